Background: an optimization exercise with open tools, aiming at small area and a short achievable clock period. Do not read the settings as production practice. Where RTL was checked, it was by simulation tests only, not by an equivalence proof against the original. Order is by start time. A run may have started before the one above it ended, and the first run may already hold edits. Some runs may be left out. An edit can pass the tests and still lose a function that they never use. Function not checked in runs 8 and 18: the RTL went through the layout flow alone. In runs 11 to 18 the design's own scripts or RTL, not TritonCTS, make the clock network. The flow treats the clock pin as an ideal source. Dropping or thinning the clock tree relies on that and would not hold on a real chip.

### design/flow/constraint.sdc
create_clock -name core_clock -period 55.0 [get_ports {clk}]
set_input_delay 11.0000 -clock core_clock [delete_from_list [all_inputs] [get_ports {clk}]]
set_output_delay 11.0000 -clock core_clock [all_outputs]
set_load 0.01 [all_outputs]
### design/flow/run.sh
#!/bin/bash
# synth_recipe.tcl (not shown) runs the flow's synth.tcl, then flattens the netlist and writes it again
# the make line also repeats each setting of config.mk as NAME=value (left out here)
make -C /OpenROAD-flow-scripts/flow DESIGN_CONFIG=/design/flow/config.mk WORK_HOME=/design/flow/orfs CLKGATE_MAP_FILE= SYNTH_SCRIPT=/design/flow/synth_recipe.tcl finish
### design/flow/config.mk
export PLATFORM = sky130hd
export DESIGN_NAME = comp_pixel
export DESIGN_NICKNAME = comp_pixel
export VERILOG_FILES = /design/flow/design.v
export SDC_FILE = /design/flow/constraint.sdc
export NUM_CORES = 4
export LEC_CHECK = 0
export CAP_MARGIN = 20
export CORE_MARGIN = 2
export CORE_UTILIZATION = 40
export PLACE_DENSITY = 0.6
export SLEW_MARGIN = 20
### design/flow/design.v
module comp_bilerp (
    input  wire [15:0] t00,
    input  wire [15:0] t10,
    input  wire [15:0] t01,
    input  wire [15:0] t11,
    input  wire [7:0]  fu,
    input  wire [7:0]  fv,
    output wire [15:0] q
);
    wire [8:0]  wu0 = 9'd256 - {1'b0, fu};
    wire [8:0]  wv0 = 9'd256 - {1'b0, fv};
    wire [24:0] row0 = t00 * wu0 + t10 * fu;
    wire [24:0] row1 = t01 * wu0 + t11 * fu;
    wire [33:0] acc  = row0 * wv0 + row1 * fv + 34'd32768;
    assign q = acc[31:16];
endmodule
module comp_pixel (
    input  wire        clk,
    input  wire        rst,
    input  wire        in_valid,
    input  wire        in_on_canvas,
    input  wire [3:0]  in_layer_en,      
    input  wire        in_base_hit,      
    input  wire [15:0] in_b00,
    input  wire [15:0] in_b10,
    input  wire [15:0] in_b01,
    input  wire [15:0] in_b11,
    input  wire [7:0]  in_bfu,
    input  wire [7:0]  in_bfv,
    input  wire [15:0] in_s00,
    input  wire [15:0] in_s10,
    input  wire [15:0] in_s01,
    input  wire [15:0] in_s11,
    input  wire [7:0]  in_sfu,
    input  wire [7:0]  in_sfv,
    input  wire [15:0] in_floor,
    input  wire [15:0] in_ceil,
    input  wire [7:0]  in_crema,
    input  wire        in_stitch_en,
    input  wire [16:0] in_wn,            
    input  wire        in_unif_en,
    input  wire [15:0] in_gain,          
    output reg         out_valid,
    output reg  [15:0] out_v,
    output reg  [15:0] out_pre,
    output reg         out_sat,
    output reg         out_l3
);
    reg        r_valid;
    reg        r_on_canvas;
    reg [3:0]  r_layer_en;
    reg        r_base_hit;
    reg [15:0] r_b00, r_b10, r_b01, r_b11;
    reg [7:0]  r_bfu, r_bfv;
    reg [15:0] r_s00, r_s10, r_s01, r_s11;
    reg [7:0]  r_sfu, r_sfv;
    reg [15:0] r_floor, r_ceil;
    reg [7:0]  r_crema;
    reg        r_stitch_en;
    reg [16:0] r_wn;
    reg        r_unif_en;
    reg [15:0] r_gain;
    always @(posedge clk) begin
        if (rst)
            r_valid <= 1'b0;
        else
            r_valid <= in_valid;
    end
    always @(posedge clk) begin
        r_on_canvas <= in_on_canvas;
        r_layer_en  <= in_layer_en;
        r_base_hit  <= in_base_hit;
        r_b00 <= in_b00;  r_b10 <= in_b10;  r_b01 <= in_b01;  r_b11 <= in_b11;
        r_bfu <= in_bfu;  r_bfv <= in_bfv;
        r_s00 <= in_s00;  r_s10 <= in_s10;  r_s01 <= in_s01;  r_s11 <= in_s11;
        r_sfu <= in_sfu;  r_sfv <= in_sfv;
        r_floor     <= in_floor;
        r_ceil      <= in_ceil;
        r_crema     <= in_crema;
        r_stitch_en <= in_stitch_en;
        r_wn        <= in_wn;
        r_unif_en   <= in_unif_en;
        r_gain      <= in_gain;
    end
    wire [15:0] base_q, sig_q;
    comp_bilerp u_base (
        .t00(r_b00), .t10(r_b10), .t01(r_b01), .t11(r_b11),
        .fu(r_bfu), .fv(r_bfv), .q(base_q)
    );
    comp_bilerp u_sig (
        .t00(r_s00), .t10(r_s10), .t01(r_s01), .t11(r_s11),
        .fu(r_sfu), .fv(r_sfv), .q(sig_q)
    );
    wire [15:0] b_val = (r_layer_en[0] && r_base_hit) ? base_q : 16'd0;
    wire [15:0] s_val = r_layer_en[1] ? sig_q   : 16'd0;
    wire [7:0]  a_val = r_layer_en[2] ? r_crema : 8'd0;
    wire [15:0] f_val = r_layer_en[3] ? r_floor : 16'd0;
    wire [15:0] c_val = r_layer_en[3] ? r_ceil  : 16'hFFFF;
    wire [23:0] att_num = b_val * (8'd255 - a_val) + 24'd127;
    wire [15:0] t_val   = att_num / 24'd255;
    wire [16:0] ts_sum  = t_val + s_val;
    wire        sat_add = ts_sum[16];
    wire [15:0] ts_val  = sat_add ? 16'hFFFF : ts_sum[15:0];
    wire        l3_conf = f_val > c_val;
    wire [15:0] fl_val  = (ts_val < f_val) ? f_val : ts_val;
    wire [15:0] cl_val  = (fl_val > c_val) ? c_val : fl_val;
    wire [16:0] wn_val  = r_stitch_en ? r_wn : 17'd65536;
    wire [33:0] st_prod = cl_val * wn_val + 34'd32768;
    wire [15:0] pre_val = st_prod[31:16];
    wire [15:0] g_val   = r_unif_en ? r_gain : 16'd32768;
    wire [32:0] g_prod  = pre_val * g_val + 33'd16384;
    wire [17:0] g_q     = g_prod[32:15];
    wire        sat_g   = g_q > 18'd65535;
    wire [15:0] fin_val = sat_g ? 16'hFFFF : g_q[15:0];
    always @(posedge clk) begin
        if (rst)
            out_valid <= 1'b0;
        else
            out_valid <= r_valid;
    end
    always @(posedge clk) begin
        if (r_on_canvas) begin
            out_v   <= fin_val;
            out_pre <= pre_val;
            out_sat <= sat_add | sat_g;
            out_l3  <= l3_conf;
        end else begin
            out_v   <= 16'd0;
            out_pre <= 16'd0;
            out_sat <= 1'b0;
            out_l3  <= 1'b0;
        end
    end
endmodule
==> results of run 1 <==
[routing by layer]
| layer | global-route usage | vias to the layer above |
|---|---|---|
| met5 | 0 | - |
| met4 | 0.0668 | 4 |
| met3 | 0.0228 | 390 |
| met2 | 0.381 | 1827 |
| met1 | 0.276 | 35510 |
| li1 | - | 31900 |
[cells in the final DEF, fill, tap and decap left out, types with 149 or more instances in the layout]
cell type        synthesis  final
and2_1                 879    879
clkdlybuf4s50_1          0    278
xnor2_1                272    248
o21bai_1               158    149
dfxtp_1                277    269
a21oi_1                276    265
inv_1                 2351   2350
ha_1                   972    968
nor2_1                 519    516
fa_1                  2006   2006
nand2_1               1515   1513
buf_4                   10    183
[Yosys cell counts, drive strengths merged, types with 30 or more instances]
cell type and count:
buf 78, nor2 520, o21ai 92, a21oi 279
clkbuf 294, nor2b 66, ha 972, nand3 85
nand4 30, nand2 1517, and2 882, dfxtp 277
o21a 65, o21bai 158, fa 2006, inv 2353
nand2b 59, xor2 92, nor3 64, a21o 56
xnor2 273
[timing repair]
item / 4_1_cts / 5_1_grt
resized for setup: 3 / 139
cloned: 0 / 2
setup buffers: 0 / 43
hold endpoints to repair: 0 / 0
endpoints found under the setup margin: 16 / 17
pin swaps: 0 / 27
[worst register-to-register path: cells and delay by family (launching register included)]
family / cells / cell delay, ns
xor gates and xnor gates: 6 / 1.20
adders and majority gates: 41 / 18.54
AOI/OAI and AO/OA: 93 / 19.55
buffers and inverters: 27 / 2.32
DFF: 1 / 0.50
and+or+nand+nor: 45 / 8.13
muxes: 5 / 1.26
[logic make-up (layout without fill, tap and decap cells)]
| kind of cell | after synthesis | after routing | share of synthesized area |
|---|---|---|---|
| adder cells (fa/ha/maj) | 2980 | 2980 | 0.560 |
| XOR/XNOR | 366 | 366 | 0.0347 |
| other | 0 | 6 | 0 |
| buffers and inverters | 2726 | 2898 | 0.110 |
| AO/OA/AOI/OAI | 850 | 852 | 0.0631 |
| AND/OR/NAND/NOR | 3352 | 3352 | 0.170 |
| flip-flops | 277 | 277 | 0.0593 |
| multiplexers | 20 | 20 | 0.00260 |
[stage by stage]
stage / cells / instance area (sq um) / setup WS, ns
2_1_floorplan: 10571 / 93500 / 5.30
3_3_place_gp: 13669 / 99900 / 0.893
3_5_place_dp: 13669 / 99900 / -0.0168
4_1_cts: 13743 / 101000 / 0.154
5_1_grt: 13791 / 103000 / -0.123
6_report: 13794 / 103000 / 3.42
[path summary, 6_finish.rpt]
| kind | start | slack [ns] | cells after the start | to |
|---|---|---|---|---|
| setup / recovery | r_b11[0] | 3.42 | 217 | out_v[9] |
| setup reg to reg | r_b11[0] | 3.42 | 217 | out_v[9] |
| hold / removal | r_valid | 0.45 | 1 | out_valid |
| hold reg to reg | r_valid | 0.45 | 1 | out_valid |
[flip-flops by register name (all words and copies together), names as in the netlist, 16 cells and up]
register and count:
r_wn 17, r_b11 16, r_s10 16, r_b10 16, r_s01 16, out_pre 16, r_s00 16, r_gain 16
out_v 16, r_s11 16, r_floor 16, r_b01 16, r_b00 16, r_ceil 16
[layout make-up]
class                   instances  area (sq um)  area share
diodes                          6          15.0    0.000146
inverters                    2354          8840      0.0862
multi-input cells            7570         78500       0.766
clock buffers                  48          1070      0.0105
flip-flops and latches        277          5560      0.0542
repair buffers                470          4280      0.0417
clock inverters                26           427     0.00416
well taps                    3043          3810      0.0371
==> metrics.md, run 1 <==
| Metric | Value |
|---|---|
| Crit Path Max Fanout | 17 |
| Yosys warns | 1 |
| Gp weighted congestion | 0.925 |
| Avg Cell Area, Syn | 8.84 sq um |
| Synthesized flop and latch total | 277 |
| Tmin final | 51.58 ns |
| Sequential share of the synthesized area | 0.0593 |
| Slew at the pin closest to its max-slew limit | 1.12 ns |
| Max clock buf depth | 3 |
| Ports | 279 |
| Hold WS | 0.454 ns |
| Total Routing Usage GR | 0.216 |
| Area leader, netlist | fa_1 |
| Core Rows | 177 |
| Area Overhead vs Synth | 9.71% |
| Pre-Repair DR Iteration Count | 5 |
| Status | no timing/DRC/antenna violations |
| Slowest CP cell | or4_4 |
| Critical Path Source Type | register |
| Utilization after layout | 0.441 |
| Max Clock Freq | 19.4 MHz |
| Met3 WL | 11.5 mm |
| Share of cells above drive strength 1 | 0.0465 |
| Die X | 487 microns |
| Total clock sinks | 277 |
| CTS Buf Count | 40 |
| Total wire length | 248 mm |
| Critical path required time | 55.59 ns |
| Cell mode on critical path | fa_1 |
| Post-Route Setup TNS | 0 ns |
| Avg WL per Cell | 18.0 microns |
| Via density | 5.05 |
| Detail Route Antenna Nets | 0 |
| Number of antenna violations at the first check in global routing | 7 |
| Post-synth top area share | 0.430 |
| Most used DFF post-synth | dfxtp_1 |
| Met2 WL | 124 mm |
| Final setup viols | 0 |
| Root buf cell | clkbuf_16 |
| Largest net degree at the start of global routing | 51 |
| Share of synthesized registers carrying an async set or reset | 0 |
| Arrival @ worst endpoint | 52.17 ns |
| Yosys cell types | 134 |
| Pins over their slew limit | 0 |
| Worst hold path class | register to register |
| Overflow after GRT | 0 |
| Area contributors post-synth | fa_1, ha_1, inv_1 |
| Clock latency on the worst-skew pair | 0.68 ns |
| Die height | 487 microns |
| Synth Cell Area | 0.0935 sq mm |
| CP endpoint kind | register |
| Clock Skews | 0.0380 ns |
| Drt initial violations | 3721 |
| # DRC | 0 |
| Crit-path max cell delay | 0.63 ns |
| Worst-path clk slew | 0.06 ns |
| Vias in the first global route | 77393 |
| H-Tree Depth | 2 |
| Initial Util | 0.402 |
| Final Hold Vio Count | 0 |
| Setup CP Type | register to register |
| EDFF count, synth | 0 |
| WP buf/inv | 27 |
| Dpl hpwl | 208 mm |
| DIE AREA | 0.238 sq mm |
| Cells after Synth | 10571 |
| Final Net Count | 13935 |
| CTS tree | done |
| Ratio of final minimum period to clock period | 0.938 |
| DR vias | 69631 |
| Port bufs | 278 |
| FILL cells | 22633 |
| Max-cap viol count | 0 |
| Metal-1 WL | 105 mm |
| CTS Hold Buffers Added | 0 |
| Worst path top cell family by delay | compound AO/OA/AOI/OAI gates |
| Max_slew headroom | 0.253 |
| First-pass GRT wire length | 411 mm |
| Core area | 0.233 sq mm |
| Top sig layer | met5 |
Power of run 1 is not shown: default switching activity piles up to over one toggle a cycle in this logic, so the estimate is an artifact.
==> inputs of run 2 (changes only) <==
--- a/design/flow/design.v
+++ b/design/flow/design.v
@@ -1,2 +1,20 @@
+module comp_bilerp_row #(parameter W = 16) (
+    input  wire [W-1:0] a,       
+    input  wire [W-1:0] b,       
+    input  wire [7:0]   f,
+    output wire [W+7:0] r
+);
+    wire [W-1:0] s0 = f[0] ? b : a;
+    wire [W-1:0] s1 = f[1] ? b : a;
+    wire [W-1:0] s2 = f[2] ? b : a;
+    wire [W-1:0] s3 = f[3] ? b : a;
+    wire [W-1:0] s4 = f[4] ? b : a;
+    wire [W-1:0] s5 = f[5] ? b : a;
+    wire [W-1:0] s6 = f[6] ? b : a;
+    wire [W-1:0] s7 = f[7] ? b : a;
+    assign r = {8'd0, a} + {8'd0, s0} + {7'd0, s1, 1'b0} + {6'd0, s2, 2'b0}
+             + {5'd0, s3, 3'b0} + {4'd0, s4, 4'b0} + {3'd0, s5, 5'b0}
+             + {2'd0, s6, 6'b0} + {1'd0, s7, 7'b0};
+endmodule
 module comp_bilerp (
     input  wire [15:0] t00,
@@ -8,10 +26,11 @@
     output wire [15:0] q
 );
-    wire [8:0]  wu0 = 9'd256 - {1'b0, fu};
-    wire [8:0]  wv0 = 9'd256 - {1'b0, fv};
-    wire [24:0] row0 = t00 * wu0 + t10 * fu;
-    wire [24:0] row1 = t01 * wu0 + t11 * fu;
-    wire [33:0] acc  = row0 * wv0 + row1 * fv + 34'd32768;
-    assign q = acc[31:16];
+    wire [23:0] row0, row1;
+    wire [31:0] acc;
+    comp_bilerp_row #(16) u_r0 (.a(t00), .b(t10), .f(fu), .r(row0));
+    comp_bilerp_row #(16) u_r1 (.a(t01), .b(t11), .f(fu), .r(row1));
+    comp_bilerp_row #(24) u_v  (.a(row0), .b(row1), .f(fv), .r(acc));
+    wire [31:0] accr = acc + 32'd32768;
+    assign q = accr[31:16];
 endmodule
 module comp_pixel (
@@ -92,22 +111,51 @@
         .fu(r_sfu), .fv(r_sfv), .q(sig_q)
     );
-    wire [15:0] b_val = (r_layer_en[0] && r_base_hit) ? base_q : 16'd0;
-    wire [15:0] s_val = r_layer_en[1] ? sig_q   : 16'd0;
-    wire [7:0]  a_val = r_layer_en[2] ? r_crema : 8'd0;
-    wire [15:0] f_val = r_layer_en[3] ? r_floor : 16'd0;
-    wire [15:0] c_val = r_layer_en[3] ? r_ceil  : 16'hFFFF;
-    wire [23:0] att_num = b_val * (8'd255 - a_val) + 24'd127;
-    wire [15:0] t_val   = att_num / 24'd255;
-    wire [16:0] ts_sum  = t_val + s_val;
-    wire        sat_add = ts_sum[16];
-    wire [15:0] ts_val  = sat_add ? 16'hFFFF : ts_sum[15:0];
-    wire        l3_conf = f_val > c_val;
-    wire [15:0] fl_val  = (ts_val < f_val) ? f_val : ts_val;
-    wire [15:0] cl_val  = (fl_val > c_val) ? c_val : fl_val;
-    wire [16:0] wn_val  = r_stitch_en ? r_wn : 17'd65536;
-    wire [33:0] st_prod = cl_val * wn_val + 34'd32768;
+    reg        p1_valid;
+    reg [15:0] p1_b, p1_s, p1_f, p1_c, p1_g;
+    reg [7:0]  p1_a;
+    reg [16:0] p1_wn;
+    always @(posedge clk) begin
+        if (rst)
+            p1_valid <= 1'b0;
+        else
+            p1_valid <= r_valid;
+    end
+    always @(posedge clk) begin
+        p1_b  <= (r_on_canvas && r_layer_en[0] && r_base_hit) ? base_q : 16'd0;
+        p1_s  <= (r_on_canvas && r_layer_en[1]) ? sig_q : 16'd0;
+        p1_a  <= r_layer_en[2] ? r_crema : 8'd0;
+        p1_f  <= (r_on_canvas && r_layer_en[3]) ? r_floor : 16'd0;
+        p1_c  <= r_layer_en[3] ? r_ceil : 16'hFFFF;
+        p1_wn <= r_stitch_en ? r_wn : 17'd65536;
+        p1_g  <= r_unif_en ? r_gain : 16'd32768;
+    end
+    wire [23:0] att_p = p1_b * (8'd255 - p1_a);
+    wire [40:0] ts_acc = {17'd0, att_p} + {9'd0, att_p, 8'd0} + {1'd0, att_p, 16'd0}
+                       + {1'b0, p1_s, 24'd0} + 41'h807F7F;
+    wire        sat_add = ts_acc[40];
+    wire [15:0] ts_val  = sat_add ? 16'hFFFF : ts_acc[39:24];
+    wire        l3_conf = p1_f > p1_c;
+    wire [15:0] fl_val  = (ts_val < p1_f) ? p1_f : ts_val;
+    wire [15:0] cl_val  = (fl_val > p1_c) ? p1_c : fl_val;
+    reg        p2_valid;
+    reg [15:0] p2_v, p2_g;
+    reg [16:0] p2_wn;
+    reg        p2_sat, p2_l3;
+    always @(posedge clk) begin
+        if (rst)
+            p2_valid <= 1'b0;
+        else
+            p2_valid <= p1_valid;
+    end
+    always @(posedge clk) begin
+        p2_v   <= cl_val;
+        p2_sat <= sat_add;
+        p2_l3  <= l3_conf;
+        p2_wn  <= p1_wn;
+        p2_g   <= p1_g;
+    end
+    wire [33:0] st_prod = p2_v * p2_wn + 34'd32768;
     wire [15:0] pre_val = st_prod[31:16];
-    wire [15:0] g_val   = r_unif_en ? r_gain : 16'd32768;
-    wire [32:0] g_prod  = pre_val * g_val + 33'd16384;
+    wire [32:0] g_prod  = pre_val * p2_g + 33'd16384;
     wire [17:0] g_q     = g_prod[32:15];
     wire        sat_g   = g_q > 18'd65535;
@@ -117,18 +165,11 @@
             out_valid <= 1'b0;
         else
-            out_valid <= r_valid;
+            out_valid <= p2_valid;
     end
     always @(posedge clk) begin
-        if (r_on_canvas) begin
-            out_v   <= fin_val;
-            out_pre <= pre_val;
-            out_sat <= sat_add | sat_g;
-            out_l3  <= l3_conf;
-        end else begin
-            out_v   <= 16'd0;
-            out_pre <= 16'd0;
-            out_sat <= 1'b0;
-            out_l3  <= 1'b0;
-        end
+        out_v   <= fin_val;
+        out_pre <= pre_val;
+        out_sat <= p2_sat | sat_g;
+        out_l3  <= p2_l3;
     end
 endmodule
==> run 2 against run 1 <==
  * Still clean
  * Global-route usage fell by 1.8 points
  * Critical path depth fell by 165
  * Via count fell by 31%
  * Die area fell by 26%
  * Count of clock-buffer cells in the layout rose by 17
  * Clock skew rose by 0.021 ns
  * First-iteration DRC count fell by 34%
  * Sequential share of layout area rose by 6.1 points
  * Final area fell by 26%
  * Core utilization rose by 0.35 points
  * Highest routed layer is now met4
==> metrics.md, run 2 <==
| Metric | Value |
|---|---|
| Status | no timing/DRC/antenna violations |
| Root buf cell | clkbuf_16 |
| Max_slew headroom | 0.264 (+0.0115) |
| Synthesized flop and latch total | 435 (+57%) |
| Avg WL per Cell | 17.7 microns (-1.5%) |
| Cells after Synth | 7173 (-32%) |
| Core Rows | 151 (-15%) |
| Leading registers by flop count | p1_wn (17), p2_wn (17), r_wn (17) |
| Slowest CP cell | dfxtp_1 |
| Ratio of final minimum period to clock period | 0.254 (-0.684) |
| Max Clock Freq | 71.7 MHz (+270%) |
| Synth Cell Area | 0.0686 sq mm (-27%) |
| Share of cells above drive strength 1 | 0.0397 (-0.00685) |
| Commonest non-fill, non-tap cell in the layout | inv_1 |
| Crit-path max cell delay | 0.72 ns (+0.09 ns) |
| Worst Reg-to-Reg Cells | 52 (-76%) |
| Yosys warns | 1 (unchanged) |
| Pre-Repair DR Iteration Count | 5 (unchanged) |
| Max-cap viol count | 0 (unchanged) |
| Die height | 418 microns (-14%) |
| First-pass GRT wire length | 279 mm (-32%) |
| Ports | 279 (unchanged) |
| Gp weighted congestion | 0.844 (-8.7%) |
| Clock Skews | 0.0588 ns (+0.0208 ns) |
| CTS Hold Buffers Added | 0 (unchanged) |
| Number of antenna violations at the first check in global routing | 2 (-5) |
| DIE AREA | 0.175 sq mm (-26%) |
| FILL cells | 16261 (-28%) |
| Reg2Reg Setup Slack | 41.05 ns (+37.63 ns) |
| Initial Util | 0.404 (+0.00170) |
| CTS tree | done |
| CTS resizes | 0 (-3) |
| Largest net degree at the start of global routing | 57 (+12%) |
| # DRC | 0 (unchanged) |
| Via density | 5.07 (+0.37%) |
| H-Tree Depth | 2 (unchanged) |
| Final Hold Vio Count | 0 (unchanged) |
| Worst-path clk slew | 0.07 ns (about the same) |
| Worst Setup SP | p1_a[4] |
| Area leader, netlist | fa_1 |
| RSZ-0062 raised after global routing | no |
| Cells on Worst Hold Path | 0 (-1) |
| EDFF count, synth | 0 (unchanged) |
| Final worst setup slack | 41.05 ns (+37.63 ns) |
| Footprint of the multi-input gates | 0.0534 sq mm (-32%) |
| Arrival @ worst endpoint | 14.52 ns (-37.65 ns) |
| Slew at the pin closest to its max-slew limit | 1.10 ns (-0.0213 ns) |
| Drt initial violations | 2457 (-34%) |
| Register area | 0.00873 sq mm (+57%) |
| Avg Cell Area, Syn | 9.56 sq um (+8.1%) |
| Share of synthesized registers carrying an async set or reset | 0 (unchanged) |
| Hold Path End | p2_wn[4] |
| RR Endpoint | p2_v[6] |
| Final setup viols | 0 (unchanged) |
| Clock latency on the worst-skew pair | 0.73 ns (+0.05 ns) |
| Max clock buf depth | 3 (unchanged) |
| Pre-CTS WS | 40.96 ns (+40.97 ns) |
| Pins over their slew limit | 0 (unchanged) |
| Post-synth top area share | 0.355 (-0.0746) |
| Vias in the first global route | 52433 (-32%) |
| Final Net Count | 9486 (-32%) |
| Area Overhead vs Synth | 10.1% |
| Dpl hpwl | 134 mm (-36%) |
| Area contributors post-synth | fa_1, ha_1, dfxtp_1 |
| Total clock sinks | 435 (+57%) |
| Critical path required time | 55.57 ns (-0.02 ns) |
| Post-CTS setup buffers | 0 (unchanged) |
| CP endpoint kind | register |
| Critical Path Source Type | register |
| Port bufs | 278 (unchanged) |
| Total wire length | 169 mm (-32%) |
| Worst Hold Launch | p1_wn[4] |
| Detail Route Antenna Nets | 0 (unchanged) |
| CTS Buf Count | 56 (+40%) |
| Worst hold path class | register to register |
| Core area | 0.170 sq mm (-27%) |
| Yosys cell types | 83 (-38%) |
| Sequential share of the synthesized area | 0.127 (+0.0677) |
| Worst R2R Start | p1_a[4] |
| Post-Route Setup TNS | 0 ns (unchanged) |
| DR vias | 48264 (-31%) |
| Commonest non-fill, non-tap cells in the layout | inv_1, fa_1, ha_1 |
| Setup CP Type | register to register |
| Count leader, synth | inv_1 |
| Most used DFF post-synth | dfxtp_1 |
| Crit Path Max Fanout | 24 (+7) |
| Total Routing Usage GR | 0.198 (-0.0178) |
| Overflow after GRT | 0 (unchanged) |
| Post-synth top cells | inv_1, fa_1, ha_1 |
| Die X | 418 microns (-14%) |
| Tmin final | 13.95 ns (-37.63 ns) |
## run 2: cell types whose count changed in the layout (fill, tap and decap cells not counted), moves of 59 or more
cell / previous run / this run
o21ai_0: 54 / 260
nand2_1: 1513 / 541
xnor2_1: 248 / 105
nor2_1: 516 / 264
inv_1: 2350 / 1401
mux2_2: 6 / 65
o21bai_1: 149 / 10
fa_1: 2006 / 1216
mux2i_1: 5 / 523
dfxtp_1: 269 / 419
and2_1: 879 / 299
ha_1: 968 / 764
buf_4: 183 / 66
## run 2: worst max-delay path, delay by kind of cell (launching register included)
kind | cells | cell delay [ns]
AOI/OAI and AO/OA | 21 | 4.56
xor gates and xnor gates | 2 | 0.78
adders and majority gates | 12 | 4.70
buffers and inverters | 6 | 0.58
DFF | 1 | 0.72
muxes | 3 | 0.95
and+or+nand+nor | 8 | 1.46
## run 2: worst max path at each step
stage               end  slack, ns  cells after the start
2_1_floorplan  p2_v[10]      42.66                     55
5_1_grt        p2_v[13]      40.09                     57
3_3_place_gp    p2_v[1]      41.09                     53
6_report        p2_v[6]      41.05                     52
3_5_place_dp    p2_v[6]      40.96                     51
4_1_cts         p2_v[8]      40.83                     52
## run 2: cells by family (layout without fill, tap and decap cells)
| group | Yosys count | in the layout | share of synthesized area |
|---|---|---|---|
| muxes | 589 | 589 | 0.0872 |
| and+or+nand+nor | 1517 | 1517 | 0.108 |
| buffers and inverters | 1715 | 1849 | 0.0943 |
| DFF | 435 | 435 | 0.127 |
| adders and majority gates | 1980 | 1980 | 0.495 |
| AOI/OAI and AO/OA | 771 | 771 | 0.0675 |
| xor gates and xnor gates | 166 | 166 | 0.0215 |
| other | 0 | 1 | 0 |
## run 2: per-layer routing
metal | vias up | GRT usage | share of wire
met5 | - | 0 | 0
met4 | 0 | 0.0487 | 0.022
met3 | 216 | 0.0208 | 0.039
met2 | 948 | 0.345 | 0.49
met1 | 24433 | 0.262 | 0.44
li1 | 22667 | - | -
## run 2: area by class of cell
class / count / area share
multi-input combinational: 5023 / 0.708
sequential: 435 / 0.116
inverter: 1402 / 0.0697
timing repair buffer: 344 / 0.0434
tap: 2218 / 0.0368
clock buffer: 65 / 0.0195
clock inverter: 38 / 0.00704
antenna: 1 / 0.0000331
## run 2: metrics by stage
step                hold WS [ns]   util  instance area (sq um)  instances
global placement           0.313  0.432                  73400       9422
CTS                        0.317  0.444                  75500       9525
floorplan                  0.310      -                  68600       7173
detailed placement         0.312  0.432                  73500       9422
global route               0.327  0.444                  75500       9525
finish                     0.318  0.444                  75500       9526
Power of run 2 is left out for the same reason.
==> inputs of run 3 (changes only) <==
--- a/design/flow/design.v
+++ b/design/flow/design.v
@@ -3,4 +3,5 @@
     input  wire [W-1:0] b,       
     input  wire [7:0]   f,
+    input  wire [W-1:0] c,       
     output wire [W+7:0] r
 );
@@ -15,5 +16,5 @@
     assign r = {8'd0, a} + {8'd0, s0} + {7'd0, s1, 1'b0} + {6'd0, s2, 2'b0}
              + {5'd0, s3, 3'b0} + {4'd0, s4, 4'b0} + {3'd0, s5, 5'b0}
-             + {2'd0, s6, 6'b0} + {1'd0, s7, 7'b0};
+             + {2'd0, s6, 6'b0} + {1'd0, s7, 7'b0} + {8'd0, c};
 endmodule
 module comp_bilerp (
@@ -28,9 +29,8 @@
     wire [23:0] row0, row1;
     wire [31:0] acc;
-    comp_bilerp_row #(16) u_r0 (.a(t00), .b(t10), .f(fu), .r(row0));
-    comp_bilerp_row #(16) u_r1 (.a(t01), .b(t11), .f(fu), .r(row1));
-    comp_bilerp_row #(24) u_v  (.a(row0), .b(row1), .f(fv), .r(acc));
-    wire [31:0] accr = acc + 32'd32768;
-    assign q = accr[31:16];
+    comp_bilerp_row #(16) u_r0 (.a(t00), .b(t10), .f(fu), .c(16'd0), .r(row0));
+    comp_bilerp_row #(16) u_r1 (.a(t01), .b(t11), .f(fu), .c(16'd0), .r(row1));
+    comp_bilerp_row #(24) u_v  (.a(row0), .b(row1), .f(fv), .c(24'd32768), .r(acc));
+    assign q = acc[31:16];
 endmodule
 module comp_pixel (
@@ -136,6 +136,8 @@
     wire [15:0] ts_val  = sat_add ? 16'hFFFF : ts_acc[39:24];
     wire        l3_conf = p1_f > p1_c;
-    wire [15:0] fl_val  = (ts_val < p1_f) ? p1_f : ts_val;
-    wire [15:0] cl_val  = (fl_val > p1_c) ? p1_c : fl_val;
+    wire        v_lo    = ts_val < p1_f;
+    wire        v_hi    = ts_val > p1_c;
+    wire [15:0] cl_val  = (l3_conf || (v_hi && !v_lo)) ? p1_c :
+                          v_lo ? p1_f : ts_val;
     reg        p2_valid;
     reg [15:0] p2_v, p2_g;
@@ -156,6 +158,20 @@
     end
     wire [33:0] st_prod = p2_v * p2_wn + 34'd32768;
-    wire [15:0] pre_val = st_prod[31:16];
-    wire [32:0] g_prod  = pre_val * p2_g + 33'd16384;
+    reg        p3_valid;
+    reg [15:0] p3_pre, p3_g;
+    reg        p3_sat, p3_l3;
+    always @(posedge clk) begin
+        if (rst)
+            p3_valid <= 1'b0;
+        else
+            p3_valid <= p2_valid;
+    end
+    always @(posedge clk) begin
+        p3_pre <= st_prod[31:16];
+        p3_g   <= p2_g;
+        p3_sat <= p2_sat;
+        p3_l3  <= p2_l3;
+    end
+    wire [32:0] g_prod  = p3_pre * p3_g + 33'd16384;
     wire [17:0] g_q     = g_prod[32:15];
     wire        sat_g   = g_q > 18'd65535;
@@ -165,11 +181,11 @@
             out_valid <= 1'b0;
         else
-            out_valid <= p2_valid;
+            out_valid <= p3_valid;
     end
     always @(posedge clk) begin
         out_v   <= fin_val;
-        out_pre <= pre_val;
-        out_sat <= p2_sat | sat_g;
-        out_l3  <= p2_l3;
+        out_pre <= p3_pre;
+        out_sat <= p3_sat | sat_g;
+        out_l3  <= p3_l3;
     end
 endmodule
==> run 3 against run 2 <==
  * Setup slack gained 1.4 ns
  * Synthesized cell count grew 1.6%
  * Still clean on timing, DRC and antenna
  * Flip-flop and latch count grew 35
  * Worst hold slack gained 0.0043 ns
  * Maximum frequency grew 11%
==> metrics.md, run 3 <==
| Metric | Value |
|---|---|
| Status | no timing/DRC/antenna violations |
| CP endpoint kind | output pin |
| Yosys cell types | 75 (-9.6%) |
| Port bufs | 278 (unchanged) |
| Share of synthesized registers carrying an async set or reset | 0 (unchanged) |
| Tmin final | 12.57 ns (-1.38 ns) |
| Core area | 0.172 sq mm (+1.2%) |
| Core Rows | 152 (+0.66%) |
| Area leader, netlist | fa_1 |
| Mux contribution to synthesized area | 0.0754 (-0.0118) |
| Drt initial violations | 2439 (-0.73%) |
| Post-synthesis compound-gate area fraction | 0.0755 (+0.00798) |
| Largest family of logic cells by synthesized area | adder cells |
| Global Route met1 Usage | 0.251 (-0.0109) |
| Max_slew headroom | 0.249 (-0.0151) |
| CTS tree | done |
| Max-cap viol count | 0 (unchanged) |
| H-Tree Depth | 2 (unchanged) |
| Ratio of final minimum period to clock period | 0.229 (-0.0251) |
| Worst path top cell family by delay | buffers and inverters |
| Initial Util | 0.404 (about the same) |
| GR Layer Usage met3 | 0.0202 (-0.000612) |
| Die X | 421 microns (+0.62%) |
| Post-synth top area share | 0.351 (-0.00437) |
| WP buf/inv | 1 (-5) |
| Crit Path Max Fanout | 1 (-96%) |
| Vias in the first global route | 52725 (+0.56%) |
| Total wire length | 164 mm (-2.9%) |
| CTS resizes | 0 (unchanged) |
| CTS Hold Buffers Added | 0 (unchanged) |
| Worst Hold Launch | p1_wn[3] |
| Avg WL per Cell | 16.9 microns (-4.8%) |
| Setup CP Type | register to output pin |
| Final setup viols | 0 (unchanged) |
| Avg Cell Area, Syn | 9.52 sq um (-0.38%) |
| Gr busiest metal | met2 |
| DIE AREA | 0.177 sq mm (+1.2%) |
| Crit path cell chain | clkdlybuf4s50_1 |
| Total clock sinks | 470 (+8.0%) |
| # DRC | 0 (unchanged) |
| Final Hold Vio Count | 0 (unchanged) |
| Slowest CP cell | clkdlybuf4s50_1 |
| Leading registers by flop count | p1_wn (17), p2_wn (17), r_wn (17) |
| Reg2Reg Setup Slack | 42.89 ns (+1.84 ns) |
| Critical path required time | 44.00 ns (-11.57 ns) |
| Max clock buf depth | 3 (unchanged) |
| Simple-gate share of the synthesized area | 0.113 (+0.00532) |
| Detail Route Antenna Nets | 0 (unchanged) |
| Slew at the pin closest to its max-slew limit | 1.12 ns (+0.0225 ns) |
| Die height | 421 microns (+0.62%) |
| Post-synthesis adder-cell area fraction | 0.488 (-0.00609) |
| Pins over their slew limit | 0 (unchanged) |
| Worst Setup SP | out_v[11] |
| Crit-path max cell delay | 0.56 ns (-0.16 ns) |
| Post-Route Setup TNS | 0 ns (unchanged) |
| Clock Skews | 0.0359 ns (-0.0229 ns) |
| Number of antenna violations at the first check in global routing | 3 (+1) |
| Xor and xnor area share after synthesis | 0.0193 (-0.00223) |
| Cells after Synth | 7290 (+1.6%) |
| Area Overhead vs Synth | 9.82% |
| Post-CTS setup buffers | 0 (unchanged) |
| Pre-Repair DR Iteration Count | 8 (+3) |
| Final worst setup slack | 42.43 ns (+1.38 ns) |
| Ports | 279 (unchanged) |
| Gp weighted congestion | 0.867 (+2.7%) |
| Largest net degree at the start of global routing | 57 (unchanged) |
| EDFF count, synth | 0 (unchanged) |
| Synthesized flop and latch total | 470 (+8.0%) |
| Commonest non-fill, non-tap cells in the layout | inv_1, fa_1, ha_1 |
| Root buf cell | clkbuf_16 |
| Max Clock Freq | 79.6 MHz (+11%) |
| Worst hold path class | register to register |
| Count leader, synth | inv_1 |
| Pre-CTS WS | 43.02 ns (+2.06 ns) |
| Worst R2R Start | p1_a[7] |
| Overflow after GRT | 0 (unchanged) |
| CTS Buf Count | 54 (-3.6%) |
| Arrival @ worst endpoint | 1.57 ns (-12.95 ns) |
| Area contributors post-synth | fa_1, ha_1, dfxtp_1 |
| Worst-path clk slew | 0.06 ns (about the same) |
| Post-synth top cells | inv_1, fa_1, ha_1 |
| Grt met2 use | 0.336 (-0.00966) |
| Synth Cell Area | 0.0694 sq mm (+1.2%) |
| RSZ-0062 raised after global routing | no |
| Critical Path Source Type | register |
| Commonest non-fill, non-tap cell in the layout | inv_1 |
| Most used DFF post-synth | dfxtp_1 |
| First-pass GRT wire length | 274 mm (-1.7%) |
| Total Routing Usage GR | 0.191 (-0.00671) |
| Final Net Count | 9579 (+0.98%) |
| Clock latency on the worst-skew pair | 0.71 ns (-0.02 ns) |
| Dpl hpwl | 131 mm (-2.4%) |
| Sequential share of the synthesized area | 0.136 (+0.00853) |
| Share of cells above drive strength 1 | 0.0431 (+0.00342) |
| Via density | 5.02 (-0.84%) |
| DR vias | 48809 (+1.1%) |
| Yosys warns | 1 (unchanged) |
-- run 3: cell types whose count changed in the layout (fill, tap and decap cells not counted), sizes merged, moves of 17 or more --
cell / previous run / this run
o21ai: 265 / 341
nand2: 541 / 654
dfxtp: 435 / 470
a22o: 0 / 17
nor3b: 5 / 29
inv: 1414 / 1387
a21oi: 254 / 227
a31oi: 33 / 15
mux2i: 523 / 408
and2: 299 / 255
mux2: 66 / 102
nor3: 49 / 79
-- run 3: cell families after synthesis --
| family | after synthesis |
|---|---|
| adder cells (fa/ha/maj) | 1980 |
| AO/OA/AOI/OAI | 857 |
| XOR/XNOR | 153 |
| flip-flops | 470 |
| AND/OR/NAND/NOR | 1619 |
| multiplexers | 510 |
| buffers and inverters | 1701 |
-- run 3: final cells by class --
cell class	count	area [sq um]
Timing Repair Buffer	330	3170
Inverter	1380	5180
Antenna cell	5	12.5
Clock inverter	32	429
Tap cell	2310	2890
Clock buffer	69	1500
Multi-Input combinational cell	5119	53600
Fill cell	16660	95700
Sequential cell	470	9430
-- run 3: worst paths after layout --
check / endpoint / cells past startpoint
worst max-delay path: out_v[11] / 1
worst min-delay path: p2_wn[3] / 0
worst max register to register: p2_v[15] / 45
worst min register to register: p2_wn[3] / 0
-- run 3: metal layers --
layer  up-vias  wire length, microns  share of wire
met5         -                     0              0
met3       188                  6710          0.041
met1     24549                 71900           0.44
met4         0                  3750          0.023
met2      1010                 81700           0.50
li1      23062                     -              -
-- run 3: per-stage QoR --
stage          area (sq um)  hold slack [ns]  instances  utilization
3_5_place_dp          74300            0.312       9608        0.432
3_3_place_gp          74300            0.312       9608        0.432
2_1_floorplan         69400            0.310       7290            -
6_report              76200            0.322       9715        0.443
4_1_cts               76200            0.325       9709        0.443
5_1_grt               76200            0.330       9714        0.443
-- run 3: worst register-to-register path, delay by kind of cell, from the launching register on --
family	cells	cell delay [ns]
xor+xnor	1	0.17
compound gates	22	4.95
fa+ha+maj	11	4.16
simple gates	6	1.77
buf+inv	5	0.28
flops	1	0.69
Power of run 3 is left out for the same reason.
==> run 4: too many edits to list; what changed since run 3 <==
design/flow/design.v: 191 -> 4007 lines; modules unchanged: 0
  comp_bilerp: edited, 16 -> 1563 lines, shown in part
  comp_pixel: edited, 156 -> 154 lines
  comp_atten: new, 534 lines
  comp_stitch: new, 905 lines, not shown
  comp_gain: new, 851 lines, not shown
  removed: comp_bilerp_row
==> module comp_bilerp, changes in run 4, first 105 of 1561 lines <==
@@ -8,9 +8,1556 @@
     output wire [15:0] q
 );
-    wire [23:0] row0, row1;
+    wire [23:0] row0;
+    wire bl_1;
+    wire bl_2;
+    wire bl_3;
+    wire bl_4;
+    wire bl_5;
+    wire bl_6;
+    wire bl_7;
+    wire bl_8;
+    wire bl_9;
+    wire bl_10;
+    wire bl_11;
+    wire bl_12;
+    wire bl_13;
+    wire bl_14;
+    wire bl_15;
+    wire bl_16;
+    wire bl_17;
+    wire bl_18;
+    wire bl_19;
+    wire bl_20;
+    wire bl_21;
+    wire bl_22;
+    wire bl_23;
+    wire bl_24;
+    wire bl_25;
+    wire bl_26;
+    wire bl_27;
+    wire bl_28;
+    wire bl_29;
+    wire bl_30;
+    wire bl_31;
+    wire bl_32;
+    wire bl_33;
+    wire bl_34;
+    wire bl_35;
+    wire bl_36;
+    wire bl_37;
+    wire bl_38;
+    wire bl_39;
+    wire bl_40;
+    wire bl_41;
+    wire bl_42;
+    wire bl_43;
+    wire bl_44;
+    wire bl_45;
+    wire bl_46;
+    wire bl_47;
+    wire bl_48;
+    wire bl_49;
+    wire bl_50;
+    wire bl_51;
+    wire bl_52;
+    wire bl_53;
+    wire bl_54;
+    wire bl_55;
+    wire bl_56;
+    wire bl_57;
+    wire bl_58;
+    wire bl_59;
+    wire bl_60;
+    wire bl_61;
+    wire bl_62;
+    wire bl_63;
+    wire bl_64;
+    wire bl_65;
+    wire bl_66;
+    wire bl_67;
+    wire bl_68;
+    wire bl_69;
+    wire bl_70;
+    wire bl_71;
+    wire bl_72;
+    wire bl_73;
+    wire bl_74;
+    wire bl_75;
+    wire bl_76;
+    wire bl_77;
+    wire bl_78;
+    wire bl_79;
+    wire bl_80;
+    wire bl_81;
+    wire bl_82;
+    wire bl_83;
+    wire bl_84;
+    wire bl_85;
+    wire bl_86;
+    wire bl_87;
+    wire bl_88;
+    wire bl_89;
+    wire bl_90;
+    wire bl_91;
+    wire bl_92;
+    wire bl_93;
+    wire bl_94;
+    wire bl_95;
+    wire bl_96;
+    wire bl_97;
+    wire bl_98;
+    wire bl_99;
+    wire bl_100;
==> module comp_pixel, changes in run 4 <==
@@ -95,9 +95,7 @@
         p1_g  <= r_unif_en ? r_gain : 16'd32768;
     end
-    wire [23:0] att_p = p1_b * (8'd255 - p1_a);
-    wire [40:0] ts_acc = {17'd0, att_p} + {9'd0, att_p, 8'd0} + {1'd0, att_p, 16'd0}
-                       + {1'b0, p1_s, 24'd0} + 41'h807F7F;
-    wire        sat_add = ts_acc[40];
-    wire [15:0] ts_val  = sat_add ? 16'hFFFF : ts_acc[39:24];
+    wire [15:0] ts_val;
+    wire        sat_add;
+    comp_atten u_att (.b(p1_b), .a(p1_a), .s(p1_s), .v(ts_val), .sat(sat_add));
     wire        l3_conf = p1_f > p1_c;
     wire        v_lo    = ts_val < p1_f;
@@ -122,5 +120,6 @@
         p2_g   <= p1_g;
     end
-    wire [33:0] st_prod = p2_v * p2_wn + 34'd32768;
+    wire [15:0] pre_val;
+    comp_stitch u_st (.v(p2_v), .wn(p2_wn), .pre(pre_val));
     reg        p3_valid;
     reg [15:0] p3_pre, p3_g;
@@ -133,13 +132,12 @@
     end
     always @(posedge clk) begin
-        p3_pre <= st_prod[31:16];
+        p3_pre <= pre_val;
         p3_g   <= p2_g;
         p3_sat <= p2_sat;
         p3_l3  <= p2_l3;
     end
-    wire [32:0] g_prod  = p3_pre * p3_g + 33'd16384;
-    wire [17:0] g_q     = g_prod[32:15];
-    wire        sat_g   = g_q > 18'd65535;
-    wire [15:0] fin_val = sat_g ? 16'hFFFF : g_q[15:0];
+    wire [15:0] fin_val;
+    wire        sat_g;
+    comp_gain u_g (.p(p3_pre), .g(p3_g), .v(fin_val), .sat(sat_g));
     always @(posedge clk) begin
         if (rst)
==> module comp_atten as of run 4 <==
module comp_atten (
    input  wire [15:0] b,
    input  wire [7:0]  a,
    input  wire [15:0] s,
    output wire [15:0] v,
    output wire        sat
);
    wire [23:0] p;
    wire at_1;
    wire at_2;
    wire at_3;
    wire at_4;
    wire at_5;
    wire at_6;
    wire at_7;
    wire at_8;
    wire at_9;
    wire at_10;
    wire at_11;
    wire at_12;
    wire at_13;
    wire at_14;
    wire at_15;
    wire at_16;
    wire at_17;
    wire at_18;
    wire at_19;
    wire at_20;
    wire at_21;
    wire at_22;
    wire at_23;
    wire at_24;
    wire at_25;
    wire at_26;
    wire at_27;
    wire at_28;
    wire at_29;
    wire at_30;
    wire at_31;
    wire at_32;
    wire at_33;
    wire at_34;
    wire at_35;
    wire at_36;
    wire at_37;
    wire at_38;
    wire at_39;
    wire at_40;
    wire at_41;
    wire at_42;
    wire at_43;
    wire at_44;
    wire at_45;
    wire at_46;
    wire at_47;
    wire at_48;
    wire at_49;
    wire at_50;
    wire at_51;
    wire at_52;
    wire at_53;
    wire at_54;
    wire at_55;
    wire at_56;
    wire at_57;
    wire at_58;
    wire at_59;
    wire at_60;
    wire at_61;
    wire at_62;
    wire at_63;
    wire at_64;
    wire at_65;
    wire at_66;
    wire at_67;
    wire at_68;
    wire at_69;
    wire at_70;
    wire at_71;
    wire at_72;
    wire at_73;
    wire at_74;
    wire at_75;
    wire at_76;
    wire at_77;
    wire at_78;
    wire at_79;
    wire at_80;
    wire at_81;
    wire at_82;
    wire at_83;
    wire at_84;
    wire at_85;
    wire at_86;
    wire at_87;
    wire at_88;
    wire at_89;
    wire at_90;
    wire at_91;
    wire at_92;
    wire at_93;
    wire at_94;
    wire at_95;
    wire at_96;
    wire at_97;
    wire at_98;
    wire at_99;
    wire at_100;
    wire at_101;
    wire at_102;
    wire at_103;
    wire at_104;
    wire at_105;
    wire at_106;
    wire at_107;
    wire at_108;
    wire at_109;
    wire at_110;
    wire at_111;
    wire at_112;
    wire at_113;
    wire at_114;
    wire at_115;
    wire at_116;
    wire at_117;
    wire at_118;
    wire at_119;
    wire at_120;
    wire at_121;
    wire at_122;
    wire at_123;
    wire at_124;
    wire at_125;
    wire at_126;
    wire at_127;
    wire at_128;
    wire at_129;
    wire at_130;
    wire at_131;
    wire at_132;
    wire at_133;
    wire at_134;
    wire at_135;
    wire at_136;
    wire at_137;
    wire at_138;
    wire at_139;
    wire at_140;
    wire at_141;
    wire at_142;
    wire at_143;
    wire at_144;
    wire at_145;
    wire at_146;
    wire at_147;
    wire at_148;
    wire at_149;
    wire at_150;
    wire at_151;
    wire at_152;
    wire at_153;
    wire at_154;
    wire at_155;
    wire at_156;
    wire at_157;
    wire at_158;
    wire at_159;
    wire at_160;
    wire at_161;
    wire at_162;
    wire at_163;
    wire at_164;
    wire at_165;
    wire at_166;
    wire at_167;
    wire at_168;
    wire at_169;
    wire at_170;
    wire at_171;
    wire at_172;
    wire at_173;
    wire at_174;
    wire at_175;
    wire at_176;
    wire at_177;
    wire at_178;
    wire at_179;
    wire at_180;
    wire [40:0] ts;
    wire at_181;
    wire at_182;
    wire at_183;
    wire at_184;
    wire at_185;
    wire at_186;
    wire at_187;
    wire at_188;
    wire at_189;
    wire at_190;
    wire at_191;
    wire at_192;
    wire at_193;
    wire at_194;
    wire at_195;
    wire at_196;
    wire at_197;
    wire at_198;
    wire at_199;
    wire at_200;
    wire at_201;
    wire at_202;
    wire at_203;
    wire at_204;
    wire at_205;
    wire at_206;
    wire at_207;
    wire at_208;
    wire at_209;
    wire at_210;
    wire at_211;
    wire at_212;
    wire at_213;
    wire at_214;
    wire at_215;
    wire at_216;
    wire at_217;
    wire at_218;
    wire at_219;
    wire at_220;
    wire at_221;
    wire at_222;
    wire at_223;
    wire at_224;
    wire at_225;
    wire at_226;
    wire at_227;
    wire at_228;
    wire at_229;
    wire at_230;
    wire at_231;
    wire at_232;
    wire at_233;
    wire at_234;
    wire at_235;
    wire at_236;
    wire at_237;
    wire at_238;
    wire at_239;
    wire at_240;
    wire at_241;
    wire at_242;
    wire at_243;
    wire at_244;
    wire at_245;
    wire at_246;
    wire at_247;
    wire at_248;
    wire at_249;
    wire at_250;
    wire at_251;
    wire at_252;
    wire at_253;
    wire at_254;
    wire at_255;
    wire at_256;
    wire at_257;
    wire at_258;
    wire at_259;
    wire at_260;
    assign at_1 = (b[0] & ~a[6]) ^ (b[1] & ~a[5]);
    assign at_2 = (b[0] & ~a[6]) & (b[1] & ~a[5]);
    assign at_3 = (b[0] & ~a[7]) ^ (b[1] & ~a[6]) ^ (b[2] & ~a[5]);
    assign at_4 = ((b[0] & ~a[7]) & (b[1] & ~a[6])) | ((b[2] & ~a[5]) & ((b[0] & ~a[7]) ^ (b[1] & ~a[6])));
    assign at_5 = (b[3] & ~a[4]) ^ (b[4] & ~a[3]);
    assign at_6 = (b[3] & ~a[4]) & (b[4] & ~a[3]);
    assign at_7 = (b[1] & ~a[7]) ^ (b[2] & ~a[6]) ^ (b[3] & ~a[5]);
    assign at_8 = ((b[1] & ~a[7]) & (b[2] & ~a[6])) | ((b[3] & ~a[5]) & ((b[1] & ~a[7]) ^ (b[2] & ~a[6])));
    assign at_9 = (b[4] & ~a[4]) ^ (b[5] & ~a[3]) ^ (b[6] & ~a[2]);
    assign at_10 = ((b[4] & ~a[4]) & (b[5] & ~a[3])) | ((b[6] & ~a[2]) & ((b[4] & ~a[4]) ^ (b[5] & ~a[3])));
    assign at_11 = (b[2] & ~a[7]) ^ (b[3] & ~a[6]) ^ (b[4] & ~a[5]);
    assign at_12 = ((b[2] & ~a[7]) & (b[3] & ~a[6])) | ((b[4] & ~a[5]) & ((b[2] & ~a[7]) ^ (b[3] & ~a[6])));
    assign at_13 = (b[5] & ~a[4]) ^ (b[6] & ~a[3]) ^ (b[7] & ~a[2]);
    assign at_14 = ((b[5] & ~a[4]) & (b[6] & ~a[3])) | ((b[7] & ~a[2]) & ((b[5] & ~a[4]) ^ (b[6] & ~a[3])));
    assign at_15 = (b[3] & ~a[7]) ^ (b[4] & ~a[6]) ^ (b[5] & ~a[5]);
    assign at_16 = ((b[3] & ~a[7]) & (b[4] & ~a[6])) | ((b[5] & ~a[5]) & ((b[3] & ~a[7]) ^ (b[4] & ~a[6])));
    assign at_17 = (b[6] & ~a[4]) ^ (b[7] & ~a[3]) ^ (b[8] & ~a[2]);
    assign at_18 = ((b[6] & ~a[4]) & (b[7] & ~a[3])) | ((b[8] & ~a[2]) & ((b[6] & ~a[4]) ^ (b[7] & ~a[3])));
    assign at_19 = (b[4] & ~a[7]) ^ (b[5] & ~a[6]) ^ (b[6] & ~a[5]);
    assign at_20 = ((b[4] & ~a[7]) & (b[5] & ~a[6])) | ((b[6] & ~a[5]) & ((b[4] & ~a[7]) ^ (b[5] & ~a[6])));
    assign at_21 = (b[7] & ~a[4]) ^ (b[8] & ~a[3]) ^ (b[9] & ~a[2]);
    assign at_22 = ((b[7] & ~a[4]) & (b[8] & ~a[3])) | ((b[9] & ~a[2]) & ((b[7] & ~a[4]) ^ (b[8] & ~a[3])));
    assign at_23 = (b[5] & ~a[7]) ^ (b[6] & ~a[6]) ^ (b[7] & ~a[5]);
    assign at_24 = ((b[5] & ~a[7]) & (b[6] & ~a[6])) | ((b[7] & ~a[5]) & ((b[5] & ~a[7]) ^ (b[6] & ~a[6])));
    assign at_25 = (b[8] & ~a[4]) ^ (b[9] & ~a[3]) ^ (b[10] & ~a[2]);
    assign at_26 = ((b[8] & ~a[4]) & (b[9] & ~a[3])) | ((b[10] & ~a[2]) & ((b[8] & ~a[4]) ^ (b[9] & ~a[3])));
    assign at_27 = (b[6] & ~a[7]) ^ (b[7] & ~a[6]) ^ (b[8] & ~a[5]);
    assign at_28 = ((b[6] & ~a[7]) & (b[7] & ~a[6])) | ((b[8] & ~a[5]) & ((b[6] & ~a[7]) ^ (b[7] & ~a[6])));
    assign at_29 = (b[9] & ~a[4]) ^ (b[10] & ~a[3]) ^ (b[11] & ~a[2]);
    assign at_30 = ((b[9] & ~a[4]) & (b[10] & ~a[3])) | ((b[11] & ~a[2]) & ((b[9] & ~a[4]) ^ (b[10] & ~a[3])));
    assign at_31 = (b[7] & ~a[7]) ^ (b[8] & ~a[6]) ^ (b[9] & ~a[5]);
    assign at_32 = ((b[7] & ~a[7]) & (b[8] & ~a[6])) | ((b[9] & ~a[5]) & ((b[7] & ~a[7]) ^ (b[8] & ~a[6])));
    assign at_33 = (b[10] & ~a[4]) ^ (b[11] & ~a[3]) ^ (b[12] & ~a[2]);
    assign at_34 = ((b[10] & ~a[4]) & (b[11] & ~a[3])) | ((b[12] & ~a[2]) & ((b[10] & ~a[4]) ^ (b[11] & ~a[3])));
    assign at_35 = (b[8] & ~a[7]) ^ (b[9] & ~a[6]) ^ (b[10] & ~a[5]);
    assign at_36 = ((b[8] & ~a[7]) & (b[9] & ~a[6])) | ((b[10] & ~a[5]) & ((b[8] & ~a[7]) ^ (b[9] & ~a[6])));
    assign at_37 = (b[11] & ~a[4]) ^ (b[12] & ~a[3]) ^ (b[13] & ~a[2]);
    assign at_38 = ((b[11] & ~a[4]) & (b[12] & ~a[3])) | ((b[13] & ~a[2]) & ((b[11] & ~a[4]) ^ (b[12] & ~a[3])));
    assign at_39 = (b[9] & ~a[7]) ^ (b[10] & ~a[6]) ^ (b[11] & ~a[5]);
    assign at_40 = ((b[9] & ~a[7]) & (b[10] & ~a[6])) | ((b[11] & ~a[5]) & ((b[9] & ~a[7]) ^ (b[10] & ~a[6])));
    assign at_41 = (b[12] & ~a[4]) ^ (b[13] & ~a[3]);
    assign at_42 = (b[12] & ~a[4]) & (b[13] & ~a[3]);
    assign at_43 = (b[10] & ~a[7]) ^ (b[11] & ~a[6]) ^ (b[12] & ~a[5]);
    assign at_44 = ((b[10] & ~a[7]) & (b[11] & ~a[6])) | ((b[12] & ~a[5]) & ((b[10] & ~a[7]) ^ (b[11] & ~a[6])));
    assign at_45 = (b[0] & ~a[4]) ^ (b[1] & ~a[3]);
    assign at_46 = (b[0] & ~a[4]) & (b[1] & ~a[3]);
    assign at_47 = (b[0] & ~a[5]) ^ (b[1] & ~a[4]) ^ (b[2] & ~a[3]);
    assign at_48 = ((b[0] & ~a[5]) & (b[1] & ~a[4])) | ((b[2] & ~a[3]) & ((b[0] & ~a[5]) ^ (b[1] & ~a[4])));
    assign at_49 = (b[3] & ~a[2]) ^ (b[4] & ~a[1]);
    assign at_50 = (b[3] & ~a[2]) & (b[4] & ~a[1]);
    assign at_51 = (b[2] & ~a[4]) ^ (b[3] & ~a[3]) ^ (b[4] & ~a[2]);
    assign at_52 = ((b[2] & ~a[4]) & (b[3] & ~a[3])) | ((b[4] & ~a[2]) & ((b[2] & ~a[4]) ^ (b[3] & ~a[3])));
    assign at_53 = (b[5] & ~a[1]) ^ (b[6] & ~a[0]) ^ at_1;
    assign at_54 = ((b[5] & ~a[1]) & (b[6] & ~a[0])) | (at_1 & ((b[5] & ~a[1]) ^ (b[6] & ~a[0])));
    assign at_55 = (b[5] & ~a[2]) ^ (b[6] & ~a[1]) ^ (b[7] & ~a[0]);
    assign at_56 = ((b[5] & ~a[2]) & (b[6] & ~a[1])) | ((b[7] & ~a[0]) & ((b[5] & ~a[2]) ^ (b[6] & ~a[1])));
    assign at_57 = at_2 ^ at_5 ^ at_3;
    assign at_58 = (at_2 & at_5) | (at_3 & (at_2 ^ at_5));
    assign at_59 = (b[7] & ~a[1]) ^ (b[8] & ~a[0]) ^ at_6;
    assign at_60 = ((b[7] & ~a[1]) & (b[8] & ~a[0])) | (at_6 & ((b[7] & ~a[1]) ^ (b[8] & ~a[0])));
    assign at_61 = at_4 ^ at_7 ^ at_9;
    assign at_62 = (at_4 & at_7) | (at_9 & (at_4 ^ at_7));
    assign at_63 = (b[8] & ~a[1]) ^ (b[9] & ~a[0]) ^ at_8;
    assign at_64 = ((b[8] & ~a[1]) & (b[9] & ~a[0])) | (at_8 & ((b[8] & ~a[1]) ^ (b[9] & ~a[0])));
    assign at_65 = at_10 ^ at_11 ^ at_13;
    assign at_66 = (at_10 & at_11) | (at_13 & (at_10 ^ at_11));
    assign at_67 = (b[9] & ~a[1]) ^ (b[10] & ~a[0]) ^ at_12;
    assign at_68 = ((b[9] & ~a[1]) & (b[10] & ~a[0])) | (at_12 & ((b[9] & ~a[1]) ^ (b[10] & ~a[0])));
    assign at_69 = at_14 ^ at_15 ^ at_17;
    assign at_70 = (at_14 & at_15) | (at_17 & (at_14 ^ at_15));
    assign at_71 = (b[10] & ~a[1]) ^ (b[11] & ~a[0]) ^ at_16;
    assign at_72 = ((b[10] & ~a[1]) & (b[11] & ~a[0])) | (at_16 & ((b[10] & ~a[1]) ^ (b[11] & ~a[0])));
    assign at_73 = at_18 ^ at_19 ^ at_21;
    assign at_74 = (at_18 & at_19) | (at_21 & (at_18 ^ at_19));
    assign at_75 = (b[11] & ~a[1]) ^ (b[12] & ~a[0]) ^ at_20;
    assign at_76 = ((b[11] & ~a[1]) & (b[12] & ~a[0])) | (at_20 & ((b[11] & ~a[1]) ^ (b[12] & ~a[0])));
    assign at_77 = at_22 ^ at_23 ^ at_25;
    assign at_78 = (at_22 & at_23) | (at_25 & (at_22 ^ at_23));
    assign at_79 = (b[12] & ~a[1]) ^ (b[13] & ~a[0]) ^ at_24;
    assign at_80 = ((b[12] & ~a[1]) & (b[13] & ~a[0])) | (at_24 & ((b[12] & ~a[1]) ^ (b[13] & ~a[0])));
    assign at_81 = at_26 ^ at_27 ^ at_29;
    assign at_82 = (at_26 & at_27) | (at_29 & (at_26 ^ at_27));
    assign at_83 = (b[13] & ~a[1]) ^ (b[14] & ~a[0]) ^ at_28;
    assign at_84 = ((b[13] & ~a[1]) & (b[14] & ~a[0])) | (at_28 & ((b[13] & ~a[1]) ^ (b[14] & ~a[0])));
    assign at_85 = at_30 ^ at_31 ^ at_33;
    assign at_86 = (at_30 & at_31) | (at_33 & (at_30 ^ at_31));
    assign at_87 = (b[14] & ~a[1]) ^ (b[15] & ~a[0]) ^ at_32;
    assign at_88 = ((b[14] & ~a[1]) & (b[15] & ~a[0])) | (at_32 & ((b[14] & ~a[1]) ^ (b[15] & ~a[0])));
    assign at_89 = at_34 ^ at_35 ^ at_37;
    assign at_90 = (at_34 & at_35) | (at_37 & (at_34 ^ at_35));
    assign at_91 = (b[14] & ~a[2]) ^ (b[15] & ~a[1]) ^ at_41;
    assign at_92 = ((b[14] & ~a[2]) & (b[15] & ~a[1])) | (at_41 & ((b[14] & ~a[2]) ^ (b[15] & ~a[1])));
    assign at_93 = at_36 ^ at_38 ^ at_39;
    assign at_94 = (at_36 & at_38) | (at_39 & (at_36 ^ at_38));
    assign at_95 = (b[13] & ~a[4]) ^ (b[14] & ~a[3]) ^ (b[15] & ~a[2]);
    assign at_96 = ((b[13] & ~a[4]) & (b[14] & ~a[3])) | ((b[15] & ~a[2]) & ((b[13] & ~a[4]) ^ (b[14] & ~a[3])));
    assign at_97 = at_42 ^ at_40 ^ at_43;
    assign at_98 = (at_42 & at_40) | (at_43 & (at_42 ^ at_40));
    assign at_99 = (b[11] & ~a[7]) ^ (b[12] & ~a[6]) ^ (b[13] & ~a[5]);
    assign at_100 = ((b[11] & ~a[7]) & (b[12] & ~a[6])) | ((b[13] & ~a[5]) & ((b[11] & ~a[7]) ^ (b[12] & ~a[6])));
    assign at_101 = (b[14] & ~a[4]) ^ (b[15] & ~a[3]) ^ at_44;
    assign at_102 = ((b[14] & ~a[4]) & (b[15] & ~a[3])) | (at_44 & ((b[14] & ~a[4]) ^ (b[15] & ~a[3])));
    assign at_103 = (b[12] & ~a[7]) ^ (b[13] & ~a[6]) ^ (b[14] & ~a[5]);
    assign at_104 = ((b[12] & ~a[7]) & (b[13] & ~a[6])) | ((b[14] & ~a[5]) & ((b[12] & ~a[7]) ^ (b[13] & ~a[6])));
    assign at_105 = (b[0] & ~a[3]) ^ (b[1] & ~a[2]);
    assign at_106 = (b[0] & ~a[3]) & (b[1] & ~a[2]);
    assign at_107 = (b[2] & ~a[2]) ^ (b[3] & ~a[1]) ^ (b[4] & ~a[0]);
    assign at_108 = ((b[2] & ~a[2]) & (b[3] & ~a[1])) | ((b[4] & ~a[0]) & ((b[2] & ~a[2]) ^ (b[3] & ~a[1])));
    assign at_109 = (b[5] & ~a[0]) ^ at_46 ^ at_49;
    assign at_110 = ((b[5] & ~a[0]) & at_46) | (at_49 & ((b[5] & ~a[0]) ^ at_46));
    assign at_111 = at_50 ^ at_48 ^ at_51;
    assign at_112 = (at_50 & at_48) | (at_51 & (at_50 ^ at_48));
    assign at_113 = at_52 ^ at_55 ^ at_54;
    assign at_114 = (at_52 & at_55) | (at_54 & (at_52 ^ at_55));
    assign at_115 = at_56 ^ at_59 ^ at_58;
    assign at_116 = (at_56 & at_59) | (at_58 & (at_56 ^ at_59));
    assign at_117 = at_60 ^ at_63 ^ at_62;
    assign at_118 = (at_60 & at_63) | (at_62 & (at_60 ^ at_63));
    assign at_119 = at_64 ^ at_67 ^ at_66;
    assign at_120 = (at_64 & at_67) | (at_66 & (at_64 ^ at_67));
    assign at_121 = at_68 ^ at_71 ^ at_70;
    assign at_122 = (at_68 & at_71) | (at_70 & (at_68 ^ at_71));
    assign at_123 = at_72 ^ at_75 ^ at_74;
    assign at_124 = (at_72 & at_75) | (at_74 & (at_72 ^ at_75));
    assign at_125 = at_76 ^ at_79 ^ at_78;
    assign at_126 = (at_76 & at_79) | (at_78 & (at_76 ^ at_79));
    assign at_127 = at_80 ^ at_83 ^ at_82;
    assign at_128 = (at_80 & at_83) | (at_82 & (at_80 ^ at_83));
    assign at_129 = at_84 ^ at_87 ^ at_86;
    assign at_130 = (at_84 & at_87) | (at_86 & (at_84 ^ at_87));
    assign at_131 = at_91 ^ at_88 ^ at_90;
    assign at_132 = (at_91 & at_88) | (at_90 & (at_91 ^ at_88));
    assign at_133 = at_95 ^ at_92 ^ at_94;
    assign at_134 = (at_95 & at_92) | (at_94 & (at_95 ^ at_92));
    assign at_135 = at_96 ^ at_99 ^ at_101;
    assign at_136 = (at_96 & at_99) | (at_101 & (at_96 ^ at_99));
    assign at_137 = (b[15] & ~a[4]) ^ at_100 ^ at_103;
    assign at_138 = ((b[15] & ~a[4]) & at_100) | (at_103 & ((b[15] & ~a[4]) ^ at_100));
    assign at_139 = (b[13] & ~a[7]) ^ (b[14] & ~a[6]) ^ (b[15] & ~a[5]);
    assign at_140 = ((b[13] & ~a[7]) & (b[14] & ~a[6])) | ((b[15] & ~a[5]) & ((b[13] & ~a[7]) ^ (b[14] & ~a[6])));
    assign at_141 = (b[0] & ~a[2]) ^ (b[1] & ~a[1]);
    assign at_142 = (b[0] & ~a[2]) & (b[1] & ~a[1]);
    assign at_143 = (b[2] & ~a[1]) ^ (b[3] & ~a[0]) ^ at_105;
    assign at_144 = ((b[2] & ~a[1]) & (b[3] & ~a[0])) | (at_105 & ((b[2] & ~a[1]) ^ (b[3] & ~a[0])));
    assign at_145 = at_106 ^ at_45 ^ at_107;
    assign at_146 = (at_106 & at_45) | (at_107 & (at_106 ^ at_45));
    assign at_147 = at_108 ^ at_47 ^ at_109;
    assign at_148 = (at_108 & at_47) | (at_109 & (at_108 ^ at_47));
    assign at_149 = at_110 ^ at_53 ^ at_111;
    assign at_150 = (at_110 & at_53) | (at_111 & (at_110 ^ at_53));
    assign at_151 = at_112 ^ at_57 ^ at_113;
    assign at_152 = (at_112 & at_57) | (at_113 & (at_112 ^ at_57));
    assign at_153 = at_61 ^ at_114 ^ at_115;
    assign at_154 = (at_61 & at_114) | (at_115 & (at_61 ^ at_114));
    assign at_155 = at_65 ^ at_116 ^ at_117;
    assign at_156 = (at_65 & at_116) | (at_117 & (at_65 ^ at_116));
    assign at_157 = at_69 ^ at_118 ^ at_119;
    assign at_158 = (at_69 & at_118) | (at_119 & (at_69 ^ at_118));
    assign at_159 = at_73 ^ at_120 ^ at_121;
    assign at_160 = (at_73 & at_120) | (at_121 & (at_73 ^ at_120));
    assign at_161 = at_77 ^ at_122 ^ at_123;
    assign at_162 = (at_77 & at_122) | (at_123 & (at_77 ^ at_122));
    assign at_163 = at_81 ^ at_124 ^ at_125;
    assign at_164 = (at_81 & at_124) | (at_125 & (at_81 ^ at_124));
    assign at_165 = at_85 ^ at_126 ^ at_127;
    assign at_166 = (at_85 & at_126) | (at_127 & (at_85 ^ at_126));
    assign at_167 = at_89 ^ at_128 ^ at_129;
    assign at_168 = (at_89 & at_128) | (at_129 & (at_89 ^ at_128));
    assign at_169 = at_93 ^ at_130 ^ at_131;
    assign at_170 = (at_93 & at_130) | (at_131 & (at_93 ^ at_130));
    assign at_171 = at_97 ^ at_132 ^ at_133;
    assign at_172 = (at_97 & at_132) | (at_133 & (at_97 ^ at_132));
    assign at_173 = at_98 ^ at_134 ^ at_135;
    assign at_174 = (at_98 & at_134) | (at_135 & (at_98 ^ at_134));
    assign at_175 = at_102 ^ at_137 ^ at_136;
    assign at_176 = (at_102 & at_137) | (at_136 & (at_102 ^ at_137));
    assign at_177 = at_104 ^ at_139 ^ at_138;
    assign at_178 = (at_104 & at_139) | (at_138 & (at_104 ^ at_139));
    assign at_179 = (b[14] & ~a[7]) ^ (b[15] & ~a[6]) ^ at_140;
    assign at_180 = ((b[14] & ~a[7]) & (b[15] & ~a[6])) | (at_140 & ((b[14] & ~a[7]) ^ (b[15] & ~a[6])));
    assign p = {1'b0, (b[15] & ~a[7]), at_179, at_177, at_175, at_173, at_171, at_169, at_167, at_165, at_163, at_161, at_159, at_157, at_155, at_153, at_151, at_149, at_147, at_145, at_143, (b[2] & ~a[0]), (b[0] & ~a[1]), (b[0] & ~a[0])} + {1'b0, at_180, at_178, at_176, at_174, at_172, at_170, at_168, at_166, at_164, at_162, at_160, at_158, at_156, at_154, at_152, at_150, at_148, at_146, at_144, at_142, at_141, (b[1] & ~a[0]), 1'b0};
    assign at_181 = ~p[23];
    assign at_182 = s[0] ^ p[16];
    assign at_183 = s[0] & p[16];
    assign at_184 = s[1] ^ p[17];
    assign at_185 = s[1] & p[17];
    assign at_186 = s[2] ^ p[18];
    assign at_187 = s[2] & p[18];
    assign at_188 = s[3] ^ p[19];
    assign at_189 = s[3] & p[19];
    assign at_190 = s[4] ^ p[20];
    assign at_191 = s[4] & p[20];
    assign at_192 = s[5] ^ p[21];
    assign at_193 = s[5] & p[21];
    assign at_194 = s[6] ^ p[22];
    assign at_195 = s[6] & p[22];
    assign at_196 = s[7] ^ p[23];
    assign at_197 = s[7] & p[23];
    assign at_198 = ~p[8];
    assign at_199 = 1'b1 ^ p[9] ^ p[1];
    assign at_200 = (1'b1 & p[9]) | (p[1] & (1'b1 ^ p[9]));
    assign at_201 = 1'b1 ^ p[10] ^ p[2];
    assign at_202 = (1'b1 & p[10]) | (p[2] & (1'b1 ^ p[10]));
    assign at_203 = 1'b1 ^ p[11] ^ p[3];
    assign at_204 = (1'b1 & p[11]) | (p[3] & (1'b1 ^ p[11]));
    assign at_205 = 1'b1 ^ p[12] ^ p[4];
    assign at_206 = (1'b1 & p[12]) | (p[4] & (1'b1 ^ p[12]));
    assign at_207 = 1'b1 ^ p[13] ^ p[5];
    assign at_208 = (1'b1 & p[13]) | (p[5] & (1'b1 ^ p[13]));
    assign at_209 = 1'b1 ^ p[14] ^ p[6];
    assign at_210 = (1'b1 & p[14]) | (p[6] & (1'b1 ^ p[14]));
    assign at_211 = p[15] ^ p[7];
    assign at_212 = p[15] & p[7];
    assign at_213 = p[16] ^ p[8] ^ p[0];
    assign at_214 = (p[16] & p[8]) | (p[0] & (p[16] ^ p[8]));
    assign at_215 = p[17] ^ p[9] ^ p[1];
    assign at_216 = (p[17] & p[9]) | (p[1] & (p[17] ^ p[9]));
    assign at_217 = p[18] ^ p[10] ^ p[2];
    assign at_218 = (p[18] & p[10]) | (p[2] & (p[18] ^ p[10]));
    assign at_219 = p[19] ^ p[11] ^ p[3];
    assign at_220 = (p[19] & p[11]) | (p[3] & (p[19] ^ p[11]));
    assign at_221 = p[20] ^ p[12] ^ p[4];
    assign at_222 = (p[20] & p[12]) | (p[4] & (p[20] ^ p[12]));
    assign at_223 = p[21] ^ p[13] ^ p[5];
    assign at_224 = (p[21] & p[13]) | (p[5] & (p[21] ^ p[13]));
    assign at_225 = p[22] ^ p[14] ^ p[6];
    assign at_226 = (p[22] & p[14]) | (p[6] & (p[22] ^ p[14]));
    assign at_227 = at_181 ^ p[15] ^ p[7];
    assign at_228 = (at_181 & p[15]) | (p[7] & (at_181 ^ p[15]));
    assign at_229 = p[8] ^ p[23] ^ at_182;
    assign at_230 = (p[8] & p[23]) | (at_182 & (p[8] ^ p[23]));
    assign at_231 = p[9] ^ at_183 ^ at_184;
    assign at_232 = (p[9] & at_183) | (at_184 & (p[9] ^ at_183));
    assign at_233 = p[10] ^ at_185 ^ at_186;
    assign at_234 = (p[10] & at_185) | (at_186 & (p[10] ^ at_185));
    assign at_235 = p[11] ^ at_187 ^ at_188;
    assign at_236 = (p[11] & at_187) | (at_188 & (p[11] ^ at_187));
    assign at_237 = p[12] ^ at_189 ^ at_190;
    assign at_238 = (p[12] & at_189) | (at_190 & (p[12] ^ at_189));
    assign at_239 = p[13] ^ at_191 ^ at_192;
    assign at_240 = (p[13] & at_191) | (at_192 & (p[13] ^ at_191));
    assign at_241 = p[14] ^ at_193 ^ at_194;
    assign at_242 = (p[14] & at_193) | (at_194 & (p[14] ^ at_193));
    assign at_243 = p[15] ^ at_195 ^ at_196;
    assign at_244 = (p[15] & at_195) | (at_196 & (p[15] ^ at_195));
    assign at_245 = s[8] ^ p[16] ^ at_197;
    assign at_246 = (s[8] & p[16]) | (at_197 & (s[8] ^ p[16]));
    assign at_247 = s[9] ^ p[17];
    assign at_248 = s[9] & p[17];
    assign at_249 = s[10] ^ p[18];
    assign at_250 = s[10] & p[18];
    assign at_251 = s[11] ^ p[19];
    assign at_252 = s[11] & p[19];
    assign at_253 = s[12] ^ p[20];
    assign at_254 = s[12] & p[20];
    assign at_255 = s[13] ^ p[21];
    assign at_256 = s[13] & p[21];
    assign at_257 = s[14] ^ p[22];
    assign at_258 = s[14] & p[22];
    assign at_259 = s[15] ^ p[23];
    assign at_260 = s[15] & p[23];
    assign ts = {at_260, at_259, at_257, at_255, at_253, at_251, at_249, at_247, at_245, at_243, at_241, at_239, at_237, at_235, at_233, at_231, at_229, at_227, at_225, at_223, at_221, at_219, at_217, at_215, at_213, at_211, at_209, at_207, at_205, at_203, at_201, at_199, p[0], p[7], 1'b1, 1'b1, 1'b1, 1'b1, 1'b1, 1'b1, 1'b1} + {1'b0, at_258, at_256, at_254, at_252, at_250, at_248, at_246, at_244, at_242, at_240, at_238, at_236, at_234, at_232, at_230, at_228, at_226, at_224, at_222, at_220, at_218, at_216, at_214, at_212, at_210, at_208, at_206, at_204, at_202, at_200, p[8], at_198, 1'b0, p[6], p[5], p[4], p[3], p[2], p[1], p[0]};
    assign sat = ts[40];
    assign v = ts[40] ? 16'hFFFF : ts[39:24];
endmodule
==> run 4 against run 3 <==
  * Clock skew is 0.0079 ns lower
  * Wire length is 1.1% lower
  * Count of clock-buffer cells in the layout fell by 6
  * Final area fell by 7.1%
  * Worst hold slack improved by 0.0020 ns
  * Non-clock buffer count rose by 29
  * First-iteration DRC count is 1.5% higher
  * Sequential share of layout area is 0.94 points higher
  * Register-to-register slack better by 0.97 ns
  * Via count fell by 6.3%
  * Final cell count fell by 7.9%
  * Maximum frequency increased by 0.50%
  * Largest cell class unchanged
==> metrics.md, run 4 <==
| Metric | Value |
|---|---|
| Status | no timing/DRC/antenna violations |
| Avg WL per Cell | 18.1 microns (+7.4%) |
| # DRC | 0 (unchanged) |
| Avg Cell Area, Syn | 9.58 sq um (+0.57%) |
| Via density | 5.11 (+1.7%) |
| Tmin final | 12.51 ns (-0.0628 ns) |
| Number of antenna violations at the first check in global routing | 2 (-1) |
| Clock Skews | 0.0280 ns (-0.00792 ns) |
| CTS tree | done |
| Yosys warns | 1 (unchanged) |
| Crit-path max cell delay | 0.54 ns (-0.02 ns) |
| Count leader, synth | fa_1 |
| DR vias | 45720 (-6.3%) |
| Crit path cell chain | clkdlybuf4s50_1 |
| First-pass GRT wire length | 266 mm (-2.9%) |
| Max Clock Freq | 80.0 MHz (+0.50%) |
| Largest net degree at the start of global routing | 47 (-18%) |
| Slowest CP cell | clkdlybuf4s50_1 |
| Die height | 404 microns (-3.9%) |
| # diodes | 0 (-5) |
| Reg2Reg Setup Slack | 43.86 ns (+0.97 ns) |
| Worst hold path class | register to register |
| Detail Route Antenna Nets | 0 (unchanged) |
| Root buf cell | clkbuf_16 |
| Critical path endpoint | out_pre[13] |
| Commonest non-fill, non-tap cells in the layout | fa_1, inv_1, nand2_1 |
| Critical path required time | 44.00 ns (about the same) |
| Total Routing Usage GR | 0.203 (+0.0121) |
| Critical Path Source Type | register |
| Synth Cell Area | 0.0641 sq mm (-7.7%) |
| Synthesized flop and latch total | 470 (unchanged) |
| Final Hold Vio Count | 0 (unchanged) |
| Worst Setup SP | out_pre[13] |
| Sequential share of the synthesized area | 0.147 (+0.0113) |
| Max_slew headroom | 0.233 (-0.0166) |
| Port bufs | 278 (unchanged) |
| Area leader, netlist | fa_1 |
| Overflow after GRT | 0 (unchanged) |
| Post-synth top area share | 0.386 (+0.0348) |
| Dpl hpwl | 127 mm (-3.3%) |
| Pins over their slew limit | 0 (unchanged) |
| Die X | 404 microns (-3.9%) |
| CTS Buf Count | 51 (-5.6%) |
| Slew at the pin closest to its max-slew limit | 1.14 ns (+0.0248 ns) |
| Total wire length | 162 mm (-1.1%) |
| RSZ-0062 raised after global routing | no |
| Most used DFF post-synth | dfxtp_1 |
| Max clock buf depth | 3 (unchanged) |
| Commonest non-fill, non-tap cell in the layout | fa_1 |
| WP buf/inv | 1 (unchanged) |
| Arrival @ worst endpoint | 1.51 ns (-0.06 ns) |
| Worst Reg-to-Reg Cells | 44 (-2.2%) |
| H-Tree Depth | 2 (unchanged) |
| Yosys cell types | 92 (+23%) |
| Area contributors post-synth | fa_1, dfxtp_1, ha_1 |
| Ports | 279 (unchanged) |
| Total clock sinks | 470 (unchanged) |
| Drt initial violations | 2475 (+1.5%) |
| Setup CP Type | register to output pin |
| Worst path depth | 1 (unchanged) |
| Clock latency on the worst-skew pair | 0.67 ns (-0.04 ns) |
| Max-cap viol count | 0 (unchanged) |
| Share of cells above drive strength 1 | 0.0665 (+0.0234) |
| Core area | 0.159 sq mm (-7.7%) |
| Vias in the first global route | 49854 (-5.4%) |
| CTS Hold Buffers Added | 0 (unchanged) |
| Crit Path Max Fanout | 1 (unchanged) |
| Cells after Synth | 6692 (-8.2%) |
| Worst-path clk slew | 0.06 ns (about the same) |
| DIE AREA | 0.163 sq mm (-7.6%) |
| CP endpoint kind | output pin |
| Ratio of final minimum period to clock period | 0.227 (-0.00114) |
| Final Net Count | 8695 (-9.2%) |
| EDFF count, synth | 0 (unchanged) |
| Worst R2R Start | p1_a[6] |
| Core Rows | 146 (-3.9%) |
| Area Overhead vs Synth | 10.6% |
| Leading registers by flop count | p1_wn (17), p2_wn (17), r_wn (17) |
| Pre-Repair DR Iteration Count | 5 (-3) |
| CTS resizes | 0 (unchanged) |
| Post-CTS setup buffers | 0 (unchanged) |
| Post-Route Setup TNS | 0 ns (unchanged) |
| Worst path top cell family by delay | buffers and inverters |
| Share of synthesized registers carrying an async set or reset | 0 (unchanged) |
| Post-synth top cells | fa_1, inv_1, nand2_1 |
| Initial Util | 0.404 (about the same) |
| RR Endpoint | p2_v[15] |
| Final setup viols | 0 (unchanged) |
| Gp weighted congestion | 0.868 (+0.20%) |
run 4: cell count changes in the layout (fill, tap and decap cells not counted), sizes merged, moves of 19 or more:
| cell | delta |
|---|---|
| a21o | +19 |
| inv | -156 |
| nand2 | +27 |
| o21ai | +19 |
| nor3b | -27 |
| ha | -381 |
| mux2 | +106 |
| a21oi | +35 |
| mux2i | -113 |
| xor2 | +29 |
| buf | +30 |
| nor3 | -51 |
run 4: layout make-up:
type | instances | area, sq um
Sequential cell | 470 | 9430
Clock inverter | 30 | 393
Clock buffer | 63 | 1380
Timing Repair Buffer | 359 | 3390
Tap cell | 2072 | 2590
Multi-Input combinational cell | 4726 | 49100
Fill cell | 15157 | 87900
Inverter | 1226 | 4600
run 4: worst min path at each step:
stage / to / slack (ns) / from / cells after the start
after floorplan: out_l3 / 0.31 / p3_l3 / 0
after global routing: p3_g[2] / 0.33 / p2_g[2] / 0
after CTS: p2_g[0] / 0.33 / p1_g[0] / 0
final: p2_g[9] / 0.32 / p1_g[9] / 0
after detailed placement: p2_g[0] / 0.31 / p1_g[0] / 0
after global placement: p2_g[6] / 0.31 / p1_g[6] / 0
run 4: through the flow:
step,util,hold WS [ns],std cells,instance area (sq um),worst slack [ns]
final,0.446,0.324,8946,70800,42.49
after global routing,0.446,0.332,8946,70800,42.40
after CTS,0.446,0.327,8946,70800,42.41
after detailed placement,0.435,0.312,8853,69000,43.16
after global placement,0.435,0.312,8853,69000,43.17
after floorplan,-,0.310,6692,64100,43.67
run 4: cells by family (layout without fill, tap and decap cells):
logic type,Yosys count,in the layout,synth area share
buf+inv,1496,1678,0.0882
flops,470,470,0.147
compound gates,903,903,0.0843
mux,503,503,0.0827
simple gates,1535,1535,0.114
fa+ha+maj,1617,1617,0.460
xor+xnor,168,168,0.0233
run 4: per-layer routing:
layer	track usage	wire length, microns	vias up
li1	-	-	21137
met1	0.261	69500	23260
met2	0.362	81500	1072
met3	0.0213	7040	251
met4	0.0556	4240	0
met5	0	0	-
run 4: worst reg2reg max path, delay by kind of cell, from the launching register on:
| kind | cells | cell delay (ns) |
|---|---|---|
| adders and majority gates | 9 | 3.24 |
| AOI/OAI and AO/OA | 19 | 4.26 |
| xor gates and xnor gates | 1 | 0.15 |
| buffers and inverters | 5 | 0.39 |
| and+or+nand+nor | 10 | 2.22 |
| DFF | 1 | 0.79 |
Power of run 4 is left out for the same reason.
==> inputs of run 5 (changes only) <==
==> design/flow/flow/run.sh (new file) <==
#!/bin/bash
# Layout flow: the standard synthesis, an inverter clean-up around the full
# adders of its netlist (flow/fixinv.py), then the standard layout steps with
# the smallest buffer on the ports.
set -euo pipefail
here=$(pwd)
res=$here/orfs/results/sky130hd/comp_pixel/base

bash standard.sh synth > "$here/synth.log" 2>&1

python3 flow/fixinv.py "$res/1_2_yosys.v" "$here/1_2_yosys.fixinv.v" > "$here/fixinv.log" 2>&1
cp "$res/1_2_yosys.v" "$here/1_2_yosys.standard.v"
cp "$here/1_2_yosys.fixinv.v" "$res/1_2_yosys.v"
touch "$res/1_2_yosys.v"

bash standard.sh "BUFFER_PORTS_ARGS=-buffer_cell sky130_fd_sc_hd__buf_1" finish > "$here/layout.log" 2>&1
==> design/flow/flow/fixinv.py (new file) <==
#!/usr/bin/env python3
"""Inverter clean-up around full adders in a Yosys netlist of sky130hd cells.

A full adder is self-dual: FA(~a, ~b, ~c) = (~sum, ~cout). Each full adder may
therefore be replaced by one that takes and gives the complements of its
signals, which moves inverters from its inputs to its outputs or back. This
picks, by local search, which full adders to complement so that as few
inverters as possible remain, then rewires each inverter tree: every load that
needs the complement of a signal is fed from one inverter.

usage: fixinv.py IN.v OUT.v
"""
import re, sys, random

INV = re.compile(r"sky130_fd_sc_hd__(inv|clkinv)_\d+$")
FA = re.compile(r"sky130_fd_sc_hd__fa_\d+$")
OUTPINS = {"X", "Y", "Q", "Q_N", "SUM", "COUT", "HI", "LO"}

def main(src, dst):
    text = open(src).read()
    m = re.search(r"\bmodule\b.*?;\n", text, re.S)
    head_end = m.end()
    endm = text.rindex("endmodule")
    body = text[head_end:endm]
    # split the body into declarations and cell instances
    cell_re = re.compile(r"^  (\S+) (\\\S+ |\S+) \(\n(.*?)\n  \);\n", re.S | re.M)
    cells = []
    pos = 0
    decl = []
    for cm in cell_re.finditer(body):
        decl.append(body[pos:cm.start()])
        pos = cm.end()
        typ, name, pins = cm.group(1), cm.group(2), cm.group(3)
        conns = []
        for pm in re.finditer(r"\.(\w+)\((.*?)\)(?:,|$)", pins, re.M):
            conns.append([pm.group(1), pm.group(2).strip()])
        cells.append(dict(typ=typ, name=name, conns=conns, alive=True))
    decl.append(body[pos:])
    decl_text = "".join(decl)
    if re.search(r"^\s*assign\b", decl_text, re.M):
        sys.exit("fixinv: netlist has assign statements")
    ports = set()
    for pm in re.finditer(r"^\s*(input|output|inout)\s+(\[(\d+):(\d+)\]\s+)?(\S+);", decl_text, re.M):
        name = pm.group(5)
        if pm.group(2):
            hi, lo = int(pm.group(3)), int(pm.group(4))
            for i in range(min(hi, lo), max(hi, lo) + 1):
                ports.add(f"{name}[{i}]")
        else:
            ports.add(name)

    driver = {}
    loads = {}
    for ci, c in enumerate(cells):
        for k, (pin, net) in enumerate(c["conns"]):
            if pin in OUTPINS:
                driver[net] = (ci, pin)
            else:
                loads.setdefault(net, []).append((ci, k))

    def is_inv(ci): return INV.match(cells[ci]["typ"]) is not None
    def is_fa(ci): return FA.match(cells[ci]["typ"]) is not None

    # inverter trees: root net (not driven by an inverter) -> leaves (cell, conn index, parity);
    # the leaf -1 stands for an output port
    trees = {}
    for net in set(loads) | set(driver):
        d = driver.get(net)
        if d is not None and is_inv(d[0]):
            continue
        leaves = []
        invs = []
        ok = True
        stack = [(net, 0)]
        while stack:
            n, par = stack.pop()
            if n in ports and n != net:
                ok = False
            for ci, k in loads.get(n, []):
                if is_inv(ci):
                    invs.append(ci)
                    out = [x for p, x in cells[ci]["conns"] if p == "Y"][0]
                    stack.append((out, par ^ 1))
                else:
                    leaves.append((ci, k, par))
        if not ok:
            continue
        if invs or any(is_fa(ci) for ci, k, par in leaves if ci >= 0) or (d is not None and is_fa(d[0])):
            trees[net] = dict(leaves=leaves, invs=invs)

    # variables: one per full adder (not one that drives a port)
    flip = {ci: 0 for ci in range(len(cells)) if is_fa(ci)
            and not any(pin in OUTPINS and net in ports for pin, net in cells[ci]["conns"])}
    # for each FA: roots of the trees it loads, and trees it drives
    fa_in = {ci: set() for ci in flip}
    fa_out = {ci: set() for ci in flip}
    for root, t in trees.items():
        for ci, k, par in t["leaves"]:
            if ci in flip:
                fa_in[ci].add(root)
        d = driver.get(root)
        if d is not None and d[0] in flip:
            fa_out[d[0]].add(root)

    def tree_cost(root):
        t = trees[root]
        d = driver.get(root)
        xd = flip.get(d[0], 0) if d is not None else 0
        need = False
        for ci, k, par in t["leaves"]:
            if par ^ flip.get(ci, 0) ^ xd:
                need = True
                break
        return 1 if need else 0

    # a full adder that feeds or is fed by a tree left alone is kept as it is
    for root in list(trees):
        pass
    skip = set()
    for ci in flip:
        for pin, net in cells[ci]["conns"]:
            root = net
            while root in driver and is_inv(driver[root][0]):
                root = [x for p, x in cells[driver[root][0]]["conns"] if p == "A"][0]
            if root not in trees:
                skip.add(ci)
    for ci in skip:
        del flip[ci]
    fa_in = {ci: set() for ci in flip}
    fa_out = {ci: set() for ci in flip}
    for root, t in trees.items():
        for ci, k, par in t["leaves"]:
            if ci in flip:
                fa_in[ci].add(root)
        d = driver.get(root)
        if d is not None and d[0] in flip:
            fa_out[d[0]].add(root)

    before = sum(tree_cost(r) for r in trees)
    ninv_before = sum(1 for ci in range(len(cells)) if is_inv(ci))
    rng = random.Random(1)
    order = list(flip)
    cost = before
    best = cost; best_flip = dict(flip)
    steps = 200 * len(order)
    import math
    for step in range(steps):
        temp = 0.6 * (1 - step / steps) + 0.01
        ci = order[rng.randrange(len(order))]
        aff = fa_in[ci] | fa_out[ci]
        c0 = sum(tree_cost(r) for r in aff)
        flip[ci] ^= 1
        c1 = sum(tree_cost(r) for r in aff)
        dlt = c1 - c0
        if dlt <= 0 or rng.random() < math.exp(-dlt / temp):
            cost += dlt
            if cost < best:
                best = cost; best_flip = dict(flip)
        else:
            flip[ci] ^= 1
    flip.update(best_flip)
    after = sum(tree_cost(r) for r in trees)

    # rebuild every tree
    newcells = []
    newwires = []
    nid = 0
    for root, t in trees.items():
        d = driver.get(root)
        xd = flip.get(d[0], 0) if d is not None else 0
        needs = [(ci, k) for ci, k, par in t["leaves"] if ci >= 0 and (par ^ flip.get(ci, 0) ^ xd)]
        if not t["invs"] and not needs:
            continue
        for ci in t["invs"]:
            cells[ci]["alive"] = False
        for ci, k, par in t["leaves"]:
            if ci >= 0:
                cells[ci]["conns"][k][1] = root
        if needs:
            nid += 1
            w = f"fixinv_n{nid}"
            newwires.append(w)
            newcells.append(dict(typ="sky130_fd_sc_hd__inv_1", name=f"fixinv_{nid}",
                                 conns=[["A", root], ["Y", w]], alive=True))
            for ci, k in needs:
                cells[ci]["conns"][k][1] = w
    # the loads of a root whose tree has an output port leaf keep the port net
    out = [text[:head_end], decl_text.rstrip("\n") + "\n"]
    for w in newwires:
        out.append(f"  wire {w};\n")
    for c in cells + newcells:
        if not c["alive"]:
            continue
        out.append(f"  {c['typ']} {c['name']} (\n")
        out.append(",\n".join(f"    .{p}({n}{' ' if n.startswith(chr(92)) else ''})" for p, n in c["conns"]))
        out.append("\n  );\n")
    out.append(text[endm:])
    open(dst, "w").write("".join(out))
    ninv_after = sum(1 for c in cells + newcells if c["alive"] and INV.match(c["typ"]))
    print(f"fixinv: {len(flip)} full adders, {sum(flip.values())} complemented; "
          f"inverters {ninv_before} -> {ninv_after}")

if __name__ == "__main__":
    main(sys.argv[1], sys.argv[2])
==> design/flow/standard.sh (new file) <==
#!/bin/bash
# synth_recipe.tcl (not shown) runs the flow's synth.tcl, then flattens the netlist and writes it again
# the make line also repeats each setting of config.mk as NAME=value (left out here)
make -C /OpenROAD-flow-scripts/flow DESIGN_CONFIG=/design/flow/config.mk WORK_HOME=/design/flow/orfs CLKGATE_MAP_FILE= SYNTH_SCRIPT=/design/flow/synth_recipe.tcl "${@:-finish}"
removed: design/flow/run.sh
==> run 5 against run 4 <==
  * Final area is 5.7% lower
  * Die area is 3.5% lower
  * Setup slack better by 0.36 ns
  * Largest cell class unchanged
==> metrics.md, run 5 <==
| Metric | Value |
|---|---|
| Status | no timing/DRC/antenna violations |
| Final Net Count | 8075 (-7.1%) |
| Pre-CTS WS | 43.55 ns (+0.390 ns) |
| Reg2Reg Setup Slack | 43.93 ns (+0.07 ns) |
| CTS Buf Count | 53 (+3.9%) |
| RR Endpoint | p2_v[15] |
| Dpl hpwl | 120 mm (-5.4%) |
| First-pass GRT wire length | 254 mm (-4.7%) |
| Core Rows | 144 (-1.4%) |
| Worst R2R Start | p1_a[6] |
| Final setup viols | 0 (unchanged) |
| Critical Path Source Type | register |
| Critical path required time | 44.00 ns (about the same) |
| Setup CP Type | register to output pin |
| DR vias | 43374 (-5.1%) |
| Slew at the pin closest to its max-slew limit | 1.16 ns (+0.0124 ns) |
| Total Routing Usage GR | 0.201 (-0.00259) |
| Number of antenna violations at the first check in global routing | 2 (unchanged) |
| Commonest non-fill, non-tap cells in the layout | fa_1, nand2_1, inv_1 |
| Clock latency on the worst-skew pair | 0.68 ns (about the same) |
| Total clock sinks | 470 (unchanged) |
| Max_slew headroom | 0.227 (-0.00541) |
| Avg Cell Area, Syn | 10.2 sq um (+6.0%) |
| CTS Hold Buffers Added | 0 (unchanged) |
| CP endpoint kind | output pin |
| FILL cells | 14819 (-2.2%) |
| Post-Route Setup TNS | 0 ns (unchanged) |
| Tmin final | 12.15 ns (-0.359 ns) |
| Share of cells above drive strength 1 | 0.0709 (+0.00447) |
| Yosys warns | 1 (unchanged) |
| Crit path cell chain | buf_1 |
| Port bufs | 278 (unchanged) |
| Cells on Worst Hold Path | 0 (unchanged) |
| Max-cap viol count | 0 (unchanged) |
| Synth Cell Area | 0.0618 sq mm (-3.5%) |
| RSZ-0062 raised after global routing | no |
| Overflow after GRT | 0 (unchanged) |
| # DRC | 0 (unchanged) |
| Worst Setup SP | out_pre[4] |
| Worst-path clk slew | 0.07 ns (about the same) |
| CTS resizes | 0 (unchanged) |
| Pre-Repair DR Iteration Count | 8 (+3) |
| Final worst setup slack | 42.85 ns (+0.359 ns) |
| Slowest CP cell | dfxtp_1 |
| Crit Path Max Fanout | 1 (unchanged) |
| Via density | 5.22 (+2.2%) |
| Ports | 279 (unchanged) |
| Final Hold Vio Count | 0 (unchanged) |
| H-Tree Depth | 2 (unchanged) |
| Detail Route Antenna Nets | 0 (unchanged) |
| CTS tree | done |
| Worst hold path class | register to register |
| Worst Reg-to-Reg Cells | 39 (-11%) |
| Pins over their slew limit | 0 (unchanged) |
| Worst Hold Launch | p1_g[2] |
| Hold Path End | p2_g[2] |
| Arrival @ worst endpoint | 1.15 ns (-0.36 ns) |
| Leading registers by flop count | p1_wn (17), p2_wn (17), r_wn (17) |
| DIE AREA | 0.158 sq mm (-3.5%) |
| Largest net degree at the start of global routing | 47 (unchanged) |
| Drt initial violations | 2492 (+0.69%) |
| Root buf cell | clkbuf_16 |
| Initial Util | 0.402 (-0.00147) |
| Avg WL per Cell | 18.8 microns (+3.7%) |
| Die X | 397 microns (-1.8%) |
| Ratio of final minimum period to clock period | 0.221 (-0.00652) |
| Max clock buf depth | 3 (unchanged) |
| Total wire length | 156 mm (-3.8%) |
| WP buf/inv | 1 (unchanged) |
| Gp weighted congestion | 0.875 (+0.82%) |
| Max Clock Freq | 82.3 MHz (+3.0%) |
| Crit-path max cell delay | 0.32 ns (-0.22 ns) |
| Post-CTS setup buffers | 0 (unchanged) |
| Cells after Synth | 6088 (-9.0%) |
| Clock Skews | 0.0373 ns (+0.00932 ns) |
| Commonest non-fill, non-tap cell in the layout | fa_1 |
| Worst path top cell family by delay | flip-flops |
| Area Overhead vs Synth | 8.03% |
| Vias in the first global route | 46711 (-6.3%) |
| Die height | 397 microns (-1.8%) |
| Core area | 0.154 sq mm (-3.2%) |
[run 5: per-stage QoR]
stage / util / instances / hold slack [ns] / instance area (sq um)
finish: 0.435 / 8303 / 0.323 / 66800
global route: 0.434 / 8302 / 0.331 / 66800
CTS: 0.434 / 8301 / 0.316 / 66700
detailed placement: 0.422 / 8202 / 0.312 / 64900
global placement: 0.422 / 8202 / 0.311 / 64900
floorplan: - / 6088 / 0.310 / 61800
[run 5: worst max path at each step]
stage	to	slack (ns)	cells after the start
after floorplan	out_l3	43.67	0
after global placement	out_pre[11]	43.56	1
after detailed placement	out_v[12]	43.55	1
after CTS	out_pre[4]	42.79	1
after global routing	out_pre[12]	42.80	1
final	out_pre[4]	42.85	1
[run 5: cell type report]
type / count / area [sq um] / area share
clock inverters: 30 / 393 / 0.00588
repair buffers: 341 / 1520 / 0.0227
flip-flops and latches: 470 / 9430 / 0.141
inverters: 622 / 2330 / 0.0350
multi-input cells: 4726 / 49000 / 0.734
diodes: 1 / 2.50 / 0.0000375
clock buffers: 69 / 1500 / 0.0224
well taps: 2044 / 2560 / 0.0383
[run 5: worst register-to-register path: cells and delay by family (launching register included)]
| family | cells | cell delay (ns) |
|---|---|---|
| and+or+nand+nor | 10 | 2.18 |
| xor gates and xnor gates | 1 | 0.71 |
| AOI/OAI and AO/OA | 19 | 4.11 |
| adders and majority gates | 9 | 3.23 |
| DFF | 1 | 0.73 |
[run 5: layer usage]
metal  wire length, microns  share of wire  track usage
met5                      0              0            0
met4                   3380          0.022       0.0484
met3                   7960          0.051       0.0250
met2                  76100           0.49        0.343
met1                  68600           0.44        0.271
Power of run 5 is left out for the same reason.
==> inputs of run 6 (changes only) <==
==> design/flow/run.sh (new file) <==
#!/bin/bash
# synth_recipe.tcl (not shown) runs the flow's synth.tcl, then flattens the netlist and writes it again
# the make line also repeats each setting of config.mk as NAME=value (left out here)
make -C /OpenROAD-flow-scripts/flow DESIGN_CONFIG=/design/flow/config.mk WORK_HOME=/design/flow/orfs CLKGATE_MAP_FILE= SYNTH_SCRIPT=/design/flow/synth_recipe.tcl finish
--- a/design/flow/config.mk
+++ b/design/flow/config.mk
@@ -8,5 +8,7 @@
 export CAP_MARGIN = 20
 export CORE_MARGIN = 2
-export CORE_UTILIZATION = 40
-export PLACE_DENSITY = 0.6
+export CORE_UTILIZATION = 60
+export CTS_BUF_LIST = sky130_fd_sc_hd__clkbuf_4 sky130_fd_sc_hd__clkbuf_8
+export CTS_CLUSTER_SIZE = 20
+export PLACE_DENSITY = 0.7
 export SLEW_MARGIN = 20
removed: design/flow/flow/run.sh
removed: design/flow/flow/fixinv.py
removed: design/flow/standard.sh
==> run 6 against run 5 <==
  * Largest cell class unchanged
  * Highest routed layer is now met5
  * Non-clock buffer count increased by 2
  * Die area decreased by 31%
  * Worst hold slack got worse by 0.034 ns
  * Final cell count about the same
  * Flip-flop and latch count unchanged
  * First-iteration DRC count increased by 16%
  * Global-route usage increased by 9.6 points
  * Still clean
  * Critical path depth unchanged
  * Final area increased by 4.7%
  * Sequential share of layout area decreased by 0.64 points
  * Maximum frequency decreased by 3.8%
  * Critical endpoint is now out_pre[14]
==> metrics.md, run 6 <==
| Metric | Value |
|---|---|
| Yosys warns | 1 (unchanged) |
| Largest net degree at the start of global routing | 47 (unchanged) |
| Total wire length | 155 mm (-0.57%) |
| Share of synthesized registers carrying an async set or reset | 0 |
| Top sig layer | met5 |
| Pre-CTS WS | 43.15 ns (-0.397 ns) |
| Worst-path clk slew | 0.08 ns (about the same) |
| # DRC | 0 (unchanged) |
| Final Net Count | 8707 (+7.8%) |
| CTS Buf Count | 79 (+49%) |
| Crit-path max cell delay | 0.54 ns (+0.22 ns) |
| Overflow after GRT | 0 (unchanged) |
| Max_slew headroom | 0.235 (+0.00790) |
| Crit Path Max Fanout | 1 (unchanged) |
| Area contributors post-synth | fa_1, dfxtp_1, ha_1 |
| Post-Route Setup TNS | 0 ns (unchanged) |
| Initial Util | 0.607 (+0.205) |
| Root buf cell | clkbuf_8 |
| Post-synth top area share | 0.386 |
| Detail Route Antenna Nets | 0 (unchanged) |
| Gp weighted congestion | 0.921 (+5.2%) |
| Ratio of final minimum period to clock period | 0.229 (+0.00861) |
| Final non-filler cell total | 8297 (-0.072%) |
| Commonest non-fill, non-tap cell in the layout | fa_1 |
| Setup CP Type | register to output pin |
| Dpl hpwl | 120 mm (-0.11%) |
| Share of cells above drive strength 1 | 0.0708 (-0.000131) |
| Number of antenna violations at the first check in global routing | 5 (+3) |
| Most used DFF post-synth | dfxtp_1 |
| Leading registers by flop count | p1_wn (17), p2_wn (17), r_wn (17) |
| CTS tree | done |
| Max-cap viol count | 0 (unchanged) |
| Status | no timing/DRC/antenna violations |
| Worst path top cell family by delay | buffers and inverters |
| First-pass GRT wire length | 258 mm (+1.8%) |
| Cells after Synth | 6692 (+9.9%) |
| Port bufs | 278 (unchanged) |
| Pins over their slew limit | 0 (unchanged) |
| RSZ-0062 raised after global routing | no |
| Max clock buf depth | 3 (unchanged) |
| Drt initial violations | 2902 (+16%) |
| Arrival @ worst endpoint | 1.62 ns (+0.47 ns) |
| WP buf/inv | 1 (unchanged) |
| Post-placement cell count | 8155 (-0.57%) |
| H-Tree Depth | 3 (+1) |
| Tmin final | 12.62 ns (+0.474 ns) |
| Post-CTS setup buffers | 0 (unchanged) |
| Core Rows | 119 (-17%) |
| Area leader, netlist | fa_1 |
| Slew at the pin closest to its max-slew limit | 1.14 ns (-0.0161 ns) |
| Pre-Repair DR Iteration Count | 6 (-2) |
| Hold WS | 0.289 ns (-0.0338 ns) |
| Yosys cell types | 92 |
| Count leader, synth | fa_1 |
| Avg Cell Area, Syn | 9.58 sq um (-5.7%) |
| Worst hold path class | register to register |
| Sequential share of the synthesized area | 0.147 |
| Clock latency on the worst-skew pair | 0.77 ns (+0.09 ns) |
| Synthesized flop and latch total | 470 |
| Vias in the first global route | 49951 (+6.9%) |
| Core area | 0.106 sq mm (-31%) |
| Final Hold Vio Count | 0 (unchanged) |
| Commonest non-fill, non-tap cells in the layout | fa_1, inv_1, nand2_1 |
| Critical path required time | 44.00 ns (about the same) |
| Crit path cell chain | clkdlybuf4s50_1 |
| DIE AREA | 0.109 sq mm (-31%) |
| Total Routing Usage GR | 0.296 (+0.0955) |
| Clock Skews | 0.0446 ns (+0.00730 ns) |
| Avg WL per Cell | 18.7 microns (-0.50%) |
| DR vias | 46187 (+6.5%) |
| Ports | 279 (unchanged) |
| CP endpoint kind | output pin |
| Final setup viols | 0 (unchanged) |
| CTS Hold Buffers Added | 0 (unchanged) |
| Slowest CP cell | clkdlybuf4s50_1 |
| Die height | 331 microns (-17%) |
| Final worst setup slack | 42.38 ns (-0.474 ns) |
| Via density | 5.57 (+6.6%) |
| EDFF count, synth | 0 |
| Met2 WL | 78.5 mm (+3.1%) |
| Area Overhead vs Synth | 9.13% |
| Synth Cell Area | 0.0641 sq mm (+3.7%) |
| Die X | 331 microns (-17%) |
| CTS resizes | 0 (unchanged) |
| Post-synth top cells | fa_1, inv_1, nand2_1 |
| Metal-1 WL | 62.9 mm (-8.3%) |
| Critical Path Source Type | register |
| Max Clock Freq | 79.2 MHz (-3.8%) |
| Met3 WL | 8.58 mm (+7.8%) |
| Total clock sinks | 470 (unchanged) |
==> run 6: area by class of cell <==
type	count	area (sq um)
Sequential cell	470	9430
Fill cell	8616	35600
Inverter	1226	4600
Timing Repair Buffer	343	3270
Clock inverter	33	453
Clock buffer	107	1420
Tap cell	1391	1740
Multi-Input combinational cell	4726	49000
Antenna cell	1	2.50
==> run 6: metal layers <==
metal  GRT usage  vias up
met5           0        -
met4      0.0997        2
met3      0.0387      355
met2       0.517     1474
met1       0.381    23170
li1            -    21186
==> run 6: final timing paths <==
check                           cells after the start   startpoint           to  slack [ns]
worst min-delay path                                0     p2_g[15]     p3_g[15]        0.29
worst max register to register                     44      p1_a[6]     p2_v[15]       43.95
worst min register to register                      0     p2_g[15]     p3_g[15]        0.29
worst max-delay path                                1  out_pre[14]  out_pre[14]       42.38
==> run 6: through the flow <==
stage                      util  cell area [sq um]
after floorplan               -              64100
after global placement    0.645              68100
after detailed placement  0.645              68100
after CTS                 0.662              69900
after global routing      0.662              69900
final                     0.662              69900
==> run 6: cell families after synthesis <==
logic type,after synthesis,synth area share
flip-flops,470,0.147
buffers and inverters,1496,0.0882
XOR/XNOR,168,0.0233
AO/OA/AOI/OAI,903,0.0843
AND/OR/NAND/NOR,1535,0.114
multiplexers,503,0.0827
adder cells (fa/ha/maj),1617,0.460
Power of run 6 is left out for the same reason.
==> inputs of run 7 (changes only) <==
==> design/flow/flow/run.sh (new file) <==
#!/bin/bash
# Layout flow: the standard synthesis, an inverter clean-up around the full
# adders of its netlist (flow/fixinv.py), then the standard layout steps with
# the smallest buffer on the ports.
set -euo pipefail
here=$(pwd)
res=$here/orfs/results/sky130hd/comp_pixel/base

bash standard.sh synth > "$here/synth.log" 2>&1

python3 flow/fixinv.py "$res/1_2_yosys.v" "$here/1_2_yosys.fixinv.v" > "$here/fixinv.log" 2>&1
cp "$res/1_2_yosys.v" "$here/1_2_yosys.standard.v"
cp "$here/1_2_yosys.fixinv.v" "$res/1_2_yosys.v"
touch "$res/1_2_yosys.v"

bash standard.sh "BUFFER_PORTS_ARGS=-buffer_cell sky130_fd_sc_hd__buf_1" finish > "$here/layout.log" 2>&1
==> design/flow/flow/fixinv.py: back to that of run 5 <==
==> design/flow/standard.sh (new file) <==
#!/bin/bash
# synth_recipe.tcl (not shown) runs the flow's synth.tcl, then flattens the netlist and writes it again
# the make line also repeats each setting of config.mk as NAME=value (left out here)
make -C /OpenROAD-flow-scripts/flow DESIGN_CONFIG=/design/flow/config.mk WORK_HOME=/design/flow/orfs CLKGATE_MAP_FILE= SYNTH_SCRIPT=/design/flow/synth_recipe.tcl "${@:-finish}"
==> design/flow/config.mk (replaced) <==
export PLATFORM = sky130hd
export DESIGN_NAME = comp_pixel
export DESIGN_NICKNAME = comp_pixel
export VERILOG_FILES = /design/flow/design.v
export SDC_FILE = /design/flow/constraint.sdc
export NUM_CORES = 4
export LEC_CHECK = 0
export CAP_MARGIN = 20
export CORE_MARGIN = 2
export CORE_UTILIZATION = 50
export CTS_BUF_LIST = sky130_fd_sc_hd__clkbuf_16
export CTS_CLUSTER_DIAMETER = 100
export CTS_CLUSTER_SIZE = 40
export PLACE_DENSITY = 0.65
export SLEW_MARGIN = 20
removed: design/flow/run.sh
==> run 7 against run 6 <==
  * Still clean
  * Sequential share of layout area increased by 0.92 points
  * Die area increased by 16%
  * Worst hold slack got worse by 0.014 ns
  * Wire length decreased by 4.8%
  * Via count decreased by 6.4%
  * Synthesized cell count decreased by 9.0%
  * Setup slack improved by 0.46 ns
  * Core utilization decreased by 13 points
  * Count of clock-buffer cells in the layout decreased by 81
  * First-iteration DRC count decreased by 9.0%
==> metrics.md, run 7 <==
| Metric | Value |
|---|---|
| H-Tree Depth | 1 (-2) |
| Total wire length | 148 mm (-4.8%) |
| DIE AREA | 0.126 sq mm (+16%) |
| Crit Path Max Fanout | 1 (unchanged) |
| Root buf cell | clkbuf_16 |
| Ports | 279 (unchanged) |
| Ratio of final minimum period to clock period | 0.221 (-0.00842) |
| Die X | 356 microns (+7.5%) |
| Register area | 0.00943 sq mm (unchanged) |
| Footprint of the multi-input gates | 0.0490 sq mm (about the same) |
| Detail Route Antenna Nets | 0 (unchanged) |
| Total Routing Usage GR | 0.238 (-0.0579) |
| Yosys warns | 1 (unchanged) |
| Clock latency on the worst-skew pair | 0.67 ns (-0.10 ns) |
| Cells after Synth | 6088 (-9.0%) |
| Worst hold path class | register to register |
| DR vias | 43242 (-6.4%) |
| Reg2Reg Setup Slack | 44.11 ns (+0.16 ns) |
| Final setup viols | 0 (unchanged) |
| Tmin final | 12.16 ns (-0.463 ns) |
| Avg Cell Area, Syn | 10.2 sq um (+6.0%) |
| Overflow after GRT | 0 (unchanged) |
| CTS Buf Count | 26 (-67%) |
| Total clock sinks | 470 (unchanged) |
| Worst-path clk slew | 0.12 ns (+0.04 ns) |
| Crit-path max cell delay | 0.34 ns (-0.20 ns) |
| Commonest non-fill, non-tap cell in the layout | fa_1 |
| Critical path required time | 44.00 ns (about the same) |
| Critical Path Source Type | register |
| Slew at the pin closest to its max-slew limit | 1.13 ns (-0.00645 ns) |
| Max_slew headroom | 0.239 (+0.00433) |
| # DRC | 0 (unchanged) |
| Vias in the first global route | 46307 (-7.3%) |
| Core Rows | 129 (+8.4%) |
| First-pass GRT wire length | 245 mm (-5.2%) |
| Die height | 356 microns (+7.5%) |
| Largest net degree at the start of global routing | 47 (unchanged) |
| Pins over their slew limit | 0 (unchanged) |
| Via density | 5.51 (-0.93%) |
| CTS tree | done |
| Port bufs | 278 (unchanged) |
| CP endpoint kind | output pin |
| Max clock buf depth | 3 (unchanged) |
| CTS Hold Buffers Added | 0 (unchanged) |
| Max Clock Freq | 82.3 MHz (+3.8%) |
| # diodes | 0 (-1) |
| Post-Route Setup TNS | 0 ns (unchanged) |
| Setup CP Type | register to output pin |
| Final Net Count | 8045 (-7.6%) |
| Cells on Worst Hold Path | 0 (unchanged) |
| Leading registers by flop count | p1_wn (17), p2_wn (17), r_wn (17) |
| Crit path cell chain | buf_1 |
| Max-cap viol count | 0 (unchanged) |
| Hold Path End | p3_g[15] |
| Commonest non-fill, non-tap cells in the layout | fa_1, nand2_1, inv_1 |
| Final Hold Vio Count | 0 (unchanged) |
| Core area | 0.123 sq mm (+17%) |
| Initial Util | 0.502 (-0.105) |
| Avg WL per Cell | 18.8 microns (+0.71%) |
| Drt initial violations | 2642 (-9.0%) |
| Worst Hold Launch | p2_g[15] |
| Slowest CP cell | dfxtp_1 |
| Gp weighted congestion | 0.882 (-4.3%) |
| Worst Reg-to-Reg Cells | 35 (-20%) |
| Worst path top cell family by delay | flip-flops |
| Synth Cell Area | 0.0618 sq mm (-3.5%) |
| Arrival @ worst endpoint | 1.16 ns (-0.46 ns) |
| Dpl hpwl | 113 mm (-5.2%) |
| Pre-Repair DR Iteration Count | 7 (+1) |
| WP buf/inv | 1 (unchanged) |
| FILL cells | 11127 (+29%) |
| CTS resizes | 0 (unchanged) |
| Status | no timing/DRC/antenna violations |
| Worst R2R Start | r_bfu[2] |
| Share of cells above drive strength 1 | 0.0633 (-0.00747) |
| Area Overhead vs Synth | 5.88% |
| RSZ-0062 raised after global routing | no |
| Number of antenna violations at the first check in global routing | 3 (-2) |
| Post-CTS setup buffers | 0 (unchanged) |
| RR Endpoint | p1_b[15] |
| Clock Skews | 0.0458 ns (+0.00123 ns) |
## run 7: final cells by class
class | count | area share
Clock buffer | 26 | 0.00994
Timing Repair Buffer | 338 | 0.0228
Sequential cell | 470 | 0.144
Clock inverter | 22 | 0.00717
Multi-Input combinational cell | 4726 | 0.749
Inverter | 622 | 0.0357
Tap cell | 1637 | 0.0313
## run 7: worst max-delay path by stage
stage                          start          to  slack, ns  depth (start not counted)
after floorplan               out_l3      out_l3      43.67                          0
after global routing      out_pre[3]  out_pre[3]      42.76                          1
after detailed placement  out_pre[3]  out_pre[3]      43.54                          1
after global placement     out_valid   out_valid      43.56                          1
after CTS                 out_pre[3]  out_pre[3]      42.77                          1
final                     out_pre[3]  out_pre[3]      42.84                          1
## run 7: layer usage
metal | vias to the layer above | routed length, microns | GRT usage | part of all wire
met5 | - | 0 | 0 | 0
met1 | 21975 | 64900 | 0.329 | 0.44
met3 | 158 | 7730 | 0.0242 | 0.052
met2 | 1269 | 72400 | 0.408 | 0.49
li1 | 19840 | - | - | -
met4 | 0 | 2690 | 0.0489 | 0.018
## run 7: metrics by stage
step | cells | util | hold WS, ns | setup slack (ns) | cell area (sq um)
floorplan | 6088 | - | 0.310 | 43.67 | 61800
global placement | 7793 | 0.522 | 0.310 | 43.56 | 64300
detailed placement | 7793 | 0.522 | 0.312 | 43.54 | 64300
CTS | 7841 | 0.531 | 0.275 | 42.77 | 65400
global route | 7841 | 0.531 | 0.269 | 42.76 | 65400
finish | 7841 | 0.531 | 0.276 | 42.84 | 65400
Power of run 7 is left out for the same reason.
==> run 8: too many edits to list; what changed since run 7 <==
design/flow/design.v: 4007 -> 4007 lines; modules unchanged: 4
  comp_bilerp: edited, 1563 -> 1563 lines, shown in part
==> module comp_bilerp as of run 8, first 108 of 1563 lines <==
module comp_bilerp (
    input  wire [15:0] t00,
    input  wire [15:0] t10,
    input  wire [15:0] t01,
    input  wire [15:0] t11,
    input  wire [7:0]  fu,
    input  wire [7:0]  fv,
    output wire [15:0] q
);
    wire [23:0] row0;
    wire bl_1;
    wire bl_2;
    wire bl_3;
    wire bl_4;
    wire bl_5;
    wire bl_6;
    wire bl_7;
    wire bl_8;
    wire bl_9;
    wire bl_10;
    wire bl_11;
    wire bl_12;
    wire bl_13;
    wire bl_14;
    wire bl_15;
    wire bl_16;
    wire bl_17;
    wire bl_18;
    wire bl_19;
    wire bl_20;
    wire bl_21;
    wire bl_22;
    wire bl_23;
    wire bl_24;
    wire bl_25;
    wire bl_26;
    wire bl_27;
    wire bl_28;
    wire bl_29;
    wire bl_30;
    wire bl_31;
    wire bl_32;
    wire bl_33;
    wire bl_34;
    wire bl_35;
    wire bl_36;
    wire bl_37;
    wire bl_38;
    wire bl_39;
    wire bl_40;
    wire bl_41;
    wire bl_42;
    wire bl_43;
    wire bl_44;
    wire bl_45;
    wire bl_46;
    wire bl_47;
    wire bl_48;
    wire bl_49;
    wire bl_50;
    wire bl_51;
    wire bl_52;
    wire bl_53;
    wire bl_54;
    wire bl_55;
    wire bl_56;
    wire bl_57;
    wire bl_58;
    wire bl_59;
    wire bl_60;
    wire bl_61;
    wire bl_62;
    wire bl_63;
    wire bl_64;
    wire bl_65;
    wire bl_66;
    wire bl_67;
    wire bl_68;
    wire bl_69;
    wire bl_70;
    wire bl_71;
    wire bl_72;
    wire bl_73;
    wire bl_74;
    wire bl_75;
    wire bl_76;
    wire bl_77;
    wire bl_78;
    wire bl_79;
    wire bl_80;
    wire bl_81;
    wire bl_82;
    wire bl_83;
    wire bl_84;
    wire bl_85;
    wire bl_86;
    wire bl_87;
    wire bl_88;
    wire bl_89;
    wire bl_90;
    wire bl_91;
    wire bl_92;
    wire bl_93;
    wire bl_94;
    wire bl_95;
    wire bl_96;
    wire bl_97;
    wire bl_98;
--- a/design/flow/config.mk
+++ b/design/flow/config.mk
@@ -11,5 +11,5 @@
 export CTS_BUF_LIST = sky130_fd_sc_hd__clkbuf_16
 export CTS_CLUSTER_DIAMETER = 100
-export CTS_CLUSTER_SIZE = 40
+export CTS_CLUSTER_SIZE = 30
 export PLACE_DENSITY = 0.65
 export SLEW_MARGIN = 20
==> run 8 against run 7 <==
  * Non-clock buffer count rose by 7
  * Final area barely moved
  * Core utilization rose by 0.52 points
  * Setup slack got worse by 0.0086 ns
  * Clock skew fell by 0.014 ns
  * Area after synthesis fell by 0.19%
  * Global-route usage rose by 0.38 points
  * Critical path type unchanged
==> metrics.md, run 8 <==
| Metric | Value |
|---|---|
| Critical Path Source Type | register |
| Area Overhead vs Synth | 6.15% |
| WP buf/inv | 1 (unchanged) |
| Reg2Reg Setup Slack | 43.54 ns (-0.57 ns) |
| Pre-CTS WS | 43.54 ns (-0.00820 ns) |
| Port bufs | 278 (unchanged) |
| FILL cells | 10938 (-1.7%) |
| Vias in the first global route | 46236 (-0.15%) |
| Worst-path clk slew | 0.11 ns (about the same) |
| Pins over their slew limit | 0 (unchanged) |
| Tmin final | 12.17 ns (+0.00860 ns) |
| First-pass GRT wire length | 248 mm (+1.2%) |
| Worst R2R Start | r_bfu[0] |
| Max-cap viol count | 0 (unchanged) |
| Overflow after GRT | 0 (unchanged) |
| Final worst setup slack | 42.83 ns (-0.00860 ns) |
| Dpl hpwl | 115 mm (+1.9%) |
| Worst Reg-to-Reg Cells | 33 (-5.7%) |
| Worst hold path class | register to register |
| Root buf cell | clkbuf_16 |
| Total clock sinks | 470 (unchanged) |
| Detail Route Antenna Nets | 0 (unchanged) |
| # diodes | 0 (unchanged) |
| Die height | 355 microns (about the same) |
| Crit Path Max Fanout | 1 (unchanged) |
| RSZ-0062 raised after global routing | no |
| Total Routing Usage GR | 0.242 (+0.00379) |
| DR vias | 42994 (-0.57%) |
| CTS Buf Count | 30 (+15%) |
| Gp weighted congestion | 0.859 (-2.6%) |
| Commonest non-fill, non-tap cells in the layout | fa_1, nand2_1, inv_1 |
| Setup CP Type | register to output pin |
| Clock latency on the worst-skew pair | 0.68 ns (about the same) |
| Crit-path max cell delay | 0.34 ns (about the same) |
| Drt initial violations | 2885 (+9.2%) |
| Worst Hold Launch | p1_wn[9] |
| Share of cells above drive strength 1 | 0.0801 (+0.0167) |
| Footprint of the multi-input gates | 0.0491 sq mm (+0.24%) |
| Largest net degree at the start of global routing | 45 (-4.3%) |
| H-Tree Depth | 1 (unchanged) |
| Max clock buf depth | 3 (unchanged) |
| Total wire length | 149 mm (+1.1%) |
| Final Net Count | 7957 (-1.1%) |
| CTS tree | done |
| DIE AREA | 0.126 sq mm (-0.19%) |
| Die X | 355 microns (about the same) |
| Ports | 279 (unchanged) |
| Final Hold Vio Count | 0 (unchanged) |
| CTS resizes | 0 (unchanged) |
| Slew at the pin closest to its max-slew limit | 1.15 ns (+0.0151 ns) |
| Max_slew headroom | 0.229 (-0.0101) |
| Worst path top cell family by delay | flip-flops |
| Cells on Worst Hold Path | 0 (unchanged) |
| Worst Setup SP | out_pre[14] |
| Post-CTS setup buffers | 0 (unchanged) |
| Synth Cell Area | 0.0617 sq mm (-0.19%) |
| Clock Skews | 0.0321 ns (-0.0137 ns) |
| Final setup viols | 0 (unchanged) |
| CTS Hold Buffers Added | 0 (unchanged) |
| Crit path cell chain | buf_1 |
| Register area | 0.00942 sq mm (about the same) |
| Avg Cell Area, Syn | 10.3 sq um (+1.2%) |
| Cells after Synth | 6003 (-1.4%) |
| Hold Path End | p2_wn[9] |
| Status | no timing/DRC/antenna violations |
| Arrival @ worst endpoint | 1.17 ns (about the same) |
| Post-Route Setup TNS | 0 ns (unchanged) |
| Initial Util | 0.506 (+0.00360) |
| Slowest CP cell | dfxtp_1 |
| Avg WL per Cell | 19.2 microns (+2.1%) |
| Max Clock Freq | 82.2 MHz (about the same) |
| Core area | 0.122 sq mm (-0.91%) |
| Critical path required time | 44.00 ns (about the same) |
| Via density | 5.53 (+0.35%) |
| Leading registers by flop count | p1_wn (17), p2_wn (17), r_wn (17) |
| Yosys warns | 1 (unchanged) |
| CP endpoint kind | output pin |
| Core Rows | 128 (-0.78%) |
| # DRC | 0 (unchanged) |
| Pre-Repair DR Iteration Count | 7 (unchanged) |
| RR Endpoint | p1_b[15] |
| Ratio of final minimum period to clock period | 0.221 (about the same) |
| Number of antenna violations at the first check in global routing | 3 (unchanged) |
| Commonest non-fill, non-tap cell in the layout | fa_1 |
-- run 8: worst max path at each step --
stage | slack [ns] | cells past startpoint | to
finish | 42.83 | 1 | out_pre[14]
global route | 42.75 | 1 | out_pre[14]
CTS | 42.76 | 1 | out_pre[14]
detailed placement | 43.54 | 1 | out_pre[14]
global placement | 43.57 | 1 | out_valid
floorplan | 43.67 | 0 | out_l3
-- run 8: stage by stage --
stage	instance area (sq um)	hold WS, ns	cells	util
3_5_place_dp	64300	0.312	7717	0.527
6_report	65500	0.326	7769	0.537
5_1_grt	65500	0.331	7769	0.537
3_3_place_gp	64300	0.310	7717	0.527
2_1_floorplan	61700	0.310	6003	-
4_1_cts	65500	0.328	7769	0.536
-- run 8: area by class of cell --
| type | count | share of cell area |
|---|---|---|
| sequential | 470 | 0.144 |
| multi-input combinational | 4696 | 0.750 |
| clock inverter | 22 | 0.00632 |
| clock buffer | 30 | 0.0115 |
| timing repair buffer | 345 | 0.0236 |
| inverter | 581 | 0.0333 |
| tap | 1625 | 0.0310 |
-- run 8: routing by layer --
layer	track usage	vias to the layer above	wire length (microns)
met5	0	-	13
met4	0.0573	2	3640
met3	0.0237	220	7360
met2	0.424	1159	75200
met1	0.324	21895	63300
li1	-	19718	-
Power of run 8 is left out for the same reason.
==> inputs of run 9 (changes only) <==
==> design/flow/design.v: back to that of run 4 <==
--- a/design/flow/flow/run.sh
+++ b/design/flow/flow/run.sh
@@ -14,3 +14,3 @@
 touch "$res/1_2_yosys.v"
 
-bash standard.sh "BUFFER_PORTS_ARGS=-buffer_cell sky130_fd_sc_hd__buf_1" finish > "$here/layout.log" 2>&1
+bash standard.sh REMOVE_ABC_BUFFERS=1 "BUFFER_PORTS_ARGS=-buffer_cell sky130_fd_sc_hd__buf_1" finish > "$here/layout.log" 2>&1
==> run 9 against run 8 <==
  * Critical path depth unchanged
  * Non-clock buffer count unchanged
  * Clock skew about the same
  * Still clean on timing, DRC and antenna
  * First-iteration DRC count decreased by 26%
  * Area after synthesis increased by 0.19%
  * Global-route usage decreased by 0.28 points
  * Sequential share of layout area about the same
  * Count of clock-buffer cells in the layout decreased by 3
  * Largest cell class unchanged
==> metrics.md, run 9 <==
| Metric | Value |
|---|---|
| Avg WL per Cell | 19.0 microns (-1.4%) |
| CTS resizes | 0 (unchanged) |
| Final non-filler cell total | 7844 (+0.97%) |
| Ports | 279 (unchanged) |
| Slew at the pin closest to its max-slew limit | 1.11 ns (-0.0382 ns) |
| # diodes | 0 (unchanged) |
| Detail Route Antenna Nets | 0 (unchanged) |
| Share of cells above drive strength 1 | 0.0636 (-0.0164) |
| Core area | 0.123 sq mm (+0.91%) |
| Leading registers by flop count | p1_wn (17), p2_wn (17), r_wn (17) |
| CTS Hold Buffers Added | 0 (unchanged) |
| Overflow after GRT | 0 (unchanged) |
| Arrival @ worst endpoint | 1.32 ns (+0.15 ns) |
| Reg2Reg Setup Slack | 44.19 ns (+0.65 ns) |
| Yosys warns | 1 (unchanged) |
| Critical path required time | 44.00 ns (about the same) |
| Worst hold path class | register to register |
| First-pass GRT wire length | 244 mm (-1.3%) |
| # DRC | 0 (unchanged) |
| CTS Buf Count | 27 (-10%) |
| Via density | 5.48 (-0.98%) |
| Core Rows | 129 (+0.78%) |
| Max Clock Freq | 81.2 MHz (-1.2%) |
| Drt initial violations | 2146 (-26%) |
| Final Net Count | 8053 (+1.2%) |
| Area after detailed placement | 0.0644 sq mm (+0.12%) |
| Setup CP Type | register to output pin |
| Root buf cell | clkbuf_16 |
| H-Tree Depth | 1 (unchanged) |
| Initial Util | 0.502 (-0.00360) |
| Gp weighted congestion | 0.885 (+3.1%) |
| Post-placement cell count | 7800 (+1.1%) |
| Worst path depth | 1 (unchanged) |
| Port bufs | 278 (unchanged) |
| CTS tree | done |
| Cells on Worst Hold Path | 0 (unchanged) |
| DR vias | 42982 (-0.028%) |
| Slowest CP cell | dfxtp_1 |
| Worst Reg-to-Reg Cells | 31 (-6.1%) |
| Die height | 356 microns (about the same) |
| Utilization after layout | 0.531 (-0.00579) |
| Avg Cell Area, Syn | 10.2 sq um (-1.2%) |
| Status | no timing/DRC/antenna violations |
| Max-cap viol count | 0 (unchanged) |
| Design area | 0.0654 sq mm (-0.18%) |
| Number of antenna violations at the first check in global routing | 0 (-3) |
| Worst-path clk slew | 0.08 ns (-0.03 ns) |
| Area Overhead vs Synth | 5.75% |
| Pre-Repair DR Iteration Count | 6 (-1) |
| Largest net degree at the start of global routing | 47 (+4.4%) |
| Commonest non-fill, non-tap cell in the layout | fa_1 |
| Total clock sinks | 470 (unchanged) |
| Crit path cell chain | buf_1 |
| Clock latency on the worst-skew pair | 0.66 ns (-0.02 ns) |
| RSZ-0062 raised after global routing | no |
| Crit-path max cell delay | 0.47 ns (+0.13 ns) |
| WP buf/inv | 1 (unchanged) |
| Vias in the first global route | 46544 (+0.67%) |
| Worst path top cell family by delay | flip-flops |
| Tmin final | 12.32 ns (+0.153 ns) |
| Synth Cell Area | 0.0618 sq mm (+0.19%) |
| Critical Path Source Type | register |
| Final Hold Vio Count | 0 (unchanged) |
| Total Routing Usage GR | 0.239 (-0.00284) |
| Post-Route Setup TNS | 0 ns (unchanged) |
| Commonest non-fill, non-tap cells in the layout | fa_1, nand2_1, inv_1 |
| Post-CTS setup buffers | 0 (unchanged) |
| Ratio of final minimum period to clock period | 0.224 (+0.00279) |
| Max_slew headroom | 0.260 (+0.0310) |
| Max clock buf depth | 3 (unchanged) |
| Clock Skews | 0.0325 ns (+0.000402 ns) |
| Pins over their slew limit | 0 (unchanged) |
| CP endpoint kind | output pin |
| Final setup viols | 0 (unchanged) |
| DIE AREA | 0.126 sq mm (+0.19%) |
| Total wire length | 149 mm (-0.50%) |
| Dpl hpwl | 115 mm (-0.70%) |
| Cells after Synth | 6088 (+1.4%) |
| Die X | 356 microns (about the same) |
| Crit Path Max Fanout | 1 (unchanged) |
## run 9: worst paths after layout
path / start / end
max: out_valid / out_valid
min: p1_wn[2] / p2_wn[2]
max reg2reg: r_sfu[0] / p1_s[15]
min reg2reg: p1_wn[2] / p2_wn[2]
## run 9: layout make-up
type,instances,area [sq um]
Tap cell,1637,2050
Multi-Input combinational cell,4726,49000
Clock inverter,17,309
Clock buffer,27,676
Timing Repair Buffer,345,1550
Sequential cell,470,9430
Inverter,622,2330
Fill cell,11088,57800
## run 9: layer usage
| layer | vias up | part of all wire | global-route usage |
|---|---|---|---|
| li1 | 19863 | - | - |
| met1 | 21740 | 0.42 | 0.310 |
| met2 | 1159 | 0.51 | 0.430 |
| met3 | 220 | 0.047 | 0.0225 |
| met4 | 0 | 0.027 | 0.0594 |
| met5 | - | 0 | 0 |
## run 9: metrics by stage
| stage | setup slack, ns | hold slack, ns |
|---|---|---|
| finish | 42.68 | 0.334 |
| global route | 42.66 | 0.340 |
| CTS | 42.62 | 0.335 |
| detailed placement | 43.37 | 0.312 |
| global placement | 43.37 | 0.311 |
| floorplan | 43.67 | 0.310 |
Power of run 9 is left out for the same reason.
==> inputs of run 10 (changes only) <==
==> design/flow/flow/run.sh (replaced) <==
#!/bin/bash
# Layout flow: the standard synthesis, a polarity clean-up of its netlist
# (flow/fixpol.py: full adders taken in complemented form and gates swapped
# for their complements where that removes inverters), then the standard
# layout steps with the smallest buffer on the ports.
set -euo pipefail
here=$(pwd)
res=$here/orfs/results/sky130hd/comp_pixel/base
lib=$FLOW_HOME/platforms/sky130hd/lib/sky130_fd_sc_hd__tt_025C_1v80.lib

bash standard.sh synth > "$here/synth.log" 2>&1

python3 flow/fixpol.py "$lib" "$res/1_2_yosys.v" "$here/1_2_yosys.fixpol.v" > "$here/fixpol.log" 2>&1
cp "$res/1_2_yosys.v" "$here/1_2_yosys.standard.v"
cp "$here/1_2_yosys.fixpol.v" "$res/1_2_yosys.v"
touch "$res/1_2_yosys.v"

bash standard.sh REMOVE_ABC_BUFFERS=1 "BUFFER_PORTS_ARGS=-buffer_cell sky130_fd_sc_hd__buf_1" finish > "$here/layout.log" 2>&1
==> design/flow/flow/fixpol.py (new file) <==
#!/usr/bin/env python3
"""Polarity clean-up of a Yosys netlist of sky130hd cells.

Two kinds of freedom are used:
  * a full adder is self-dual, FA(~a, ~b, ~c) = (~sum, ~cout), so it may take
    and give the complements of its signals;
  * a single-output gate may be swapped for the library gate with the same
    inputs that gives the complement of its output (and2 <-> nand2,
    mux2 <-> mux2i, a21o <-> a21oi, ...).
A local search (simulated annealing) picks these choices to minimise the area
of the gates plus the inverters still needed; each inverter tree is then
rebuilt so that every load that needs the complement of a signal is fed from
one inverter.

usage: fixpol.py LIB IN.v OUT.v
"""
import re, sys, random, math, itertools

INV_AREA = 3.75
OUTPINS = {"X", "Y", "Q", "Q_N", "SUM", "COUT", "HI", "LO"}

def read_lib(path):
    lib = open(path).read()
    cells = {}
    for m in re.finditer(r'\n\s*cell\s*\(\s*"?(\w+)"?\s*\)\s*\{', lib):
        name = m.group(1)
        i = m.end(); depth = 1
        while depth:
            c = lib[i]
            if c == "{": depth += 1
            elif c == "}": depth -= 1
            i += 1
        body = lib[m.end():i]
        area = float(re.search(r'\n\s*area\s*:\s*([\d.]+)', body).group(1))
        ins, outs = [], []
        for pm in re.finditer(r'\n\s*pin\s*\(\s*"?(\w+)"?\s*\)\s*\{', body):
            j = pm.end(); d = 1
            while d:
                if body[j] == "{": d += 1
                elif body[j] == "}": d -= 1
                j += 1
            pb = body[pm.end():j]
            dr = re.search(r'direction\s*:\s*"?(\w+)"?', pb).group(1)
            fn = re.search(r'\n\s*function\s*:\s*"([^"]*)"', pb)
            if dr == "input":
                ins.append(pm.group(1))
            elif dr == "output":
                outs.append((pm.group(1), fn.group(1) if fn else None))
        ff = re.search(r'\bff\s*\(', body) or re.search(r'\blatch\s*\(', body)
        cells[name] = dict(area=area, ins=ins, outs=outs, seq=bool(ff))
    return cells

def truth(fn, ins):
    expr = fn.replace("!", " not ").replace("&", " and ").replace("|", " or ").replace("^", " != ")
    expr = re.sub(r"\)\s*\(", ") and (", expr)
    code = compile(expr, "f", "eval")
    t = 0
    for k, vals in enumerate(itertools.product([0, 1], repeat=len(ins))):
        env = {p: bool(v) for p, v in zip(ins, vals)}
        if eval(code, {}, env):
            t |= 1 << k
    return t

def complements(lib):
    """cell -> (complement cell, old output pin, new output pin)"""
    bad = re.compile(r"lpflow|probe|clkbuf|clkinv|dlygate|dlymetal|clkdly|buf_|inv_|bufinv|einv|ebuf|conb|tap|fill|decap|diode")
    table = {}
    single = {}
    for n, c in lib.items():
        if c["seq"] or len(c["outs"]) != 1 or c["outs"][0][1] is None or bad.search(n):
            continue
        if "+" in c["outs"][0][1]:
            continue
        key = tuple(sorted(c["ins"]))
        ins = sorted(c["ins"])
        try:
            single[n] = (key, truth(c["outs"][0][1], ins), c["outs"][0][0])
        except Exception:
            pass
    by = {}
    for n, (key, t, op) in single.items():
        by.setdefault((key, t), []).append(n)
    for n, (key, t, op) in single.items():
        full = (1 << (1 << len(key))) - 1
        cands = by.get((key, t ^ full), [])
        if cands:
            best = min(cands, key=lambda x: (lib[x]["area"], x))
            table[n] = (best, op, single[best][2])
    return table

def main(libpath, src, dst):
    lib = read_lib(libpath)
    comp = complements(lib)
    text = open(src).read()
    m = re.search(r"\bmodule\b.*?;\n", text, re.S)
    head_end = m.end()
    endm = text.rindex("endmodule")
    body = text[head_end:endm]
    cell_re = re.compile(r"^  (\S+) (\\\S+ |\S+) \(\n(.*?)\n  \);\n", re.S | re.M)
    cells = []
    pos = 0
    decl = []
    for cm in cell_re.finditer(body):
        decl.append(body[pos:cm.start()])
        pos = cm.end()
        conns = [[pm.group(1), pm.group(2).strip()]
                 for pm in re.finditer(r"\.(\w+)\((.*?)\)(?:,|$)", cm.group(3), re.M)]
        cells.append(dict(typ=cm.group(1), name=cm.group(2), conns=conns, alive=True))
    decl.append(body[pos:])
    decl_text = "".join(decl)
    if re.search(r"^\s*assign\b", decl_text, re.M):
        sys.exit("fixpol: netlist has assign statements")
    ports = set()
    for pm in re.finditer(r"^\s*(input|output|inout)\s+(\[(\d+):(\d+)\]\s+)?(\S+);", decl_text, re.M):
        name = pm.group(5)
        if pm.group(2):
            hi, lo = int(pm.group(3)), int(pm.group(4))
            for i in range(min(hi, lo), max(hi, lo) + 1):
                ports.add(f"{name}[{i}]")
        else:
            ports.add(name)

    P = "sky130_fd_sc_hd__"
    driver, loads = {}, {}
    for ci, c in enumerate(cells):
        for k, (pin, net) in enumerate(c["conns"]):
            if pin in OUTPINS:
                driver[net] = (ci, pin)
            else:
                loads.setdefault(net, []).append((ci, k))

    def base(ci): return cells[ci]["typ"]
    def is_inv(ci): return re.fullmatch(P + r"(inv|clkinv)_\d+", base(ci)) is not None
    def is_fa(ci): return re.fullmatch(P + r"fa_\d+", base(ci)) is not None

    # variables
    var = {}       # ci -> ("fa", 0) or ("gate", area delta when flipped)
    for ci, c in enumerate(cells):
        if any(pin in OUTPINS and net in ports for pin, net in c["conns"]):
            continue
        if is_fa(ci):
            var[ci] = 0.0
        elif c["typ"] in comp:
            var[ci] = lib[comp[c["typ"]][0]]["area"] - lib[c["typ"]]["area"]

    trees = {}
    for net in set(loads) | set(driver):
        d = driver.get(net)
        if d is not None and is_inv(d[0]):
            continue
        leaves, invs, ok = [], [], True
        stack = [(net, 0)]
        while stack:
            n, par = stack.pop()
            if n in ports and n != net:
                ok = False
            for ci, k in loads.get(n, []):
                if is_inv(ci):
                    invs.append(ci)
                    out = [x for p, x in cells[ci]["conns"] if p == "Y"][0]
                    stack.append((out, par ^ 1))
                else:
                    leaves.append((ci, k, par))
        if not ok:
            continue
        if invs or any(is_fa(ci) and ci in var for ci, k, par in leaves) or (d is not None and d[0] in var):
            trees[net] = dict(leaves=leaves, invs=invs)

    # a variable cell with a signal in a tree left alone keeps its form
    def root_of(net):
        while net in driver and is_inv(driver[net][0]):
            net = [x for p, x in cells[driver[net][0]]["conns"] if p == "A"][0]
        return net
    for ci in list(var):
        nets = [net for pin, net in cells[ci]["conns"] if pin in OUTPINS or is_fa(ci)]
        if any(root_of(n) not in trees for n in nets):
            del var[ci]
    flip = {ci: 0 for ci in var}
    v_in = {ci: set() for ci in var}
    v_out = {ci: set() for ci in var}
    for root, t in trees.items():
        for ci, k, par in t["leaves"]:
            if ci in var and is_fa(ci):
                v_in[ci].add(root)
        d = driver.get(root)
        if d is not None and d[0] in var:
            v_out[d[0]].add(root)

    def tree_need(root):
        t = trees[root]
        d = driver.get(root)
        xd = flip.get(d[0], 0) if d is not None else 0
        for ci, k, par in t["leaves"]:
            if par ^ (flip.get(ci, 0) if is_fa(ci) else 0) ^ xd:
                return 1
        return 0
    fa_leaf = {ci for ci in var if is_fa(ci)}

    def local(ci):
        aff = v_in[ci] | v_out[ci]
        return INV_AREA * sum(tree_need(r) for r in aff) + (var[ci] if flip[ci] else 0.0)

    total = INV_AREA * sum(tree_need(r) for r in trees)
    start = total
    rng = random.Random(1)
    order = list(var)
    steps = 300 * len(order)
    cost = total
    best, best_flip = cost, dict(flip)
    for step in range(steps):
        temp = 3.0 * (1 - step / steps) + 0.02
        ci = order[rng.randrange(len(order))]
        c0 = local(ci)
        flip[ci] ^= 1
        c1 = local(ci)
        dlt = c1 - c0
        if dlt <= 0 or rng.random() < math.exp(-dlt / temp):
            cost += dlt
            if cost < best - 1e-9:
                best, best_flip = cost, dict(flip)
        else:
            flip[ci] ^= 1
    flip.update(best_flip)

    # rebuild
    newcells, newwires, nid = [], [], 0
    for root, t in trees.items():
        d = driver.get(root)
        xd = flip.get(d[0], 0) if d is not None else 0
        needs = [(ci, k) for ci, k, par in t["leaves"]
                 if par ^ (flip.get(ci, 0) if is_fa(ci) else 0) ^ xd]
        if not t["invs"] and not needs:
            continue
        for ci in t["invs"]:
            cells[ci]["alive"] = False
        for ci, k, par in t["leaves"]:
            cells[ci]["conns"][k][1] = root
        if needs:
            nid += 1
            w = f"fixpol_n{nid}"
            newwires.append(w)
            newcells.append(dict(typ=P + "inv_1", name=f"fixpol_{nid}",
                                 conns=[["A", root], ["Y", w]], alive=True))
            for ci, k in needs:
                cells[ci]["conns"][k][1] = w
    nswap = 0
    for ci, f in flip.items():
        if f and not is_fa(ci):
            new, op, np_ = comp[cells[ci]["typ"]]
            cells[ci]["typ"] = new
            for c in cells[ci]["conns"]:
                if c[0] == op:
                    c[0] = np_
            nswap += 1
    out = [text[:head_end], decl_text.rstrip("\n") + "\n"]
    for w in newwires:
        out.append(f"  wire {w};\n")
    for c in cells + newcells:
        if not c["alive"]:
            continue
        out.append(f"  {c['typ']} {c['name']} (\n")
        out.append(",\n".join(f"    .{p}({n}{' ' if n.startswith(chr(92)) else ''})" for p, n in c["conns"]))
        out.append("\n  );\n")
    out.append(text[endm:])
    open(dst, "w").write("".join(out))
    ninv0 = sum(1 for ci in range(len(cells)) if is_inv(ci))
    ninv1 = sum(1 for c in cells + newcells if c["alive"] and re.fullmatch(P + r"(inv|clkinv)_\d+", c["typ"]))
    nfa = sum(1 for ci, f in flip.items() if f and is_fa(ci))
    print(f"fixpol: {len(var)} cells free, {nfa} full adders complemented, {nswap} gates swapped; "
          f"inverters {ninv0} -> {ninv1}; estimated area change {best - start:+.1f} um2")

if __name__ == "__main__":
    main(sys.argv[1], sys.argv[2], sys.argv[3])
removed: design/flow/flow/fixinv.py
==> run 10 against run 9 <==
  * Sequential share of layout area grew 0.25 points
  * Die area fell by 2.3%
  * Core utilization grew 0.47 points
  * Critical path type unchanged
  * Critical endpoint is now out_v[15]
  * Largest cell class unchanged
==> metrics.md, run 10 <==
| Metric | Value |
|---|---|
| Status | no timing/DRC/antenna violations |
| Worst-path clk slew | 0.10 ns (+0.02 ns) |
| Gp weighted congestion | 0.899 (+1.6%) |
| Cells after Synth | 5764 (-5.3%) |
| Avg WL per Cell | 19.7 microns (+3.7%) |
| Die X | 352 microns (-1.1%) |
| Post-CTS setup buffers | 0 (unchanged) |
| Port bufs | 278 (unchanged) |
| Final worst setup slack | 42.79 ns (+0.110 ns) |
| Clock Skews | 0.0404 ns (+0.00782 ns) |
| Initial Util | 0.504 (+0.00208) |
| DR vias | 42039 (-2.2%) |
| Commonest non-fill, non-tap cells in the layout | fa_1, nand2_1, dfxtp_1 |
| CTS Hold Buffers Added | 0 (unchanged) |
| Critical path required time | 44.00 ns (about the same) |
| Crit path cell chain | buf_1 |
| Overflow after GRT | 0 (unchanged) |
| Critical Path Source Type | register |
| Worst path top cell family by delay | flip-flops |
| Post-Route Setup TNS | 0 ns (unchanged) |
| Arrival @ worst endpoint | 1.21 ns (-0.11 ns) |
| Total Routing Usage GR | 0.245 (+0.00557) |
| RSZ-0062 raised after global routing | no |
| # diodes | 0 (unchanged) |
| CP endpoint kind | output pin |
| DIE AREA | 0.124 sq mm (-2.3%) |
| Via density | 5.60 (+2.2%) |
| H-Tree Depth | 1 (unchanged) |
| CTS Buf Count | 30 (+11%) |
| Vias in the first global route | 45107 (-3.1%) |
| First-pass GRT wire length | 242 mm (-0.89%) |
| Core area | 0.120 sq mm (-2.7%) |
| Drt initial violations | 2572 (+20%) |
| Avg Cell Area, Syn | 10.5 sq um (+3.2%) |
| Pins over their slew limit | 0 (unchanged) |
| Reg2Reg Setup Slack | 44.24 ns (+0.05 ns) |
| Final Hold Vio Count | 0 (unchanged) |
| Final setup viols | 0 (unchanged) |
| Commonest non-fill, non-tap cell in the layout | fa_1 |
| Root buf cell | clkbuf_16 |
| Pre-Repair DR Iteration Count | 6 (unchanged) |
| Max-cap viol count | 0 (unchanged) |
| CTS resizes | 0 (unchanged) |
| Share of cells above drive strength 1 | 0.0601 (-0.00357) |
| Largest net degree at the start of global routing | 47 (unchanged) |
| Setup CP Type | register to output pin |
| Max_slew headroom | 0.251 (-0.00924) |
| Clock latency on the worst-skew pair | 0.71 ns (+0.05 ns) |
| Final Net Count | 7734 (-4.0%) |
| Total wire length | 148 mm (-0.74%) |
| Slew at the pin closest to its max-slew limit | 1.12 ns (+0.0101 ns) |
| Slowest CP cell | dfxtp_1 |
| Yosys warns | 1 (unchanged) |
| # DRC | 0 (unchanged) |
| Number of antenna violations at the first check in global routing | 0 (unchanged) |
| Dpl hpwl | 114 mm (-0.31%) |
| Utilization after layout | 0.535 (+0.00467) |
| Core Rows | 127 (-1.6%) |
| Tmin final | 12.21 ns (-0.110 ns) |
| Crit Path Max Fanout | 1 (unchanged) |
| Die height | 352 microns (-1.1%) |
| Detail Route Antenna Nets | 0 (unchanged) |
| Max Clock Freq | 81.9 MHz (+0.90%) |
| Pre-CTS WS | 43.53 ns (+0.169 ns) |
| Crit-path max cell delay | 0.35 ns (-0.12 ns) |
| WP buf/inv | 1 (unchanged) |
| Total clock sinks | 470 (unchanged) |
| Ports | 279 (unchanged) |
| Max clock buf depth | 3 (unchanged) |
| CTS tree | done |
| Worst hold path class | register to register |
| Area Overhead vs Synth | 6.24% |
| Synth Cell Area | 0.0604 sq mm (-2.3%) |
| Leading registers by flop count | p1_wn (17), p2_wn (17), r_wn (17) |
| Ratio of final minimum period to clock period | 0.222 (-0.00200) |
-- run 10: cell count changes in the layout (fill, tap and decap cells not counted), moves of 12 or more --
| cell | change |
|---|---|
| a21o_1 | +34 |
| a21oi_1 | -30 |
| and2_1 | -196 |
| and2b_1 | +47 |
| dfxtp_1 | +12 |
| dfxtp_2 | -12 |
| inv_1 | -325 |
| mux2_1 | +233 |
| mux2_2 | -13 |
| mux2i_1 | -219 |
| nand2_1 | +195 |
| nand2b_1 | -47 |
-- run 10: worst paths after layout --
| kind | from | to | cells past startpoint |
|---|---|---|---|
| setup / recovery | out_v[15] | out_v[15] | 1 |
| hold / removal | p2_g[1] | p3_g[1] | 0 |
| setup reg to reg | p1_a[5] | p2_v[15] | 39 |
| hold reg to reg | p2_g[1] | p3_g[1] | 0 |
-- run 10: layer usage --
layer | up-vias | wire (microns) | part of all wire | track usage
met5 | - | 0 | 0 | 0
met4 | 0 | 3450 | 0.023 | 0.0543
met3 | 213 | 8530 | 0.058 | 0.0295
met2 | 1286 | 71600 | 0.49 | 0.418
met1 | 21312 | 64000 | 0.43 | 0.335
li1 | 19228 | - | - | -
-- run 10: layout make-up --
class | instances | area [sq um]
Clock buffer | 30 | 751
Clock inverter | 22 | 478
Fill cell | 10687 | 55700
Inverter | 298 | 1120
Multi-Input combinational cell | 4726 | 48800
Sequential cell | 470 | 9410
Tap cell | 1612 | 2020
Timing Repair Buffer | 347 | 1560
-- run 10: metrics by stage --
step           cells  hold WS (ns)  cell area (sq um)
6_report        7505         0.332              64200
3_3_place_gp    7453         0.310              62900
2_1_floorplan   5494         0.310              59300
4_1_cts         7505         0.333              64100
5_1_grt         7505         0.340              64200
3_5_place_dp    7453         0.312              62900
Power of run 10 is left out for the same reason.
==> inputs of run 11 (changes only) <==
==> design/flow/flow/run.sh (replaced) <==
#!/bin/bash
# Layout flow: the standard synthesis, a polarity clean-up of its netlist
# (flow/fixpol.py: full adders taken in complemented form and gates swapped
# for their complements where that removes inverters), the standard
# floorplan and placement with the smallest buffer on the ports, a two-level
# clock tree (flow/mycts.tcl: four root buffers by the clock port, one leaf
# buffer per cluster of about 20 flip-flops), then the standard routing and
# finishing steps.
set -euo pipefail
here=$(pwd)
res=$here/orfs/results/sky130hd/comp_pixel/base
export PLATFORM_DIR=$FLOW_HOME/platforms/sky130hd
lib=$PLATFORM_DIR/lib/sky130_fd_sc_hd__tt_025C_1v80.lib
knobs=(REMOVE_ABC_BUFFERS=1 "BUFFER_PORTS_ARGS=-buffer_cell sky130_fd_sc_hd__buf_1")

bash standard.sh synth > "$here/synth.log" 2>&1

python3 flow/fixpol.py "$lib" "$res/1_2_yosys.v" "$here/1_2_yosys.fixpol.v" > "$here/fixpol.log" 2>&1
cp "$res/1_2_yosys.v" "$here/1_2_yosys.standard.v"
cp "$here/1_2_yosys.fixpol.v" "$res/1_2_yosys.v"
touch "$res/1_2_yosys.v"

bash standard.sh "${knobs[@]}" place > "$here/place.log" 2>&1

mkdir -p "$here/cts"
CTS_IN=$res/3_place.odb CTS_SDC=$res/3_place.sdc CTS_OUT=$res/4_1_cts.odb \
CTS_OUT_SDC=$res/4_cts.sdc CTS_LIB=$lib CTS_DIR=$here/cts CTS_FLOW=$here/flow \
CTS_K=24 CTS_ROOTS=4 openroad -no_init -exit flow/mycts.tcl > "$here/cts.log" 2>&1

bash standard.sh "${knobs[@]}" finish > "$here/layout.log" 2>&1
==> design/flow/flow/cluster.py (new file) <==
#!/usr/bin/env python3
"""k-means clusters of flip-flop locations, balanced in size.
usage: cluster.py SINKS OUT K   (OUT lines: x y name...)"""
import sys, random, math
pts = []
for line in open(sys.argv[1]):
    n, x, y = line.split()
    pts.append((n, int(x), int(y)))
K = int(sys.argv[3])
cap = math.ceil(len(pts) / K * 1.15)
rng = random.Random(1)
cent = [(p[1], p[2]) for p in rng.sample(pts, K)]
for it in range(60):
    # balanced assignment: nearest centre with room, points in order of their best distance
    order = sorted(pts, key=lambda p: min((p[1]-c[0])**2 + (p[2]-c[1])**2 for c in cent))
    groups = [[] for _ in range(K)]
    for p in order:
        ds = sorted(range(K), key=lambda j: (p[1]-cent[j][0])**2 + (p[2]-cent[j][1])**2)
        for j in ds:
            if len(groups[j]) < cap:
                groups[j].append(p); break
    new = []
    for j in range(K):
        g = groups[j]
        if g:
            new.append((sum(p[1] for p in g) // len(g), sum(p[2] for p in g) // len(g)))
        else:
            new.append(cent[j])
    if new == cent:
        break
    cent = new
with open(sys.argv[2], "w") as f:
    for j in range(K):
        if groups[j]:
            f.write(f"{cent[j][0]} {cent[j][1]} " + " ".join(p[0] for p in groups[j]) + "\n")
==> design/flow/flow/mycts.tcl (new file) <==
read_liberty $::env(CTS_LIB)
read_db $::env(CTS_IN)
read_sdc $::env(CTS_SDC)
source $::env(PLATFORM_DIR)/setRC.tcl
set block [ord::get_db_block]
set db [ord::get_db]
set clknet [$block findNet clk]
set buf [$db findMaster sky130_fd_sc_hd__clkbuf_16]

# flip-flop clock pins and their locations
set f [open $::env(CTS_DIR)/sinks.txt w]
set sinks {}
set i 0
foreach it [$clknet getITerms] {
  set inst [$it getInst]
  lassign [$inst getLocation] x y
  puts $f "$i $x $y"
  lappend sinks $it
  incr i
}
close $f
set bt [lindex [$clknet getBTerms] 0]
set pin [lindex [$bt getBPins] 0]
set bb [lindex [$pin getBoxes] 0]
set px [expr {([$bb xMin] + [$bb xMax]) / 2}]
set py [expr {([$bb yMin] + [$bb yMax]) / 2}]
set core [$block getCoreArea]
exec python3 $::env(CTS_FLOW)/cluster.py $::env(CTS_DIR)/sinks.txt $::env(CTS_DIR)/clusters.txt $::env(CTS_K)

# root buffers next to the clock port, one per group of leaf clusters
# (groups from flow/cluster.py: a k-means of the leaf centres)
set rx [expr {max([$core xMin], min([$core xMax] - 10000, $px))}]
set ry [expr {max([$core yMin], min([$core yMax] - 10000, $py))}]
set leaves {}
set f [open $::env(CTS_DIR)/clusters.txt r]
set k 0
while {[gets $f line] >= 0} {
  set cx [lindex $line 0]; set cy [lindex $line 1]
  set leaf [odb::dbInst_create $block $buf clkbuf_leaf_$k]
  $leaf setLocation $cx $cy
  $leaf setPlacementStatus PLACED
  set net [odb::dbNet_create $block clknet_leaf_$k]
  $net setSigType CLOCK
  [$leaf findITerm X] connect $net
  foreach idx [lrange $line 2 end] {
    set it [lindex $sinks $idx]
    $it disconnect
    $it connect $net
  }
  lappend leaves $leaf
  incr k
}
close $f
set f [open $::env(CTS_DIR)/leaves.txt w]
set i 0
foreach leaf $leaves {
  lassign [$leaf getLocation] x y
  puts $f "$i $x $y"
  incr i
}
close $f
exec python3 $::env(CTS_FLOW)/cluster.py $::env(CTS_DIR)/leaves.txt $::env(CTS_DIR)/groups.txt $::env(CTS_ROOTS)
set f [open $::env(CTS_DIR)/groups.txt r]
set r 0
while {[gets $f line] >= 0} {
  set root [odb::dbInst_create $block $buf clkbuf_root_$r]
  $root setLocation [expr {$rx + 6000 * ($r % 2)}] [expr {$ry + 6000 * ($r / 2)}]
  $root setPlacementStatus PLACED
  set rootnet [odb::dbNet_create $block clknet_root_$r]
  $rootnet setSigType CLOCK
  [$root findITerm A] connect $clknet
  [$root findITerm X] connect $rootnet
  foreach idx [lrange $line 2 end] {
    [[lindex $leaves $idx] findITerm A] connect $rootnet
  }
  incr r
}
close $f
puts "mycts: $k leaf buffers, $r root buffers"
detailed_placement
set_propagated_clock [all_clocks]
estimate_parasitics -placement
report_clock_latency
report_worst_slack -min
report_worst_slack -max
write_db $::env(CTS_OUT)
write_sdc $::env(CTS_OUT_SDC)
==> run 11 against run 10 <==
  * Die area unchanged
  * Setup slack improved by 0.35 ns
  * Worst hold slack got worse by 0.0068 ns
  * Wire length decreased by 1.2%
==> metrics.md, run 11 <==
| Metric | Value |
|---|---|
| Total wire length | 146 mm (-1.2%) |
| Footprint of the multi-input gates | 0.0488 sq mm (about the same) |
| Crit path cell chain | buf_1 |
| Pins over their slew limit | 0 (unchanged) |
| Cells after Synth | 5764 (unchanged) |
| Avg WL per Cell | 19.5 microns (-0.84%) |
| Port bufs | 278 (unchanged) |
| Commonest non-fill, non-tap cell in the layout | fa_1 |
| Final Net Count | 7731 (-0.039%) |
| Area Overhead vs Synth | 5.37% |
| Number of antenna violations at the first check in global routing | 0 (unchanged) |
| Ratio of final minimum period to clock period | 0.216 (-0.00628) |
| Initial Util | 0.504 (unchanged) |
| Avg Cell Area, Syn | 10.5 sq um (unchanged) |
| Worst Hold Launch | p1_g[3] |
| Worst path top cell family by delay | flip-flops |
| Max_slew headroom | 0.262 (+0.0113) |
| Slew at the pin closest to its max-slew limit | 1.10 ns (-0.0169 ns) |
| Design area | 0.0636 sq mm (-0.82%) |
| RR Endpoint | p1_b[15] |
| Overflow after GRT | 0 (unchanged) |
| Utilization after layout | 0.531 (-0.00440) |
| Status | no timing/DRC/antenna violations |
| RSZ-0062 raised after global routing | no |
| Yosys warns | 1 (unchanged) |
| Clock Skews | 0.0587 ns (+0.0183 ns) |
| WP buf/inv | 1 (unchanged) |
| Pre-CTS WS | 43.52 ns (-0.0120 ns) |
| GR Layer Usage met3 | 0.0236 (-0.00585) |
| Detail Route Antenna Nets | 0 (unchanged) |
| Dpl hpwl | 113 mm (-0.69%) |
| Final Hold Vio Count | 0 (unchanged) |
| Worst-path clk slew | 0.09 ns (about the same) |
| Grt met2 use | 0.414 (-0.00434) |
| Critical Path Source Type | register |
| Register area | 0.00941 sq mm (about the same) |
| Gr busiest metal | met2 |
| # DRC | 0 (unchanged) |
| Core area | 0.120 sq mm (unchanged) |
| Worst Setup SP | out_v[15] |
| Die X | 352 microns (unchanged) |
| Final setup viols | 0 (unchanged) |
| DIE AREA | 0.124 sq mm (unchanged) |
| Drt initial violations | 2543 (-1.1%) |
| Slowest CP cell | dfxtp_1 |
| DR vias | 42144 (+0.25%) |
| Worst hold path class | register to register |
| CP endpoint kind | output pin |
| Worst R2R Start | r_bfu[3] |
| First-pass GRT wire length | 240 mm (-0.99%) |
| Total Routing Usage GR | 0.240 (-0.00485) |
| Final worst setup slack | 43.14 ns (+0.345 ns) |
| Global Route met1 Usage | 0.329 (-0.00629) |
| Crit Path Max Fanout | 1 (unchanged) |
| Gp weighted congestion | 0.880 (-2.1%) |
| Critical path required time | 44.00 ns (about the same) |
| Tmin final | 11.86 ns (-0.345 ns) |
| Post-Route Setup TNS | 0 ns (unchanged) |
| Area after detailed placement | 0.0629 sq mm (about the same) |
| Worst path depth | 1 (unchanged) |
| Arrival @ worst endpoint | 0.86 ns (-0.35 ns) |
| Commonest non-fill, non-tap cells in the layout | fa_1, nand2_1, dfxtp_1 |
| Leading registers by flop count | p1_wn (17), p2_wn (17), r_wn (17) |
| Via density | 5.63 (+0.57%) |
| Core Rows | 127 (unchanged) |
| Die height | 352 microns (unchanged) |
| Worst Reg-to-Reg Cells | 34 (-13%) |
| FILL cells | 10726 (+0.36%) |
| Vias in the first global route | 45333 (+0.50%) |
| Critical path endpoint | out_v[15] |
| Clock latency on the worst-skew pair | 0.42 ns (-0.29 ns) |
| Max-cap viol count | 0 (unchanged) |
| Synth Cell Area | 0.0604 sq mm (unchanged) |
| Crit-path max cell delay | 0.35 ns (about the same) |
| Setup CP Type | register to output pin |
| Max Clock Freq | 84.3 MHz (+2.9%) |
| Ports | 279 (unchanged) |
| Largest net degree at the start of global routing | 47 (unchanged) |
| Reg2Reg Setup Slack | 44.29 ns (+0.05 ns) |
| Pre-Repair DR Iteration Count | 5 (-1) |
| Share of cells above drive strength 1 | 0.0562 (-0.00383) |
run 11: how the worst min path moves through the flow:
stage	endpoint	slack (ns)	cells past startpoint
detailed placement	p3_g[9]	0.31	0
finish	p2_g[3]	0.33	0
global placement	p2_g[3]	0.31	0
global route	p2_g[11]	0.34	0
floorplan	out_l3	0.31	0
run 11: routing by layer:
layer  routed length [microns]  part of all wire  vias to the layer above
met3                      8370             0.057                      196
met5                         0                 0                        -
met2                     71200              0.49                     1347
met4                      3450             0.024                        0
met1                     62800              0.43                    21421
li1                          -                 -                    19180
run 11: through the flow:
step           hold WS, ns  std cells
6_report             0.325       7481
5_1_grt              0.335       7480
3_5_place_dp         0.312       7451
3_3_place_gp         0.310       7451
2_1_floorplan        0.310       5494
run 11: cell type report:
| type | instances | area share |
|---|---|---|
| Antenna cell | 1 | 0.0000393 |
| Buffer | 28 | 0.0110 |
| Inverter | 298 | 0.0176 |
| Multi-Input combinational cell | 4726 | 0.767 |
| Sequential cell | 470 | 0.148 |
| Tap cell | 1612 | 0.0317 |
| Timing Repair Buffer | 346 | 0.0244 |
Power of run 11 is left out for the same reason.
==> inputs of run 12 (changes only) <==
==> design/flow/config.mk (replaced) <==
export PLATFORM = sky130hd
export DESIGN_NAME = comp_pixel
export DESIGN_NICKNAME = comp_pixel
export VERILOG_FILES = /design/flow/design.v
export SDC_FILE = /design/flow/constraint.sdc
export NUM_CORES = 4
export LEC_CHECK = 0
export CAP_MARGIN = 10
export CORE_MARGIN = 2
export CORE_UTILIZATION = 65
export CTS_BUF_LIST = sky130_fd_sc_hd__clkbuf_16
export CTS_CLUSTER_DIAMETER = 100
export CTS_CLUSTER_SIZE = 30
export PLACE_DENSITY = 0.75
export SLEW_MARGIN = 10
==> run 12 against run 11 <==
  * Wire length shrank 2.7%
  * Still clean
  * Sequential share of layout area grew 0.14 points
  * Area after synthesis is the same
  * Global-route usage grew 6.5 points
  * Flip-flop and latch count is the same
  * Core utilization grew 16 points
  * First-iteration DRC count grew 18%
  * Synthesized cell count is the same
  * Final cell count shrank 5.1%
  * Critical endpoint is now out_v[7]
==> metrics.md, run 12 <==
| Metric | Value |
|---|---|
| Status | no timing/DRC/antenna violations |
| Final Net Count | 7717 (-0.18%) |
| First-pass GRT wire length | 234 mm (-2.5%) |
| Area Overhead vs Synth | 4.41% |
| Total wire length | 142 mm (-2.7%) |
| Worst Reg-to-Reg Cells | 39 (+15%) |
| Clock Skews | 0.0781 ns (+0.0194 ns) |
| Die height | 309 microns (-12%) |
| Drt initial violations | 3002 (+18%) |
| Slowest CP cell | dfxtp_1 |
| Worst-path clk slew | 0.08 ns (about the same) |
| Cells on Worst Hold Path | 0 (unchanged) |
| Core Rows | 111 (-13%) |
| Tmin final | 11.88 ns (+0.0202 ns) |
| # diodes | 0 (-1) |
| Final setup viols | 0 (unchanged) |
| Via density | 6.00 (+6.6%) |
| Total Routing Usage GR | 0.305 (+0.0649) |
| Commonest non-fill, non-tap cell in the layout | fa_1 |
| Synth Cell Area | 0.0604 sq mm (unchanged) |
| Die X | 309 microns (-12%) |
| Slew at the pin closest to its max-slew limit | 1.10 ns (+0.00175 ns) |
| Post-Route Setup TNS | 0 ns (unchanged) |
| Share of cells above drive strength 1 | 0.0538 (-0.00243) |
| Critical Path Source Type | register |
| Reg2Reg Setup Slack | 44.10 ns (-0.19 ns) |
| FILL cells | 7078 (-34%) |
| Arrival @ worst endpoint | 0.88 ns (+0.02 ns) |
| Dpl hpwl | 110 mm (-2.9%) |
| Hold Path End | p2_g[15] |
| WP buf/inv | 1 (unchanged) |
| RSZ-0062 raised after global routing | no |
| Vias in the first global route | 45806 (+1.0%) |
| Commonest non-fill, non-tap cells in the layout | fa_1, nand2_1, dfxtp_1 |
| Crit Path Max Fanout | 1 (unchanged) |
| # DRC | 0 (unchanged) |
| Max Clock Freq | 84.1 MHz (-0.17%) |
| Footprint of the multi-input gates | 0.0488 sq mm (about the same) |
| Worst Hold Launch | p1_g[15] |
| Avg Cell Area, Syn | 10.5 sq um (unchanged) |
| DIE AREA | 0.0954 sq mm (-23%) |
| Worst R2R Start | p1_a[5] |
| Ratio of final minimum period to clock period | 0.216 (+0.000367) |
| Overflow after GRT | 0 (unchanged) |
| Avg WL per Cell | 20.0 microns (+2.6%) |
| Pre-Repair DR Iteration Count | 5 (unchanged) |
| Worst path top cell family by delay | flip-flops |
| Clock latency on the worst-skew pair | 0.43 ns (about the same) |
| Cells after Synth | 5764 (unchanged) |
| CP endpoint kind | output pin |
| Max-cap viol count | 0 (unchanged) |
| Leading registers by flop count | p1_wn (17), p2_wn (17), r_wn (17) |
| Register area | 0.00941 sq mm (about the same) |
| Core area | 0.0918 sq mm (-23%) |
| Number of antenna violations at the first check in global routing | 1 (+1) |
| Largest net degree at the start of global routing | 47 (unchanged) |
| Final Hold Vio Count | 0 (unchanged) |
| Ports | 279 (unchanged) |
| Yosys warns | 1 (unchanged) |
| Max_slew headroom | 0.261 (-0.00117) |
| Setup CP Type | register to output pin |
| Detail Route Antenna Nets | 0 (unchanged) |
| Crit-path max cell delay | 0.33 ns (-0.02 ns) |
| Pins over their slew limit | 0 (unchanged) |
| Gp weighted congestion | 0.900 (+2.2%) |
| Port bufs | 278 (unchanged) |
| DR vias | 42602 (+1.1%) |
| RR Endpoint | p2_v[10] |
| Worst hold path class | register to register |
| Initial Util | 0.658 (+0.154) |
| Critical path required time | 44.00 ns (about the same) |
| Crit path cell chain | buf_1 |
-- run 12: layout make-up --
type | count | share of cell area
Multi-Input combinational cell | 4726 | 0.774
Buffer | 28 | 0.0111
Inverter | 298 | 0.0177
Sequential cell | 470 | 0.149
Timing Repair Buffer | 332 | 0.0230
Tap cell | 1243 | 0.0247
-- run 12: through the flow --
step / instance area [sq um] / cells / util / setup slack, ns / hold slack, ns
after global routing: 63000 / 7097 / 0.687 / 43.07 / 0.333
final: 63000 / 7097 / 0.687 / 43.12 / 0.317
after floorplan: 59300 / 5494 / - / 43.67 / 0.310
after detailed placement: 62300 / 7069 / 0.679 / 43.55 / 0.312
after global placement: 62300 / 7069 / 0.679 / 43.55 / 0.310
-- run 12: worst max path at each step --
stage	start	endpoint	depth (start not counted)
3_5_place_dp	out_pre[12]	out_pre[12]	1
2_1_floorplan	out_l3	out_l3	0
5_1_grt	out_v[7]	out_v[7]	1
3_3_place_gp	out_v[11]	out_v[11]	1
6_report	out_v[7]	out_v[7]	1
-- run 12: layer usage --
| metal | wire (microns) | part of all wire | vias up | global-route usage |
|---|---|---|---|---|
| li1 | - | - | 19172 | - |
| met1 | 57700 | 0.41 | 21533 | 0.406 |
| met2 | 70300 | 0.50 | 1613 | 0.529 |
| met3 | 10300 | 0.072 | 282 | 0.0446 |
| met4 | 3690 | 0.026 | 2 | 0.0728 |
| met5 | 20 | 0.00014 | - | 0 |
Power of run 12 is left out for the same reason.
==> inputs of run 13 (changes only) <==
--- a/design/flow/design.v
+++ b/design/flow/design.v
@@ -1595,7 +1595,5 @@
 );
     reg        r_valid;
-    reg        r_on_canvas;
-    reg [3:0]  r_layer_en;
-    reg        r_base_hit;
+    reg        r_b_en, r_s_en;       
     reg [15:0] r_b00, r_b10, r_b01, r_b11;
     reg [7:0]  r_bfu, r_bfv;
@@ -1604,7 +1602,5 @@
     reg [15:0] r_floor, r_ceil;
     reg [7:0]  r_crema;
-    reg        r_stitch_en;
     reg [16:0] r_wn;
-    reg        r_unif_en;
     reg [15:0] r_gain;
     always @(posedge clk) begin
@@ -1615,18 +1611,15 @@
     end
     always @(posedge clk) begin
-        r_on_canvas <= in_on_canvas;
-        r_layer_en  <= in_layer_en;
-        r_base_hit  <= in_base_hit;
+        r_b_en <= in_on_canvas && in_layer_en[0] && in_base_hit;
+        r_s_en <= in_on_canvas && in_layer_en[1];
         r_b00 <= in_b00;  r_b10 <= in_b10;  r_b01 <= in_b01;  r_b11 <= in_b11;
         r_bfu <= in_bfu;  r_bfv <= in_bfv;
         r_s00 <= in_s00;  r_s10 <= in_s10;  r_s01 <= in_s01;  r_s11 <= in_s11;
         r_sfu <= in_sfu;  r_sfv <= in_sfv;
-        r_floor     <= in_floor;
-        r_ceil      <= in_ceil;
-        r_crema     <= in_crema;
-        r_stitch_en <= in_stitch_en;
-        r_wn        <= in_wn;
-        r_unif_en   <= in_unif_en;
-        r_gain      <= in_gain;
+        r_floor <= (in_on_canvas && in_layer_en[3]) ? in_floor : 16'd0;
+        r_ceil  <= in_layer_en[3] ? in_ceil : 16'hFFFF;
+        r_crema <= in_layer_en[2] ? in_crema : 8'd0;
+        r_wn    <= in_stitch_en ? in_wn : 17'd65536;
+        r_gain  <= in_unif_en ? in_gain : 16'd32768;
     end
     wire [15:0] base_q, sig_q;
@@ -1650,11 +1643,11 @@
     end
     always @(posedge clk) begin
-        p1_b  <= (r_on_canvas && r_layer_en[0] && r_base_hit) ? base_q : 16'd0;
-        p1_s  <= (r_on_canvas && r_layer_en[1]) ? sig_q : 16'd0;
-        p1_a  <= r_layer_en[2] ? r_crema : 8'd0;
-        p1_f  <= (r_on_canvas && r_layer_en[3]) ? r_floor : 16'd0;
-        p1_c  <= r_layer_en[3] ? r_ceil : 16'hFFFF;
-        p1_wn <= r_stitch_en ? r_wn : 17'd65536;
-        p1_g  <= r_unif_en ? r_gain : 16'd32768;
+        p1_b  <= r_b_en ? base_q : 16'd0;
+        p1_s  <= r_s_en ? sig_q : 16'd0;
+        p1_a  <= r_crema;
+        p1_f  <= r_floor;
+        p1_c  <= r_ceil;
+        p1_wn <= r_wn;
+        p1_g  <= r_gain;
     end
     wire [15:0] ts_val;
--- a/design/flow/flow/fixpol.py
+++ b/design/flow/flow/fixpol.py
@@ -18,4 +18,5 @@
 
 INV_AREA = 3.75
+STEPS = 500
 OUTPINS = {"X", "Y", "Q", "Q_N", "SUM", "COUT", "HI", "LO"}
 
@@ -133,26 +134,36 @@
     def is_inv(ci): return re.fullmatch(P + r"(inv|clkinv)_\d+", base(ci)) is not None
     def is_fa(ci): return re.fullmatch(P + r"fa_\d+", base(ci)) is not None
+    def is_ha(ci): return re.fullmatch(P + r"ha_\d+", base(ci)) is not None
 
-    # variables
-    var = {}       # ci -> ("fa", 0) or ("gate", area delta when flipped)
+    # polarity variables: one per full adder (its inputs and outputs), one per
+    # gate that has a complement, two per half adder (its outputs)
+    vals = []
+    out_var = {}      # (cell, output pin) -> variable
+    fa_var = {}       # full adder cell -> variable
+    gate_var = {}     # gate cell -> (variable, area delta when flipped)
+    ha_cells = set()
+    def newvar():
+        vals.append(0); return len(vals) - 1
     for ci, c in enumerate(cells):
         if any(pin in OUTPINS and net in ports for pin, net in c["conns"]):
             continue
         if is_fa(ci):
-            var[ci] = 0.0
+            v = newvar(); fa_var[ci] = v
+            out_var[(ci, "SUM")] = v; out_var[(ci, "COUT")] = v
+        elif is_ha(ci):
+            ha_cells.add(ci)
+            out_var[(ci, "SUM")] = newvar(); out_var[(ci, "COUT")] = newvar()
         elif c["typ"] in comp:
-            var[ci] = lib[comp[c["typ"]][0]]["area"] - lib[c["typ"]]["area"]
+            v = newvar()
+            gate_var[ci] = (v, lib[comp[c["typ"]][0]]["area"] - lib[c["typ"]]["area"])
+            out_var[(ci, comp[c["typ"]][1])] = v
 
-    trees = {}
-    for net in set(loads) | set(driver):
-        d = driver.get(net)
-        if d is not None and is_inv(d[0]):
-            continue
-        leaves, invs, ok = [], [], True
+    def build_tree(net):
+        leaves, invs = [], []
         stack = [(net, 0)]
         while stack:
             n, par = stack.pop()
             if n in ports and n != net:
-                ok = False
+                return None
             for ci, k in loads.get(n, []):
                 if is_inv(ci):
@@ -162,72 +173,166 @@
                 else:
                     leaves.append((ci, k, par))
-        if not ok:
+        return dict(leaves=leaves, invs=invs)
+
+    trees = {}
+    bad_roots = set()
+    for net in set(loads) | set(driver):
+        d = driver.get(net)
+        if d is not None and is_inv(d[0]):
+            continue
+        t = build_tree(net)
+        if t is None:
+            bad_roots.add(net)
             continue
-        if invs or any(is_fa(ci) and ci in var for ci, k, par in leaves) or (d is not None and d[0] in var):
-            trees[net] = dict(leaves=leaves, invs=invs)
+        if t["invs"] or (d is not None and d in out_var) or any(
+                ci in fa_var or ci in ha_cells for ci, k, par in t["leaves"]):
+            trees[net] = t
 
-    # a variable cell with a signal in a tree left alone keeps its form
     def root_of(net):
         while net in driver and is_inv(driver[net][0]):
             net = [x for p, x in cells[driver[net][0]]["conns"] if p == "A"][0]
         return net
-    for ci in list(var):
-        nets = [net for pin, net in cells[ci]["conns"] if pin in OUTPINS or is_fa(ci)]
-        if any(root_of(n) not in trees for n in nets):
-            del var[ci]
-    flip = {ci: 0 for ci in var}
-    v_in = {ci: set() for ci in var}
-    v_out = {ci: set() for ci in var}
-    for root, t in trees.items():
-        for ci, k, par in t["leaves"]:
-            if ci in var and is_fa(ci):
-                v_in[ci].add(root)
+    # a cell with a signal in a tree left alone keeps its form
+    frozen = set()
+    for ci in set(fa_var) | ha_cells | set(gate_var):
+        for pin, net in cells[ci]["conns"]:
+            if pin in OUTPINS or ci in fa_var or ci in ha_cells:
+                if root_of(net) not in trees:
+                    frozen.add(ci)
+    for ci in frozen:
+        for pin, net in cells[ci]["conns"]:
+            if (ci, pin) in out_var:
+                del out_var[(ci, pin)]
+        fa_var.pop(ci, None); gate_var.pop(ci, None); ha_cells.discard(ci)
+
+    def pol(root):
         d = driver.get(root)
-        if d is not None and d[0] in var:
-            v_out[d[0]].add(root)
+        if d is None:
+            return 0
+        v = out_var.get(d)
+        return vals[v] if v is not None else 0
+
+    def leaf_need(root, ci, par):
+        n = par ^ pol(root)
+        if ci in fa_var:
+            n ^= vals[fa_var[ci]]
+        return n
 
     def tree_need(root):
-        t = trees[root]
-        d = driver.get(root)
-        xd = flip.get(d[0], 0) if d is not None else 0
-        for ci, k, par in t["leaves"]:
-            if par ^ (flip.get(ci, 0) if is_fa(ci) else 0) ^ xd:
+        for ci, k, par in trees[root]["leaves"]:
+            if ci in ha_cells:
+                continue
+            if leaf_need(root, ci, par):
                 return 1
         return 0
-    fa_leaf = {ci for ci in var if is_fa(ci)}
 
-    def local(ci):
-        aff = v_in[ci] | v_out[ci]
-        return INV_AREA * sum(tree_need(r) for r in aff) + (var[ci] if flip[ci] else 0.0)
+    # half adder pins: (root, parity) of A and B
+    ha_in = {}
+    for root, t in trees.items():
+        for ci, k, par in t["leaves"]:
+            if ci in ha_cells:
+                pin = cells[ci]["conns"][k][0]
+                ha_in.setdefault(ci, {})[pin] = (root, par)
+    for ci in list(ha_cells):
+        if set(ha_in.get(ci, {})) != {"A", "B"}:
+            ha_cells.discard(ci)
+            for p in ("SUM", "COUT"):
+                out_var.pop((ci, p), None)
+    carry_cells = {
+        (0, 0, 0): ("and2_1", "A", "B", "X"), (0, 0, 1): ("nand2_1", "A", "B", "Y"),
+        (1, 0, 0): ("nor2b_1", "A", "B_N", "Y"), (1, 0, 1): ("nand2b_1", "A_N", "B", "Y"),
+        (0, 1, 0): ("nor2b_1", "B_N", "A", "Y"), (0, 1, 1): ("nand2b_1", "B", "A_N", "Y"),
+        (1, 1, 0): ("nor2_1", "A", "B", "Y"), (1, 1, 1): ("or2_1", "A", "B", "X"),
+    }
+    # check the carry cells: f(a, b) = ((a ^ ia) & (b ^ ib)) ^ oc
+    for (ia, ib, oc), (cn, pa, pb, po) in carry_cells.items():
+        c = lib[P + cn]
+        fn = [f for p, f in c["outs"] if p == po][0]
+        for a_, b_ in itertools.product([0, 1], repeat=2):
+            env = {pa: a_, pb: b_}
+            e = fn.replace("!", " not ").replace("&", " and ").replace("|", " or ")
+            got = int(bool(eval(e, {}, {k: bool(v) for k, v in env.items()})))
+            assert got == (((a_ ^ ia) & (b_ ^ ib)) ^ oc), (cn, ia, ib, oc)
+    HA_AREA = lib[P + "ha_1"]["area"]
+    XOR_AREA = lib[P + "xor2_1"]["area"]
+    def ha_state(ci):
+        ra, pa = ha_in[ci]["A"]; rb, pb = ha_in[ci]["B"]
+        ia = pa ^ pol(ra); ib = pb ^ pol(rb)
+        os_ = vals[out_var[(ci, "SUM")]]; oc = vals[out_var[(ci, "COUT")]]
+        return ia, ib, os_, oc
+    def ha_cost(ci):
+        st = ha_state(ci)
+        if st == (0, 0, 0, 0):
+            return 0.0
+        ia, ib, os_, oc = st
+        return XOR_AREA + lib[P + carry_cells[(ia, ib, oc)][0]]["area"] - HA_AREA
+
+    # what a variable touches
+    owner = {}
+    for (ci, pin), v in out_var.items():
+        owner.setdefault(v, set()).add(ci)
+    v_trees = {v: set() for v in range(len(vals))}
+    for root, t in trees.items():
+        d = driver.get(root)
+        if d in out_var:
+            v_trees[out_var[d]].add(root)
+        for ci, k, par in t["leaves"]:
+            if ci in fa_var:
+                v_trees[fa_var[ci]].add(root)
+    tree_has = {root: [ci for ci, k, par in t["leaves"] if ci in ha_cells] for root, t in trees.items()}
+    gate_of = {v: (ci, dl) for ci, (v, dl) in gate_var.items()}
+
+    def local(v):
+        ts = v_trees[v]
+        cost = INV_AREA * sum(tree_need(r) for r in ts)
+        has = set(c for r in ts for c in tree_has[r]) | (owner.get(v, set()) & ha_cells)
+        cost += sum(ha_cost(c) for c in has)
+        if v in gate_of and vals[v]:
+            cost += gate_of[v][1]
+        return cost
 
-    total = INV_AREA * sum(tree_need(r) for r in trees)
-    start = total
+    live = [v for v in range(len(vals)) if v in owner]
+    start = INV_AREA * sum(tree_need(r) for r in trees) + sum(ha_cost(c) for c in ha_cells)
     rng = random.Random(1)
-    order = list(var)
-    steps = 300 * len(order)
-    cost = total
-    best, best_flip = cost, dict(flip)
+    steps = STEPS * len(live)
+    cost = start
+    best, best_vals = cost, list(vals)
     for step in range(steps):
         temp = 3.0 * (1 - step / steps) + 0.02
-        ci = order[rng.randrange(len(order))]
-        c0 = local(ci)
-        flip[ci] ^= 1
-        c1 = local(ci)
+        v = live[rng.randrange(len(live))]
+        c0 = local(v)
+        vals[v] ^= 1
+        c1 = local(v)
         dlt = c1 - c0
         if dlt <= 0 or rng.random() < math.exp(-dlt / temp):
             cost += dlt
             if cost < best - 1e-9:
-                best, best_flip = cost, dict(flip)
+                best, best_vals = cost, list(vals)
         else:
-            flip[ci] ^= 1
-    flip.update(best_flip)
+            vals[v] ^= 1
+    vals[:] = best_vals
 
-    # rebuild
+    # rebuild: half adders first (their state reads the trees as they are)
     newcells, newwires, nid = [], [], 0
+    nsplit = 0
+    for ci in sorted(ha_cells):
+        st = ha_state(ci)
+        if st == (0, 0, 0, 0):
+            continue
+        ia, ib, os_, oc = st
+        ra = ha_in[ci]["A"][0]; rb = ha_in[ci]["B"][0]
+        conns = dict((p, n) for p, n in cells[ci]["conns"])
+        name = cells[ci]["name"].strip()
+        cells[ci]["alive"] = False
+        if ia ^ ib ^ os_:
+            newcells.append(dict(typ=P + "xnor2_1", name=f"fixpol_hs{ci}", conns=[["A", ra], ["B", rb], ["Y", conns["SUM"]]], alive=True))
+        else:
+            newcells.append(dict(typ=P + "xor2_1", name=f"fixpol_hs{ci}", conns=[["A", ra], ["B", rb], ["X", conns["SUM"]]], alive=True))
+        cn, pa, pb, po = carry_cells[(ia, ib, oc)]
+        newcells.append(dict(typ=P + cn, name=f"fixpol_hc{ci}", conns=[[pa, ra], [pb, rb], [po, conns["COUT"]]], alive=True))
+        nsplit += 1
     for root, t in trees.items():
-        d = driver.get(root)
-        xd = flip.get(d[0], 0) if d is not None else 0
         needs = [(ci, k) for ci, k, par in t["leaves"]
-                 if par ^ (flip.get(ci, 0) if is_fa(ci) else 0) ^ xd]
+                 if ci not in ha_cells and leaf_need(root, ci, par)]
         if not t["invs"] and not needs:
             continue
@@ -245,6 +350,6 @@
                 cells[ci]["conns"][k][1] = w
     nswap = 0
-    for ci, f in flip.items():
-        if f and not is_fa(ci):
+    for ci, (v, dl) in gate_var.items():
+        if vals[v]:
             new, op, np_ = comp[cells[ci]["typ"]]
             cells[ci]["typ"] = new
@@ -266,7 +371,7 @@
     ninv0 = sum(1 for ci in range(len(cells)) if is_inv(ci))
     ninv1 = sum(1 for c in cells + newcells if c["alive"] and re.fullmatch(P + r"(inv|clkinv)_\d+", c["typ"]))
-    nfa = sum(1 for ci, f in flip.items() if f and is_fa(ci))
-    print(f"fixpol: {len(var)} cells free, {nfa} full adders complemented, {nswap} gates swapped; "
-          f"inverters {ninv0} -> {ninv1}; estimated area change {best - start:+.1f} um2")
+    nfa = sum(1 for ci, v in fa_var.items() if vals[v])
+    print(f"fixpol: {len(live)} polarity choices, {nfa} full adders complemented, {nswap} gates swapped, "
+          f"{nsplit} half adders split; inverters {ninv0} -> {ninv1}; estimated area change {best - start:+.1f} um2")
 
 if __name__ == "__main__":
==> design/flow/config.mk (replaced) <==
export PLATFORM = sky130hd
export DESIGN_NAME = comp_pixel
export DESIGN_NICKNAME = comp_pixel
export VERILOG_FILES = /design/flow/design.v
export SDC_FILE = /design/flow/constraint.sdc
export NUM_CORES = 4
export LEC_CHECK = 0
export CAP_MARGIN = 20
export CORE_MARGIN = 2
export CORE_UTILIZATION = 50
export CTS_BUF_LIST = sky130_fd_sc_hd__clkbuf_16
export CTS_CLUSTER_DIAMETER = 100
export CTS_CLUSTER_SIZE = 30
export PLACE_DENSITY = 0.65
export SLEW_MARGIN = 20
==> run 13 against run 12 <==
  * Clock skew fell by 0.022 ns
  * Global-route usage fell by 6.2 points
  * Area after synthesis barely moved
  * Sequential share of layout area fell by 0.30 points
  * Wire length rose by 4.2%
  * Core utilization fell by 16 points
  * Synthesized cell count rose by 2.8%
  * Maximum frequency fell by 0.17%
  * Critical path depth did not move
  * Die area rose by 30%
  * First-iteration DRC count fell by 6.0%
  * Flip-flop and latch count fell by 6
==> metrics.md, run 13 <==
| Metric | Value |
|---|---|
| First-pass GRT wire length | 242 mm (+3.4%) |
| Largest net degree at the start of global routing | 47 (unchanged) |
| Initial Util | 0.504 (-0.154) |
| Tmin final | 11.90 ns (+0.0198 ns) |
| Port bufs | 278 (unchanged) |
| Worst R2R Start | p1_a[7] |
| Crit-path max cell delay | 0.33 ns (about the same) |
| Pre-CTS WS | 42.76 ns (-0.791 ns) |
| Design area | 0.0636 sq mm (+0.88%) |
| Vias in the first global route | 45440 (-0.80%) |
| Clock latency on the worst-skew pair | 0.42 ns (about the same) |
| RSZ-0062 raised after global routing | no |
| Pins over their slew limit | 0 (unchanged) |
| Core area | 0.120 sq mm (+31%) |
| Total Routing Usage GR | 0.243 (-0.0619) |
| Arrival @ worst endpoint | 0.90 ns (+0.02 ns) |
| Core Rows | 127 (+14%) |
| Max-cap viol count | 0 (unchanged) |
| Setup CP Type | register to output pin |
| Worst Reg-to-Reg Cells | 37 (-5.1%) |
| Yosys warns | 1 (unchanged) |
| Slowest CP cell | dfxtp_1 |
| Final Hold Vio Count | 0 (unchanged) |
| Pre-Repair DR Iteration Count | 5 (unchanged) |
| Status | no timing/DRC/antenna violations |
| Drt initial violations | 2822 (-6.0%) |
| Final worst setup slack | 43.10 ns (-0.0198 ns) |
| Share of cells above drive strength 1 | 0.0457 (-0.00814) |
| Avg Cell Area, Syn | 10.2 sq um (-2.8%) |
| Max Clock Freq | 84.0 MHz (-0.17%) |
| Cells after Synth | 5927 (+2.8%) |
| Worst Hold Launch | p1_wn[2] |
| Worst-path clk slew | 0.08 ns (about the same) |
| Worst path top cell family by delay | flip-flops |
| CP endpoint kind | output pin |
| # DRC | 0 (unchanged) |
| Clock Skews | 0.0563 ns (-0.0218 ns) |
| Hold Path End | p2_wn[2] |
| Die height | 352 microns (+14%) |
| Critical path required time | 44.00 ns (about the same) |
| Total wire length | 148 mm (+4.2%) |
| Die X | 352 microns (+14%) |
| Critical Path Source Type | register |
| Area Overhead vs Synth | 5.33% |
| Reg2Reg Setup Slack | 43.94 ns (-0.16 ns) |
| Dpl hpwl | 114 mm (+3.5%) |
| Crit Path Max Fanout | 1 (unchanged) |
| Final Net Count | 7646 (-0.92%) |
| Area after detailed placement | 0.0629 sq mm (+0.82%) |
| Hold WS | 0.326 ns (+0.00840 ns) |
| Ratio of final minimum period to clock period | 0.216 (+0.000360) |
| Leading registers by flop count | p1_wn (17), p2_wn (17), r_wn (17) |
| Via density | 5.62 (-6.3%) |
| Commonest non-fill, non-tap cells in the layout | fa_1, nand2_1, dfxtp_1 |
| Post-Route Setup TNS | 0 ns (unchanged) |
| Max_slew headroom | 0.183 (-0.0786) |
| Synth Cell Area | 0.0604 sq mm (about the same) |
| Avg WL per Cell | 19.4 microns (-3.1%) |
| DR vias | 42939 (+0.79%) |
| Gp weighted congestion | 0.868 (-3.6%) |
| Commonest non-fill, non-tap cell in the layout | fa_1 |
| Crit path cell chain | buf_1 |
| WP buf/inv | 1 (unchanged) |
| Worst hold path class | register to register |
| RR Endpoint | p2_v[13] |
| Ports | 279 (unchanged) |
| Slew at the pin closest to its max-slew limit | 1.19 ns (+0.0875 ns) |
| Number of antenna violations at the first check in global routing | 3 (+2) |
| DIE AREA | 0.124 sq mm (+30%) |
| Detail Route Antenna Nets | 0 (unchanged) |
| Cells on Worst Hold Path | 0 (unchanged) |
| Final setup viols | 0 (unchanged) |
| Overflow after GRT | 0 (unchanged) |
-- run 13: changes by cell type in the layout (fill, tap and decap cells not counted), moves of 105 or more --
cell	previous run	this run
mux2i_1	75	309
mux2_1	233	106
xnor2_1	80	190
xor2_1	88	193
inv_1	298	191
ha_1	383	145
-- run 13: worst max-delay path by stage --
stage / start / end / slack, ns / depth (start not counted)
6_report: out_pre[14] / out_pre[14] / 43.10 / 1
3_3_place_gp: in_on_canvas / r_b_en / 42.81 / 2
5_1_grt: out_pre[14] / out_pre[14] / 43.02 / 1
2_1_floorplan: out_l3 / out_l3 / 43.67 / 0
3_5_place_dp: in_layer_en[3] / r_floor[7] / 42.76 / 2
-- run 13: final cells by class --
type                            count  area [sq um]
Antenna cell                        1          2.50
Buffer                             28           701
Fill cell                       10882         56200
Inverter                          191           717
Multi-Input combinational cell   5004         49400
Sequential cell                   464          9310
Tap cell                         1612          2020
Timing Repair Buffer              334          1470
-- run 13: routing by layer --
layer	wire [microns]	track usage	vias up
li1	-	-	19731
met4	2880	0.0458	4
met5	27	0	-
met3	9480	0.0319	186
met1	62900	0.329	21780
met2	72600	0.421	1238
-- run 13: metrics by stage --
| stage | std cells | util |
|---|---|---|
| 6_report | 7634 | 0.531 |
| 5_1_grt | 7633 | 0.531 |
| 3_5_place_dp | 7605 | 0.525 |
| 3_3_place_gp | 7605 | 0.525 |
| 2_1_floorplan | 5659 | - |
Power of run 13 is left out for the same reason.
==> inputs of run 14 (changes only) <==
--- a/design/flow/design.v
+++ b/design/flow/design.v
@@ -1595,5 +1595,7 @@
 );
     reg        r_valid;
-    reg        r_b_en, r_s_en;       
+    reg        r_on_canvas;
+    reg [3:0]  r_layer_en;
+    reg        r_base_hit;
     reg [15:0] r_b00, r_b10, r_b01, r_b11;
     reg [7:0]  r_bfu, r_bfv;
@@ -1602,5 +1604,7 @@
     reg [15:0] r_floor, r_ceil;
     reg [7:0]  r_crema;
+    reg        r_stitch_en;
     reg [16:0] r_wn;
+    reg        r_unif_en;
     reg [15:0] r_gain;
     always @(posedge clk) begin
@@ -1611,15 +1615,18 @@
     end
     always @(posedge clk) begin
-        r_b_en <= in_on_canvas && in_layer_en[0] && in_base_hit;
-        r_s_en <= in_on_canvas && in_layer_en[1];
+        r_on_canvas <= in_on_canvas;
+        r_layer_en  <= in_layer_en;
+        r_base_hit  <= in_base_hit;
         r_b00 <= in_b00;  r_b10 <= in_b10;  r_b01 <= in_b01;  r_b11 <= in_b11;
         r_bfu <= in_bfu;  r_bfv <= in_bfv;
         r_s00 <= in_s00;  r_s10 <= in_s10;  r_s01 <= in_s01;  r_s11 <= in_s11;
         r_sfu <= in_sfu;  r_sfv <= in_sfv;
-        r_floor <= (in_on_canvas && in_layer_en[3]) ? in_floor : 16'd0;
-        r_ceil  <= in_layer_en[3] ? in_ceil : 16'hFFFF;
-        r_crema <= in_layer_en[2] ? in_crema : 8'd0;
-        r_wn    <= in_stitch_en ? in_wn : 17'd65536;
-        r_gain  <= in_unif_en ? in_gain : 16'd32768;
+        r_floor     <= in_floor;
+        r_ceil      <= in_ceil;
+        r_crema     <= in_crema;
+        r_stitch_en <= in_stitch_en;
+        r_wn        <= in_wn;
+        r_unif_en   <= in_unif_en;
+        r_gain      <= in_gain;
     end
     wire [15:0] base_q, sig_q;
@@ -1643,11 +1650,11 @@
     end
     always @(posedge clk) begin
-        p1_b  <= r_b_en ? base_q : 16'd0;
-        p1_s  <= r_s_en ? sig_q : 16'd0;
-        p1_a  <= r_crema;
-        p1_f  <= r_floor;
-        p1_c  <= r_ceil;
-        p1_wn <= r_wn;
-        p1_g  <= r_gain;
+        p1_b  <= (r_on_canvas && r_layer_en[0] && r_base_hit) ? base_q : 16'd0;
+        p1_s  <= (r_on_canvas && r_layer_en[1]) ? sig_q : 16'd0;
+        p1_a  <= r_layer_en[2] ? r_crema : 8'd0;
+        p1_f  <= (r_on_canvas && r_layer_en[3]) ? r_floor : 16'd0;
+        p1_c  <= r_layer_en[3] ? r_ceil : 16'hFFFF;
+        p1_wn <= r_stitch_en ? r_wn : 17'd65536;
+        p1_g  <= r_unif_en ? r_gain : 16'd32768;
     end
     wire [15:0] ts_val;
==> run 14 against run 13 <==
  * Still clean
  * Critical path depth unchanged
  * Setup slack worse by 0.025 ns
  * Via count down 1.7%
  * Register-to-register slack worse by 0.14 ns
==> metrics.md, run 14 <==
| Metric | Value |
|---|---|
| Vias in the first global route | 45591 (+0.33%) |
| Worst path top cell family by delay | flip-flops |
| Share of cells above drive strength 1 | 0.0507 (+0.00498) |
| Total wire length | 146 mm (-1.4%) |
| Core Rows | 126 (-0.79%) |
| Max-cap viol count | 0 (unchanged) |
| Total Routing Usage GR | 0.241 (-0.00181) |
| Die height | 350 microns (-0.41%) |
| Clock latency on the worst-skew pair | 0.42 ns (about the same) |
| Max Clock Freq | 83.8 MHz (-0.21%) |
| Die X | 350 microns (-0.41%) |
| Crit Path Max Fanout | 1 (unchanged) |
| Crit-path max cell delay | 0.33 ns (about the same) |
| Post-Route Setup TNS | 0 ns (unchanged) |
| Detail Route Antenna Nets | 0 (unchanged) |
| Final Hold Vio Count | 0 (unchanged) |
| Gp weighted congestion | 0.881 (+1.6%) |
| Slowest CP cell | dfxtp_1 |
| Commonest non-fill, non-tap cells in the layout | fa_1, nand2_1, dfxtp_1 |
| First-pass GRT wire length | 240 mm (-0.94%) |
| Clock Skews | 0.0984 ns (+0.0421 ns) |
| Cells after Synth | 5847 (-1.3%) |
| Synth Cell Area | 0.0599 sq mm (-0.82%) |
| Overflow after GRT | 0 (unchanged) |
| Slew at the pin closest to its max-slew limit | 1.07 ns (-0.122 ns) |
| Drt initial violations | 2585 (-8.4%) |
| Avg WL per Cell | 19.3 microns (-0.25%) |
| CP endpoint kind | output pin |
| Yosys warns | 1 (unchanged) |
| Worst hold path class | register to register |
| Critical path required time | 44.00 ns (about the same) |
| Core area | 0.118 sq mm (-1.2%) |
| Worst-path clk slew | 0.08 ns (about the same) |
| Commonest non-fill, non-tap cell in the layout | fa_1 |
| Largest net degree at the start of global routing | 47 (unchanged) |
| Avg Cell Area, Syn | 10.2 sq um (+0.54%) |
| Arrival @ worst endpoint | 0.93 ns (+0.03 ns) |
| Initial Util | 0.506 (+0.00185) |
| DR vias | 42205 (-1.7%) |
| Pins over their slew limit | 0 (unchanged) |
| Final Net Count | 7598 (-0.63%) |
| Final setup viols | 0 (unchanged) |
| Setup CP Type | register to output pin |
| Pre-Repair DR Iteration Count | 5 (unchanged) |
| Area Overhead vs Synth | 5.33% (about the same) |
| Crit path cell chain | buf_1 |
| Leading registers by flop count | p1_wn (17), p2_wn (17), r_wn (17) |
| Tmin final | 11.93 ns (+0.0246 ns) |
| Port bufs | 278 (unchanged) |
| Max_slew headroom | 0.281 (+0.0987) |
| Ratio of final minimum period to clock period | 0.217 (+0.000447) |
| Dpl hpwl | 113 mm (-0.68%) |
| Status | no timing/DRC/antenna violations |
| Critical Path Source Type | register |
| Number of antenna violations at the first check in global routing | 3 (unchanged) |
| Ports | 279 (unchanged) |
| WP buf/inv | 1 (unchanged) |
| RSZ-0062 raised after global routing | no |
| Via density | 5.59 (-0.54%) |
| # DRC | 0 (unchanged) |
| DIE AREA | 0.123 sq mm (-0.81%) |
-- run 14: stage by stage --
step	area, sq um	utilization	instances	hold slack (ns)	setup slack [ns]
finish	63100	0.533	7544	0.316	43.07
global placement	62300	0.527	7514	0.311	43.56
global route	63100	0.533	7542	0.326	43.00
floorplan	58800	-	5577	0.310	43.67
detailed placement	62300	0.527	7514	0.312	43.54
-- run 14: layout make-up --
class,count,area [sq um]
Timing Repair Buffer,337,1490
Antenna cell,2,5.00
Tap cell,1600,2000
Sequential cell,470,9430
Fill cell,10613,55300
Multi-Input combinational cell,4933,48800
Inverter,174,653
Buffer,28,701
-- run 14: layer usage --
layer / routed length, microns / vias to the layer above / global-route usage
li1: - / 19357 / -
met1: 61300 / 21266 / 0.322
met2: 72300 / 1353 / 0.422
met3: 8840 / 221 / 0.0265
met4: 3360 / 8 / 0.0557
met5: 45 / - / 0
-- run 14: final timing paths --
check	from	end	slack, ns	cells after the start
worst max-delay path	out_l3	out_l3	43.07	1
worst min-delay path	p1_g[10]	p2_g[10]	0.32	0
worst max register to register	p1_a[6]	p2_v[15]	43.80	40
worst min register to register	p1_g[10]	p2_g[10]	0.32	0
Power of run 14 is left out for the same reason.
==> inputs of run 15 (changes only) <==
==> design/flow/flow/run.sh (replaced) <==
#!/bin/bash
# Layout flow: the standard synthesis, then two netlist clean-ups before the
# standard floorplan:
#   flow/fixpol.py  full adders taken in complemented form, gates swapped for
#                   their complements and half adders split where that
#                   removes inverters;
#   reabc           the logic between the adders and registers mapped again
#                   by ABC (flow/models.py, flow/reabc.ys.in);
# then the standard floorplan and placement with the smallest buffer on the
# ports, a two-level clock tree (flow/mycts.tcl: four root buffers by the
# clock port, one leaf buffer per cluster of about 20 flip-flops), and the
# standard routing and finishing steps.
set -euo pipefail
here=$(pwd)
res=$here/orfs/results/sky130hd/comp_pixel/base
export PLATFORM_DIR=$FLOW_HOME/platforms/sky130hd
lib=$PLATFORM_DIR/lib/sky130_fd_sc_hd__tt_025C_1v80.lib
knobs=(REMOVE_ABC_BUFFERS=1 "BUFFER_PORTS_ARGS=-buffer_cell sky130_fd_sc_hd__buf_1")
YOSYS=$(command -v yosys || echo "$FLOW_HOME/../tools/install/yosys/bin/yosys")

bash standard.sh synth > "$here/synth.log" 2>&1
cp "$res/1_2_yosys.v" "$here/1_2_yosys.standard.v"

python3 flow/fixpol.py "$lib" "$here/1_2_yosys.standard.v" "$here/1_2_yosys.fixpol.v" > "$here/fixpol.log" 2>&1

python3 flow/models.py "$lib" "$here/1_2_yosys.fixpol.v" > "$here/reabc_models.v"
dontuse=$(grep -o -- '-dont_use [^ ]*' "$here/orfs/logs/sky130hd/comp_pixel/base/1_2_yosys.log" | sort -u | tr '\n' ' ')
sed -e "s#@MODELS@#$here/reabc_models.v#" -e "s#@IN@#$here/1_2_yosys.fixpol.v#" \
    -e "s#@TOP@#$FLOW_TOP#" -e "s#@LIB@#$lib#g" -e "s#@DONTUSE@#$dontuse#" \
    -e "s#@OUT@#$here/1_2_yosys.reabc.v#" flow/reabc.ys.in > "$here/reabc.ys"
"$YOSYS" -l "$here/reabc.log" -s "$here/reabc.ys" > /dev/null 2>&1

cp "$here/1_2_yosys.reabc.v" "$res/1_2_yosys.v"
touch "$res/1_2_yosys.v"

bash standard.sh "${knobs[@]}" place > "$here/place.log" 2>&1

mkdir -p "$here/cts"
CTS_IN=$res/3_place.odb CTS_SDC=$res/3_place.sdc CTS_OUT=$res/4_1_cts.odb \
CTS_OUT_SDC=$res/4_cts.sdc CTS_LIB=$lib CTS_DIR=$here/cts CTS_FLOW=$here/flow \
CTS_K=24 CTS_ROOTS=4 openroad -no_init -exit flow/mycts.tcl > "$here/cts.log" 2>&1

bash standard.sh "${knobs[@]}" finish > "$here/layout.log" 2>&1
==> design/flow/flow/models.py (new file) <==
#!/usr/bin/env python3
"""Verilog models, from the liberty functions, of the sky130hd cells a netlist
uses: full and half adders, flip-flops and tie cells as black boxes, every
other cell as its logic function, so that Yosys can flatten the netlist and
ABC map the logic between the adders and registers again.
usage: models.py LIB NETLIST > models.v"""
import re, sys
lib = open(sys.argv[1]).read()
used = set(re.findall(r"(sky130_fd_sc_hd__\w+)\s+\S+\s*\(", open(sys.argv[2]).read()))
keep = re.compile(r"__(fa|ha|df\w*|conb)_\d+$")
out = []
for m in re.finditer(r'\n\s*cell\s*\(\s*"?(\w+)"?\s*\)\s*\{', lib):
    name = m.group(1)
    if name not in used:
        continue
    i = m.end(); depth = 1
    while depth:
        if lib[i] == "{": depth += 1
        elif lib[i] == "}": depth -= 1
        i += 1
    body = lib[m.end():i]
    pins = []
    for pm in re.finditer(r'\n\s*pin\s*\(\s*"?(\w+)"?\s*\)\s*\{', body):
        j = pm.end(); d = 1
        while d:
            if body[j] == "{": d += 1
            elif body[j] == "}": d -= 1
            j += 1
        pb = body[pm.end():j]
        dr = re.search(r'direction\s*:\s*"?(\w+)"?', pb).group(1)
        fn = re.search(r'\n\s*function\s*:\s*"([^"]*)"', pb)
        pins.append((pm.group(1), dr, fn.group(1) if fn else None))
    lines = []
    if keep.search(name):
        lines.append("(* blackbox *)")
    lines.append(f"module {name} ({', '.join(p for p, d, f in pins)});")
    for p, d, f in pins:
        lines.append(f"  {'input' if d == 'input' else 'output'} {p};")
    if not keep.search(name):
        for p, d, f in pins:
            if d == "output":
                if not f:
                    sys.exit(f"models: {name} has no function for {p}")
                f = f.replace("!", "~")
                f = re.sub(r"(\w)\s+(\w|\(|~)", r"\1 & \2", f)
                lines.append(f"  assign {p} = {f};")
    lines.append("endmodule")
    out.append("\n".join(lines))
print("\n".join(out))
==> design/flow/flow/reabc.ys.in (new file) <==
# Map the logic between the adders and registers again with ABC: the netlist
# is flattened into the logic functions of its cells (flow/models.py), with
# full and half adders, flip-flops and tie cells kept as they are.
read_verilog @MODELS@
read_verilog @IN@
hierarchy -top @TOP@
flatten
techmap
opt -fast
abc -liberty @LIB@ @DONTUSE@ -D 5000 -script +strash;dch;map,-D,5000;topo;buffer,-c;upsize,-c;dnsize,-c
opt_clean -purge
splitnets
opt_clean -purge
stat -liberty @LIB@
write_verilog -noattr @OUT@
==> run 15 against run 14 <==
  * Synthesized cell count up 12%
  * Critical path depth is the same
  * Final cell count increased by 11%
  * Critical endpoint is now out_pre[4]
  * Largest cell class unchanged
==> metrics.md, run 15 <==
| Metric | Value |
|---|---|
| Status | no timing/DRC/antenna violations |
| Die height | 343 microns (-2.0%) |
| Final Net Count | 8531 (+12%) |
| Area after detailed placement | 0.0606 sq mm (-2.8%) |
| Pins over their slew limit | 0 (unchanged) |
| Detail Route Antenna Nets | 0 (unchanged) |
| Critical path required time | 44.00 ns (about the same) |
| Critical Path Source Type | register |
| First-pass GRT wire length | 242 mm (+0.90%) |
| Area Overhead vs Synth | 6.68% |
| Clock latency on the worst-skew pair | 0.40 ns (-0.02 ns) |
| DIE AREA | 0.118 sq mm (-4.0%) |
| Crit path cell chain | buf_1 |
| Post-Route Setup TNS | 0 ns (unchanged) |
| Utilization after layout | 0.537 (+0.00414) |
| Final non-filler cell total | 8387 (+11%) |
| WP buf/inv | 1 (unchanged) |
| Core area | 0.114 sq mm (-3.6%) |
| Crit Path Max Fanout | 1 (unchanged) |
| Pre-Repair DR Iteration Count | 6 (+1) |
| # diodes | 0 (-2) |
| Design area | 0.0613 sq mm (-2.8%) |
| Commonest non-fill, non-tap cells in the layout | nand2_1, fa_1, o21ai_0 |
| Crit-path max cell delay | 0.33 ns (about the same) |
| Drt initial violations | 3386 (+31%) |
| Vias in the first global route | 46800 (+2.7%) |
| Cells after Synth | 6569 (+12%) |
| Worst hold path class | register to register |
| Dpl hpwl | 114 mm (+0.97%) |
| Avg Cell Area, Syn | 8.75 sq um (-15%) |
| Core Rows | 124 (-1.6%) |
| Avg WL per Cell | 17.5 microns (-9.5%) |
| Worst-path clk slew | 0.09 ns (about the same) |
| Max_slew headroom | 0.239 (-0.0423) |
| Setup CP Type | register to output pin |
| Max-cap viol count | 0 (unchanged) |
| Gp weighted congestion | 0.893 (+1.3%) |
| Final setup viols | 0 (unchanged) |
| Share of cells above drive strength 1 | 0.0317 (-0.0189) |
| Max Clock Freq | 83.8 MHz (about the same) |
| Slowest CP cell | dfxtp_1 |
| Slew at the pin closest to its max-slew limit | 1.13 ns (+0.0631 ns) |
| Ports | 279 (unchanged) |
| Leading registers by flop count | p1_wn (17), p2_wn (17), r_wn (17) |
| FILL cells | 10608 (-0.047%) |
| Tmin final | 11.93 ns (+0.00570 ns) |
| Total wire length | 147 mm (+0.59%) |
| DR vias | 45914 (+8.8%) |
| Die X | 343 microns (-2.0%) |
| Arrival @ worst endpoint | 0.93 ns (about the same) |
| Total Routing Usage GR | 0.252 (+0.0104) |
| Number of antenna violations at the first check in global routing | 3 (unchanged) |
| Via density | 5.47 (-2.1%) |
| Worst path top cell family by delay | flip-flops |
| Footprint of the multi-input gates | 0.0455 sq mm (-6.7%) |
| CP endpoint kind | output pin |
| # DRC | 0 (unchanged) |
| Register area | 0.00943 sq mm (about the same) |
| Commonest non-fill, non-tap cell in the layout | nand2_1 |
| Synth Cell Area | 0.0575 sq mm (-4.0%) |
| Yosys warns | 1 (unchanged) |
| Clock Skews | 0.134 ns (+0.0356 ns) |
| Initial Util | 0.503 (-0.00254) |
| Overflow after GRT | 0 (unchanged) |
| Port bufs | 278 (unchanged) |
| Ratio of final minimum period to clock period | 0.217 (about the same) |
| Post-placement cell count | 8358 (+11%) |
| RSZ-0062 raised after global routing | no |
| Final Hold Vio Count | 0 (unchanged) |
| Largest net degree at the start of global routing | 65 (+38%) |
[run 15: stage by stage]
stage	hold slack (ns)	worst slack [ns]
global placement	0.310	43.56
finish	0.308	43.07
floorplan	0.310	43.67
global route	0.303	42.73
detailed placement	0.312	43.54
[run 15: path summary, 6_finish.rpt]
path / from / endpoint / slack (ns) / cells past startpoint
worst max-delay path: out_pre[4] / out_pre[4] / 43.07 / 1
worst min-delay path: p1_wn[10] / p2_wn[10] / 0.31 / 0
worst max register to register: r_sfu[0] / p1_s[15] / 43.88 / 60
worst min register to register: p1_wn[10] / p2_wn[10] / 0.31 / 0
[run 15: cell type report]
cell class	count	area share
inverters	610	0.0377
well taps	1512	0.0309
repair buffers	332	0.0238
multi-input cells	5435	0.742
plain buffers	28	0.0114
flip-flops and latches	470	0.154
[run 15: layer usage]
layer / up-vias / wire [microns] / track usage
met4: 0 / 2960 / 0.0474
li1: 21578 / - / -
met3: 187 / 10400 / 0.0271
met5: - / 0 / 0
met1: 22438 / 63300 / 0.353
met2: 1711 / 70000 / 0.427
Power of run 15 is left out for the same reason.
==> inputs of run 16 (changes only) <==
--- a/design/flow/flow/fixpol.py
+++ b/design/flow/flow/fixpol.py
@@ -7,5 +7,8 @@
   * a single-output gate may be swapped for the library gate with the same
     inputs that gives the complement of its output (and2 <-> nand2,
-    mux2 <-> mux2i, a21o <-> a21oi, ...).
+    mux2 <-> mux2i, a21o <-> a21oi, ...);
+  * a half adder may be split into an xor2/xnor2 and an and-type gate
+    (and2, nand2, nor2, nor2b, nand2b, or2), which take either polarity of
+    its inputs and give either polarity of its outputs.
 A local search (simulated annealing) picks these choices to minimise the area
 of the gates plus the inverters still needed; each inverter tree is then
==> run 16 against run 15 <==
  * Worst hold slack worse by 0.018 ns
  * Synthesized cell count stayed put
  * Global-route usage increased by 0.17 points
  * Final area shrank 0.44%
  * Clock skew down 0.075 ns
  * First-iteration DRC count up 0.80%
  * Critical path depth unchanged
==> metrics.md, run 16 <==
| Metric | Value |
|---|---|
| Share of cells above drive strength 1 | 0.0247 (-0.00697) |
| Area Overhead vs Synth | 6.65% (about the same) |
| Die height | 342 microns (-0.20%) |
| Port bufs | 278 (unchanged) |
| Die X | 342 microns (-0.20%) |
| Slowest CP cell | dfxtp_1 |
| Yosys warns | 1 (unchanged) |
| Largest net degree at the start of global routing | 65 (unchanged) |
| RSZ-0062 raised after global routing | no |
| Ratio of final minimum period to clock period | 0.216 (-0.000569) |
| Core Rows | 124 (unchanged) |
| FILL cells | 10657 (+0.46%) |
| Critical path endpoint | out_v[2] |
| # DRC | 0 (unchanged) |
| Final Net Count | 8527 (-0.047%) |
| Avg WL per Cell | 17.5 microns (-0.11%) |
| Tmin final | 11.90 ns (-0.0313 ns) |
| Total Routing Usage GR | 0.253 (+0.00174) |
| Max-cap viol count | 0 (unchanged) |
| First-pass GRT wire length | 242 mm (+0.23%) |
| Vias in the first global route | 47332 (+1.1%) |
| Detail Route Antenna Nets | 0 (unchanged) |
| Hold WS | 0.290 ns (-0.0178 ns) |
| Slew at the pin closest to its max-slew limit | 1.10 ns (-0.0330 ns) |
| Synth Cell Area | 0.0572 sq mm (-0.41%) |
| Worst Setup SP | out_v[2] |
| Via density | 5.50 (+0.49%) |
| Register area | 0.00943 sq mm (unchanged) |
| Setup CP Type | register to output pin |
| Commonest non-fill, non-tap cells in the layout | nand2_1, fa_1, o21ai_0 |
| RR Endpoint | p2_v[4] |
| Core area | 0.114 sq mm (-0.27%) |
| Worst Reg-to-Reg Cells | 41 (-32%) |
| Pre-Repair DR Iteration Count | 5 (-1) |
| DR vias | 46123 (+0.46%) |
| Arrival @ worst endpoint | 0.90 ns (-0.03 ns) |
| Worst hold path class | register to register |
| Critical Path Source Type | register |
| Max_slew headroom | 0.265 (+0.0266) |
| DIE AREA | 0.117 sq mm (-0.41%) |
| Status | no timing/DRC/antenna violations |
| Pins over their slew limit | 0 (unchanged) |
| Crit-path max cell delay | 0.32 ns (about the same) |
| Overflow after GRT | 0 (unchanged) |
| CP endpoint kind | output pin |
| Reg2Reg Setup Slack | 44.06 ns (+0.18 ns) |
| Gp weighted congestion | 0.908 (+1.7%) |
| Commonest non-fill, non-tap cell in the layout | nand2_1 |
| Leading registers by flop count | p1_wn (17), p2_wn (17), r_wn (17) |
| Worst path depth | 1 (unchanged) |
| Footprint of the multi-input gates | 0.0453 sq mm (-0.47%) |
| Avg Cell Area, Syn | 8.71 sq um (-0.41%) |
| Cells after Synth | 6569 (unchanged) |
| Clock latency on the worst-skew pair | 0.44 ns (+0.04 ns) |
| Dpl hpwl | 115 mm (+0.28%) |
| Initial Util | 0.503 (-0.000694) |
| Total wire length | 146 mm (-0.15%) |
| WP buf/inv | 1 (unchanged) |
| Post-Route Setup TNS | 0 ns (unchanged) |
| Cells on Worst Hold Path | 0 (unchanged) |
| Worst R2R Start | p1_a[5] |
| Ports | 279 (unchanged) |
| Pre-CTS WS | 43.55 ns (+0.00720 ns) |
| Final Hold Vio Count | 0 (unchanged) |
| Crit path cell chain | buf_1 |
| Clock Skews | 0.0588 ns (-0.0752 ns) |
| Max Clock Freq | 84.0 MHz (+0.26%) |
| Number of antenna violations at the first check in global routing | 1 (-2) |
| Utilization after layout | 0.536 (-0.000888) |
| Drt initial violations | 3413 (+0.80%) |
| Critical path required time | 44.00 ns (about the same) |
| Worst-path clk slew | 0.10 ns (about the same) |
| Crit Path Max Fanout | 1 (unchanged) |
| Final setup viols | 0 (unchanged) |
| Worst path top cell family by delay | flip-flops |
| Final worst setup slack | 43.10 ns (+0.0313 ns) |
-- run 16: layout make-up --
| type | count | share of cell area |
|---|---|---|
| diodes | 1 | 0.0000410 |
| plain buffers | 28 | 0.0115 |
| repair buffers | 329 | 0.0234 |
| well taps | 1512 | 0.0310 |
| multi-input cells | 5438 | 0.742 |
| inverters | 606 | 0.0374 |
| flip-flops and latches | 470 | 0.154 |
-- run 16: how the worst min path moves through the flow --
stage	start	to	slack (ns)
final	p2_g[9]	p3_g[9]	0.29
after global routing	p2_g[9]	p3_g[9]	0.29
after detailed placement	p2_g[5]	p3_g[5]	0.31
after global placement	p1_wn[3]	p2_wn[3]	0.31
after floorplan	p3_l3	out_l3	0.31
-- run 16: metal layers --
metal	GRT usage	vias to the layer above	part of all wire	wire [microns]
li1	-	21565	-	-
met3	0.0235	226	0.069	10000
met1	0.355	22623	0.43	62900
met4	0.0470	0	0.022	3200
met5	0	-	0	0
met2	0.433	1709	0.48	70200
-- run 16: through the flow --
stage | area [sq um] | instances
after floorplan | 57000 | 6514
after global placement | 60300 | 8355
after detailed placement | 60300 | 8355
after global routing | 61000 | 8383
final | 61000 | 8384
Power of run 16 is left out for the same reason.
==> inputs of run 17 (changes only) <==
--- a/design/flow/design.v
+++ b/design/flow/design.v
@@ -1595,7 +1595,5 @@
 );
     reg        r_valid;
-    reg        r_on_canvas;
-    reg [3:0]  r_layer_en;
-    reg        r_base_hit;
+    reg        r_b_en, r_s_en;       
     reg [15:0] r_b00, r_b10, r_b01, r_b11;
     reg [7:0]  r_bfu, r_bfv;
@@ -1604,7 +1602,5 @@
     reg [15:0] r_floor, r_ceil;
     reg [7:0]  r_crema;
-    reg        r_stitch_en;
     reg [16:0] r_wn;
-    reg        r_unif_en;
     reg [15:0] r_gain;
     always @(posedge clk) begin
@@ -1615,18 +1611,15 @@
     end
     always @(posedge clk) begin
-        r_on_canvas <= in_on_canvas;
-        r_layer_en  <= in_layer_en;
-        r_base_hit  <= in_base_hit;
+        r_b_en <= in_on_canvas && in_layer_en[0] && in_base_hit;
+        r_s_en <= in_on_canvas && in_layer_en[1];
         r_b00 <= in_b00;  r_b10 <= in_b10;  r_b01 <= in_b01;  r_b11 <= in_b11;
         r_bfu <= in_bfu;  r_bfv <= in_bfv;
         r_s00 <= in_s00;  r_s10 <= in_s10;  r_s01 <= in_s01;  r_s11 <= in_s11;
         r_sfu <= in_sfu;  r_sfv <= in_sfv;
-        r_floor     <= in_floor;
-        r_ceil      <= in_ceil;
-        r_crema     <= in_crema;
-        r_stitch_en <= in_stitch_en;
-        r_wn        <= in_wn;
-        r_unif_en   <= in_unif_en;
-        r_gain      <= in_gain;
+        r_floor <= (in_on_canvas && in_layer_en[3]) ? in_floor : 16'd0;
+        r_ceil  <= in_layer_en[3] ? in_ceil : 16'hFFFF;
+        r_crema <= in_layer_en[2] ? in_crema : 8'd0;
+        r_wn    <= in_stitch_en ? in_wn : 17'd65536;
+        r_gain  <= in_unif_en ? in_gain : 16'd32768;
     end
     wire [15:0] base_q, sig_q;
@@ -1650,11 +1643,11 @@
     end
     always @(posedge clk) begin
-        p1_b  <= (r_on_canvas && r_layer_en[0] && r_base_hit) ? base_q : 16'd0;
-        p1_s  <= (r_on_canvas && r_layer_en[1]) ? sig_q : 16'd0;
-        p1_a  <= r_layer_en[2] ? r_crema : 8'd0;
-        p1_f  <= (r_on_canvas && r_layer_en[3]) ? r_floor : 16'd0;
-        p1_c  <= r_layer_en[3] ? r_ceil : 16'hFFFF;
-        p1_wn <= r_stitch_en ? r_wn : 17'd65536;
-        p1_g  <= r_unif_en ? r_gain : 16'd32768;
+        p1_b  <= r_b_en ? base_q : 16'd0;
+        p1_s  <= r_s_en ? sig_q : 16'd0;
+        p1_a  <= r_crema;
+        p1_f  <= r_floor;
+        p1_c  <= r_ceil;
+        p1_wn <= r_wn;
+        p1_g  <= r_gain;
     end
     wire [15:0] ts_val;
==> run 17 against run 16 <==
  * Still clean
  * Global-route usage is 0.48 points higher
  * Core utilization rose by 0.17 points
  * Worst hold slack got worse by 0.0093 ns
  * Maximum frequency barely moved
  * Flip-flop and latch count down 6
  * Via count rose by 0.36%
  * Final cell count rose by 1.5%
  * Clock skew is 0.0013 ns higher
  * First-iteration DRC count grew 3.0%
  * Wire length is 2.5% higher
  * Highest routed layer unchanged
==> metrics.md, run 17 <==
| Metric | Value |
|---|---|
| Status | no timing/DRC/antenna violations |
| Dpl hpwl | 117 mm (+2.1%) |
| Commonest non-fill, non-tap cells in the layout | nand2_1, fa_1, o21ai_0 |
| Cells after Synth | 6678 (+1.7%) |
| Area Overhead vs Synth | 6.77% |
| Worst path top cell family by delay | flip-flops |
| Setup CP Type | register to output pin |
| Reg2Reg Setup Slack | 44.00 ns (-0.06 ns) |
| WP buf/inv | 1 (unchanged) |
| Final Hold Vio Count | 0 (unchanged) |
| Core Rows | 124 (unchanged) |
| Final setup viols | 0 (unchanged) |
| DR vias | 46287 (+0.36%) |
| Total Routing Usage GR | 0.258 (+0.00484) |
| Met3 WL | 10.4 mm (+3.6%) |
| Number of antenna violations at the first check in global routing | 1 (unchanged) |
| Slowest CP cell | dfxtp_1 |
| Arrival @ worst endpoint | 0.91 ns (about the same) |
| Hold WS | 0.281 ns (-0.00926 ns) |
| Cells on Worst Hold Path | 0 (unchanged) |
| Ports | 279 (unchanged) |
| CP endpoint kind | output pin |
| Worst-path clk slew | 0.09 ns (about the same) |
| Max_slew headroom | 0.271 (+0.00519) |
| Post-Route Setup TNS | 0 ns (unchanged) |
| Met2 WL | 72.6 mm (+3.4%) |
| Core area | 0.114 sq mm (+0.27%) |
| Crit Path Max Fanout | 1 (unchanged) |
| Max Clock Freq | 84.0 MHz (about the same) |
| # DRC | 0 (unchanged) |
| Top sig layer | met4 |
| Worst R2R Start | r_bfu[1] |
| Vias in the first global route | 47555 (+0.47%) |
| Crit path cell chain | buf_1 |
| Total wire length | 150 mm (+2.5%) |
| Tmin final | 11.91 ns (+0.00520 ns) |
| RR Endpoint | p1_b[12] |
| Initial Util | 0.504 (+0.00108) |
| Pins over their slew limit | 0 (unchanged) |
| Commonest non-fill, non-tap cell in the layout | nand2_1 |
| Synth Cell Area | 0.0575 sq mm (+0.49%) |
| Max-cap viol count | 0 (unchanged) |
| Hold Path End | p1_g[5] |
| Drt initial violations | 3517 (+3.0%) |
| Utilization after layout | 0.538 (+0.00173) |
| Avg WL per Cell | 17.6 microns (+0.98%) |
| Yosys warns | 1 (unchanged) |
| Port bufs | 278 (unchanged) |
| Critical path required time | 44.00 ns (about the same) |
| RSZ-0062 raised after global routing | no |
| Slew at the pin closest to its max-slew limit | 1.08 ns (-0.0158 ns) |
| Pre-Repair DR Iteration Count | 8 (+3) |
| Largest net degree at the start of global routing | 65 (unchanged) |
| DIE AREA | 0.118 sq mm (+0.48%) |
| Avg Cell Area, Syn | 8.61 sq um (-1.2%) |
| Critical Path Source Type | register |
| Clock Skews | 0.0602 ns (+0.00134 ns) |
| Worst Reg-to-Reg Cells | 52 (+27%) |
| Worst Hold Launch | r_gain[5] |
| Die height | 343 microns (+0.24%) |
| Die X | 343 microns (+0.24%) |
| First-pass GRT wire length | 246 mm (+1.6%) |
| Worst hold path class | register to register |
| Gp weighted congestion | 0.905 (-0.37%) |
| Share of cells above drive strength 1 | 0.0299 (+0.00514) |
| Clock latency on the worst-skew pair | 0.43 ns (about the same) |
| Ratio of final minimum period to clock period | 0.217 (about the same) |
| Final Net Count | 8619 (+1.1%) |
| Via density | 5.44 (-1.1%) |
| Crit-path max cell delay | 0.33 ns (about the same) |
| Detail Route Antenna Nets | 0 (unchanged) |
| Leading registers by flop count | p1_wn (17), p2_wn (17), r_wn (17) |
| Overflow after GRT | 0 (unchanged) |
| Metal-1 WL | 63.7 mm (+1.2%) |
[run 17: cell types whose count changed in the layout (fill, tap and decap cells not counted), moves of 14 or more]
cell	delta
nor2_1	+31
ha_1	-31
a31oi_1	+17
nand3_1	+14
a21oi_1	+20
o21ai_0	+15
inv_1	+67
nor3_1	-30
xnor2_1	+17
nand2_1	-21
[run 17: metrics by stage]
step,instance area [sq um],setup slack [ns],instances
6_report,61400,43.09,8507
3_5_place_dp,60700,42.75,8478
3_3_place_gp,60700,42.77,8478
5_1_grt,61400,43.01,8506
2_1_floorplan,57300,43.28,6636
[run 17: cell type report]
type                            instances  area, sq um
Timing Repair Buffer                  330         1430
Multi-Input combinational cell       5493        45500
Buffer                                 28          701
Inverter                              679         2570
Tap cell                             1512         1890
Fill cell                           10879        52800
Sequential cell                       464         9320
Antenna cell                            1         2.50
[run 17: per-layer routing]
layer / global-route usage / vias up
met2: 0.443 / 1676
met4: 0.0530 / 0
met3: 0.0260 / 211
met1: 0.357 / 22481
li1: - / 21919
met5: 0 / -
[run 17: worst max path at each step]
stage / from / endpoint / cells past startpoint
after global placement: in_stitch_en / r_wn[16] / 3
after detailed placement: in_stitch_en / r_wn[16] / 3
after global routing: out_pre[12] / out_pre[12] / 1
after floorplan: in_stitch_en / r_wn[16] / 2
final: out_pre[15] / out_pre[15] / 1
Power of run 17 is left out for the same reason.
==> inputs of run 18 (changes only) <==
--- a/design/flow/design.v
+++ b/design/flow/design.v
@@ -1595,5 +1595,5 @@
 );
     reg        r_valid;
-    reg        r_b_en, r_s_en;       
+    reg        r_s_en;               
     reg [15:0] r_b00, r_b10, r_b01, r_b11;
     reg [7:0]  r_bfu, r_bfv;
@@ -1611,5 +1611,4 @@
     end
     always @(posedge clk) begin
-        r_b_en <= in_on_canvas && in_layer_en[0] && in_base_hit;
         r_s_en <= in_on_canvas && in_layer_en[1];
         r_b00 <= in_b00;  r_b10 <= in_b10;  r_b01 <= in_b01;  r_b11 <= in_b11;
@@ -1619,5 +1618,6 @@
         r_floor <= (in_on_canvas && in_layer_en[3]) ? in_floor : 16'd0;
         r_ceil  <= in_layer_en[3] ? in_ceil : 16'hFFFF;
-        r_crema <= in_layer_en[2] ? in_crema : 8'd0;
+        r_crema <= !(in_on_canvas && in_layer_en[0] && in_base_hit) ? 8'hFF :
+                   in_layer_en[2] ? in_crema : 8'd0;
         r_wn    <= in_stitch_en ? in_wn : 17'd65536;
         r_gain  <= in_unif_en ? in_gain : 16'd32768;
@@ -1634,4 +1634,5 @@
     reg        p1_valid;
     reg [15:0] p1_b, p1_s, p1_f, p1_c, p1_g;
+    reg        p1_s_en;
     reg [7:0]  p1_a;
     reg [16:0] p1_wn;
@@ -1643,6 +1644,7 @@
     end
     always @(posedge clk) begin
-        p1_b  <= r_b_en ? base_q : 16'd0;
-        p1_s  <= r_s_en ? sig_q : 16'd0;
+        p1_b  <= base_q;
+        p1_s  <= sig_q;
+        p1_s_en <= r_s_en;
         p1_a  <= r_crema;
         p1_f  <= r_floor;
@@ -1653,5 +1655,6 @@
     wire [15:0] ts_val;
     wire        sat_add;
-    comp_atten u_att (.b(p1_b), .a(p1_a), .s(p1_s), .v(ts_val), .sat(sat_add));
+    wire [15:0] s_val = p1_s_en ? p1_s : 16'd0;
+    comp_atten u_att (.b(p1_b), .a(p1_a), .s(s_val), .v(ts_val), .sat(sat_add));
     wire        l3_conf = p1_f > p1_c;
     wire        v_lo    = ts_val < p1_f;
==> run 18 against run 17 <==
  * Sequential share of layout area increased by 0.068 points
  * Worst hold slack improved by 0.038 ns
  * Critical endpoint unchanged
  * First-iteration DRC count decreased by 6.7%
  * Synthesized cell count decreased by 1.2%
  * Wire length decreased by 2.6%
  * Setup slack got worse by 0.0016 ns
  * Global-route usage decreased by 0.56 points
  * Register-to-register slack got worse by 0.02 ns
  * Final cell count decreased by 0.98%
  * Core utilization decreased by 0.12 points
  * Largest cell class unchanged
  * Flip-flop and latch count unchanged
==> metrics.md, run 18 <==
| Metric | Value |
|---|---|
| Worst Hold Launch | r_ceil[10] |
| Commonest non-fill, non-tap cell in the layout | nand2_1 |
| Slew at the pin closest to its max-slew limit | 1.14 ns (+0.0551 ns) |
| Avg Cell Area, Syn | 8.67 sq um (+0.71%) |
| Clock Skews | 0.0617 ns (+0.00155 ns) |
| Area Overhead vs Synth | 6.76% (about the same) |
| Setup CP Type | register to output pin |
| Detail Route Antenna Nets | 0 (unchanged) |
| Final setup viols | 0 (unchanged) |
| Synth Cell Area | 0.0572 sq mm (-0.50%) |
| Dpl hpwl | 114 mm (-2.3%) |
| CP endpoint kind | output pin |
| Pre-Repair DR Iteration Count | 6 (-2) |
| Slowest CP cell | dfxtp_1 |
| Core Rows | 124 (unchanged) |
| Avg WL per Cell | 17.3 microns (-1.7%) |
| Drt initial violations | 3283 (-6.7%) |
| FILL cells | 10556 (-3.0%) |
| # diodes | 0 (-1) |
| Max Clock Freq | 84.0 MHz (about the same) |
| Max_slew headroom | 0.238 (-0.0322) |
| Leading registers by flop count | p1_wn (17), p2_wn (17), r_wn (17) |
| Worst Setup SP | out_pre[15] |
| RSZ-0062 raised after global routing | no |
| Final Hold Vio Count | 0 (unchanged) |
| Die X | 342 microns (-0.25%) |
| Yosys warns | 1 (unchanged) |
| Number of antenna violations at the first check in global routing | 2 (+1) |
| Final Net Count | 8551 (-0.79%) |
| Worst-path clk slew | 0.08 ns (about the same) |
| Post-Route Setup TNS | 0 ns (unchanged) |
| Vias in the first global route | 46991 (-1.2%) |
| Total wire length | 146 mm (-2.6%) |
| Cells after Synth | 6598 (-1.2%) |
| WP buf/inv | 1 (unchanged) |
| Port bufs | 278 (unchanged) |
| Via density | 5.44 (about the same) |
| Critical Path Source Type | register |
| Critical path required time | 44.00 ns (about the same) |
| Status | no timing/DRC/antenna violations |
| Final non-filler cell total | 8424 (-0.98%) |
| Gp weighted congestion | 0.888 (-1.9%) |
| Arrival @ worst endpoint | 0.91 ns (about the same) |
| DR vias | 45854 (-0.94%) |
| Ports | 279 (unchanged) |
| Clock latency on the worst-skew pair | 0.43 ns (about the same) |
| Worst R2R Start | r_bfu[5] |
| # DRC | 0 (unchanged) |
| Die height | 342 microns (-0.25%) |
| Crit path cell chain | buf_1 |
| Ratio of final minimum period to clock period | 0.217 (about the same) |
| First-pass GRT wire length | 242 mm (-1.9%) |
| Initial Util | 0.503 (-0.00113) |
| Worst hold path class | register to register |
| Largest net degree at the start of global routing | 65 (unchanged) |
| Total Routing Usage GR | 0.253 (-0.00562) |
| Overflow after GRT | 0 (unchanged) |
| Share of cells above drive strength 1 | 0.0265 (-0.00341) |
| Crit-path max cell delay | 0.33 ns (about the same) |
| Commonest non-fill, non-tap cells in the layout | nand2_1, fa_1, o21ai_0 |
| Crit Path Max Fanout | 1 (unchanged) |
| Post-placement cell count | 8396 (-0.97%) |
| DIE AREA | 0.117 sq mm (-0.49%) |
| Max-cap viol count | 0 (unchanged) |
| Worst path top cell family by delay | flip-flops |
| Pins over their slew limit | 0 (unchanged) |
| Tmin final | 11.91 ns (+0.00160 ns) |
| Core area | 0.114 sq mm (-0.27%) |
## run 18: changes by cell type in the layout (fill, tap and decap cells not counted), sizes merged, moves of 7 or more
cell and change:
nor3 -7, a31oi -16, o221ai +11, a21oi -9, nor2 -48, ha +11, nand2 +29, nand3 -14
inv -24, xor2 +10
## run 18: final cells by class
class / count / area (sq um) / share of cell area
repair buffers: 330 / 1430 / 0.0235
multi-input cells: 5436 / 45300 / 0.741
plain buffers: 28 / 701 / 0.0115
inverters: 654 / 2460 / 0.0403
flip-flops and latches: 464 / 9310 / 0.152
well taps: 1512 / 1890 / 0.0310
## run 18: final timing paths
kind / endpoint / slack, ns / cells after the start
max reg2reg: p1_b[15] / 43.98 / 54
min reg2reg: p1_c[10] / 0.32 / 0
min: p1_c[10] / 0.32 / 0
max: out_pre[15] / 43.09 / 1
## run 18: per-layer routing
metal	vias up	track usage	part of all wire
li1	21617	-	-
met1	22429	0.346	0.42
met2	1616	0.438	0.49
met3	190	0.0241	0.068
met4	2	0.0508	0.021
met5	-	0	0.00012
## run 18: metrics by stage
| stage | util | cell area, sq um | setup slack (ns) | hold slack (ns) |
|---|---|---|---|---|
| 2_1_floorplan | - | 57000 | 43.28 | 0.310 |
| 3_5_place_dp | 0.530 | 60400 | 42.72 | 0.312 |
| 3_3_place_gp | 0.530 | 60400 | 42.75 | 0.311 |
| 6_report | 0.536 | 61100 | 43.09 | 0.319 |
| 5_1_grt | 0.536 | 61100 | 42.85 | 0.322 |
Power of run 18 is left out for the same reason.

[re-timing with driven ports]
Ports are ideal in the flow. The routed layouts listed here were re-timed in OpenROAD. Step 1 assumes that a clkbuf_16 drives the clock port and a buf_2 every other input. Step 2 adds t to the input delays and takes it off the output delays; t is the mean of the earliest and latest rising clock arrival at the registers after step 1. Input paths then give back, and output paths get back, about the clock's delay inside the block. a / b / c = ideal ports / drivers / drivers and shift; a / b = the first two.
run	t, ns	setup WS [ns]	clock arrival spread, ns	worst data-port slew with drivers (ns)
run 1	0.742	3.417 / 3.417 / 3.417	0.054 / 0.054	0.12
run 2	0.774	41.052 / 41.052 / 41.052	0.059 / 0.059	0.06
run 3	0.774	42.431 / 42.345 / 42.894	0.037 / 0.037	0.05
run 4	0.744	42.494 / 42.402 / 43.146	0.028 / 0.028	0.05
run 5	0.748	42.853 / 42.764 / 43.512	0.037 / 0.038	0.04
run 6	0.814	42.379 / 42.311 / 43.124	0.050 / 0.049	0.05
run 7	0.728	42.842 / 42.766 / 43.494	0.049 / 0.049	0.04
run 8	0.741	42.834 / 42.756 / 43.497	0.033 / 0.034	0.04
run 9	0.732	42.680 / 42.602 / 43.333	0.055 / 0.055	0.05
run 10	0.764	42.790 / 42.713 / 43.477	0.049 / 0.049	0.04
run 11	0.443	43.136 / 43.083 / 43.526	0.072 / 0.071	0.04
run 12	0.439	43.115 / 43.062 / 43.501	0.091 / 0.091	0.05
run 13	0.441	43.096 / 43.042 / 43.165	0.062 / 0.062	0.06
run 14	0.442	43.071 / 43.019 / 43.461	0.138 / 0.138	0.04
run 15	0.415	43.065 / 43.013 / 43.428	0.192 / 0.191	0.04
run 16	0.451	43.097 / 43.044 / 43.495	0.085 / 0.086	0.04
run 17	0.448	43.091 / 43.038 / 42.876	0.086 / 0.085	0.04
run 18	0.445	43.090 / 43.036 / 42.683	0.086 / 0.086	0.04
After both steps setup and hold are still met in every run listed. The setup slack of run 18, which loses most, moves by -0.054 ns with the drivers and by -0.407 ns with both steps.
